Source: an optimization exercise on an open RTL-to-GDS flow (aim: small area and a short achievable clock period). Production flows keep margins and buffers that such runs may drop.
At most, simulation tests tie the RTL to the original design; equivalence was not proved.
The runs stand in the order in which they began. Some may have run side by side, so a run need not build on the results above it, and the first need not be the original design.
The series may have gaps, and a smaller design here may also do less where the tests do not look.
The RTL of runs 2, 4, 5, 8 to 11, 15 and 17 was laid out without a check of its function.
Power is estimated from default activity; no workload was simulated.

==> design.v <==
module arb_res #(
    parameter N    = 64,                  
    parameter IW   = 6,                   
    parameter [N-1:0] LOCK_OK = 64'h0000_F000_0000_0000   
) (
    input  wire          clk,
    input  wire          rst,
    input  wire          tick_i,       
    input  wire          pause_i,      
    input  wire          cmd_valid_i,
    input  wire          cmd_op_i,     
    input  wire [IW-1:0] cmd_id_i,
    input  wire [15:0]   cmd_lst_i,
    input  wire          cmd_nodl_i,
    input  wire          cmd_lock_i,
    input  wire          unlock_i,     
    output wire          gnt_valid_o,
    output wire [IW-1:0] gnt_id_o,
    output wire          gnt_lock_o,
    output wire          gnt_miss_o,
    output wire [15:0]   gnt_slack_o,
    output wire          locked_o,
    output wire          lock_over_o,
    output wire          lock_reject_o,
    output wire          rewrite_o,
    output wire [IW:0]   sat_cnt_o,    
    output wire [IW:0]   shift_cnt_o,  
    output wire [IW-1:0] ptr_o,
    output wire [15:0]   now_o
);
    reg [N-1:0]  valid_q;
    reg [N-1:0]  sat_q;
    reg [N-1:0]  nodl_q;
    reg [N-1:0]  lock_q;
    reg [15:0]   lst_q [0:N-1];
    reg [15:0]   now_q;
    reg [IW-1:0] ptr_q;
    reg          lock_act_q;
    reg [5:0]    lock_beat_q;             
    wire cmd_new = cmd_valid_i & ~cmd_op_i;
    wire cmd_rw  = cmd_valid_i &  cmd_op_i;
    localparam PW = 18;                   
    localparam KW = PW + IW;
    wire [N-1:0]  new_hit;
    wire [N-1:0]  c_valid;
    wire [N-1:0]  c_nodl;
    wire [N-1:0]  c_lock;
    wire [N-1:0]  c_sat;
    wire [15:0]   c_lst   [0:N-1];
    wire [15:0]   c_slack [0:N-1];
    wire [KW-1:0] t_key  [0:2*N-2];
    wire          t_tie  [0:2*N-2];
    wire          t_lock [0:2*N-2];
    genvar i;
    generate
        for (i = 0; i < N; i = i + 1) begin : g_leaf
            assign new_hit[i] = cmd_new & (cmd_id_i == i) & ~valid_q[i];
            assign c_valid[i] = valid_q[i] | new_hit[i];
            assign c_nodl[i]  = new_hit[i] ? cmd_nodl_i : nodl_q[i];
            assign c_lock[i]  = new_hit[i] ? (cmd_lock_i & LOCK_OK[i]) : lock_q[i];
            assign c_sat[i]   = new_hit[i] ? 1'b0 : sat_q[i];
            assign c_lst[i]   = new_hit[i] ? cmd_lst_i : lst_q[i];
            assign c_slack[i] = c_sat[i] ? 16'h8000 : (c_lst[i] - now_q);
            wire [IW-1:0] rr = i[IW-1:0] - ptr_q;
            assign t_key[N-1+i]  = {~c_valid[i], c_nodl[i], c_slack[i] ^ 16'h8000, rr};
            assign t_tie[N-1+i]  = 1'b0;
            assign t_lock[N-1+i] = c_lock[i];
        end
        for (i = 0; i < N-1; i = i + 1) begin : g_node
            wire [KW-1:0] ka = t_key[2*i+1];
            wire [KW-1:0] kb = t_key[2*i+2];
            wire take_b = kb < ka;
            wire same   = ka[KW-1:IW] == kb[KW-1:IW];
            assign t_key[i]  = take_b ? kb : ka;
            assign t_lock[i] = take_b ? t_lock[2*i+2] : t_lock[2*i+1];
            assign t_tie[i]  = same | (take_b ? t_tie[2*i+2] : t_tie[2*i+1]);
        end
    endgenerate
    wire lock_end = lock_act_q & (lock_beat_q == 6'd33);
    wire held     = lock_act_q & ~lock_end;
    wire free     = ~pause_i & ~held;
    wire [KW-1:0] win_key = t_key[0];
    wire          win_tie = t_tie[0];
    assign gnt_valid_o = free & ~win_key[KW-1];
    assign gnt_id_o    = win_key[IW-1:0] + ptr_q;
    assign gnt_lock_o  = t_lock[0];
    assign gnt_slack_o = win_key[IW+15:IW] ^ 16'h8000;
    assign gnt_miss_o  = ~win_key[KW-2] & gnt_slack_o[15];
    assign locked_o    = held;
    assign lock_over_o = lock_end;
    assign ptr_o       = ptr_q;
    assign now_o       = now_q;
    wire [15:0] now_nx = now_q + (tick_i ? 16'd1 : 16'd0);
    wire        shift  = tick_i & pause_i;
    wire [N-1:0] granted;
    wire [N-1:0] rw_hit;
    wire [N-1:0] v_nx;
    wire [N-1:0] sat_ev;
    wire [15:0]  lst_nx [0:N-1];
    generate
        for (i = 0; i < N; i = i + 1) begin : g_next
            assign granted[i] = gnt_valid_o & (gnt_id_o == i);
            assign rw_hit[i]  = cmd_rw & (cmd_id_i == i) & valid_q[i] & ~granted[i];
            assign v_nx[i]    = c_valid[i] & ~granted[i];
            wire [15:0] lst_w = rw_hit[i] ? cmd_lst_i : c_lst[i];
            assign lst_nx[i]  = lst_w + ((shift & v_nx[i]) ? 16'd1 : 16'd0);
            wire [15:0] d = lst_nx[i] - now_nx;
            wire overdue  = d[15] & (~d[14] | (d[13:0] == 14'd0));
            assign sat_ev[i] = tick_i & v_nx[i] & ~c_sat[i] & overdue;
        end
    endgenerate
    reg [IW:0] sat_cnt;
    reg [IW:0] shift_cnt;
    integer k;
    always @* begin
        sat_cnt   = 0;
        shift_cnt = 0;
        for (k = 0; k < N; k = k + 1) begin
            sat_cnt   = sat_cnt + {{IW{1'b0}}, sat_ev[k]};
            shift_cnt = shift_cnt + {{IW{1'b0}}, shift & v_nx[k]};
        end
    end
    reg [IW:0] sat_cnt_q;
    reg [IW:0] shift_cnt_q;
    always @(posedge clk) begin
        if (rst) begin
            sat_cnt_q   <= {(IW+1){1'b0}};
            shift_cnt_q <= {(IW+1){1'b0}};
        end else begin
            sat_cnt_q   <= sat_cnt;
            shift_cnt_q <= shift_cnt;
        end
    end
    assign sat_cnt_o   = sat_cnt_q;
    assign shift_cnt_o = shift_cnt_q;
    assign rewrite_o     = |rw_hit;
    assign lock_reject_o = cmd_new & cmd_lock_i & ~LOCK_OK[cmd_id_i] & ~valid_q[cmd_id_i];
    always @(posedge clk) begin
        if (rst) begin
            valid_q <= {N{1'b0}};
            sat_q   <= {N{1'b0}};
        end else begin
            valid_q <= v_nx;
            sat_q   <= v_nx & (c_sat | sat_ev);
        end
    end
    always @(posedge clk) begin
        for (k = 0; k < N; k = k + 1) begin
            lst_q[k]  <= lst_nx[k];
            nodl_q[k] <= c_nodl[k];
            lock_q[k] <= c_lock[k];
        end
    end
    always @(posedge clk) begin
        if (rst) begin
            now_q       <= 16'd0;
            ptr_q       <= {IW{1'b0}};
            lock_act_q  <= 1'b0;
            lock_beat_q <= 6'd0;
        end else begin
            now_q <= now_nx;
            if (gnt_valid_o & win_tie)
                ptr_q <= gnt_id_o + 1'b1;
            if (gnt_valid_o & gnt_lock_o) begin
                lock_act_q  <= 1'b1;
                lock_beat_q <= 6'd2;
            end else if (lock_act_q) begin
                if (lock_end | unlock_i)
                    lock_act_q <= 1'b0;
                else
                    lock_beat_q <= lock_beat_q + 6'd1;
            end
        end
    end
endmodule
==> run.sh <==
#!/bin/bash
# synth_recipe.tcl (not shown) runs the flow's synth.tcl, then flattens the netlist and writes it again
# the make line also repeats each setting of config.mk as NAME=value (left out here)
make -C /OpenROAD-flow-scripts/flow DESIGN_CONFIG=/design/flow/config.mk WORK_HOME=/design/flow/orfs CLKGATE_MAP_FILE= SYNTH_SCRIPT=/design/flow/synth_recipe.tcl finish
==> config.mk <==
export PLATFORM = sky130hd
export DESIGN_NAME = arb_res
export DESIGN_NICKNAME = arb_res
export VERILOG_FILES = /design/flow/design.v
export SDC_FILE = /design/flow/constraint.sdc
export NUM_CORES = 8
export LEC_CHECK = 0
export CAP_MARGIN = 20
export CORE_MARGIN = 2
export CORE_UTILIZATION = 40
export SETUP_SLACK_MARGIN = 1.0
export SLEW_MARGIN = 20
==> constraint.sdc <==
create_clock -name core_clock -period 48.0 [get_ports {clk}]
set_input_delay 9.6000 -clock core_clock [delete_from_list [all_inputs] [get_ports {clk}]]
set_output_delay 9.6000 -clock core_clock [all_outputs]
set_load 0.01 [all_outputs]
==> results by group, run 1 <==
Status
  • Outcome: timing/DRC/antenna clean

Setup path
  • CP arrival: 36.96 ns
  • R2R Path Start: now_q[1]
  • FF-to-FF path depth: 142
  • Crit-path max FO: 32
  • Critical Path Sink Type: output port
  • Flop2flop setup slack: 11.24 ns
  • Cell repeated most along the worst path: buf_4
  • Slowest CP cell: nand4_1
  • CP Launch Type: input port
  • CP max stage delay: 0.80 ns
  • Worst R2R End: sat_cnt_q[6]
  • Crit path from: cmd_id_i[2]
  • Setup crit end: rewrite_o
  • CP required: 38.40 ns
  • Kind of critical path: input port to output port

STA
  • Least-Margin Pin Slew: 1.355 ns
  • Fin. max-slew vios: 0
  • RSZ-0062 raised after global routing: no
  • Clock skew: 0.07035 ns
  • Final Worst Setup Slack: 1.435 ns
  • Tmin final: 46.56 ns
  • Fin crit share: 97.01%
  • Hold Vio Cnt, Final: 0
  • Worst hold slack: 0.4584 ns
  • Slew headroom: 9.668%
  • Max Freq: 21.48 MHz
  • Setup violators final: 0

Drt
  • Total Wirelength: 1473000 um
  • WL per Instance: 36.97 um
  • Vias/cell: 6.395
  • Post-route ant nets: 0
  • First DRT Iteration DRCs: 38240
  • Via count: 254900
  • DRC Markers: 0
  • First-pass iteration count of the detailed router: 7

Logic synthesis
  • Number of flops mapped to enable cells by yosys: 0
  • Synth async-reset ratio: 0%
  • Cells after Synth: 30080
  • Area contributors post-synth: ha_1 (19%), dfxtp_1 (12%), xnor2_1 (7.0%)
  • Mapped Avg Cell Area: 7.413 um^2
  • Most common library cells after synthesis: ha_1 (3378), nand2_1 (2944), nor2_1 (2611)
  • Seq/Total Area, Yosys: 11.88%
  • Ys Warns: 2
  • Area leader, netlist: ha_1
  • Area of the mapped netlist: 222900 um^2
  • Yosys cell types: 139
  • Most common cell in the netlist: ha_1
  • Top_reg_cell synth: dfxtp_1
  • Flops & latches, synth: 1323
  • Top-area cell type share of the netlist area: 18.96%

Global routing
  • GRT Resource Usage Total: 49.85%
  • Vias in the first global route: 225000
  • First-pass GRT wire length: 1936000 um
  • Initial antenna violation count: 286
  • Global route overflow: 0
  • Pin count of the biggest net entering global routing: 50

Cells and area
  • Final Util: 47.07%
  • Non-filler cells, final: 39850
  • Share of layout cells above drive strength 1: 13.03%
  • Nets: 35600
  • Area Growth Syn to Fin: 17.39%

Floorplan
  • Core Box Area: 556100 um^2
  • Chip Height: 750.6 um
  • Die span in x: 750.6 um
  • Row Count: 274
  • Die area: 563300 um^2
  • IO Count: 96
  • Initial core utilization: 40.09%

Placed design
  • Placement Setup Slack: -0.6561 ns
  • DP Cell Count: 39140
  • IO buf count: 95
  • Global placer's final weighted congestion: 1.123
  • Hpwl dp: 1164000 um

Clock network
  • CTS tree: built
  • Cts bufs inserted: 198
  • Sink Count: 1323
  • Hold buffer count at CTS: 0
  • CTS max path bufs: 4
  • Clock Latency Late Sink: 1.05 ns
  • CTS Root Buffer Type: clkbuf_16
  • Htree depth: 4
  • Clk slew on worst S/H paths: 0.05 ns

Run
  • Max-cap viol count: 0

Worst hold path
  • Hold Crit Class: flip-flop to flip-flop
==> cells by family (layout without fill, tap and decap cells) <==
family	count (synthesis)	count (layout)	synth area share, %
other cells	0	285	0
mux	1794	1794	8.372
flops	1323	1323	11.88
xor+xnor	2744	2744	10.94
fa+ha+maj	3632	3632	21.16
buf+inv	3067	5097	5.253
simple gates	9666	9668	20.49
compound gates	7849	7857	21.90
==> flip-flops by register name, indices dropped and copies added, names as in the netlist <==
register,count
lock_act_q,1
lock_beat_q,6
lock_q,64
lst_q,1024
nodl_q,64
now_q,16
ptr_q,6
sat_cnt_q,7
sat_q,64
shift_cnt_q,7
valid_q,64
==> worst min path at each step <==
stage | startpoint | end | slack, ns | cells after the start
global placement | lock_q[44] | lock_q[44] | 0.43 | 2
finish | lock_q[4] | lock_q[4] | 0.46 | 1
CTS | lock_q[54] | lock_q[54] | 0.46 | 1
global route | lock_q[4] | lock_q[4] | 0.47 | 1
detailed placement | lock_q[17] | lock_q[17] | 0.44 | 1
floorplan | lock_q[44] | lock_q[44] | 0.42 | 2
==> repair_timing <==
item,CTS,global route
endpoints found under the hold margin,0,0
gates cloned,1,10
pin swaps,1,20
setup buffers,0,50
gates resized for setup,27,160
endpoints found under the setup margin,1,8
==> critical path, delay by kind of cell <==
kind,cells,cell delay [ns]
buffers and inverters,23,5.35
adders and majority gates,9,3.24
AOI/OAI and AO/OA,37,10.54
xor gates and xnor gates,2,0.32
and+or+nand+nor,28,6.86
muxes,2,0.86
==> area by class of cell <==
class | instances | area, um^2
Fill cell | 55960 | 294400
Multi-Input combinational cell | 25700 | 187100
Sequential cell | 1323 | 26500
Timing Repair Buffer | 2950 | 24420
Tap cell | 7452 | 9324
Inverter | 1787 | 6814
Clock buffer | 285 | 5807
Clock inverter | 74 | 1069
Antenna cell | 285 | 713.2
Timing Repair inverter | 1 | 5.005
==> routing by layer <==
layer	track usage [%]	vias to the layer above	part of all wire [%]
met1	64.14	122000	39
met5	0	-	0.041
met3	15.95	4097	13
met2	68.47	17970	39
met4	38.09	82	8.9
li1	-	110700	-
==> cells in the final DEF, fill, tap and decap left out, types with 325 or more instances in the layout <==
| cell type | count |
|---|---|
| xor2_1 | 942 |
| nor2b_1 | 564 |
| a21oi_1 | 2283 |
| inv_1 | 1755 |
| nor3_1 | 530 |
| nand2_1 | 2909 |
| o21ai_0 | 2109 |
| a21o_1 | 1504 |
| ha_1 | 3375 |
| nor2_1 | 2560 |
| dfxtp_1 | 1317 |
| and2_1 | 325 |
| nand4_1 | 329 |
| buf_4 | 2698 |
| nand3_1 | 712 |
| nand2b_1 | 650 |
| mux2i_1 | 1442 |
| xnor2_1 | 1753 |
==> stage by stage <==
stage | TNS [ns] | cell area [um^2]
2_1_floorplan | 0 | 222900
3_3_place_gp | -0.7253 | 252500
3_5_place_dp | -0.6561 | 252700
4_1_cts | 0 | 259700
5_1_grt | 0 | 261100
6_report | 0 | 261700
Power of run 1 is not shown: default switching activity piles up to over one toggle a cycle in this logic, so the estimate is an artifact.
==> run 2, diff against run 1 <==
==> design.v (replaced) <==
module arb_res (
    input  wire        clk,
    input  wire        rst,
    input  wire        tick_i,
    input  wire        pause_i,
    input  wire        cmd_valid_i,
    input  wire        cmd_op_i,
    input  wire [5:0]  cmd_id_i,
    input  wire [15:0] cmd_lst_i,
    input  wire        cmd_nodl_i,
    input  wire        cmd_lock_i,
    input  wire        unlock_i,
    output wire        gnt_valid_o,
    output wire [5:0]  gnt_id_o,
    output wire        gnt_lock_o,
    output wire        gnt_miss_o,
    output wire [15:0] gnt_slack_o,
    output wire        locked_o,
    output wire        lock_over_o,
    output wire        lock_reject_o,
    output wire        rewrite_o,
    output wire [6:0]  sat_cnt_o,
    output wire [6:0]  shift_cnt_o,
    output wire [5:0]  ptr_o,
    output wire [15:0] now_o
);
    localparam N  = 64;
    localparam KW = 18;                   
    reg [N-1:0]  v_q;                     
    reg [N-1:0]  s_q;                     
    reg [N-1:0]  n_q;                     
    reg [15:0]   k_q [0:N-1];             
    reg [3:0]    lk_q;                    
    reg [15:0]   now_q;
    reg [5:0]    ptr_q;
    reg          lock_act_q;
    reg [5:0]    lock_beat_q;
    reg [6:0]    nv_q;                    
    reg [6:0]    sat_cnt_q;
    reg [6:0]    shift_cnt_q;
    wire cmd_new = cmd_valid_i & ~cmd_op_i;
    wire cmd_rw  = cmd_valid_i &  cmd_op_i;
    wire dt      = tick_i & ~pause_i;     
    localparam W = 17;
    wire [N*W-1:0] l0_key;
    genvar i;
    generate
        for (i = 0; i < N; i = i + 1) begin : g_key
            assign l0_key[i*W +: W] = {n_q[i], k_q[i]};
        end
    endgenerate
    wire [16*W-1:0] l1_min;  wire [15:0] l1_any;  wire [63:0] l1_c;
    wire [4*W-1:0]  l2_min;  wire [3:0]  l2_any;  wire [15:0] l2_c;
    wire [W-1:0]    l3_min;  wire        l3_any;  wire [3:0]  l3_c;
    generate
        for (i = 0; i < 16; i = i + 1) begin : g_l1
            arb_elim #(.R(4), .W(W)) u (.c0(v_q[4*i +: 4]), .key(l0_key[4*W*i +: 4*W]),
                .m(l1_min[W*i +: W]), .any(l1_any[i]), .c(l1_c[4*i +: 4]));
        end
        for (i = 0; i < 4; i = i + 1) begin : g_l2
            arb_elim #(.R(4), .W(W)) u (.c0(l1_any[4*i +: 4]), .key(l1_min[4*W*i +: 4*W]),
                .m(l2_min[W*i +: W]), .any(l2_any[i]), .c(l2_c[4*i +: 4]));
        end
    endgenerate
    arb_elim #(.R(4), .W(W)) u_l3 (.c0(l2_any), .key(l2_min), .m(l3_min), .any(l3_any), .c(l3_c));
    wire [N-1:0] win;
    generate
        for (i = 0; i < N; i = i + 1) begin : g_win
            assign win[i] = l1_c[i] & l2_c[i/4] & l3_c[i/16];
        end
    endgenerate
    wire [N-1:0] above;
    generate
        for (i = 0; i < N; i = i + 1) begin : g_above
            assign above[i] = (i >= ptr_q);
        end
    endgenerate
    wire [N-1:0] hi   = win & above;
    wire [N-1:0] pick = (|hi) ? hi : win;
    wire [N-1:0] pre;                     
    arb_prefix_or #(.N(N)) u_pre (.x(pick), .y(pre));
    wire [N-1:0] sel  = pick & ~pre;
    wire         ties = |(win & ~sel);
    reg  [5:0]     ids;
    integer k;
    always @* begin
        ids = 6'd0;
        for (k = 0; k < N; k = k + 1)
            if (sel[k]) ids = ids | k[5:0];
    end
    wire [KW-1:0] ks  = {~l3_any, l3_min};
    wire          los = ids < ptr_q;
    wire        new_v  = cmd_new & ~v_q[cmd_id_i];
    wire [15:0] kc     = (cmd_lst_i - now_q) ^ 16'h8000;
    wire [KW-1:0] kn   = {1'b0, cmd_nodl_i, kc};
    wire        lon    = cmd_id_i < ptr_q;
    wire        n_lt   = kn < ks;
    wire        n_eq   = kn == ks;
    wire        new_w  = new_v & (n_lt | (n_eq & ({lon, cmd_id_i} < {los, ids})));
    wire        tie    = new_v ? (n_eq | (~n_lt & ties)) : ties;
    wire lock_end = lock_act_q & (lock_beat_q == 6'd33);
    wire held     = lock_act_q & ~lock_end;
    wire free     = ~pause_i & ~held;
    wire        lk_ok  = cmd_id_i[5:2] == 4'b1011;
    wire [15:0] kw     = new_w ? kc : ks[15:0];
    wire        nw     = new_w ? cmd_nodl_i : ks[16];
    wire        lkw    = new_w ? (cmd_lock_i & lk_ok)
                               : ((ids[5:2] == 4'b1011) & lk_q[ids[1:0]]);
    assign gnt_valid_o = free & (new_v | ~ks[KW-1]);
    assign gnt_id_o    = new_w ? cmd_id_i : ids;
    assign gnt_lock_o  = lkw;
    assign gnt_slack_o = kw ^ 16'h8000;
    assign gnt_miss_o  = ~nw & ~kw[15];
    assign locked_o      = held;
    assign lock_over_o   = lock_end;
    assign ptr_o         = ptr_q;
    assign now_o         = now_q;
    assign lock_reject_o = new_v & cmd_lock_i & ~lk_ok;
    assign sat_cnt_o     = sat_cnt_q;
    assign shift_cnt_o   = shift_cnt_q;
    wire gs_any = gnt_valid_o & ~new_w;           
    wire gn     = gnt_valid_o &  new_w;           
    assign rewrite_o = cmd_rw & v_q[cmd_id_i] & ~(gs_any & (ids == cmd_id_i));
    wire [15:0] kc_t  = dt ? kc - 16'd1 : kc;
    wire        sat_c = tick_i & ~kc_t[15] & (~kc_t[14] | (kc_t[13:0] == 14'd0));
    wire [15:0] kc_st = sat_c ? 16'd0 : kc_t;
    wire [N-1:0] v_nx, s_nx, ev;
    generate
        for (i = 0; i < N; i = i + 1) begin : g_slot
            wire hit   = (cmd_id_i == i);
            wire gs    = gs_any & sel[i];
            wire stn   = new_v & hit & ~gn;
            wire load  = stn | (cmd_rw & hit & v_q[i] & ~gs & ~s_q[i]);
            wire [15:0] kd = dt ? k_q[i] - 16'd1 : k_q[i];
            wire chk   = tick_i & ~kd[15] & (~kd[14] | (kd[13:0] == 14'd0));
            wire zero  = s_q[i] | chk;
            assign v_nx[i] = (v_q[i] & ~gs) | stn;
            assign s_nx[i] = load ? sat_c : (v_nx[i] & zero);
            assign ev[i]   = load ? sat_c : (v_nx[i] & ~s_q[i] & chk);
            always @(posedge clk) begin
                k_q[i] <= load ? kc_st : (zero ? 16'd0 : kd);
                if (stn) n_q[i] <= cmd_nodl_i;
            end
        end
    endgenerate
    reg [6:0] sat_cnt;
    always @* begin
        sat_cnt = 7'd0;
        for (k = 0; k < N; k = k + 1)
            sat_cnt = sat_cnt + {6'd0, ev[k]};
    end
    wire [6:0] nv_nx = nv_q + {6'd0, new_v & ~gn} - {6'd0, gs_any};
    always @(posedge clk) begin
        if (new_v & ~gn & lk_ok)
            lk_q[cmd_id_i[1:0]] <= cmd_lock_i;
    end
    always @(posedge clk) begin
        if (rst) begin
            v_q         <= {N{1'b0}};
            s_q         <= {N{1'b0}};
            nv_q        <= 7'd0;
            sat_cnt_q   <= 7'd0;
            shift_cnt_q <= 7'd0;
            now_q       <= 16'd0;
            ptr_q       <= 6'd0;
            lock_act_q  <= 1'b0;
            lock_beat_q <= 6'd0;
        end else begin
            v_q         <= v_nx;
            s_q         <= s_nx;
            nv_q        <= nv_nx;
            sat_cnt_q   <= sat_cnt;
            shift_cnt_q <= (tick_i & pause_i) ? nv_nx : 7'd0;
            now_q       <= now_q + {15'd0, tick_i};
            if (gnt_valid_o & tie)
                ptr_q <= gnt_id_o + 6'd1;
            if (gnt_valid_o & gnt_lock_o) begin
                lock_act_q  <= 1'b1;
                lock_beat_q <= 6'd2;
            end else if (lock_act_q) begin
                if (lock_end | unlock_i)
                    lock_act_q <= 1'b0;
                else
                    lock_beat_q <= lock_beat_q + 6'd1;
            end
        end
    end
endmodule
module arb_elim #(parameter R = 4, parameter W = 17) (
    input  wire [R-1:0]   c0,
    input  wire [R*W-1:0] key,
    output wire [W-1:0]   m,
    output wire           any,
    output wire [R-1:0]   c
);
    wire [R-1:0] cs [0:W];
    assign cs[W] = c0;
    genvar b, j;
    generate
        for (b = W-1; b >= 0; b = b - 1) begin : g_b
            wire [R-1:0] z;
            for (j = 0; j < R; j = j + 1) begin : g_j
                assign z[j] = cs[b+1][j] & ~key[j*W+b];
            end
            wire zb = |z;
            assign m[b] = ~zb;
            for (j = 0; j < R; j = j + 1) begin : g_c
                assign cs[b][j] = cs[b+1][j] & ~(key[j*W+b] & zb);
            end
        end
    endgenerate
    assign any = |c0;
    assign c   = cs[0];
endmodule
module arb_prefix_or #(parameter N = 64) (
    input  wire [N-1:0] x,
    output wire [N-1:0] y
);
    localparam L = $clog2(N);
    wire [N-1:0] s [0:L];
    assign s[0] = x;
    genvar l, i;
    generate
        for (l = 0; l < L; l = l + 1) begin : g_l
            for (i = 0; i < N; i = i + 1) begin : g_i
                if ((i >> l) & 1)
                    assign s[l+1][i] = s[l][i] | s[l][((i >> l) << l) - 1];
                else
                    assign s[l+1][i] = s[l][i];
            end
        end
    endgenerate
    assign y = {s[L][N-2:0], 1'b0};
endmodule
==> flow/run.sh (new file) <==
#!/bin/bash
# Layout flow: the standard ORFS flow (standard.sh), except that synthesis maps
# the logic with the ABC script in flow/abc.script instead of ORFS's own. The
# synthesis is otherwise the standard synthesis (synth_recipe.tcl), so the
# registers keep their names and cell types.
set -euo pipefail
W=$(pwd)
G=$W/flow_gen
mkdir -p "$G"

# ORFS's synth.tcl with the abc call pointed at our script
sed "s|log_cmd abc {\*}\$abc_args|log_cmd abc -script $W/flow/abc.script {*}[lrange \$abc_args 2 end]|" \
    "$FLOW_HOME/scripts/synth.tcl" > "$G/synth.tcl"
grep -q "abc -script $W/flow/abc.script" "$G/synth.tcl"
# The standard flow's synthesis wrapper, sourcing that copy
sed "s|source \$::env(SCRIPTS_DIR)/synth.tcl|source $G/synth.tcl|" synth_recipe.tcl > "$G/synth_recipe.tcl"
grep -q "source $G/synth.tcl" "$G/synth_recipe.tcl"

make -C "$FLOW_HOME" DESIGN_CONFIG="$W/config.mk" WORK_HOME="$W/orfs" CLKGATE_MAP_FILE= \
    SYNTH_SCRIPT="$G/synth_recipe.tcl" synth > "$W/synth.log" 2>&1

bash standard.sh > "$W/layout.log" 2>&1
==> flow/abc.script (new file) <==
&get -n
&st
&dch -f
&nf -R 1000
&put
==> standard.sh (new file) <==
#!/bin/bash
# synth_recipe.tcl (not shown) runs the flow's synth.tcl, then flattens the netlist and writes it again
# the make line also repeats each setting of config.mk as NAME=value (left out here)
make -C /OpenROAD-flow-scripts/flow DESIGN_CONFIG=/design/flow/config.mk WORK_HOME=/design/flow/orfs CLKGATE_MAP_FILE= SYNTH_SCRIPT=/design/flow/synth_recipe.tcl "${@:-finish}"
removed: run.sh
==> results by group, run 2 <==
Drt
  • Vias/cell: 6.528
  • Total Wirelength: 422000 um
  • Via count: 97550
  • Post-route ant nets: 0
  • WL per Instance: 28.24 um
  • First-pass iteration count of the detailed router: 9
  • First DRT Iteration DRCs: 12010
  • DRC Markers: 0

Placed design
  • Global placer's final weighted congestion: 1.069
  • DP Cell Count: 14620
  • IO buf count: 95
  • Hpwl dp: 316300 um

STA
  • Setup violators final: 0
  • Max Freq: 21.21 MHz
  • Hold Vio Cnt, Final: 0
  • Fin crit share: 98.20%
  • Least-Margin Pin Slew: 1.270 ns
  • Tmin final: 47.14 ns
  • Worst hold slack: 0.5260 ns
  • Fin. max-slew vios: 0
  • Slew headroom: 14.95%
  • Clock skew: 0.04120 ns
  • RSZ-0062 raised after global routing: no

Clock network
  • Sink Count: 1270
  • Clk slew on worst S/H paths: 0.06 ns
  • CTS tree: built
  • Hold buffer count at CTS: 0
  • CTS max path bufs: 3
  • Htree depth: 4
  • CTS Root Buffer Type: clkbuf_16
  • Cts bufs inserted: 158
  • Clock Latency Late Sink: 0.86 ns

Cells and area
  • Max reg flops: 1024
  • Leading cell types in the layout, fill and taps excluded: a21oi_1 (1902), dfxtp_1 (1202), nor2_1 (1087), o21ai_0 (866), xnor2_1 (695)
  • Non-filler cells, final: 14940
  • Final Util: 46.10%
  • Reg with most FFs: k_q
  • Share of layout cells above drive strength 1: 5.286%
  • Nets: 12190
  • Commonest non-fill, non-tap cell in the layout: a21oi_1
  • Layout fillers: 21370
  • Area Growth Syn to Fin: 14.29%

Run
  • Max-cap viol count: 0

Logic synthesis
  • Top-area cell type share of the netlist area: 27.74%
  • Seq/Total Area, Yosys: 30.10%
  • Most common cell in the netlist: a21oi_1
  • Yosys cell types: 66
  • Number of flops mapped to enable cells by yosys: 68
  • Area of the mapped netlist: 86740 um^2
  • Area contributors post-synth: dfxtp_1 (28%), a21oi_1 (11%), xnor2_1 (7.0%)
  • Mapped Avg Cell Area: 7.556 um^2
  • Most common library cells after synthesis: a21oi_1 (1909), dfxtp_1 (1202), nor2_1 (1130)
  • Area leader, netlist: dfxtp_1
  • Synth async-reset ratio: 0%
  • Top_reg_cell synth: dfxtp_1
  • Flops & latches, synth: 1270
  • Cells after Synth: 11480
  • Ys Warns: 4

Setup path
  • Cell repeated most along the worst path: nor2b_1
  • Flop2flop setup slack: 3.17 ns
  • Slowest CP cell: or4_1
  • Kind of critical path: flip-flop to output port
  • CP max stage delay: 0.84 ns
  • CP Launch Type: flip-flop
  • Critical Path Sink Type: output port
  • CP required: 38.40 ns
  • CP arrival: 37.54 ns
  • Crit-path max FO: 31

Global routing
  • GRT Resource Usage Total: 36.44%
  • Pin count of the biggest net entering global routing: 96
  • Vias in the first global route: 88790
  • Initial antenna violation count: 41
  • First-pass GRT wire length: 604600 um
  • Global route overflow: 0

Pwr
  • Total power: 5.515 mW
  • P per Cell Area: 55.63 nW/um^2
  • Peak supply drop: 0.00003503 V
  • LEAKAGE: 36.47 nW

Floorplan
  • IO Count: 96
  • Die area: 220600 um^2
  • Row Count: 170
  • Die span in x: 469.7 um
  • Chip Height: 469.7 um
  • Core Box Area: 215000 um^2
  • Initial core utilization: 40.34%

Status
  • Outcome: timing/DRC/antenna clean

Worst hold path
  • Hold Crit Class: flip-flop to flip-flop
==> run 2: cell count changes in the layout (fill, tap and decap cells not counted), moves of 421 or more <==
cell,before,now
mux2i_1,1442,27
nand2_1,2909,656
o21ai_0,2109,866
buf_4,2698,217
clkinv_1,5,426
inv_1,1755,0
a21o_1,1504,153
xor2_1,942,300
ha_1,3375,148
nand2b_1,650,47
nor2_1,2560,1087
xnor2_1,1753,695
==> run 2: where the power goes <==
part           switching [mW]  internal, mW
combinational            1.40         0.871
sequential              0.553          1.44
clock                   0.531         0.726
==> run 2: path summary, 6_finish.rpt <==
path / start / to / cells after the start
min reg2reg: lock_beat_q[5] / lock_beat_q[5] / 2
max: v_q[53] / rewrite_o / 102
max reg2reg: v_q[53] / sat_cnt_q[4] / 122
min: lock_beat_q[5] / lock_beat_q[5] / 2
==> run 2: critical path: cells and delay by family (launching register included) <==
family / cells / cell delay (ns)
buf+inv: 13 / 3.22
flops: 1 / 0.38
compound gates: 38 / 14.01
fa+ha+maj: 2 / 0.55
simple gates: 49 / 18.35
==> run 2: kinds of logic after synthesis <==
family	share of synthesized area, %
simple gates	26.68
compound gates	27.16
xor+xnor	10.08
mux	0.7400
fa+ha+maj	3.427
flops	30.10
buf+inv	1.826
==> run 2: final cells by class <==
| cell class | count | area, um^2 | share of cell area (%) |
|---|---|---|---|
| timing repair buffer | 317 | 2641 | 2.664 |
| antenna | 17 | 42.54 | 0.04291 |
| clock buffer | 228 | 4529 | 4.569 |
| sequential | 1270 | 26110 | 26.33 |
| clock inverter | 64 | 823.3 | 0.8304 |
| inverter | 422 | 1589 | 1.603 |
| tap | 2838 | 3551 | 3.582 |
| multi-input combinational | 9787 | 59860 | 60.38 |
==> run 2: metrics by stage <==
step	area, um^2	TNS, ns	worst slack [ns]
2_1_floorplan	86740	0	12.36
3_3_place_gp	93260	-251.11	-9.434
3_5_place_dp	93370	-93.85	-4.692
4_1_cts	98880	0	1.058
5_1_grt	99110	0	1.054
6_report	99140	0	0.8619
==> run 2: timing repair <==
action	4_1_cts	5_1_grt
pin swaps	3	1
setup buffers	6	5
endpoints found under the setup margin	32	25
gates resized for setup	29	8
==> run 2: per-layer routing <==
metal	vias to the layer above	track usage, %	wire length, um
met2	5214	56.25	181600
met4	14	17.94	23980
met3	1118	7.662	42760
li1	44200	-	-
met1	47010	48.09	173600
met5	-	0	101
==> run 3, diff against run 2 <==
==> design.v (replaced) <==
module arb_res (
    input  wire        clk,
    input  wire        rst,
    input  wire        tick_i,
    input  wire        pause_i,
    input  wire        cmd_valid_i,
    input  wire        cmd_op_i,
    input  wire [5:0]  cmd_id_i,
    input  wire [15:0] cmd_lst_i,
    input  wire        cmd_nodl_i,
    input  wire        cmd_lock_i,
    input  wire        unlock_i,
    output wire        gnt_valid_o,
    output wire [5:0]  gnt_id_o,
    output wire        gnt_lock_o,
    output wire        gnt_miss_o,
    output wire [15:0] gnt_slack_o,
    output wire        locked_o,
    output wire        lock_over_o,
    output wire        lock_reject_o,
    output wire        rewrite_o,
    output wire [6:0]  sat_cnt_o,
    output wire [6:0]  shift_cnt_o,
    output wire [5:0]  ptr_o,
    output wire [15:0] now_o
);
    localparam N = 64;
    localparam W = 17;                    
    reg [N-1:0]  v_q;                     
    reg [N-1:0]  s_q;                     
    reg [N-1:0]  nb_q;                    
    reg [15:0]   kb_q [0:N-1];            
    reg [3:0]    lk_q;                    
    reg [15:0]   now_q;
    reg [5:0]    ptr_q;
    reg          lock_act_q;
    reg [5:0]    lock_beat_q;
    reg [6:0]    nv_q;                    
    reg [6:0]    sat_cnt_q;
    reg [6:0]    shift_cnt_q;
    wire cmd_new = cmd_valid_i & ~cmd_op_i;
    wire cmd_rw  = cmd_valid_i &  cmd_op_i;
    wire dt      = tick_i & ~pause_i;     
    wire [N-1:0] lob;                     
    genvar i;
    generate
        for (i = 0; i < N; i = i + 1) begin : g_lo
            assign lob[i] = (i >= ptr_q);
        end
    endgenerate
    wire [16*W-1:0] l1_z;  wire [15:0] l1_any, l1_zlo, l1_tie;  wire [63:0] l1_sel;  wire [31:0] l1_idx;
    wire [4*W-1:0]  l2_z;  wire [3:0]  l2_any, l2_zlo, l2_tie;  wire [15:0] l2_sel;  wire [7:0]  l2_idx;
    wire [W-1:0]    l3_z;  wire        l3_any, l3_zlo, l3_tie;  wire [3:0]  l3_sel;  wire [1:0]  l3_idx;
    generate
        for (i = 0; i < 16; i = i + 1) begin : g_l1
            wire [4*W-1:0] key;
            genvar j;
            for (j = 0; j < 4; j = j + 1) begin : g_k
                assign key[j*W +: W] = {nb_q[4*i+j], kb_q[4*i+j]};
            end
            arb_node #(.W(W), .KB(1)) u (.c0(v_q[4*i +: 4]), .key(key), .lo(lob[4*i +: 4]),
                .tie_in(4'b0000), .z(l1_z[W*i +: W]), .zlo(l1_zlo[i]), .any(l1_any[i]),
                .sel(l1_sel[4*i +: 4]), .idx(l1_idx[2*i +: 2]), .tie(l1_tie[i]));
        end
        for (i = 0; i < 4; i = i + 1) begin : g_l2
            arb_node #(.W(W), .KB(0)) u (.c0(l1_any[4*i +: 4]), .key(l1_z[4*W*i +: 4*W]),
                .lo(l1_zlo[4*i +: 4]), .tie_in(l1_tie[4*i +: 4]), .z(l2_z[W*i +: W]),
                .zlo(l2_zlo[i]), .any(l2_any[i]), .sel(l2_sel[4*i +: 4]),
                .idx(l2_idx[2*i +: 2]), .tie(l2_tie[i]));
        end
    endgenerate
    arb_node #(.W(W), .KB(1)) u_l3 (.c0(l2_any), .key(l2_z), .lo(l2_zlo), .tie_in(l2_tie),
        .z(l3_z), .zlo(l3_zlo), .any(l3_any), .sel(l3_sel), .idx(l3_idx), .tie(l3_tie));
    wire [N-1:0] sel;                     
    generate
        for (i = 0; i < N; i = i + 1) begin : g_sel
            assign sel[i] = l1_sel[i] & l2_sel[i/4] & l3_sel[i/16];
        end
    endgenerate
    wire [1:0]  id2  = l2_idx[2*l3_idx +: 2];
    wire [5:0]  ids  = {l3_idx, id2, l1_idx[2*{l3_idx, id2} +: 2]};
    wire [W-1:0] l3_min = l3_z;
    wire        los  = l3_zlo;
    wire        ties = l3_tie;
    integer k;
    wire        new_v  = cmd_new & ~v_q[cmd_id_i];
    wire [15:0] kc     = (cmd_lst_i - now_q) ^ 16'h8000;
    wire [W:0]  kn     = {1'b0, cmd_nodl_i, kc};
    wire [W:0]  ks     = {~l3_any, l3_min};
    wire        n_lt   = kn < ks;
    wire        n_eq   = kn == ks;
    wire        n_first = {cmd_id_i < ptr_q, cmd_id_i} < {los, ids};
    wire        new_w  = new_v & (n_lt | (n_eq & n_first));
    wire        tie    = new_v ? (n_eq | (~n_lt & ties)) : ties;
    wire lock_end = lock_act_q & (lock_beat_q == 6'd33);
    wire held     = lock_act_q & ~lock_end;
    wire free     = ~pause_i & ~held;
    wire        lk_ok  = cmd_id_i[5:2] == 4'b1011;
    wire [15:0] kw     = new_w ? kc : l3_min[15:0];
    wire        nw     = new_w ? cmd_nodl_i : l3_min[16];
    wire        lkw    = new_w ? (cmd_lock_i & lk_ok)
                               : ((ids[5:2] == 4'b1011) & lk_q[ids[1:0]]);
    assign gnt_valid_o = free & (new_v | l3_any);
    assign gnt_id_o    = new_w ? cmd_id_i : ids;
    assign gnt_lock_o  = lkw;
    assign gnt_slack_o = kw ^ 16'h8000;
    assign gnt_miss_o  = ~nw & ~kw[15];
    assign locked_o      = held;
    assign lock_over_o   = lock_end;
    assign ptr_o         = ptr_q;
    assign now_o         = now_q;
    assign lock_reject_o = new_v & cmd_lock_i & ~lk_ok;
    assign sat_cnt_o     = sat_cnt_q;
    assign shift_cnt_o   = shift_cnt_q;
    wire gs_any = gnt_valid_o & ~new_w;           
    wire gn     = gnt_valid_o &  new_w;           
    wire [N-1:0] hit;
    generate
        for (i = 0; i < N; i = i + 1) begin : g_hit
            assign hit[i] = (cmd_id_i == i);
        end
    endgenerate
    wire rw_v   = cmd_rw & v_q[cmd_id_i];
    assign rewrite_o = rw_v & ~(gs_any & |(sel & hit));
    wire [15:0] kc_t  = dt ? kc - 16'd1 : kc;
    wire        sat_c = tick_i & ~kc_t[15] & (~kc_t[14] | (kc_t[13:0] == 14'd0));
    wire [15:0] kc_st = sat_c ? 16'd0 : kc_t;
    wire [N-1:0] chk;                     
    wire new_st = new_v & ~gn;            
    generate
        for (i = 0; i < N; i = i + 1) begin : g_slot
            wire [15:0] kb_nx;
            wire        s_nx, v_nx;
            arb_slot u (.kb(kb_q[i]), .s(s_q[i]), .v(v_q[i]), .hit(hit[i]), .gs(gs_any & sel[i]),
                .new_st(new_st), .cmd_rw(cmd_rw), .dt(dt), .tick(tick_i), .kc_st(kc_st),
                .sat_c(sat_c), .kb_nx(kb_nx), .s_nx(s_nx), .v_nx(v_nx), .chk(chk[i]));
            always @(posedge clk) begin
                kb_q[i] <= kb_nx;
                if (new_st & hit[i]) nb_q[i] <= ~cmd_nodl_i;
            end
            always @(posedge clk) begin
                if (rst) begin
                    v_q[i] <= 1'b0;
                    s_q[i] <= 1'b0;
                end else begin
                    v_q[i] <= v_nx;
                    s_q[i] <= s_nx;
                end
            end
        end
    endgenerate
    reg [6:0] chk_cnt;
    always @* begin
        chk_cnt = 7'd0;
        for (k = 0; k < N; k = k + 1)
            chk_cnt = chk_cnt + {6'd0, chk[k]};
    end
    wire chk_g   = gs_any & |(sel & chk);
    wire cmd_sat = sat_c & (new_st | (rw_v & ~s_q[cmd_id_i] & ~(gs_any & |(sel & hit))));
    wire [6:0] sat_cnt = chk_cnt - {6'd0, chk_g} + {6'd0, cmd_sat};
    wire [6:0] nv_nx = nv_q + {6'd0, new_st} - {6'd0, gs_any};
    always @(posedge clk) begin
        if (new_st & lk_ok)
            lk_q[cmd_id_i[1:0]] <= cmd_lock_i;
    end
    always @(posedge clk) begin
        if (rst) begin
            nv_q        <= 7'd0;
            sat_cnt_q   <= 7'd0;
            shift_cnt_q <= 7'd0;
            now_q       <= 16'd0;
            ptr_q       <= 6'd0;
            lock_act_q  <= 1'b0;
            lock_beat_q <= 6'd0;
        end else begin
            nv_q        <= nv_nx;
            sat_cnt_q   <= tick_i ? sat_cnt : 7'd0;
            shift_cnt_q <= (tick_i & pause_i) ? nv_nx : 7'd0;
            now_q       <= now_q + {15'd0, tick_i};
            if (gnt_valid_o & tie)
                ptr_q <= gnt_id_o + 6'd1;
            if (gnt_valid_o & gnt_lock_o) begin
                lock_act_q  <= 1'b1;
                lock_beat_q <= 6'd2;
            end else if (lock_act_q) begin
                if (lock_end | unlock_i)
                    lock_act_q <= 1'b0;
                else
                    lock_beat_q <= lock_beat_q + 6'd1;
            end
        end
    end
endmodule
module arb_slot (
    input  wire [15:0] kb,
    input  wire        s,
    input  wire        v,
    input  wire        hit,                 
    input  wire        gs,                  
    input  wire        new_st,              
    input  wire        cmd_rw,
    input  wire        dt,
    input  wire        tick,
    input  wire [15:0] kc_st,
    input  wire        sat_c,
    output wire [15:0] kb_nx,
    output wire        s_nx,
    output wire        v_nx,
    output wire        chk
);
    wire [15:0] k = ~kb;
    wire stn  = new_st & hit;
    wire rwh  = cmd_rw & hit & v & ~s;
    wire load = stn | (rwh & ~gs);
    wire [16:0] bw;                         
    assign bw[0] = dt;
    genvar j;
    generate
        for (j = 0; j < 16; j = j + 1) begin : g_bw
            assign bw[j+1] = bw[j] & kb[j];
        end
    endgenerate
    wire [15:0] kd = k ^ bw[15:0];
    wire lz   = (k[13:1] == 13'd0);
    wire r0   = ~k[15] & (~k[14] | (lz & ~k[0]));
    wire r1   = ~k[15] & (k[14] ? lz : ~(lz & ~k[0]));
    wire ck   = tick & (dt ? r1 : r0);
    wire zero = s | ck;
    wire keep = ~load & ~zero;
    assign v_nx  = (v & ~gs) | stn;
    assign chk   = v & ~s & ~rwh & ck;
    assign kb_nx = ~(({16{load}} & kc_st) | ({16{keep}} & kd));
    assign s_nx  = load ? sat_c : (v_nx & zero);
endmodule
module arb_node #(parameter W = 17, parameter KB = 0) (
    input  wire [3:0]     c0,
    input  wire [4*W-1:0] key,
    input  wire [3:0]     lo,
    input  wire [3:0]     tie_in,
    output wire [W-1:0]   z,
    output wire           zlo,
    output wire           any,
    output wire [3:0]     sel,
    output wire [1:0]     idx,
    output wire           tie
);
    wire [3:0] cs [0:W+1];
    assign cs[W+1] = c0;
    wire [4*(W+1)-1:0] kl;                
    wire [W:0] zo;
    genvar b;
    generate
        for (b = 0; b < 4; b = b + 1) begin : g_kl
            assign kl[b*(W+1) +: W+1] = {key[b*W +: W], lo[b]};
        end
        for (b = W; b >= 0; b = b - 1) begin : g_b
            wire [3:0] kb = {kl[3*(W+1)+b], kl[2*(W+1)+b], kl[(W+1)+b], kl[b]};
            if (KB) begin : g_n
                arb_estage_kb u (.c(cs[b+1]), .kb(kb), .m(zo[b]), .cn(cs[b]));
            end else begin : g_p
                arb_estage_k u (.c(cs[b+1]), .k(kb), .zb(zo[b]), .cn(cs[b]));
            end
        end
    endgenerate
    assign z   = zo[W:1];
    assign zlo = zo[0];
    wire [3:0] cl = cs[0];
    assign sel = {cl[3] & ~cl[2] & ~cl[1] & ~cl[0], cl[2] & ~cl[1] & ~cl[0], cl[1] & ~cl[0], cl[0]};
    assign idx = {sel[3] | sel[2], sel[3] | sel[1]};
    wire [3:0] ce = cs[1];                
    wire two = (ce[0] & ce[1]) | (ce[0] & ce[2]) | (ce[0] & ce[3]) |
               (ce[1] & ce[2]) | (ce[1] & ce[3]) | (ce[2] & ce[3]);
    assign tie = two | |(sel & tie_in);
    assign any = |c0;
endmodule
module arb_estage_k (
    input  wire [3:0] c,
    input  wire [3:0] k,
    output wire       zb,
    output wire [3:0] cn
);
    wire [3:0] y;
    genvar j;
    generate
        for (j = 0; j < 4; j = j + 1) begin : g_j
            arb_nand2b u_y (.a_n(k[j]), .b(c[j]), .y(y[j]));
            arb_a21boi u_c (.a1(k[j]), .a2(zb), .b1_n(c[j]), .y(cn[j]));
        end
    endgenerate
    arb_nand4 u_z (.a(y[0]), .b(y[1]), .c(y[2]), .d(y[3]), .y(zb));
endmodule
module arb_estage_kb (
    input  wire [3:0] c,
    input  wire [3:0] kb,
    output wire       m,
    output wire [3:0] cn
);
    wire [3:0] y;
    genvar j;
    generate
        for (j = 0; j < 4; j = j + 1) begin : g_j
            arb_nand2 u_y (.a(c[j]), .b(kb[j]), .y(y[j]));
            arb_o21a  u_c (.a1(kb[j]), .a2(m), .b1(c[j]), .x(cn[j]));
        end
    endgenerate
    arb_and4 u_m (.a(y[0]), .b(y[1]), .c(y[2]), .d(y[3]), .x(m));
endmodule
module arb_nand2b (input wire a_n, input wire b, output wire y);
    assign y = a_n | ~b;
endmodule
module arb_nand2 (input wire a, input wire b, output wire y);
    assign y = ~(a & b);
endmodule
module arb_nand4 (input wire a, input wire b, input wire c, input wire d, output wire y);
    assign y = ~(a & b & c & d);
endmodule
module arb_and4 (input wire a, input wire b, input wire c, input wire d, output wire x);
    assign x = a & b & c & d;
endmodule
module arb_a21boi (input wire a1, input wire a2, input wire b1_n, output wire y);
    assign y = ~((a1 & a2) | ~b1_n);
endmodule
module arb_o21a (input wire a1, input wire a2, input wire b1, output wire x);
    assign x = (a1 | a2) & b1;
endmodule
==> flow/run.sh (replaced) <==
#!/bin/bash
# Layout flow: the standard ORFS flow (standard.sh) with two changes.
#  1. Synthesis maps the logic with the ABC script flow/abc.script instead of
#     ORFS's own; it is otherwise the standard synthesis (synth_recipe.tcl),
#     so the registers keep their names and cell types.
#  2. Timing repair aims at the setup slack margin in flow/margin.txt (ns), so
#     that the critical paths are sized for a shorter period than the 48 ns
#     clock. Constraints (clock, I/O delays, loads) are the standard flow's, unchanged.
# Each tool's output goes to synth.log / layout.log here and ORFS's own logs
# under orfs/logs.
set -euo pipefail
W=$(pwd)
G=$W/flow_gen
mkdir -p "$G"
MARGIN=$(tr -d ' \n' < "$W/flow/margin.txt")

sed "s|log_cmd abc {\*}\$abc_args|log_cmd abc -script $W/flow/abc.script {*}[lrange \$abc_args 2 end]|" \
    "$FLOW_HOME/scripts/synth.tcl" > "$G/synth.tcl"
grep -q "abc -script $W/flow/abc.script" "$G/synth.tcl"
sed "s|source \$::env(SCRIPTS_DIR)/synth.tcl|source $G/synth.tcl|" synth_recipe.tcl > "$G/synth_recipe.tcl"
grep -q "source $G/synth.tcl" "$G/synth_recipe.tcl"

make -C "$FLOW_HOME" DESIGN_CONFIG="$W/config.mk" WORK_HOME="$W/orfs" CLKGATE_MAP_FILE= \
    SYNTH_SCRIPT="$G/synth_recipe.tcl" synth > "$W/synth.log" 2>&1

sed "s|\"\${@:-finish}\"|SETUP_SLACK_MARGIN=$MARGIN \"\${@:-finish}\"|" standard.sh > "$G/standard.sh"
grep -q "SETUP_SLACK_MARGIN=$MARGIN" "$G/standard.sh"
bash "$G/standard.sh" > "$W/layout.log" 2>&1
==> flow/margin.txt (new file) <==
24
--- a/config.mk
+++ b/config.mk
@@ -7,6 +7,6 @@
 export LEC_CHECK = 0
 export CAP_MARGIN = 20
 export CORE_MARGIN = 2
-export CORE_UTILIZATION = 40
-export SETUP_SLACK_MARGIN = 1.0
+export CORE_UTILIZATION = 55
 export SLEW_MARGIN = 20
+export SYNTH_HIERARCHICAL = 1
==> results by group, run 3 <==
Setup path
  • Critical Path Sink Type: output port
  • Cell repeated most along the worst path: and4_4
  • Slowest CP cell: mux4_2
  • CP Launch Type: flip-flop
  • CP required: 38.40 ns
  • CP arrival: 17.97 ns
  • Crit-path max FO: 14
  • Kind of critical path: flip-flop to output port
  • CP max stage delay: 0.52 ns

Logic synthesis
  • Compound-Gate Fraction of Synth Area: 23.49%
  • Cells after Synth: 10770
  • Seq/Total Area, Yosys: 30.19%
  • Synth async-reset ratio: 0%
  • Top-area cell type share of the netlist area: 27.83%
  • Yosys cell types: 55
  • Area leader, netlist: dfxtp_1
  • Area contributors post-synth: dfxtp_1 (28%), ha_1 (15%), o21a_1 (11%)
  • Top_reg_cell synth: dfxtp_1
  • Most common library cells after synthesis: nand2_1 (1533), nor2_1 (1340), o21a_1 (1226)
  • Area of the mapped netlist: 86460 um^2
  • Adder-cell share of the synthesized area: 16.39%
  • Largest family of logic cells by synthesized area: simple AND/OR/NAND/NOR gates
  • Simple-gate share of the synthesized area: 26.18%
  • Synthesized-area fraction occupied by xor and xnor cells: 1.206%
  • Mapped Avg Cell Area: 8.030 um^2
  • Ys Warns: 11
  • Number of flops mapped to enable cells by yosys: 68
  • Flops & latches, synth: 1270
  • Post-synthesis mux area share: 1.193%
  • Most common cell in the netlist: nand2_1

Floorplan
  • Chip Height: 400.5 um
  • Die area: 160400 um^2
  • Row Count: 145
  • Core Box Area: 156200 um^2
  • Initial core utilization: 55.35%
  • Die span in x: 400.5 um
  • IO Count: 96

Clock network
  • Sink Count: 1270
  • CTS max path bufs: 3
  • CTS Root Buffer Type: clkbuf_16
  • Htree depth: 4
  • Clock Latency Late Sink: 0.81 ns
  • Clk slew on worst S/H paths: 0.06 ns
  • Cts bufs inserted: 144
  • CTS tree: built

Placed design
  • IO buf count: 95
  • Hpwl dp: 264900 um
  • Global placer's final weighted congestion: 1.104

Drt
  • Post-route ant nets: 0
  • First-pass iteration count of the detailed router: 9
  • WL per Instance: 25.77 um
  • First DRT Iteration DRCs: 9454
  • Total Wirelength: 351100 um
  • DRC Markers: 0
  • Via count: 87970
  • Vias/cell: 6.456

Cells and area
  • Nets: 12580
  • Area Growth Syn to Fin: 15.27%
  • Layout fillers: 13720
  • Footprint of the multi-input gates: 60760 um^2
  • Leading cell types in the layout, fill and taps excluded: nand2_1 (1505), nor2_1 (1323), o21a_1 (1195), dfxtp_1 (1174), a21oi_1 (1164)
  • Share of layout cells above drive strength 1: 9.358%
  • Final Util: 63.80%
  • Reg area: 26150 um^2
  • Reg with most FFs: kb_q
  • Max reg flops: 1024
  • Commonest non-fill, non-tap cell in the layout: nand2_1

Run
  • Max-cap viol count: 0

STA
  • Clock skew: 0.03217 ns
  • Tmin final: 27.57 ns
  • Setup violators final: 0
  • RSZ-0062 raised after global routing: yes
  • Fin. max-slew vios: 0
  • Sum Neg Setup Slack: 0 ns
  • Slew headroom: 6.656%
  • Max Freq: 36.27 MHz
  • Fin crit share: 57.44%
  • Least-Margin Pin Slew: 1.395 ns
  • Hold Vio Cnt, Final: 0

Pwr
  • Power Internal: 2.778 mW
  • P per Cell Area: 47.43 nW/um^2
  • Peak supply drop: 0.00003952 V
  • Sw Share: 41.23%
  • Clock power share: 24.4%
  • Sw Pwr: 1.949 mW
  • Combinational power share: 34.7%
  • LEAKAGE: 38.04 nW
  • Sequential share of power: 40.9%

Global routing
  • Initial antenna violation count: 25
  • Global route overflow: 0
  • Vias in the first global route: 82790
  • GRT Resource Usage Total: 41.90%
  • First-pass GRT wire length: 514400 um
  • Pin count of the biggest net entering global routing: 73

Status
  • Outcome: timing/DRC/antenna clean

Worst hold path
  • Hold Crit Class: flip-flop to flip-flop
## run 3: cell count changes after synthesis, moves of 513 or more
cell,change
o21a_1,+1206
a21oi_1,-738
nand2_1,+867
o21ai_0,-513
ha_1,+890
xnor2_1,-667
## run 3: layout make-up
class | count | share of cell area [%]
antenna | 7 | 0.01758
clock buffer | 216 | 4.384
clock inverter | 40 | 0.5311
inverter | 309 | 1.185
multi-input combinational | 9255 | 60.97
sequential | 1270 | 26.24
tap | 2058 | 2.584
timing repair buffer | 472 | 4.089
## run 3: repair_timing
item | 4_1_cts | 5_1_grt
hold buffers | 0 | 0
cloned | 10 | 0
gates resized for setup | 369 | 224
pin swaps | 139 | 89
setup buffers | 161 | 54
setup endpoints to repair | 906 | 32
## run 3: kinds of logic (layout without fill, tap and decap cells)
group | after synthesis | count (layout)
AOI/OAI and AO/OA | 3201 | 3202
xor gates and xnor gates | 119 | 119
adders and majority gates | 1097 | 1097
buffers and inverters | 309 | 1037
DFF | 1270 | 1270
muxes | 58 | 58
other | 2 | 73
and+or+nand+nor | 4711 | 4713
## run 3: path summary, 6_finish.rpt
path,start,to,slack (ns),cells past startpoint
worst min register to register,lock_beat_q[5],lock_beat_q[5],0.54,2
worst max register to register,v_q[8],sat_cnt_q[4],24.28,104
worst min-delay path,lock_beat_q[5],lock_beat_q[5],0.54,2
worst max-delay path,v_q[8],rewrite_o,20.43,92
## run 3: worst max-delay path: cells and delay by family (launching register included)
kind	cells	cell delay, ns
AND/OR/NAND/NOR	47	8.30
AO/OA/AOI/OAI	24	4.59
buffers and inverters	17	2.51
multiplexers	3	0.93
flip-flops	1	0.43
adder cells (fa/ha/maj)	1	0.27
## run 3: through the flow
stage / cells / area, um^2 / power (mW) / hold slack (ns) / worst slack (ns)
after floorplan: 10830 / 87020 / 2.931 / 0.4794 / 24.00
after global routing: 13620 / 99640 / 5.066 / 0.5609 / 20.52
after detailed placement: 13140 / 91900 / 3.537 / 0.5228 / 15.43
after global placement: 13140 / 91890 / 3.449 / 0.5053 / 15.79
after CTS: 13570 / 98840 / 4.702 / 0.5389 / 21.21
final: 13630 / 99660 / 4.727 / 0.5378 / 20.43
## run 3: power groups by stage
stage	clock, mW	combinational, mW	sequential, mW
5_1_grt	1.20	1.88	1.99
3_5_place_dp	0	1.59	1.94
6_report	1.15	1.64	1.93
3_3_place_gp	0	1.52	1.93
2_1_floorplan	0	1.15	1.78
4_1_cts	1.16	1.62	1.92
## run 3: metal layers
layer | wire length (um) | part of all wire (%) | GRT usage [%] | vias to the layer above
li1 | - | - | - | 40640
met1 | 141300 | 40 | 54.12 | 41970
met2 | 152900 | 44 | 65.73 | 4324
met3 | 36480 | 10 | 9.160 | 1030
met4 | 20340 | 5.8 | 21.57 | 16
met5 | 109 | 0.031 | 0 | -
## run 3: Yosys stat by module, one instance, submodules excluded, excerpt
module / copies in the design / area [um^2]
arb_a21boi: 288 / 7.507
arb_and4: 306 / 8.758
arb_nand2: 1224 / 3.754
arb_nand2b: 288 / 6.256
arb_nand4: 72 / 6.256
arb_o21a: 1224 / 7.507
arb_res: 1 / 35680
arb_slot: 64 / 441.7
==> run 4, diff against run 3 <==
==> design.v (replaced) <==
module arb_res (
    input  wire        clk,
    input  wire        rst,
    input  wire        tick_i,
    input  wire        pause_i,
    input  wire        cmd_valid_i,
    input  wire        cmd_op_i,
    input  wire [5:0]  cmd_id_i,
    input  wire [15:0] cmd_lst_i,
    input  wire        cmd_nodl_i,
    input  wire        cmd_lock_i,
    input  wire        unlock_i,
    output wire        gnt_valid_o,
    output wire [5:0]  gnt_id_o,
    output wire        gnt_lock_o,
    output wire        gnt_miss_o,
    output wire [15:0] gnt_slack_o,
    output wire        locked_o,
    output wire        lock_over_o,
    output wire        lock_reject_o,
    output wire        rewrite_o,
    output wire [6:0]  sat_cnt_o,
    output wire [6:0]  shift_cnt_o,
    output wire [5:0]  ptr_o,
    output wire [15:0] now_o
);
    localparam N = 64;
    localparam W = 17;                    
    reg [N-1:0]  v_q;                     
    reg [N-1:0]  s_q;                     
    reg [N-1:0]  nb_q;                    
    reg [15:0]   kb_q [0:N-1];            
    reg [3:0]    lk_q;                    
    reg [15:0]   now_q;
    reg [5:0]    ptr_q;
    reg          lock_act_q;
    reg [4:0]    lock_beat_q;             
    reg [6:0]    nv_q;                    
    reg [6:0]    sat_cnt_q;
    reg [6:0]    shift_cnt_q;
    wire cmd_new = cmd_valid_i & ~cmd_op_i;
    wire cmd_rw  = cmd_valid_i &  cmd_op_i;
    wire dt      = tick_i & ~pause_i;     
    localparam WL = W + 1;                
    wire [N-1:0] lob;                     
    genvar i;
    generate
        for (i = 0; i < N; i = i + 1) begin : g_lo
            assign lob[i] = (i >= ptr_q);
        end
    endgenerate
    wire [16*WL-1:0] l1_z;  wire [15:0] l1_any, l1_tie;  wire [63:0] l1_sel;  wire [31:0] l1_idx;
    wire [4*WL-1:0]  l2_z;  wire [3:0]  l2_any, l2_tie;  wire [15:0] l2_sel;  wire [7:0]  l2_idx;
    wire [WL-1:0]    l3_z;  wire        l3_any, l3_tie;  wire [3:0]  l3_sel;  wire [1:0]  l3_idx;
    generate
        for (i = 0; i < 16; i = i + 1) begin : g_l1
            wire [4*WL-1:0] key;
            genvar j;
            for (j = 0; j < 4; j = j + 1) begin : g_k
                assign key[j*WL +: WL] = {nb_q[4*i+j], kb_q[4*i+j], lob[4*i+j]};
            end
            arb_node u (.c0(v_q[4*i +: 4]), .kb(key), .tie_in(4'b0000),
                .z(l1_z[WL*i +: WL]), .any(l1_any[i]), .sel(l1_sel[4*i +: 4]),
                .idx(l1_idx[2*i +: 2]), .tie(l1_tie[i]));
        end
        for (i = 0; i < 4; i = i + 1) begin : g_l2
            arb_node u (.c0(l1_any[4*i +: 4]), .kb(l1_z[4*WL*i +: 4*WL]), .tie_in(l1_tie[4*i +: 4]),
                .z(l2_z[WL*i +: WL]), .any(l2_any[i]), .sel(l2_sel[4*i +: 4]),
                .idx(l2_idx[2*i +: 2]), .tie(l2_tie[i]));
        end
    endgenerate
    arb_node u_l3 (.c0(l2_any), .kb(l2_z), .tie_in(l2_tie),
        .z(l3_z), .any(l3_any), .sel(l3_sel), .idx(l3_idx), .tie(l3_tie));
    wire [N-1:0] sel;                     
    generate
        for (i = 0; i < N; i = i + 1) begin : g_sel
            assign sel[i] = l1_sel[i] & l2_sel[i/4] & l3_sel[i/16];
        end
    endgenerate
    reg  [5:0]  ids;
    integer q;
    always @* begin
        ids = 6'd0;
        for (q = 0; q < 4; q = q + 1)
            ids = ids | (l3_sel[q] ? {q[1:0], l2_idx[2*q +: 2], 2'b00} : 6'd0);
        for (q = 0; q < 16; q = q + 1)
            ids = ids | ((l3_sel[q/4] & l2_sel[q]) ? {4'b0000, l1_idx[2*q +: 2]} : 6'd0);
    end
    wire [W-1:0] l3_min = ~l3_z[WL-1:1];
    wire        ties = l3_tie;
    integer k;
    wire        new_v  = cmd_new & ~v_q[cmd_id_i];
    wire [15:0] kc;
    arb_ksub u_ksub (.lst(cmd_lst_i), .now(now_q), .kc(kc));
    wire        n_lt, n_eq;
    arb_kcmp u_kcmp (.a({1'b0, cmd_nodl_i, kc}), .b({~l3_any, l3_min}), .lt(n_lt), .eq(n_eq));
    wire [N-1:0] pre;
    wire        c_ge_p = cmd_id_i >= ptr_q;
    generate
        for (i = 0; i < N; i = i + 1) begin : g_pre
            wire lt_c = (i < cmd_id_i);
            assign pre[i] = c_ge_p ? (lob[i] & lt_c) : (lob[i] | lt_c);
        end
    endgenerate
    wire        n_first = ~|(sel & pre);
    wire        new_w  = new_v & (n_lt | (n_eq & n_first));
    wire        tie    = new_v ? (n_eq | (~n_lt & ties)) : ties;
    wire lock_end = lock_act_q & (lock_beat_q == 5'd31);
    wire held     = lock_act_q & ~lock_end;
    wire free     = ~pause_i & ~held;
    wire        lk_ok  = cmd_id_i[5:2] == 4'b1011;
    wire [15:0] kw     = new_w ? kc : l3_min[15:0];
    wire        nw     = new_w ? cmd_nodl_i : l3_min[16];
    wire        lkw    = new_w ? (cmd_lock_i & lk_ok)
                               : |(sel[47:44] & lk_q);
    assign gnt_valid_o = free & (new_v | l3_any);
    assign gnt_id_o    = new_w ? cmd_id_i : ids;
    assign gnt_lock_o  = lkw;
    assign gnt_slack_o = kw ^ 16'h8000;
    assign gnt_miss_o  = ~nw & ~kw[15];
    assign locked_o      = held;
    assign lock_over_o   = lock_end;
    assign ptr_o         = ptr_q;
    assign now_o         = now_q;
    assign lock_reject_o = new_v & cmd_lock_i & ~lk_ok;
    assign sat_cnt_o     = sat_cnt_q;
    assign shift_cnt_o   = shift_cnt_q;
    wire gs_any = gnt_valid_o & ~new_w;           
    wire gn     = gnt_valid_o &  new_w;           
    wire [N-1:0] hit;
    generate
        for (i = 0; i < N; i = i + 1) begin : g_hit
            assign hit[i] = (cmd_id_i == i);
        end
    endgenerate
    wire rw_v   = cmd_rw & v_q[cmd_id_i];
    assign rewrite_o = rw_v & ~(gs_any & |(sel & hit));
    wire [15:0] kc_t  = dt ? kc - 16'd1 : kc;
    wire        sat_c = tick_i & ~kc_t[15] & (~kc_t[14] | (kc_t[13:0] == 14'd0));
    wire [15:0] kc_st = sat_c ? 16'd0 : kc_t;
    wire [N-1:0] chk;                     
    wire new_st = new_v & ~gn;            
    generate
        for (i = 0; i < N; i = i + 1) begin : g_slot
            wire [15:0] kb_nx;
            wire        s_nx, v_nx;
            arb_slot u (.kb(kb_q[i]), .s(s_q[i]), .v(v_q[i]), .hit(hit[i]), .gs(gs_any & sel[i]),
                .new_st(new_st), .cmd_rw(cmd_rw), .dt(dt), .tick(tick_i), .kc_st(kc_st),
                .sat_c(sat_c), .kb_nx(kb_nx), .s_nx(s_nx), .v_nx(v_nx), .chk(chk[i]));
            always @(posedge clk) begin
                kb_q[i] <= kb_nx;
                if (new_st & hit[i]) nb_q[i] <= ~cmd_nodl_i;
            end
            always @(posedge clk) begin
                if (rst)
                    v_q[i] <= 1'b0;
                else
                    v_q[i] <= v_nx;
                s_q[i] <= s_nx;
            end
        end
    endgenerate
    wire [6:0] chk_cnt;
    arb_popcount u_pc (.x(chk), .n(chk_cnt));
    wire chk_g   = gs_any & |(sel & chk);
    wire cmd_sat = sat_c & (new_st | (rw_v & ~s_q[cmd_id_i] & ~(gs_any & |(sel & hit))));
    wire [6:0] sat_cnt = chk_cnt - {6'd0, chk_g} + {6'd0, cmd_sat};
    wire [6:0] nv_nx = nv_q + {6'd0, new_st} - {6'd0, gs_any};
    always @(posedge clk) begin
        if (new_st & lk_ok)
            lk_q[cmd_id_i[1:0]] <= cmd_lock_i;
    end
    always @(posedge clk) begin
        if (rst) begin
            nv_q        <= 7'd0;
            sat_cnt_q   <= 7'd0;
            shift_cnt_q <= 7'd0;
            now_q       <= 16'd0;
            ptr_q       <= 6'd0;
            lock_act_q  <= 1'b0;
        end else begin
            nv_q        <= nv_nx;
            sat_cnt_q   <= tick_i ? sat_cnt : 7'd0;
            shift_cnt_q <= (tick_i & pause_i) ? nv_nx : 7'd0;
            now_q       <= now_q + {15'd0, tick_i};
            if (gnt_valid_o & tie)
                ptr_q <= gnt_id_o + 6'd1;
            if (gnt_valid_o & gnt_lock_o)
                lock_act_q <= 1'b1;
            else if (lock_act_q & (lock_end | unlock_i))
                lock_act_q <= 1'b0;
        end
    end
    always @(posedge clk) begin
        if (gnt_valid_o & gnt_lock_o)
            lock_beat_q <= 5'd0;
        else if (lock_act_q)
            lock_beat_q <= lock_beat_q + 5'd1;
    end
endmodule
module arb_slot (
    input  wire [15:0] kb,
    input  wire        s,
    input  wire        v,
    input  wire        hit,                 
    input  wire        gs,                  
    input  wire        new_st,              
    input  wire        cmd_rw,
    input  wire        dt,
    input  wire        tick,
    input  wire [15:0] kc_st,
    input  wire        sat_c,
    output wire [15:0] kb_nx,
    output wire        s_nx,
    output wire        v_nx,
    output wire        chk
);
    wire [15:0] k = ~kb;
    wire stn  = new_st & hit;
    wire rwh  = cmd_rw & hit & v & ~s;
    wire load = stn | (rwh & ~gs);
    wire [16:0] bw;                         
    assign bw[0] = dt;
    genvar j;
    generate
        for (j = 0; j < 16; j = j + 1) begin : g_bw
            assign bw[j+1] = bw[j] & kb[j];
        end
    endgenerate
    wire [15:0] kd = k ^ bw[15:0];
    wire lz   = (k[13:1] == 13'd0);
    wire r0   = ~k[15] & (~k[14] | (lz & ~k[0]));
    wire r1   = ~k[15] & (k[14] ? lz : ~(lz & ~k[0]));
    wire ck   = tick & (dt ? r1 : r0);
    wire zero = s | ck;
    wire keep = ~load & ~zero;
    assign v_nx  = (v & ~gs) | stn;
    assign chk   = v & ~s & ~rwh & ck;
    assign kb_nx = ~(({16{load}} & kc_st) | ({16{keep}} & kd));
    assign s_nx  = load ? sat_c : (v_nx & zero);
endmodule
module arb_ksub (
    input  wire [15:0] lst,
    input  wire [15:0] now,
    output wire [15:0] kc
);
    assign kc = (lst - now) ^ 16'h8000;
endmodule
module arb_kcmp (
    input  wire [17:0] a,
    input  wire [17:0] b,
    output wire        lt,
    output wire        eq
);
    assign lt = a < b;
    assign eq = a == b;
endmodule
module arb_popcount (
    input  wire [63:0] x,
    output reg  [6:0]  n
);
    integer i;
    always @* begin
        n = 7'd0;
        for (i = 0; i < 64; i = i + 1)
            n = n + {6'd0, x[i]};
    end
endmodule
module arb_node #(parameter WL = 18) (
    input  wire [3:0]      c0,
    input  wire [4*WL-1:0] kb,
    input  wire [3:0]      tie_in,
    output wire [WL-1:0]   z,
    output wire            any,
    output wire [3:0]      sel,
    output wire [1:0]      idx,
    output wire            tie
);
    localparam D = WL / 2;
    wire [3:0] cs [0:D];
    wire [3:0] cm;                         
    assign cs[D] = c0;
    genvar d;
    generate
        for (d = D-1; d >= 0; d = d - 1) begin : g_d
            wire [3:0] hb = {kb[3*WL+2*d+1], kb[2*WL+2*d+1], kb[WL+2*d+1], kb[2*d+1]};
            wire [3:0] lb = {kb[3*WL+2*d],   kb[2*WL+2*d],   kb[WL+2*d],   kb[2*d]};
            if (d == 0) begin : g_last
                arb_dstage_last u (.c(cs[d+1]), .hb(hb), .lb(lb), .zh(z[2*d+1]), .zl(z[2*d]),
                    .cn(cs[d]), .ch(cm));
            end else begin : g_mid
                arb_dstage u (.c(cs[d+1]), .hb(hb), .lb(lb), .zh(z[2*d+1]), .zl(z[2*d]),
                    .cn(cs[d]));
            end
        end
    endgenerate
    wire [3:0] cl = cs[0];
    assign sel = {cl[3] & ~cl[2] & ~cl[1] & ~cl[0], cl[2] & ~cl[1] & ~cl[0], cl[1] & ~cl[0], cl[0]};
    assign idx = {sel[3] | sel[2], sel[3] | sel[1]};
    wire two = (cm[0] & cm[1]) | (cm[0] & cm[2]) | (cm[0] & cm[3]) |
               (cm[1] & cm[2]) | (cm[1] & cm[3]) | (cm[2] & cm[3]);
    assign tie = two | |(sel & tie_in);
    assign any = |c0;
endmodule
module arb_dstage (
    input  wire [3:0] c,
    input  wire [3:0] hb,
    input  wire [3:0] lb,
    output wire       zh,
    output wire       zl,
    output wire [3:0] cn
);
    wire nzh;
    arb_dcore u (.c(c), .hb(hb), .lb(lb), .zh(zh), .zl(zl), .nzh(nzh), .cn(cn));
endmodule
module arb_dstage_last (
    input  wire [3:0] c,
    input  wire [3:0] hb,
    input  wire [3:0] lb,
    output wire       zh,
    output wire       zl,
    output wire [3:0] cn,
    output wire [3:0] ch
);
    wire nzh;
    arb_dcore u (.c(c), .hb(hb), .lb(lb), .zh(zh), .zl(zl), .nzh(nzh), .cn(cn));
    genvar j;
    generate
        for (j = 0; j < 4; j = j + 1) begin : g_j
            arb_o21a u_m (.a1(hb[j]), .a2(nzh), .b1(c[j]), .x(ch[j]));
        end
    endgenerate
endmodule
module arb_dcore (
    input  wire [3:0] c,
    input  wire [3:0] hb,
    input  wire [3:0] lb,
    output wire       zh,
    output wire       zl,
    output wire       nzh,
    output wire [3:0] cn
);
    wire [3:0] yh, ya, yb;
    wire       a, b, nzl;
    genvar j;
    generate
        for (j = 0; j < 4; j = j + 1) begin : g_j
            arb_nand2 u_h (.a(c[j]), .b(hb[j]), .y(yh[j]));            
            arb_nand3 u_a (.a(c[j]), .b(hb[j]), .c(lb[j]), .y(ya[j]));  
            arb_nand2 u_b (.a(c[j]), .b(lb[j]), .y(yb[j]));            
            arb_o221a u_c (.a1(hb[j]), .a2(nzh), .b1(lb[j]), .b2(nzl), .c1(c[j]), .x(cn[j]));
        end
    endgenerate
    arb_nand4 u_zh (.a(yh[0]), .b(yh[1]), .c(yh[2]), .d(yh[3]), .y(zh));   
    arb_nand4 u_a  (.a(ya[0]), .b(ya[1]), .c(ya[2]), .d(ya[3]), .y(a));
    arb_nand4 u_b  (.a(yb[0]), .b(yb[1]), .c(yb[2]), .d(yb[3]), .y(b));
    arb_inv   u_nh (.a(zh), .y(nzh));
    arb_mux2i u_l  (.a0(b), .a1(a), .s(zh), .y(nzl));    
    arb_inv   u_zl (.a(nzl), .y(zl));
endmodule
module arb_inv (input wire a, output wire y);
    assign y = ~a;
endmodule
module arb_nand2 (input wire a, input wire b, output wire y);
    assign y = ~(a & b);
endmodule
module arb_nand3 (input wire a, input wire b, input wire c, output wire y);
    assign y = ~(a & b & c);
endmodule
module arb_nand4 (input wire a, input wire b, input wire c, input wire d, output wire y);
    assign y = ~(a & b & c & d);
endmodule
module arb_mux2i (input wire a0, input wire a1, input wire s, output wire y);
    assign y = ~(s ? a1 : a0);
endmodule
module arb_o21a (input wire a1, input wire a2, input wire b1, output wire x);
    assign x = (a1 | a2) & b1;
endmodule
module arb_o221a (input wire a1, input wire a2, input wire b1, input wire b2, input wire c1,
                  output wire x);
    assign x = (a1 | a2) & (b1 | b2) & c1;
endmodule
==> flow/run.sh (replaced) <==
#!/bin/bash
# Layout flow: the standard ORFS flow (standard.sh) with two changes.
#  1. Synthesis maps the logic with our own ABC scripts instead of ORFS's:
#     the small modules named in flow/speed_modules.txt with abc_speed.script
#     (ORFS's own speed script), everything else with abc_area.script. It is
#     otherwise the standard synthesis (synth_recipe.tcl, with the
#     settings of config.mk), so the registers keep their names and cells.
#  2. Timing repair aims at the setup slack margin in flow/margin.txt (ns), so
#     that the critical paths are sized for a shorter period than the 48 ns
#     clock. The constraints (clock, I/O delays, loads) are the standard flow's.
# Each tool's output goes to synth.log / layout.log here, and ORFS's own logs
# under orfs/logs.
set -euo pipefail
W=$(pwd)
F=$W/flow
G=$W/flow_gen
mkdir -p "$G"
MARGIN=$(tr -d ' \n' < "$F/margin.txt")
SPEED=$(tr '\n' ' ' < "$F/speed_modules.txt")

sed "s|log_cmd abc {\*}\$abc_args|log_cmd abc -script $F/abc_speed.script {*}[lrange \$abc_args 2 end] $SPEED\n  log_cmd abc -script $F/abc_area.script {*}[lrange \$abc_args 2 end]|" \
    "$FLOW_HOME/scripts/synth.tcl" > "$G/synth.tcl"
grep -q "abc -script $F/abc_area.script" "$G/synth.tcl"
sed "s|source \$::env(SCRIPTS_DIR)/synth.tcl|source $G/synth.tcl|" synth_recipe.tcl > "$G/synth_recipe.tcl"
grep -q "source $G/synth.tcl" "$G/synth_recipe.tcl"

make -C "$FLOW_HOME" DESIGN_CONFIG="$W/config.mk" WORK_HOME="$W/orfs" CLKGATE_MAP_FILE= \
    SYNTH_SCRIPT="$G/synth_recipe.tcl" synth > "$W/synth.log" 2>&1

sed "s|\"\${@:-finish}\"|SETUP_SLACK_MARGIN=$MARGIN \"\${@:-finish}\"|" standard.sh > "$G/standard.sh"
grep -q "SETUP_SLACK_MARGIN=$MARGIN" "$G/standard.sh"
bash "$G/standard.sh" > "$W/layout.log" 2>&1
==> flow/abc_area.script (new file) <==
&get -n
&st
&dch -f
&nf -R 1000
&put
==> flow/abc_speed.script (new file) <==
&get -n
&st
&dch
&nf
&st
&syn2
&if -g -K 6
&synch2
&nf
&st
&syn2
&if -g -K 6
&synch2
&nf
&st
&syn2
&if -g -K 6
&synch2
&nf
&st
&syn2
&if -g -K 6
&synch2
&nf
&st
&syn2
&if -g -K 6
&synch2
&nf
&put
buffer -c
topo
stime -c
upsize -c
dnsize -c
==> flow/margin.txt (replaced) <==
25
==> flow/speed_modules.txt (new file) <==
arb_ksub
arb_kcmp
--- a/config.mk
+++ b/config.mk
@@ -8,5 +8,7 @@
 export CAP_MARGIN = 20
 export CORE_MARGIN = 2
 export CORE_UTILIZATION = 55
+export CTS_CLUSTER_DIAMETER = 80
+export CTS_CLUSTER_SIZE = 24
 export SLEW_MARGIN = 20
 export SYNTH_HIERARCHICAL = 1
removed: flow/abc.script
==> results by group, run 4 <==
Status
  • Outcome: timing/DRC/antenna clean

Logic synthesis
  • Ys Warns: 11
  • Area of the mapped netlist: 92380 um^2
  • Cells after Synth: 11820
  • Mapped Avg Cell Area: 7.814 um^2

Floorplan
  • Row Count: 150
  • Chip Height: 413.8 um
  • Die area: 171300 um^2
  • IO Count: 96
  • Core Box Area: 167000 um^2
  • Die span in x: 413.8 um
  • Initial core utilization: 55.31%

Drt
  • First DRT Iteration DRCs: 16120
  • WL per Instance: 27.85 um
  • Total Wirelength: 427900 um
  • DRC Markers: 0
  • Via count: 107300
  • Vias/cell: 6.985
  • Post-route ant nets: 0
  • First-pass iteration count of the detailed router: 17

Run
  • Max-cap viol count: 0

Setup path
  • Critical Path Sink Type: output port
  • Slowest CP cell: nor4_4
  • Flop2flop setup slack: 30.97 ns
  • R2R Path Start: nb_q[23]
  • Worst R2R End: kb_q[24][1]
  • Crit-path max FO: 7
  • CP arrival: 14.49 ns
  • CP max stage delay: 0.58 ns
  • Kind of critical path: flip-flop to output port
  • Cell repeated most along the worst path: nand4_1
  • CP required: 38.40 ns
  • Crit path from: nb_q[23]
  • CP Launch Type: flip-flop
  • FF-to-FF path depth: 68
  • Setup crit end: rewrite_o

Cells and area
  • Reg with most FFs: kb_q
  • Commonest non-fill, non-tap cell in the layout: nand2_1
  • Leading cell types in the layout, fill and taps excluded: nand2_1 (1849), nor2_1 (1296), a21oi_1 (1182), dfxtp_1 (1137), nand3_1 (1070)
  • Final Util: 68.64%
  • Area Growth Syn to Fin: 24.10%
  • Share of layout cells above drive strength 1: 17.18%
  • Max reg flops: 1024
  • Footprint of the multi-input gates: 69940 um^2
  • Layout fillers: 13330
  • Reg area: 26200 um^2
  • Nets: 14210

STA
  • Slew headroom: 14.20%
  • Clock skew: 0.04734 ns
  • Sum Neg Setup Slack: 0 ns
  • Least-Margin Pin Slew: 1.284 ns
  • Fin crit share: 50.18%
  • Max Freq: 41.52 MHz
  • Fin. max-slew vios: 0
  • RSZ-0062 raised after global routing: yes
  • Tmin final: 24.09 ns
  • Setup violators final: 0
  • Hold Vio Cnt, Final: 0
  • Final Worst Setup Slack: 23.91 ns

Global routing
  • Vias in the first global route: 96540
  • Pin count of the biggest net entering global routing: 71
  • GRT Resource Usage Total: 46.85%
  • First-pass GRT wire length: 610900 um
  • Initial antenna violation count: 14
  • Global route overflow: 0

Clock network
  • Clock Latency Late Sink: 0.82 ns
  • Htree depth: 3
  • CTS tree: built
  • CTS Root Buffer Type: clkbuf_16
  • Cts bufs inserted: 89
  • Sink Count: 1269
  • Clk slew on worst S/H paths: 0.09 ns
  • CTS max path bufs: 3

Placed design
  • Hpwl dp: 309600 um
  • Global placer's final weighted congestion: 1.125
  • IO buf count: 95
  • Placement Setup Slack: 17.14 ns

Worst hold path
  • Hold Crit Class: flip-flop to flip-flop
  • Hold path depth: 2

Pwr
  • LEAKAGE: 44.35 nW
  • Peak supply drop: 0.00005294 V
  • P per Cell Area: 41.28 nW/um^2
[run 4: cell count changes in the layout (fill, tap and decap cells not counted), moves of 296 or more]
cell,change
nand2_1,+344
o221a_4,+296
o21a_1,-1108
nand3_1,+780
o221a_1,+405
nand4_1,+495
buf_4,+565
[run 4: critical path: cells and delay by family (launching register included)]
kind	cells	cell delay [ns]
AO/OA/AOI/OAI	12	3.17
buffers and inverters	10	1.46
flip-flops	1	0.44
AND/OR/NAND/NOR	29	4.81
multiplexers	11	3.78
[run 4: cell type report]
type | count | share of cell area (%)
diodes | 6 | 0.01310
clock buffers | 99 | 2.057
clock inverters | 60 | 0.7454
inverters | 728 | 2.828
multi-input cells | 9896 | 61.00
flip-flops and latches | 1269 | 22.86
well taps | 2204 | 2.405
repair buffers | 1104 | 8.092
[run 4: per-stage QoR]
step                instances  instance area (um^2)  total power [mW]  hold slack [ns]
floorplan               11890                 92650             3.005           0.4672
CTS                     15060                109500             4.611           0.5152
global placement        14370                 97960             3.597           0.4870
detailed placement      14370                 97980             3.703           0.4946
finish                  15370                114600             4.733           0.5100
global route            15360                114600             5.034           0.5481
[run 4: worst min path at each step]
stage,startpoint,endpoint,slack (ns)
after floorplan,lock_beat_q[4],lock_beat_q[4],0.47
after global placement,lock_beat_q[4],lock_beat_q[4],0.49
after detailed placement,lock_beat_q[4],lock_beat_q[4],0.49
after CTS,lock_beat_q[4],lock_beat_q[4],0.52
after global routing,lock_beat_q[4],lock_beat_q[4],0.55
final,lock_beat_q[4],lock_beat_q[4],0.51
[run 4: where the power goes]
| part | switching (mW) | total, mW | internal [mW] |
|---|---|---|---|
| combinational | 1.03 | 1.68 | 0.657 |
| sequential | 0.704 | 2.17 | 1.46 |
| clock | 0.481 | 0.882 | 0.401 |
[run 4: repair_timing]
item                                    in CTS  in global routing
setup buffers                              518                291
pin swaps                                  392                299
endpoints found under the setup margin     560                 26
hold endpoints to repair                     0                  0
hold buffers                                 0                  0
gates cloned                                13                  3
gates resized for setup                   1088                479
[run 4: layer usage]
layer / track usage (%) / vias to the layer above / part of all wire [%]
li1: - / 46940 / -
met1: 60.16 / 50900 / 37
met2: 69.22 / 7507 / 41
met3: 12.84 / 1985 / 13
met4: 29.52 / 12 / 8.3
met5: 0 / - / 0.023
==> run 5, diff against run 4 <==
--- a/design.v
+++ b/design.v
@@ -77,15 +77,33 @@
             assign sel[i] = l1_sel[i] & l2_sel[i/4] & l3_sel[i/16];
         end
     endgenerate
-    reg  [5:0]  ids;
-    integer q;
-    always @* begin
-        ids = 6'd0;
-        for (q = 0; q < 4; q = q + 1)
-            ids = ids | (l3_sel[q] ? {q[1:0], l2_idx[2*q +: 2], 2'b00} : 6'd0);
-        for (q = 0; q < 16; q = q + 1)
-            ids = ids | ((l3_sel[q/4] & l2_sel[q]) ? {4'b0000, l1_idx[2*q +: 2]} : 6'd0);
-    end
+    wire [N-1:0] pre;                     
+    wire [N-1:0] hit;                     
+    wire        c_ge_p = cmd_id_i >= ptr_q;
+    generate
+        for (i = 0; i < N; i = i + 1) begin : g_pre
+            wire lt_c = (i < cmd_id_i);
+            assign pre[i] = c_ge_p ? (lob[i] & lt_c) : (lob[i] | lt_c);
+            assign hit[i] = (cmd_id_i == i);
+        end
+    endgenerate
+    wire [15:0] preg, hitg;
+    wire [15:0] idh;
+    wire [3:0]  preh, hith;
+    generate
+        for (i = 0; i < 16; i = i + 1) begin : g_g
+            assign preg[i] = |(l1_sel[4*i +: 4] & pre[4*i +: 4]);
+            assign hitg[i] = |(l1_sel[4*i +: 4] & hit[4*i +: 4]);
+        end
+        for (i = 0; i < 4; i = i + 1) begin : g_h
+            assign preh[i] = |(l2_sel[4*i +: 4] & preg[4*i +: 4]);
+            assign hith[i] = |(l2_sel[4*i +: 4] & hitg[4*i +: 4]);
+            assign idh[4*i +: 4] = {l2_idx[2*i +: 2],
+                (l2_sel[4*i]   ? l1_idx[8*i +: 2]   : 2'b00) | (l2_sel[4*i+1] ? l1_idx[8*i+2 +: 2] : 2'b00) |
+                (l2_sel[4*i+2] ? l1_idx[8*i+4 +: 2] : 2'b00) | (l2_sel[4*i+3] ? l1_idx[8*i+6 +: 2] : 2'b00)};
+        end
+    endgenerate
+    wire lkh = l2_sel[11] & |(l1_sel[47:44] & lk_q);     
     wire [W-1:0] l3_min = ~l3_z[WL-1:1];
     wire        ties = l3_tie;
     integer k;
@@ -94,30 +112,19 @@
     arb_ksub u_ksub (.lst(cmd_lst_i), .now(now_q), .kc(kc));
     wire        n_lt, n_eq;
     arb_kcmp u_kcmp (.a({1'b0, cmd_nodl_i, kc}), .b({~l3_any, l3_min}), .lt(n_lt), .eq(n_eq));
-    wire [N-1:0] pre;
-    wire        c_ge_p = cmd_id_i >= ptr_q;
-    generate
-        for (i = 0; i < N; i = i + 1) begin : g_pre
-            wire lt_c = (i < cmd_id_i);
-            assign pre[i] = c_ge_p ? (lob[i] & lt_c) : (lob[i] | lt_c);
-        end
-    endgenerate
-    wire        n_first = ~|(sel & pre);
-    wire        new_w  = new_v & (n_lt | (n_eq & n_first));
-    wire        tie    = new_v ? (n_eq | (~n_lt & ties)) : ties;
     wire lock_end = lock_act_q & (lock_beat_q == 5'd31);
     wire held     = lock_act_q & ~lock_end;
     wire free     = ~pause_i & ~held;
-    wire        lk_ok  = cmd_id_i[5:2] == 4'b1011;
-    wire [15:0] kw     = new_w ? kc : l3_min[15:0];
-    wire        nw     = new_w ? cmd_nodl_i : l3_min[16];
-    wire        lkw    = new_w ? (cmd_lock_i & lk_ok)
-                               : |(sel[47:44] & lk_q);
+    wire lk_ok    = cmd_id_i[5:2] == 4'b1011;
+    wire new_w, tie;
+    wire rw_v = cmd_rw & v_q[cmd_id_i];
+    arb_out u_out (.new_v(new_v), .n_lt(n_lt), .n_eq(n_eq), .ties(ties), .l3_sel(l3_sel),
+        .preh(preh), .hith(hith), .idh(idh), .lkh(lkh), .rw_v(rw_v), .free_any(free & l3_any),
+        .kc(kc), .mn(l3_min), .cmd_id(cmd_id_i), .cmd_nodl(cmd_nodl_i),
+        .lock_n(cmd_lock_i & lk_ok), .new_w(new_w), .tie(tie), .gnt_id(gnt_id_o),
+        .gnt_lock(gnt_lock_o), .gnt_slack(gnt_slack_o), .gnt_miss(gnt_miss_o),
+        .rewrite(rewrite_o));
     assign gnt_valid_o = free & (new_v | l3_any);
-    assign gnt_id_o    = new_w ? cmd_id_i : ids;
-    assign gnt_lock_o  = lkw;
-    assign gnt_slack_o = kw ^ 16'h8000;
-    assign gnt_miss_o  = ~nw & ~kw[15];
     assign locked_o      = held;
     assign lock_over_o   = lock_end;
     assign ptr_o         = ptr_q;
@@ -127,14 +134,6 @@
     assign shift_cnt_o   = shift_cnt_q;
     wire gs_any = gnt_valid_o & ~new_w;           
     wire gn     = gnt_valid_o &  new_w;           
-    wire [N-1:0] hit;
-    generate
-        for (i = 0; i < N; i = i + 1) begin : g_hit
-            assign hit[i] = (cmd_id_i == i);
-        end
-    endgenerate
-    wire rw_v   = cmd_rw & v_q[cmd_id_i];
-    assign rewrite_o = rw_v & ~(gs_any & |(sel & hit));
     wire [15:0] kc_t  = dt ? kc - 16'd1 : kc;
     wire        sat_c = tick_i & ~kc_t[15] & (~kc_t[14] | (kc_t[13:0] == 14'd0));
     wire [15:0] kc_st = sat_c ? 16'd0 : kc_t;
@@ -163,7 +162,7 @@
     wire [6:0] chk_cnt;
     arb_popcount u_pc (.x(chk), .n(chk_cnt));
     wire chk_g   = gs_any & |(sel & chk);
-    wire cmd_sat = sat_c & (new_st | (rw_v & ~s_q[cmd_id_i] & ~(gs_any & |(sel & hit))));
+    wire cmd_sat = sat_c & (new_st | (rw_v & ~s_q[cmd_id_i] & ~(gs_any & |(l3_sel & hith))));
     wire [6:0] sat_cnt = chk_cnt - {6'd0, chk_g} + {6'd0, cmd_sat};
     wire [6:0] nv_nx = nv_q + {6'd0, new_st} - {6'd0, gs_any};
     always @(posedge clk) begin
@@ -255,6 +254,46 @@
     assign lt = a < b;
     assign eq = a == b;
 endmodule
+module arb_out (
+    input  wire        new_v,
+    input  wire        n_lt,                
+    input  wire        n_eq,                
+    input  wire        ties,                
+    input  wire [3:0]  l3_sel,
+    input  wire [3:0]  preh,
+    input  wire [3:0]  hith,
+    input  wire [15:0] idh,
+    input  wire        lkh,                 
+    input  wire        rw_v,                
+    input  wire        free_any,
+    input  wire [15:0] kc,
+    input  wire [16:0] mn,                  
+    input  wire [5:0]  cmd_id,
+    input  wire        cmd_nodl,
+    input  wire        lock_n,
+    output wire        new_w,
+    output wire        tie,
+    output wire [5:0]  gnt_id,
+    output wire        gnt_lock,
+    output wire [15:0] gnt_slack,
+    output wire        gnt_miss,
+    output wire        rewrite
+);
+    wire       n_first = ~|(l3_sel & preh);     
+    wire       lock_s  = l3_sel[2] & lkh;
+    wire [3:0] idl     = (l3_sel[0] ? idh[3:0]   : 4'd0) | (l3_sel[1] ? idh[7:4]   : 4'd0) |
+                         (l3_sel[2] ? idh[11:8]  : 4'd0) | (l3_sel[3] ? idh[15:12] : 4'd0);
+    wire [5:0] ids     = {l3_sel[3] | l3_sel[2], l3_sel[3] | l3_sel[1], idl};
+    assign rewrite = rw_v & ~(free_any & |(l3_sel & hith));
+    assign new_w = new_v & (n_lt | (n_eq & n_first));
+    assign tie   = new_v ? (n_eq | (~n_lt & ties)) : ties;
+    wire [15:0] kw = new_w ? kc : mn[15:0];
+    wire        nw = new_w ? cmd_nodl : mn[16];
+    assign gnt_id    = new_w ? cmd_id : ids;
+    assign gnt_lock  = new_w ? lock_n : lock_s;
+    assign gnt_slack = kw ^ 16'h8000;
+    assign gnt_miss  = ~nw & ~kw[15];
+endmodule
 module arb_popcount (
     input  wire [63:0] x,
     output reg  [6:0]  n
==> flow/margin.txt (replaced) <==
22
==> flow/speed_modules.txt (replaced) <==
arb_ksub
arb_kcmp
arb_out
--- a/config.mk
+++ b/config.mk
@@ -7,7 +7,7 @@
 export LEC_CHECK = 0
 export CAP_MARGIN = 20
 export CORE_MARGIN = 2
-export CORE_UTILIZATION = 55
+export CORE_UTILIZATION = 70
 export CTS_CLUSTER_DIAMETER = 80
 export CTS_CLUSTER_SIZE = 24
 export SLEW_MARGIN = 20
==> results by group, run 5 <==
Pwr
  • LEAKAGE: 38.27 nW
  • Peak supply drop: 0.00004618 V
  • P per Cell Area: 45.02 nW/um^2

Clock network
  • Clock Latency Late Sink: 0.76 ns
  • Clk slew on worst S/H paths: 0.10 ns
  • CTS max path bufs: 3
  • Cts bufs inserted: 74
  • CTS tree: built
  • Htree depth: 3
  • CTS Root Buffer Type: clkbuf_16
  • Hold buffer count at CTS: 0
  • Sink Count: 1269

Setup path
  • CP arrival: 16.43 ns
  • Slowest CP cell: a222oi_1
  • CP Launch Type: flip-flop
  • CP Buf/Inv Count: 6
  • Crit-path max FO: 40
  • Cell repeated most along the worst path: mux2i_2
  • Crit path from: v_q[14]
  • CP max stage delay: 0.61 ns
  • Kind of critical path: flip-flop to output port
  • CP required: 38.40 ns
  • Cell family with most CP delay: multiplexers
  • R2R Path Start: v_q[63]
  • Critical Path Sink Type: output port

Cells and area
  • Commonest non-fill, non-tap cell in the layout: nand2_1
  • Non-filler cells, final: 14090
  • Max reg flops: 1024
  • Nets: 13410
  • Area Growth Syn to Fin: 9.659%
  • Reg with most FFs: kb_q
  • Leading cell types in the layout, fill and taps excluded: nand2_1 (1876), nor2_1 (1315), dfxtp_1 (1201), a21oi_1 (1160), nand3_1 (1064)
  • Footprint of the multi-input gates: 65170 um^2
  • Share of layout cells above drive strength 1: 5.573%
  • Layout fillers: 8943
  • Reg area: 26090 um^2

Drt
  • WL per Instance: 27.74 um
  • First-pass iteration count of the detailed router: 20
  • Via count: 106300
  • Vias/cell: 7.545
  • Total Wirelength: 390900 um
  • Post-route ant nets: 0
  • DRC Markers: 0
  • First DRT Iteration DRCs: 18370

Placed design
  • DP Cell Count: 13880
  • Global placer's final weighted congestion: 1.221
  • Hpwl dp: 287400 um
  • IO buf count: 95
  • Placement Setup Slack: 21.11 ns

Floorplan
  • Row Count: 133
  • Core Box Area: 131500 um^2
  • Die span in x: 367.8 um
  • IO Count: 96
  • Initial core utilization: 70.45%
  • Die area: 135200 um^2
  • Chip Height: 367.8 um

STA
  • Slew headroom: 12.17%
  • Hold Vio Cnt, Final: 0
  • Max Freq: 38.42 MHz
  • Sum Neg Setup Slack: 0 ns
  • Least-Margin Pin Slew: 1.317 ns
  • Final Worst Setup Slack: 21.97 ns
  • Setup violators final: 0
  • Tmin final: 26.03 ns
  • Fin. max-slew vios: 0
  • RSZ-0062 raised after global routing: no
  • Fin crit share: 54.23%
  • Clock skew: 0.04804 ns

Logic synthesis
  • Area of the mapped netlist: 92620 um^2
  • Mapped Avg Cell Area: 7.852 um^2
  • Cells after Synth: 11800
  • Ys Warns: 11

Global routing
  • First-pass GRT wire length: 578000 um
  • Initial antenna violation count: 20
  • Global route overflow: 0
  • GRT Resource Usage Total: 54.48%
  • Vias in the first global route: 100000
  • Pin count of the biggest net entering global routing: 65

Status
  • Outcome: timing/DRC/antenna clean

Run
  • Max-cap viol count: 0

Worst hold path
  • Hold Startpoint: lock_beat_q[4]
  • Hold Crit Class: flip-flop to flip-flop
-- run 5: path summary, 6_finish.rpt --
path	endpoint	cells past startpoint	slack, ns
hold / removal	lock_beat_q[4]	2	0.52
setup / recovery	gnt_id_o[4]	52	21.97
setup reg to reg	nv_q[6]	64	29.16
hold reg to reg	lock_beat_q[4]	2	0.52
-- run 5: area by class of cell --
type,instances,share of cell area (%)
diodes,10,0.02464
repair buffers,352,2.844
clock buffers,85,1.924
multi-input cells,9869,64.16
flip-flops and latches,1269,25.68
well taps,1755,2.162
inverters,714,2.639
clock inverters,38,0.5593
-- run 5: per-layer routing --
metal  vias up  track usage, %  part of all wire, %
met1     48620           63.61                   34
li1      45250               -                    -
met5         -          0.7479                 0.10
met3      3033           21.09                   16
met4        28           42.06                   10
met2      9384           80.11                   40
-- run 5: report_power, final --
part | internal, mW | total [mW] | switching (mW)
Combinational | 0.649 | 1.71 | 1.06
Sequential | 1.46 | 2.10 | 0.650
Clock | 0.332 | 0.753 | 0.421
-- run 5: stage by stage --
step,instance area (um^2),total power [mW],hold WS (ns),util [%]
global placement,97500,3.507,0.4814,74.16
detailed placement,97510,3.687,0.4994,74.17
finish,101600,4.572,0.5209,77.26
global route,101500,4.813,0.5564,77.24
floorplan,92870,2.989,0.4672,-
CTS,100600,4.441,0.5226,76.50
-- run 5: worst register-to-register path, delay by kind of cell, from the launching register on --
kind / cells / cell delay, ns
DFF: 1 / 0.47
adders and majority gates: 2 / 0.76
xor gates and xnor gates: 1 / 0.30
buffers and inverters: 11 / 4.12
and+or+nand+nor: 26 / 4.68
muxes: 10 / 4.21
AOI/OAI and AO/OA: 14 / 4.15
-- run 5: what timing repair did --
item | CTS | global route
gates resized for setup | 86 | 134
hold endpoints to repair | 0 | 0
pin swaps | 25 | 50
setup endpoints to repair | 25 | 25
setup buffers | 24 | 51
==> run 6, diff against run 5 <==
--- a/design.v
+++ b/design.v
@@ -49,32 +49,26 @@
             assign lob[i] = (i >= ptr_q);
         end
     endgenerate
-    wire [16*WL-1:0] l1_z;  wire [15:0] l1_any, l1_tie;  wire [63:0] l1_sel;  wire [31:0] l1_idx;
-    wire [4*WL-1:0]  l2_z;  wire [3:0]  l2_any, l2_tie;  wire [15:0] l2_sel;  wire [7:0]  l2_idx;
-    wire [WL-1:0]    l3_z;  wire        l3_any, l3_tie;  wire [3:0]  l3_sel;  wire [1:0]  l3_idx;
+    wire [8*WL-1:0] l1_z;  wire [7:0] l1_any, l1_tie;  wire [63:0] l1_sel;  wire [23:0] l1_idx;
+    wire [WL-1:0]   l3_z;  wire       l3_any, l3_tie;  wire [7:0]  l2_sel;
     generate
-        for (i = 0; i < 16; i = i + 1) begin : g_l1
-            wire [4*WL-1:0] key;
+        for (i = 0; i < 8; i = i + 1) begin : g_l1
+            wire [8*WL-1:0] key;
             genvar j;
-            for (j = 0; j < 4; j = j + 1) begin : g_k
-                assign key[j*WL +: WL] = {nb_q[4*i+j], kb_q[4*i+j], lob[4*i+j]};
+            for (j = 0; j < 8; j = j + 1) begin : g_k
+                assign key[j*WL +: WL] = {nb_q[8*i+j], kb_q[8*i+j], lob[8*i+j]};
             end
-            arb_node u (.c0(v_q[4*i +: 4]), .kb(key), .tie_in(4'b0000),
-                .z(l1_z[WL*i +: WL]), .any(l1_any[i]), .sel(l1_sel[4*i +: 4]),
-                .idx(l1_idx[2*i +: 2]), .tie(l1_tie[i]));
-        end
-        for (i = 0; i < 4; i = i + 1) begin : g_l2
-            arb_node u (.c0(l1_any[4*i +: 4]), .kb(l1_z[4*WL*i +: 4*WL]), .tie_in(l1_tie[4*i +: 4]),
-                .z(l2_z[WL*i +: WL]), .any(l2_any[i]), .sel(l2_sel[4*i +: 4]),
-                .idx(l2_idx[2*i +: 2]), .tie(l2_tie[i]));
+            arb_node u (.c0(v_q[8*i +: 8]), .kb(key), .tie_in(8'b0),
+                .z(l1_z[WL*i +: WL]), .any(l1_any[i]), .sel(l1_sel[8*i +: 8]),
+                .idx(l1_idx[3*i +: 3]), .tie(l1_tie[i]));
         end
     endgenerate
-    arb_node u_l3 (.c0(l2_any), .kb(l2_z), .tie_in(l2_tie),
-        .z(l3_z), .any(l3_any), .sel(l3_sel), .idx(l3_idx), .tie(l3_tie));
+    arb_root u_l2 (.c0(l1_any), .kb(l1_z), .tie_in(l1_tie),
+        .z(l3_z), .any(l3_any), .sel(l2_sel), .tie(l3_tie));
     wire [N-1:0] sel;                     
     generate
         for (i = 0; i < N; i = i + 1) begin : g_sel
-            assign sel[i] = l1_sel[i] & l2_sel[i/4] & l3_sel[i/16];
+            assign sel[i] = l1_sel[i] & l2_sel[i/8];
         end
     endgenerate
     wire [N-1:0] pre;                     
@@ -87,23 +81,14 @@
             assign hit[i] = (cmd_id_i == i);
         end
     endgenerate
-    wire [15:0] preg, hitg;
-    wire [15:0] idh;
-    wire [3:0]  preh, hith;
-    generate
-        for (i = 0; i < 16; i = i + 1) begin : g_g
-            assign preg[i] = |(l1_sel[4*i +: 4] & pre[4*i +: 4]);
-            assign hitg[i] = |(l1_sel[4*i +: 4] & hit[4*i +: 4]);
-        end
-        for (i = 0; i < 4; i = i + 1) begin : g_h
-            assign preh[i] = |(l2_sel[4*i +: 4] & preg[4*i +: 4]);
-            assign hith[i] = |(l2_sel[4*i +: 4] & hitg[4*i +: 4]);
-            assign idh[4*i +: 4] = {l2_idx[2*i +: 2],
-                (l2_sel[4*i]   ? l1_idx[8*i +: 2]   : 2'b00) | (l2_sel[4*i+1] ? l1_idx[8*i+2 +: 2] : 2'b00) |
-                (l2_sel[4*i+2] ? l1_idx[8*i+4 +: 2] : 2'b00) | (l2_sel[4*i+3] ? l1_idx[8*i+6 +: 2] : 2'b00)};
+    wire [7:0] preg, hitg;
+    generate
+        for (i = 0; i < 8; i = i + 1) begin : g_g
+            assign preg[i] = |(l1_sel[8*i +: 8] & pre[8*i +: 8]);
+            assign hitg[i] = |(l1_sel[8*i +: 8] & hit[8*i +: 8]);
         end
     endgenerate
-    wire lkh = l2_sel[11] & |(l1_sel[47:44] & lk_q);     
+    wire lkg = |(l1_sel[47:44] & lk_q);   
     wire [W-1:0] l3_min = ~l3_z[WL-1:1];
     wire        ties = l3_tie;
     integer k;
@@ -118,8 +103,8 @@
     wire lk_ok    = cmd_id_i[5:2] == 4'b1011;
     wire new_w, tie;
     wire rw_v = cmd_rw & v_q[cmd_id_i];
-    arb_out u_out (.new_v(new_v), .n_lt(n_lt), .n_eq(n_eq), .ties(ties), .l3_sel(l3_sel),
-        .preh(preh), .hith(hith), .idh(idh), .lkh(lkh), .rw_v(rw_v), .free_any(free & l3_any),
+    arb_out u_out (.new_v(new_v), .n_lt(n_lt), .n_eq(n_eq), .ties(ties), .l2_sel(l2_sel),
+        .preg(preg), .hitg(hitg), .idg(l1_idx), .lkg(lkg), .rw_v(rw_v), .free_any(free & l3_any),
         .kc(kc), .mn(l3_min), .cmd_id(cmd_id_i), .cmd_nodl(cmd_nodl_i),
         .lock_n(cmd_lock_i & lk_ok), .new_w(new_w), .tie(tie), .gnt_id(gnt_id_o),
         .gnt_lock(gnt_lock_o), .gnt_slack(gnt_slack_o), .gnt_miss(gnt_miss_o),
@@ -162,7 +147,7 @@
     wire [6:0] chk_cnt;
     arb_popcount u_pc (.x(chk), .n(chk_cnt));
     wire chk_g   = gs_any & |(sel & chk);
-    wire cmd_sat = sat_c & (new_st | (rw_v & ~s_q[cmd_id_i] & ~(gs_any & |(l3_sel & hith))));
+    wire cmd_sat = sat_c & (new_st | (rw_v & ~s_q[cmd_id_i] & ~(gs_any & |(l2_sel & hitg))));
     wire [6:0] sat_cnt = chk_cnt - {6'd0, chk_g} + {6'd0, cmd_sat};
     wire [6:0] nv_nx = nv_q + {6'd0, new_st} - {6'd0, gs_any};
     always @(posedge clk) begin
@@ -259,11 +244,11 @@
     input  wire        n_lt,                
     input  wire        n_eq,                
     input  wire        ties,                
-    input  wire [3:0]  l3_sel,
-    input  wire [3:0]  preh,
-    input  wire [3:0]  hith,
-    input  wire [15:0] idh,
-    input  wire        lkh,                 
+    input  wire [7:0]  l2_sel,
+    input  wire [7:0]  preg,
+    input  wire [7:0]  hitg,
+    input  wire [23:0] idg,
+    input  wire        lkg,                 
     input  wire        rw_v,                
     input  wire        free_any,
     input  wire [15:0] kc,
@@ -279,12 +264,16 @@
     output wire        gnt_miss,
     output wire        rewrite
 );
-    wire       n_first = ~|(l3_sel & preh);     
-    wire       lock_s  = l3_sel[2] & lkh;
-    wire [3:0] idl     = (l3_sel[0] ? idh[3:0]   : 4'd0) | (l3_sel[1] ? idh[7:4]   : 4'd0) |
-                         (l3_sel[2] ? idh[11:8]  : 4'd0) | (l3_sel[3] ? idh[15:12] : 4'd0);
-    wire [5:0] ids     = {l3_sel[3] | l3_sel[2], l3_sel[3] | l3_sel[1], idl};
-    assign rewrite = rw_v & ~(free_any & |(l3_sel & hith));
+    wire       n_first = ~|(l2_sel & preg);     
+    wire       lock_s  = l2_sel[5] & lkg;
+    reg  [5:0] ids;
+    integer g;
+    always @* begin
+        ids = 6'd0;
+        for (g = 0; g < 8; g = g + 1)
+            ids = ids | (l2_sel[g] ? {g[2:0], idg[3*g +: 3]} : 6'd0);
+    end
+    assign rewrite = rw_v & ~(free_any & |(l2_sel & hitg));
     assign new_w = new_v & (n_lt | (n_eq & n_first));
     assign tie   = new_v ? (n_eq | (~n_lt & ties)) : ties;
     wire [15:0] kw = new_w ? kc : mn[15:0];
@@ -306,24 +295,77 @@
     end
 endmodule
 module arb_node #(parameter WL = 18) (
-    input  wire [3:0]      c0,
-    input  wire [4*WL-1:0] kb,
-    input  wire [3:0]      tie_in,
+    input  wire [7:0]      c0,
+    input  wire [8*WL-1:0] kb,
+    input  wire [7:0]      tie_in,
+    output wire [WL-1:0]   z,
+    output wire            any,
+    output wire [7:0]      sel,
+    output wire [2:0]      idx,
+    output wire            tie
+);
+    localparam D = WL / 2;
+    wire [7:0] cs [0:D];
+    wire [7:0] cm;                         
+    assign cs[D] = c0;
+    genvar d, j;
+    generate
+        for (d = D-1; d >= 0; d = d - 1) begin : g_d
+            wire [7:0] hb, lb;
+            for (j = 0; j < 8; j = j + 1) begin : g_j
+                assign hb[j] = kb[j*WL+2*d+1];
+                assign lb[j] = kb[j*WL+2*d];
+            end
+            if (d == 0) begin : g_last
+                arb_dstage_last u (.c(cs[d+1]), .hb(hb), .lb(lb), .zh(z[2*d+1]), .zl(z[2*d]),
+                    .cn(cs[d]), .ch(cm));
+            end else begin : g_mid
+                arb_dstage u (.c(cs[d+1]), .hb(hb), .lb(lb), .zh(z[2*d+1]), .zl(z[2*d]),
+                    .cn(cs[d]));
+            end
+        end
+    endgenerate
+    wire [7:0] cl = cs[0];
+    wire [7:0] seen;                       
+    assign seen[0] = 1'b0;
+    generate
+        for (j = 1; j < 8; j = j + 1) begin : g_seen
+            assign seen[j] = |cl[j-1:0];
+        end
+    endgenerate
+    assign sel = cl & ~seen;
+    assign idx = {|sel[7:4], sel[7] | sel[6] | sel[3] | sel[2], sel[7] | sel[5] | sel[3] | sel[1]};
+    reg [1:0] cnt;                         
+    integer k;
+    always @* begin
+        cnt = 2'd0;
+        for (k = 0; k < 8; k = k + 1)
+            if (cm[k]) cnt = (cnt == 2'd0) ? 2'd1 : 2'd2;
+    end
+    assign tie = cnt[1] | |(sel & tie_in);
+    assign any = |c0;
+endmodule
+module arb_root #(parameter WL = 18) (
+    input  wire [7:0]      c0,
+    input  wire [8*WL-1:0] kb,
+    input  wire [7:0]      tie_in,
     output wire [WL-1:0]   z,
     output wire            any,
-    output wire [3:0]      sel,
-    output wire [1:0]      idx,
+    output wire [7:0]      sel,
     output wire            tie
 );
     localparam D = WL / 2;
-    wire [3:0] cs [0:D];
-    wire [3:0] cm;                         
+    wire [7:0] cs [0:D];
+    wire [7:0] cm;                         
     assign cs[D] = c0;
-    genvar d;
+    genvar d, j;
     generate
         for (d = D-1; d >= 0; d = d - 1) begin : g_d
-            wire [3:0] hb = {kb[3*WL+2*d+1], kb[2*WL+2*d+1], kb[WL+2*d+1], kb[2*d+1]};
-            wire [3:0] lb = {kb[3*WL+2*d],   kb[2*WL+2*d],   kb[WL+2*d],   kb[2*d]};
+            wire [7:0] hb, lb;
+            for (j = 0; j < 8; j = j + 1) begin : g_j
+                assign hb[j] = kb[j*WL+2*d+1];
+                assign lb[j] = kb[j*WL+2*d];
+            end
             if (d == 0) begin : g_last
                 arb_dstage_last u (.c(cs[d+1]), .hb(hb), .lb(lb), .zh(z[2*d+1]), .zl(z[2*d]),
                     .cn(cs[d]), .ch(cm));
@@ -333,68 +375,85 @@
             end
         end
     endgenerate
-    wire [3:0] cl = cs[0];
-    assign sel = {cl[3] & ~cl[2] & ~cl[1] & ~cl[0], cl[2] & ~cl[1] & ~cl[0], cl[1] & ~cl[0], cl[0]};
-    assign idx = {sel[3] | sel[2], sel[3] | sel[1]};
-    wire two = (cm[0] & cm[1]) | (cm[0] & cm[2]) | (cm[0] & cm[3]) |
-               (cm[1] & cm[2]) | (cm[1] & cm[3]) | (cm[2] & cm[3]);
-    assign tie = two | |(sel & tie_in);
+    wire [7:0] cl = cs[0];
+    wire [7:0] seen;                       
+    assign seen[0] = 1'b0;
+    generate
+        for (j = 1; j < 8; j = j + 1) begin : g_seen
+            assign seen[j] = |cl[j-1:0];
+        end
+    endgenerate
+    assign sel = cl & ~seen;
+    reg [1:0] cnt;                         
+    integer k;
+    always @* begin
+        cnt = 2'd0;
+        for (k = 0; k < 8; k = k + 1)
+            if (cm[k]) cnt = (cnt == 2'd0) ? 2'd1 : 2'd2;
+    end
+    assign tie = cnt[1] | |(sel & tie_in);
     assign any = |c0;
 endmodule
 module arb_dstage (
-    input  wire [3:0] c,
-    input  wire [3:0] hb,
-    input  wire [3:0] lb,
+    input  wire [7:0] c,
+    input  wire [7:0] hb,
+    input  wire [7:0] lb,
     output wire       zh,
     output wire       zl,
-    output wire [3:0] cn
+    output wire [7:0] cn
 );
     wire nzh;
     arb_dcore u (.c(c), .hb(hb), .lb(lb), .zh(zh), .zl(zl), .nzh(nzh), .cn(cn));
 endmodule
 module arb_dstage_last (
-    input  wire [3:0] c,
-    input  wire [3:0] hb,
-    input  wire [3:0] lb,
+    input  wire [7:0] c,
+    input  wire [7:0] hb,
+    input  wire [7:0] lb,
     output wire       zh,
     output wire       zl,
-    output wire [3:0] cn,
-    output wire [3:0] ch
+    output wire [7:0] cn,
+    output wire [7:0] ch
 );
     wire nzh;
     arb_dcore u (.c(c), .hb(hb), .lb(lb), .zh(zh), .zl(zl), .nzh(nzh), .cn(cn));
     genvar j;
     generate
-        for (j = 0; j < 4; j = j + 1) begin : g_j
+        for (j = 0; j < 8; j = j + 1) begin : g_j
             arb_o21a u_m (.a1(hb[j]), .a2(nzh), .b1(c[j]), .x(ch[j]));
         end
     endgenerate
 endmodule
 module arb_dcore (
-    input  wire [3:0] c,
-    input  wire [3:0] hb,
-    input  wire [3:0] lb,
+    input  wire [7:0] c,
+    input  wire [7:0] hb,
+    input  wire [7:0] lb,
     output wire       zh,
     output wire       zl,
     output wire       nzh,
-    output wire [3:0] cn
+    output wire [7:0] cn
 );
-    wire [3:0] yh, ya, yb;
-    wire       a, b, nzl;
+    wire [7:0] yh, ya, yb;
+    wire [1:0] ph, pa, pb;
+    wire       na, nb, nzl;
     genvar j;
     generate
-        for (j = 0; j < 4; j = j + 1) begin : g_j
+        for (j = 0; j < 8; j = j + 1) begin : g_j
             arb_nand2 u_h (.a(c[j]), .b(hb[j]), .y(yh[j]));            
             arb_nand3 u_a (.a(c[j]), .b(hb[j]), .c(lb[j]), .y(ya[j]));  
             arb_nand2 u_b (.a(c[j]), .b(lb[j]), .y(yb[j]));            
             arb_o221a u_c (.a1(hb[j]), .a2(nzh), .b1(lb[j]), .b2(nzl), .c1(c[j]), .x(cn[j]));
         end
+        for (j = 0; j < 2; j = j + 1) begin : g_q
+            arb_nand4 u_h (.a(yh[4*j]), .b(yh[4*j+1]), .c(yh[4*j+2]), .d(yh[4*j+3]), .y(ph[j]));
+            arb_nand4 u_a (.a(ya[4*j]), .b(ya[4*j+1]), .c(ya[4*j+2]), .d(ya[4*j+3]), .y(pa[j]));
+            arb_nand4 u_b (.a(yb[4*j]), .b(yb[4*j+1]), .c(yb[4*j+2]), .d(yb[4*j+3]), .y(pb[j]));
+        end
     endgenerate
-    arb_nand4 u_zh (.a(yh[0]), .b(yh[1]), .c(yh[2]), .d(yh[3]), .y(zh));   
-    arb_nand4 u_a  (.a(ya[0]), .b(ya[1]), .c(ya[2]), .d(ya[3]), .y(a));
-    arb_nand4 u_b  (.a(yb[0]), .b(yb[1]), .c(yb[2]), .d(yb[3]), .y(b));
-    arb_inv   u_nh (.a(zh), .y(nzh));
-    arb_mux2i u_l  (.a0(b), .a1(a), .s(zh), .y(nzl));    
+    arb_nor2  u_nh (.a(ph[0]), .b(ph[1]), .y(nzh));        
+    arb_inv   u_zh (.a(nzh), .y(zh));
+    arb_nor2  u_na (.a(pa[0]), .b(pa[1]), .y(na));
+    arb_nor2  u_nb (.a(pb[0]), .b(pb[1]), .y(nb));
+    arb_mux2  u_l  (.a0(na), .a1(nb), .s(nzh), .x(nzl));   
     arb_inv   u_zl (.a(nzl), .y(zl));
 endmodule
 module arb_inv (input wire a, output wire y);
@@ -409,8 +468,11 @@
 module arb_nand4 (input wire a, input wire b, input wire c, input wire d, output wire y);
     assign y = ~(a & b & c & d);
 endmodule
-module arb_mux2i (input wire a0, input wire a1, input wire s, output wire y);
-    assign y = ~(s ? a1 : a0);
+module arb_mux2 (input wire a0, input wire a1, input wire s, output wire x);
+    assign x = s ? a1 : a0;
+endmodule
+module arb_nor2 (input wire a, input wire b, output wire y);
+    assign y = ~(a | b);
 endmodule
 module arb_o21a (input wire a1, input wire a2, input wire b1, output wire x);
     assign x = (a1 | a2) & b1;
--- a/flow/run.sh
+++ b/flow/run.sh
@@ -8,6 +8,7 @@
 #  2. Timing repair aims at the setup slack margin in flow/margin.txt (ns), so
 #     that the critical paths are sized for a shorter period than the 48 ns
 #     clock. The constraints (clock, I/O delays, loads) are the standard flow's.
+#  3. The port buffers are buf_2 cells.
 # Each tool's output goes to synth.log / layout.log here, and ORFS's own logs
 # under orfs/logs.
 set -euo pipefail
@@ -27,6 +28,8 @@
 make -C "$FLOW_HOME" DESIGN_CONFIG="$W/config.mk" WORK_HOME="$W/orfs" CLKGATE_MAP_FILE= \
     SYNTH_SCRIPT="$G/synth_recipe.tcl" synth > "$W/synth.log" 2>&1
 
-sed "s|\"\${@:-finish}\"|SETUP_SLACK_MARGIN=$MARGIN \"\${@:-finish}\"|" standard.sh > "$G/standard.sh"
+# ports get buf_2 buffers (ORFS's buffer_ports otherwise picks a delay cell)
+sed "s|\"\${@:-finish}\"|SETUP_SLACK_MARGIN=$MARGIN 'BUFFER_PORTS_ARGS=-buffer_cell sky130_fd_sc_hd__buf_2' \"\${@:-finish}\"|" \
+    standard.sh > "$G/standard.sh"
 grep -q "SETUP_SLACK_MARGIN=$MARGIN" "$G/standard.sh"
 bash "$G/standard.sh" > "$W/layout.log" 2>&1
==> flow/margin.txt (replaced) <==
24
--- a/config.mk
+++ b/config.mk
@@ -7,8 +7,9 @@
 export LEC_CHECK = 0
 export CAP_MARGIN = 20
 export CORE_MARGIN = 2
-export CORE_UTILIZATION = 70
+export CORE_UTILIZATION = 62
 export CTS_CLUSTER_DIAMETER = 80
 export CTS_CLUSTER_SIZE = 24
 export SLEW_MARGIN = 20
 export SYNTH_HIERARCHICAL = 1
+export TNS_END_PERCENT = 10
==> results by group, run 6 <==
Status
  • Outcome: timing/DRC/antenna clean

Setup path
  • Cell family with most CP delay: simple AND/OR/NAND/NOR gates
  • Crit-path max FO: 13
  • CP Buf/Inv Count: 12
  • R2R Path Start: nb_q[23]
  • Critical Path Sink Type: output port
  • Slowest CP cell: edfxtp_1
  • Crit path from: nb_q[23]
  • CP arrival: 14.93 ns
  • CP required: 38.40 ns
  • CP max stage delay: 0.45 ns
  • CP Launch Type: flip-flop
  • Flop2flop setup slack: 30.09 ns
  • Kind of critical path: flip-flop to output port
  • Cell repeated most along the worst path: mux2_4

Floorplan
  • Core Box Area: 141800 um^2
  • Chip Height: 382.4 um
  • Initial core utilization: 62.62%
  • Die area: 146200 um^2
  • Die span in x: 382.4 um
  • IO Count: 96
  • Row Count: 138

STA
  • Hold Vio Cnt, Final: 0
  • Fin crit share: 51.11%
  • Clock skew: 0.06201 ns
  • Setup violators final: 0
  • Least-Margin Pin Slew: 1.337 ns
  • Final Worst Setup Slack: 23.47 ns
  • Slew headroom: 10.88%
  • Fin. max-slew vios: 0
  • Max Freq: 40.76 MHz
  • RSZ-0062 raised after global routing: yes
  • Tmin final: 24.53 ns
  • Sum Neg Setup Slack: 0 ns

Clock network
  • Cts bufs inserted: 81
  • CTS max path bufs: 3
  • Sink Count: 1269
  • Clk slew on worst S/H paths: 0.09 ns
  • Hold buffer count at CTS: 0
  • Htree depth: 3
  • Clock Latency Late Sink: 0.79 ns
  • CTS Root Buffer Type: clkbuf_16
  • CTS tree: built

Logic synthesis
  • Ys Warns: 13
  • Cells after Synth: 11170
  • Area of the mapped netlist: 88770 um^2
  • Mapped Avg Cell Area: 7.950 um^2

Drt
  • First DRT Iteration DRCs: 16460
  • DRC Markers: 0
  • Total Wirelength: 392100 um
  • Vias/cell: 7.274
  • WL per Instance: 28.46 um
  • First-pass iteration count of the detailed router: 14
  • Post-route ant nets: 0
  • Via count: 100200

Cells and area
  • Max reg flops: 1024
  • Non-filler cells, final: 13780
  • Layout fillers: 10650
  • Area Growth Syn to Fin: 13.52%
  • Reg area: 26090 um^2
  • Leading cell types in the layout, fill and taps excluded: nand2_1 (1613), nor2_1 (1412), dfxtp_1 (1197), a21oi_1 (1170), ha_1 (1057)
  • Final Util: 71.09%
  • Share of layout cells above drive strength 1: 10.32%
  • Nets: 12970
  • Commonest non-fill, non-tap cell in the layout: nand2_1
  • Reg with most FFs: kb_q
  • Footprint of the multi-input gates: 63680 um^2

Global routing
  • GRT Resource Usage Total: 50.56%
  • First-pass GRT wire length: 566400 um
  • Pin count of the biggest net entering global routing: 70
  • Global route overflow: 0
  • Vias in the first global route: 91680
  • Initial antenna violation count: 25

Pwr
  • P per Cell Area: 48.53 nW/um^2
  • Peak supply drop: 0.00005512 V
  • Total power: 4.890 mW
  • LEAKAGE: 40.15 nW

Worst hold path
  • Hold Crit Class: flip-flop to flip-flop
  • Hold Startpoint: lock_beat_q[3]

Placed design
  • IO buf count: 95
  • Global placer's final weighted congestion: 1.099
  • Hpwl dp: 286800 um
  • DP Cell Count: 13370
  • Placement Setup Slack: 18.56 ns

Run
  • Max-cap viol count: 0
[run 6: timing repair]
item,4_1_cts,5_1_grt
resized for setup,350,311
pin swaps,96,153
setup buffers,143,81
cloned,10,14
endpoints found under the setup margin,25,25
[run 6: worst register-to-register path, delay by kind of cell (launching register included)]
family / cells / cell delay [ns]
buffers and inverters: 14 / 3.40
multiplexers: 10 / 3.37
flip-flops: 1 / 0.45
AND/OR/NAND/NOR: 35 / 5.94
AO/OA/AOI/OAI: 15 / 3.63
adder cells (fa/ha/maj): 3 / 0.95
[run 6: layout make-up]
| cell class | instances | share of cell area (%) |
|---|---|---|
| diodes | 13 | 0.03228 |
| clock buffers | 92 | 2.136 |
| clock inverters | 47 | 0.6506 |
| inverters | 502 | 2.036 |
| multi-input cells | 9476 | 63.19 |
| flip-flops and latches | 1269 | 25.89 |
| well taps | 1890 | 2.347 |
| repair buffers | 489 | 3.716 |
[run 6: metrics by stage]
stage,instance area (um^2),hold slack [ns]
5_1_grt,100800,0.5628
6_report,100800,0.5299
3_5_place_dp,93340,0.5143
2_1_floorplan,89180,0.4672
3_3_place_gp,93330,0.4804
4_1_cts,98250,0.5324
[run 6: final timing paths]
path,endpoint,cells after the start
setup reg to reg,sat_cnt_q[4],77
setup / recovery,gnt_slack_o[3],67
hold reg to reg,lock_beat_q[3],2
hold / removal,lock_beat_q[3],2
[run 6: power by group]
part	switching, mW	internal [mW]
logic	1.13	0.710
registers	0.751	1.49
clock network	0.449	0.353
total	2.33	2.56
[run 6: layer usage]
metal	part of all wire (%)	track usage (%)
met5	0.023	0
met4	8.9	35.37
met3	15	14.59
met2	41	75.39
met1	35	62.73
==> run 7, diff against run 6 <==
--- a/flow/run.sh
+++ b/flow/run.sh
@@ -8,7 +8,6 @@
 #  2. Timing repair aims at the setup slack margin in flow/margin.txt (ns), so
 #     that the critical paths are sized for a shorter period than the 48 ns
 #     clock. The constraints (clock, I/O delays, loads) are the standard flow's.
-#  3. The port buffers are buf_2 cells.
 # Each tool's output goes to synth.log / layout.log here, and ORFS's own logs
 # under orfs/logs.
 set -euo pipefail
@@ -28,8 +27,6 @@
 make -C "$FLOW_HOME" DESIGN_CONFIG="$W/config.mk" WORK_HOME="$W/orfs" CLKGATE_MAP_FILE= \
     SYNTH_SCRIPT="$G/synth_recipe.tcl" synth > "$W/synth.log" 2>&1
 
-# ports get buf_2 buffers (ORFS's buffer_ports otherwise picks a delay cell)
-sed "s|\"\${@:-finish}\"|SETUP_SLACK_MARGIN=$MARGIN 'BUFFER_PORTS_ARGS=-buffer_cell sky130_fd_sc_hd__buf_2' \"\${@:-finish}\"|" \
-    standard.sh > "$G/standard.sh"
+sed "s|\"\${@:-finish}\"|SETUP_SLACK_MARGIN=$MARGIN \"\${@:-finish}\"|" standard.sh > "$G/standard.sh"
 grep -q "SETUP_SLACK_MARGIN=$MARGIN" "$G/standard.sh"
 bash "$G/standard.sh" > "$W/layout.log" 2>&1
==> results by group, run 7 <==
Setup path
  • Critical Path Sink Type: output port
  • R2R Path Start: nb_q[38]
  • Setup crit end: gnt_slack_o[14]
  • Cell family with most CP delay: buffers and inverters
  • Crit-path max FO: 31
  • CP required: 38.40 ns
  • Slowest CP cell: mux2i_1
  • CP Cell Sequence: buf_2 -> buf_6 -> buf_4 -> mux4_2 -> mux2i_1 -> o22ai_1 -> nor3_2 -> a21o_1 -> and3b_1 -> buf_6 -> nand4_1 -> o21ai_4 -> buf_12 -> buf_12 -> buf_16 -> mux2_4 -> clkdlybuf4s50_1
  • Kind of critical path: input port to output port
  • CP Launch Type: input port
  • Crit path from: cmd_id_i[1]
  • FF-to-FF path depth: 73
  • Critical path depth in cells: 17
  • Worst R2R End: shift_cnt_q[6]
  • Flop2flop setup slack: 30.05 ns
  • CP Buf/Inv Count: 8
  • CP max stage delay: 0.79 ns
  • CP arrival: 15.31 ns

Drt
  • First-pass iteration count of the detailed router: 16
  • Total Wirelength: 380000 um
  • Post-route ant nets: 0
  • WL per Instance: 27.67 um
  • First DRT Iteration DRCs: 15070
  • DRC Markers: 0
  • Vias/cell: 7.162
  • Via count: 98340

Placed design
  • IO buf count: 95
  • Post-DP Area: 93690 um^2
  • Global placer's final weighted congestion: 1.169
  • Hpwl dp: 279300 um

Global routing
  • M3 GR Usage: 16.53%
  • Grt peak-use layer: met2
  • Pin count of the biggest net entering global routing: 79
  • Global-route met2 utilization: 73.29%
  • M1 GR Usage: 61.10%
  • Global route overflow: 0
  • GRT Resource Usage Total: 49.58%
  • Vias in the first global route: 90950
  • Initial antenna violation count: 21
  • First-pass GRT wire length: 558600 um

Floorplan
  • Chip Height: 382.4 um
  • Core Box Area: 141800 um^2
  • IO Count: 96
  • Row Count: 138
  • Initial core utilization: 62.62%
  • Die span in x: 382.4 um
  • Die area: 146200 um^2

STA
  • Hold Vio Cnt, Final: 0
  • Setup violators final: 0
  • Clock skew: 0.05442 ns
  • Fin crit share: 51.90%
  • Sum Neg Setup Slack: 0 ns
  • Least-Margin Pin Slew: 1.302 ns
  • Tmin final: 24.91 ns
  • Max Freq: 40.14 MHz
  • RSZ-0062 raised after global routing: yes
  • Slew headroom: 13.20%
  • Fin. max-slew vios: 0

Cells and area
  • Layout fillers: 11140
  • Commonest non-fill, non-tap cell in the layout: nand2_1
  • Reg with most FFs: kb_q
  • Max reg flops: 1024
  • Finished layout cell area: 100300 um^2
  • Leading cell types in the layout, fill and taps excluded: nand2_1 (1627), nor2_1 (1412), dfxtp_1 (1200), a21oi_1 (1170), ha_1 (1056)
  • Share of layout cells above drive strength 1: 8.791%
  • Area Growth Syn to Fin: 12.94%
  • Nets: 12920

Clock network
  • Clk slew on worst S/H paths: 0.09 ns
  • CTS tree: built
  • Cts bufs inserted: 79
  • CTS max path bufs: 3
  • Clock Latency Late Sink: 0.75 ns
  • Sink Count: 1269
  • Hold buffer count at CTS: 0
  • Htree depth: 3
  • CTS Root Buffer Type: clkbuf_16

Worst hold path
  • Hold Crit Class: flip-flop to flip-flop
  • Hold path depth: 2

Pwr
  • Power Internal: 2.539 mW
  • Sw Pwr: 2.259 mW
  • Combinational power share: 37.7%
  • P per Cell Area: 47.86 nW/um^2
  • LEAKAGE: 39.67 nW
  • Sequential share of power: 46.2%
  • Peak supply drop: 0.00005303 V
  • Sw Share: 47.09%
  • Clock power share: 16.1%

Logic synthesis
  • Area of the mapped netlist: 88770 um^2
  • Ys Warns: 13
  • Mapped Avg Cell Area: 7.950 um^2
  • Cells after Synth: 11170

Status
  • Outcome: timing/DRC/antenna clean

Run
  • Max-cap viol count: 0
## run 7: timing repair
item / CTS / global route
setup endpoints to repair: 27 / 27
resized for setup: 442 / 143
setup buffers: 172 / 31
cloned: 10 / 11
pin swaps: 99 / 51
endpoints found under the hold margin: 0 / 0
## run 7: worst reg2reg max path, delay by kind of cell, from the launching register on
family	cells	cell delay (ns)
muxes	9	3.48
AOI/OAI and AO/OA	14	3.25
buffers and inverters	11	3.54
adders and majority gates	2	0.75
DFF	1	0.43
xor gates and xnor gates	1	0.22
and+or+nand+nor	36	6.14
## run 7: how the worst min path moves through the flow
stage	from	to	slack, ns
floorplan	lock_beat_q[4]	lock_beat_q[4]	0.47
detailed placement	lock_beat_q[3]	lock_beat_q[3]	0.50
global route	lock_beat_q[4]	lock_beat_q[4]	0.56
finish	lock_beat_q[3]	lock_beat_q[3]	0.53
global placement	lock_beat_q[3]	lock_beat_q[3]	0.49
CTS	lock_beat_q[3]	lock_beat_q[3]	0.53
## run 7: area by class of cell
cell class	count	area, um^2	area share, %
sequential	1269	26090	26.02
timing repair buffer	452	3851	3.841
clock inverter	42	560.5	0.5591
antenna	11	27.53	0.02745
multi-input combinational	9473	63270	63.11
inverter	502	1989	1.984
clock buffer	92	2110	2.104
tap	1890	2365	2.359
## run 7: power by group through the flow
| stage | clock (mW) | combinational [mW] | sequential (mW) |
|---|---|---|---|
| final | 0.774 | 1.81 | 2.22 |
| after global routing | 0.810 | 2.04 | 2.27 |
| after CTS | 0.772 | 1.75 | 2.17 |
| after detailed placement | 0 | 1.72 | 2.20 |
| after global placement | 0 | 1.60 | 2.16 |
| after floorplan | 0 | 1.23 | 1.94 |
## run 7: routing by layer
metal,routed length (um),up-vias
met2,155200,7462
met3,55890,1828
met1,136500,45990
met5,135,-
li1,-,43040
met4,32250,14
## run 7: stage by stage
stage / utilization [%] / power, mW / hold slack (ns) / setup WS, ns / instances
floorplan: - / 3.167 / 0.4672 / 24.01 / 11230
global placement: 66.09 / 3.767 / 0.4885 / 18.27 / 13360
detailed placement: 66.09 / 3.916 / 0.5024 / 18.17 / 13360
CTS: 69.89 / 4.693 / 0.5277 / 23.78 / 13680
global route: 70.72 / 5.111 / 0.5625 / 23.24 / 13730
finish: 70.73 / 4.798 / 0.5261 / 23.09 / 13730
==> run 8, diff against run 7 <==
--- a/design.v
+++ b/design.v
@@ -92,7 +92,9 @@
     wire [W-1:0] l3_min = ~l3_z[WL-1:1];
     wire        ties = l3_tie;
     integer k;
-    wire        new_v  = cmd_new & ~v_q[cmd_id_i];
+    wire        new_v, rw_v;
+    arb_vsel u_vsel (.cmd_valid(cmd_valid_i), .cmd_op(cmd_op_i), .cmd_id(cmd_id_i), .v(v_q),
+        .new_v(new_v), .rw_v(rw_v));
     wire [15:0] kc;
     arb_ksub u_ksub (.lst(cmd_lst_i), .now(now_q), .kc(kc));
     wire        n_lt, n_eq;
@@ -102,7 +104,6 @@
     wire free     = ~pause_i & ~held;
     wire lk_ok    = cmd_id_i[5:2] == 4'b1011;
     wire new_w, tie;
-    wire rw_v = cmd_rw & v_q[cmd_id_i];
     arb_out u_out (.new_v(new_v), .n_lt(n_lt), .n_eq(n_eq), .ties(ties), .l2_sel(l2_sel),
         .preg(preg), .hitg(hitg), .idg(l1_idx), .lkg(lkg), .rw_v(rw_v), .free_any(free & l3_any),
         .kc(kc), .mn(l3_min), .cmd_id(cmd_id_i), .cmd_nodl(cmd_nodl_i),
@@ -283,6 +284,18 @@
     assign gnt_slack = kw ^ 16'h8000;
     assign gnt_miss  = ~nw & ~kw[15];
 endmodule
+module arb_vsel (
+    input  wire        cmd_valid,
+    input  wire        cmd_op,
+    input  wire [5:0]  cmd_id,
+    input  wire [63:0] v,
+    output wire        new_v,
+    output wire        rw_v
+);
+    wire vc = v[cmd_id];
+    assign new_v = cmd_valid & ~cmd_op & ~vc;
+    assign rw_v  = cmd_valid &  cmd_op &  vc;
+endmodule
 module arb_popcount (
     input  wire [63:0] x,
     output reg  [6:0]  n
--- a/flow/run.sh
+++ b/flow/run.sh
@@ -8,6 +8,7 @@
 #  2. Timing repair aims at the setup slack margin in flow/margin.txt (ns), so
 #     that the critical paths are sized for a shorter period than the 48 ns
 #     clock. The constraints (clock, I/O delays, loads) are the standard flow's.
+#  3. The port buffers are buf_2 cells.
 # Each tool's output goes to synth.log / layout.log here, and ORFS's own logs
 # under orfs/logs.
 set -euo pipefail
@@ -27,6 +28,8 @@
 make -C "$FLOW_HOME" DESIGN_CONFIG="$W/config.mk" WORK_HOME="$W/orfs" CLKGATE_MAP_FILE= \
     SYNTH_SCRIPT="$G/synth_recipe.tcl" synth > "$W/synth.log" 2>&1
 
-sed "s|\"\${@:-finish}\"|SETUP_SLACK_MARGIN=$MARGIN \"\${@:-finish}\"|" standard.sh > "$G/standard.sh"
+# ports get buf_2 buffers (ORFS's buffer_ports otherwise picks a delay cell)
+sed "s|\"\${@:-finish}\"|SETUP_SLACK_MARGIN=$MARGIN 'BUFFER_PORTS_ARGS=-buffer_cell sky130_fd_sc_hd__buf_2' \"\${@:-finish}\"|" \
+    standard.sh > "$G/standard.sh"
 grep -q "SETUP_SLACK_MARGIN=$MARGIN" "$G/standard.sh"
 bash "$G/standard.sh" > "$W/layout.log" 2>&1
==> flow/speed_modules.txt (replaced) <==
arb_ksub
arb_kcmp
arb_out
arb_vsel
--- a/config.mk
+++ b/config.mk
@@ -7,7 +7,7 @@
 export LEC_CHECK = 0
 export CAP_MARGIN = 20
 export CORE_MARGIN = 2
-export CORE_UTILIZATION = 62
+export CORE_UTILIZATION = 60
 export CTS_CLUSTER_DIAMETER = 80
 export CTS_CLUSTER_SIZE = 24
 export SLEW_MARGIN = 20
==> results by group, run 8 <==
Drt
  • Vias/cell: 7.154
  • Total Wirelength: 389000 um
  • Via count: 99210
  • Post-route ant nets: 1
  • WL per Instance: 28.05 um
  • First DRT Iteration DRCs: 13890
  • First-pass iteration count of the detailed router: 10
  • DRC Markers: 0

Setup path
  • Cell repeated most along the worst path: mux2_4
  • CP required: 38.40 ns
  • CP max stage delay: 0.57 ns
  • CP arrival: 14.62 ns
  • Setup crit end: gnt_slack_o[10]
  • Kind of critical path: flip-flop to output port
  • Worst R2R End: shift_cnt_q[6]
  • Slowest CP cell: a2111oi_4
  • FF-to-FF path depth: 76
  • Crit path from: v_q[48]
  • Critical Path Sink Type: output port
  • Crit-path max FO: 7
  • Flop2flop setup slack: 30.05 ns
  • CP Launch Type: flip-flop
  • R2R Path Start: v_q[48]

Run
  • Max-cap viol count: 0

Logic synthesis
  • Area of the mapped netlist: 88820 um^2
  • Ys Warns: 13
  • Cells after Synth: 11170
  • Mapped Avg Cell Area: 7.955 um^2

Clock network
  • Htree depth: 3
  • Cts bufs inserted: 78
  • Hold buffer count at CTS: 0
  • Clk slew on worst S/H paths: 0.09 ns
  • Sink Count: 1269
  • Clock Latency Late Sink: 0.77 ns
  • CTS max path bufs: 3
  • CTS Root Buffer Type: clkbuf_16
  • CTS tree: built

STA
  • Hold Vio Cnt, Final: 0
  • Worst hold slack: 0.5258 ns
  • Tmin final: 24.22 ns
  • Fin crit share: 50.46%
  • Slew headroom: 11.36%
  • Sum Neg Setup Slack: 0 ns
  • Max Freq: 41.29 MHz
  • RSZ-0062 raised after global routing: yes
  • Setup violators final: 0
  • Clock skew: 0.07131 ns
  • Least-Margin Pin Slew: 1.330 ns
  • Fin. max-slew vios: 0

Floorplan
  • Die area: 151100 um^2
  • Initial core utilization: 60.29%
  • Core Box Area: 147300 um^2
  • Die span in x: 388.7 um
  • IO Count: 96
  • Chip Height: 388.7 um
  • Row Count: 141

Global routing
  • Initial antenna violation count: 15
  • First-pass GRT wire length: 555900 um
  • Vias in the first global route: 90800
  • GRT Resource Usage Total: 47.77%
  • Global route overflow: 0
  • Pin count of the biggest net entering global routing: 81

Pwr
  • Peak supply drop: 0.00005411 V
  • Sw Pwr: 2.085 mW
  • Power Internal: 2.380 mW
  • Combinational power share: 35.5%
  • Sequential share of power: 47.4%
  • P per Cell Area: 43.48 nW/um^2
  • Clock power share: 17.1%
  • LEAKAGE: 40.80 nW
  • Sw Share: 46.69%

Cells and area
  • Reg area: 26090 um^2
  • Layout fillers: 11540
  • Footprint of the multi-input gates: 65330 um^2
  • Area Growth Syn to Fin: 15.65%
  • Reg with most FFs: kb_q
  • Nets: 13020
  • Max reg flops: 1024
  • Leading cell types in the layout, fill and taps excluded: nand2_1 (1619), nor2_1 (1405), dfxtp_1 (1195), a21oi_1 (1173), ha_1 (1057)
  • Share of layout cells above drive strength 1: 12.01%
  • Commonest non-fill, non-tap cell in the layout: nand2_1

Status
  • Layout Check Fails: antenna violations
  • Outcome: complete, but fails checks

Placed design
  • Global placer's final weighted congestion: 1.132
  • Hpwl dp: 285500 um
  • IO buf count: 95

Worst hold path
  • Hold Crit Class: flip-flop to flip-flop
  • Hold path depth: 2
  • Hold Startpoint: lock_beat_q[3]
[run 8: timing repair]
item	4_1_cts	5_1_grt
gates cloned	9	36
hold endpoints to repair	0	0
resized for setup	420	487
pin swaps	76	164
setup buffers	114	131
endpoints found under the setup margin	26	25
[run 8: layout make-up]
| cell class | count | share of cell area [%] |
|---|---|---|
| antenna | 12 | 0.02924 |
| clock buffer | 90 | 2.026 |
| clock inverter | 43 | 0.5591 |
| inverter | 499 | 2.064 |
| multi-input combinational | 9493 | 63.61 |
| sequential | 1269 | 25.40 |
| tap | 1930 | 2.351 |
| timing repair buffer | 533 | 3.960 |
[run 8: worst min path at each step]
stage	to	slack [ns]
5_1_grt	lock_beat_q[3]	0.55
2_1_floorplan	lock_beat_q[4]	0.47
6_report	lock_beat_q[3]	0.53
4_1_cts	lock_beat_q[3]	0.53
3_5_place_dp	lock_beat_q[3]	0.51
3_3_place_gp	lock_beat_q[4]	0.48
[run 8: power by group through the flow]
stage	sequential (mW)	clock [mW]	combinational, mW
final	2.12	0.766	1.58
after CTS	2.05	0.764	1.52
after global routing	2.15	0.801	1.78
after global placement	2.05	0	1.40
after floorplan	1.83	0	1.07
after detailed placement	2.07	0	1.49
[run 8: through the flow]
stage,cell area [um^2],worst slack (ns),power [mW],std cells,utilization (%)
after floorplan,89070,21.84,2.900,11230,-
after global placement,93450,18.72,3.442,13430,63.43
after detailed placement,93470,18.40,3.563,13430,63.45
after CTS,98200,24.00,4.330,13690,66.66
after global routing,102700,23.73,4.735,13860,69.71
final,102700,23.78,4.466,13870,69.73
[run 8: layer usage]
layer	up-vias	track usage, %	wire, um
met5	-	0	47
met4	8	34.28	37020
met3	2148	12.34	50690
met2	7390	72.97	162200
met1	46330	58.39	139000
li1	43340	-	-
[run 8: critical path: cells and delay by family (launching register included)]
kind / cells / cell delay [ns]
mux: 10 / 3.41
flops: 1 / 0.41
fa+ha+maj: 1 / 0.30
simple gates: 29 / 4.41
buf+inv: 14 / 2.26
compound gates: 11 / 3.06
==> run 9, diff against run 8 <==
--- a/design.v
+++ b/design.v
@@ -71,23 +71,15 @@
             assign sel[i] = l1_sel[i] & l2_sel[i/8];
         end
     endgenerate
-    wire [N-1:0] pre;                     
     wire [N-1:0] hit;                     
-    wire        c_ge_p = cmd_id_i >= ptr_q;
     generate
-        for (i = 0; i < N; i = i + 1) begin : g_pre
-            wire lt_c = (i < cmd_id_i);
-            assign pre[i] = c_ge_p ? (lob[i] & lt_c) : (lob[i] | lt_c);
+        for (i = 0; i < N; i = i + 1) begin : g_hit
             assign hit[i] = (cmd_id_i == i);
         end
     endgenerate
     wire [7:0] preg, hitg;
-    generate
-        for (i = 0; i < 8; i = i + 1) begin : g_g
-            assign preg[i] = |(l1_sel[8*i +: 8] & pre[8*i +: 8]);
-            assign hitg[i] = |(l1_sel[8*i +: 8] & hit[8*i +: 8]);
-        end
-    endgenerate
+    arb_pre u_pre (.cmd_id(cmd_id_i), .ptr(ptr_q), .lob(lob), .l1_sel(l1_sel),
+        .preg(preg), .hitg(hitg));
     wire lkg = |(l1_sel[47:44] & lk_q);   
     wire [W-1:0] l3_min = ~l3_z[WL-1:1];
     wire        ties = l3_tie;
@@ -296,6 +288,29 @@
     assign new_v = cmd_valid & ~cmd_op & ~vc;
     assign rw_v  = cmd_valid &  cmd_op &  vc;
 endmodule
+module arb_pre (
+    input  wire [5:0]  cmd_id,
+    input  wire [5:0]  ptr,
+    input  wire [63:0] lob,                 
+    input  wire [63:0] l1_sel,
+    output wire [7:0]  preg,
+    output wire [7:0]  hitg
+);
+    wire        c_ge_p = cmd_id >= ptr;
+    wire [63:0] pre, hit;
+    genvar i;
+    generate
+        for (i = 0; i < 64; i = i + 1) begin : g_i
+            wire lt_c = (i < cmd_id);
+            assign pre[i] = c_ge_p ? (lob[i] & lt_c) : (lob[i] | lt_c);
+            assign hit[i] = (cmd_id == i);
+        end
+        for (i = 0; i < 8; i = i + 1) begin : g_g
+            assign preg[i] = |(l1_sel[8*i +: 8] & pre[8*i +: 8]);
+            assign hitg[i] = |(l1_sel[8*i +: 8] & hit[8*i +: 8]);
+        end
+    endgenerate
+endmodule
 module arb_popcount (
     input  wire [63:0] x,
     output reg  [6:0]  n
==> flow/margin.txt (replaced) <==
25
==> flow/speed_modules.txt (replaced) <==
arb_ksub
arb_kcmp
arb_out
arb_vsel
arb_pre
==> results by group, run 9 <==
Pwr
  • LEAKAGE: 42.65 nW
  • Peak supply drop: 0.00005224 V
  • P per Cell Area: 43.93 nW/um^2
  • Combinational power share: 35.9%
  • Power Internal: 2.444 mW
  • Sw Pwr: 2.242 mW
  • Sequential share of power: 45.9%
  • Sw Share: 47.85%
  • Clock power share: 18.2%

STA
  • Max Freq: 38.09 MHz
  • Slew headroom: 14.42%
  • Fin. max-slew vios: 0
  • Setup violators final: 0
  • Least-Margin Pin Slew: 1.284 ns
  • RSZ-0062 raised after global routing: yes
  • Sum Neg Setup Slack: 0 ns
  • Worst hold slack: 0.5284 ns
  • Hold Vio Cnt, Final: 0
  • Tmin final: 26.25 ns
  • Fin crit share: 54.70%
  • Clock skew: 0.05660 ns

Run
  • Max-cap viol count: 0

Global routing
  • Vias in the first global route: 96090
  • First-pass GRT wire length: 597900 um
  • Pin count of the biggest net entering global routing: 78
  • Initial antenna violation count: 34
  • Global route overflow: 0
  • GRT Resource Usage Total: 51.40%

Floorplan
  • Chip Height: 390.1 um
  • Die span in x: 390.1 um
  • Row Count: 141
  • Core Box Area: 147800 um^2
  • Initial core utilization: 60.50%
  • IO Count: 96
  • Die area: 152200 um^2

Setup path
  • CP arrival: 16.65 ns
  • Cell family with most CP delay: simple AND/OR/NAND/NOR gates
  • CP max stage delay: 0.81 ns
  • Kind of critical path: flip-flop to output port
  • R2R Path Start: nb_q[47]
  • Cell repeated most along the worst path: nand4_1
  • CP Buf/Inv Count: 8
  • Critical Path Sink Type: output port
  • Crit-path max FO: 7
  • CP Launch Type: flip-flop
  • Crit path from: nb_q[47]
  • CP required: 38.40 ns
  • Slowest CP cell: nor3b_1

Drt
  • WL per Instance: 30.35 um
  • Vias/cell: 7.472
  • Via count: 105600
  • Post-route ant nets: 0
  • First-pass iteration count of the detailed router: 17
  • First DRT Iteration DRCs: 17460
  • Total Wirelength: 429000 um
  • DRC Markers: 0

Clock network
  • CTS max path bufs: 3
  • Clock Latency Late Sink: 0.79 ns
  • Hold buffer count at CTS: 0
  • Cts bufs inserted: 85
  • Htree depth: 3
  • CTS tree: built
  • CTS Root Buffer Type: clkbuf_16
  • Clk slew on worst S/H paths: 0.09 ns
  • Sink Count: 1269

Placed design
  • Global placer's final weighted congestion: 1.146
  • IO buf count: 95
  • Hpwl dp: 298100 um
  • DP Cell Count: 13510

Cells and area
  • Area Growth Syn to Fin: 19.26%
  • Share of layout cells above drive strength 1: 15.26%
  • Max reg flops: 1024
  • Layout fillers: 10490
  • Non-filler cells, final: 14130
  • Nets: 13270
  • Final Util: 72.15%
  • Reg with most FFs: kb_q
  • Commonest non-fill, non-tap cell in the layout: nand2_1
  • Leading cell types in the layout, fill and taps excluded: nand2_1 (1625), nor2_1 (1424), a21oi_1 (1178), dfxtp_1 (1178), ha_1 (1059)

Logic synthesis
  • Area of the mapped netlist: 89440 um^2
  • Ys Warns: 13
  • Mapped Avg Cell Area: 7.928 um^2
  • Cells after Synth: 11280

Worst hold path
  • Hold Startpoint: now_q[14]
  • Hold Crit Class: flip-flop to flip-flop

Status
  • Outcome: timing/DRC/antenna clean
[run 9: layer usage]
layer	up-vias	GRT usage, %	part of all wire [%]
met2	9425	77.07	41
met1	48930	62.67	34
met3	3113	15.92	15
met5	-	0	0.053
met4	22	36.02	9.8
li1	44130	-	-
[run 9: power by group through the flow]
stage	combinational [mW]	clock (mW)	sequential (mW)
floorplan	1.07	0	1.83
global placement	1.42	0	2.04
detailed placement	1.53	0	2.07
CTS	1.57	0.845	2.06
global route	1.85	0.881	2.18
finish	1.68	0.853	2.15
[run 9: layout make-up]
cell class | instances | area (um^2) | area share (%)
well taps | 1930 | 2415 | 2.264
diodes | 18 | 45.04 | 0.04223
inverters | 503 | 2197 | 2.060
clock buffers | 93 | 2230 | 2.090
repair buffers | 662 | 5065 | 4.748
multi-input cells | 9602 | 67790 | 63.55
flip-flops and latches | 1269 | 26110 | 24.48
clock inverters | 57 | 808.3 | 0.7578
[run 9: what timing repair did]
action,in CTS,in global routing
gates cloned,43,26
setup buffers,231,152
endpoints found under the setup margin,27,25
pin swaps,155,260
gates resized for setup,694,387
[run 9: worst paths after layout]
path / to / cells past startpoint / slack (ns)
max: gnt_id_o[0] / 59 / 21.75
min: now_q[14] / 1 / 0.53
max reg2reg: sat_cnt_q[6] / 71 / 29.43
min reg2reg: now_q[14] / 1 / 0.53
[run 9: stage by stage]
stage                     setup WS, ns  power [mW]  cell area (um^2)
after floorplan                  25.00       2.904             90320
after global placement           20.60       3.459             94440
after detailed placement         20.71       3.593             94490
after CTS                        24.56       4.470            102600
after global routing             22.29       4.917            106600
final                            21.75       4.685            106700
==> run 10, diff against run 9 <==
==> flow/run.sh (replaced) <==
#!/bin/bash
# Layout flow: the standard ORFS flow (standard.sh) with two changes.
#  1. Synthesis maps the logic with our own ABC scripts instead of ORFS's:
#     the small modules named in flow/speed_modules.txt with abc_speed.script
#     (ORFS's own speed script), everything else with abc_area.script. It is
#     otherwise the standard synthesis (synth_recipe.tcl, with the
#     settings of config.mk), so the registers keep their names and cells.
#  2. Timing repair aims at the setup slack margins in flow/margin.txt (ns):
#     the first up to clock tree synthesis, the second after it (global
#     route), so that the critical paths are sized for a shorter period than
#     the 48 ns clock. The constraints (clock, I/O delays, loads) are the standard flow's.
#  3. The port buffers are buf_2 cells.
# Each tool's output goes to synth.log / layout_cts.log / layout.log here, and ORFS's own logs
# under orfs/logs.
set -euo pipefail
W=$(pwd)
F=$W/flow
G=$W/flow_gen
mkdir -p "$G"
read -r MARGIN MARGIN2 < "$F/margin.txt"
SPEED=$(tr '\n' ' ' < "$F/speed_modules.txt")

sed "s|log_cmd abc {\*}\$abc_args|log_cmd abc -script $F/abc_speed.script {*}[lrange \$abc_args 2 end] $SPEED\n  log_cmd abc -script $F/abc_area.script {*}[lrange \$abc_args 2 end]|" \
    "$FLOW_HOME/scripts/synth.tcl" > "$G/synth.tcl"
grep -q "abc -script $F/abc_area.script" "$G/synth.tcl"
sed "s|source \$::env(SCRIPTS_DIR)/synth.tcl|source $G/synth.tcl|" synth_recipe.tcl > "$G/synth_recipe.tcl"
grep -q "source $G/synth.tcl" "$G/synth_recipe.tcl"

make -C "$FLOW_HOME" DESIGN_CONFIG="$W/config.mk" WORK_HOME="$W/orfs" CLKGATE_MAP_FILE= \
    SYNTH_SCRIPT="$G/synth_recipe.tcl" synth > "$W/synth.log" 2>&1

# ports get buf_2 buffers (ORFS's buffer_ports otherwise picks a delay cell)
for M in "$MARGIN" "$MARGIN2"; do
    sed "s|\"\${@:-finish}\"|SETUP_SLACK_MARGIN=$M 'BUFFER_PORTS_ARGS=-buffer_cell sky130_fd_sc_hd__buf_2' \"\${@:-finish}\"|" \
        standard.sh > "$G/standard_$M.sh"
    grep -q "SETUP_SLACK_MARGIN=$M" "$G/standard_$M.sh"
done
bash "$G/standard_$MARGIN.sh" cts > "$W/layout_cts.log" 2>&1
bash "$G/standard_$MARGIN2.sh" > "$W/layout.log" 2>&1
==> flow/margin.txt (replaced) <==
25 20
==> results by group, run 10 <==
Cells and area
  • Finished layout cell area: 102700 um^2
  • Final Util: 69.44%
  • Share of layout cells above drive strength 1: 11.58%
  • Layout fillers: 11340
  • Commonest non-fill, non-tap cell in the layout: nand2_1
  • Nets: 13090
  • Leading cell types in the layout, fill and taps excluded: nand2_1 (1646), nor2_1 (1425), dfxtp_1 (1195), a21oi_1 (1179), ha_1 (1059)
  • Area Growth Syn to Fin: 14.79%
  • Reg with most FFs: kb_q
  • Max reg flops: 1024
  • Non-filler cells, final: 13940

Drt
  • Met2 wire length: 169000 um
  • WL per Instance: 29.21 um
  • Met1 wire length: 144600 um
  • Total Wirelength: 407100 um
  • Highest routed layer: met5
  • Via count: 101000
  • First-pass iteration count of the detailed router: 17
  • Vias/cell: 7.247
  • Routed wl met3: 57420 um
  • Post-route ant nets: 0
  • DRC Markers: 0
  • First DRT Iteration DRCs: 15480

Placed design
  • IO buf count: 95
  • Post-DP Area: 94490 um^2
  • Hpwl dp: 298100 um
  • Global placer's final weighted congestion: 1.146
  • DP Cell Count: 13510
  • Placement Setup Slack: 20.71 ns

Run
  • Max-cap viol count: 0

STA
  • RSZ-0062 raised after global routing: no
  • Slew headroom: 14.69%
  • Clock skew: 0.05565 ns
  • Hold Vio Cnt, Final: 0
  • Final Worst Setup Slack: 23.56 ns
  • Least-Margin Pin Slew: 1.280 ns
  • Fin. max-slew vios: 0
  • Setup violators final: 0
  • Worst hold slack: 0.5283 ns
  • Tmin final: 24.44 ns
  • Fin crit share: 50.91%
  • Sum Neg Setup Slack: 0 ns
  • Max Freq: 40.92 MHz

Pwr
  • Sw Share: 46.98%
  • Peak supply drop: 0.00005230 V
  • Sequential share of power: 45.9%
  • Sw Pwr: 2.156 mW
  • LEAKAGE: 41.05 nW
  • P per Cell Area: 44.71 nW/um^2
  • Combinational power share: 35.6%
  • Power Internal: 2.434 mW
  • Total power: 4.590 mW
  • Clock power share: 18.5%

Setup path
  • Critical Path Sink Type: output port
  • CP arrival: 14.84 ns
  • Crit path from: nb_q[47]
  • CP required: 38.40 ns
  • CP Launch Type: flip-flop
  • Crit-path max FO: 9
  • Slowest CP cell: nand4_1
  • R2R Path Start: nb_q[47]
  • CP max stage delay: 0.54 ns
  • Kind of critical path: flip-flop to output port

Clock network
  • Clock Latency Late Sink: 0.79 ns
  • Cts bufs inserted: 85
  • CTS max path bufs: 3
  • Sink Count: 1269
  • Hold buffer count at CTS: 0
  • Clk slew on worst S/H paths: 0.09 ns
  • CTS Root Buffer Type: clkbuf_16
  • Htree depth: 3
  • CTS tree: built

Worst hold path
  • Hold Crit Class: flip-flop to flip-flop
  • Hold Startpoint: now_q[14]

Floorplan
  • Die span in x: 390.1 um
  • Die area: 152200 um^2
  • Initial core utilization: 60.50%
  • Core Box Area: 147800 um^2
  • Row Count: 141
  • Chip Height: 390.1 um
  • IO Count: 96

Logic synthesis
  • Mapped Avg Cell Area: 7.928 um^2
  • Area of the mapped netlist: 89440 um^2
  • Ys Warns: 13
  • Cells after Synth: 11280

Global routing
  • GRT Resource Usage Total: 51.40%
  • First-pass GRT wire length: 597900 um
  • Global route overflow: 0
  • Initial antenna violation count: 21
  • Pin count of the biggest net entering global routing: 78
  • Vias in the first global route: 96090

Status
  • Outcome: timing/DRC/antenna clean
[run 10: cell types whose count changed in the layout (fill, tap and decap cells not counted), sizes merged]
cell      before  now
buf          660  507
clkbuf        95   93
clkinv       440  458
clkinvlp       4    1
diode         18    2
inv          113   98
mux2         169  147
nor2b         99   98
[run 10: what timing repair did]
action,4_1_cts,5_1_grt
setup buffers,231,0
setup endpoints to repair,27,0
gates resized for setup,694,0
[run 10: path summary, 6_finish.rpt]
| kind | slack, ns | endpoint | depth (start not counted) |
|---|---|---|---|
| worst max-delay path | 23.56 | gnt_id_o[0] | 59 |
| worst min-delay path | 0.53 | now_q[14] | 1 |
| worst max register to register | 31.15 | sat_cnt_q[6] | 70 |
| worst min register to register | 0.53 | now_q[14] | 1 |
[run 10: metal layers]
| layer | GRT usage, % | up-vias |
|---|---|---|
| met5 | 0 | - |
| li1 | - | 43650 |
| met2 | 77.07 | 7976 |
| met1 | 62.67 | 47160 |
| met4 | 36.02 | 18 |
| met3 | 15.92 | 2227 |
[run 10: power by group through the flow]
stage | logic, mW | registers [mW] | clock network (mW)
after floorplan | 1.07 | 1.83 | 0
after global placement | 1.42 | 2.04 | 0
after detailed placement | 1.53 | 2.07 | 0
after CTS | 1.57 | 2.06 | 0.845
after global routing | 1.82 | 2.14 | 0.880
final | 1.63 | 2.11 | 0.849
[run 10: area by class of cell]
cell class	instances	area, um^2	area share (%)
inverter	503	2152	2.096
sequential	1269	26090	25.41
tap	1930	2415	2.352
timing repair buffer	507	3780	3.682
clock buffer	93	2230	2.172
multi-input combinational	9579	65180	63.49
clock inverter	57	808.3	0.7873
antenna	2	5.005	0.004875
[run 10: critical path, delay by kind of cell, from the launching register on]
family / cells / cell delay (ns)
mux: 11 / 3.98
compound gates: 11 / 3.38
simple gates: 33 / 5.55
flops: 1 / 0.45
buf+inv: 4 / 0.67
==> run 11, diff against run 10 <==
--- a/design.v
+++ b/design.v
@@ -49,22 +49,27 @@
             assign lob[i] = (i >= ptr_q);
         end
     endgenerate
-    wire [8*WL-1:0] l1_z;  wire [7:0] l1_any, l1_tie;  wire [63:0] l1_sel;  wire [23:0] l1_idx;
-    wire [WL-1:0]   l3_z;  wire       l3_any, l3_tie;  wire [7:0]  l2_sel;
+    reg  [63:0]     pc1_q;                
+    reg  [7:0]      pcr_q;                
+    reg  [1:0]      rz_q;                 
+    localparam WR = WL - 2;               
+    wire [8*WR-1:0] l1_z;  wire [7:0] l1_any, l1_tie;  wire [63:0] l1_sel;  wire [23:0] l1_idx;
+    wire [WR-1:0]   l2_z;  wire       l3_any, l3_tie;  wire [7:0]  l2_sel, l2_rem;
+    wire [WL-1:0]   l3_z = {rz_q, l2_z};
     generate
         for (i = 0; i < 8; i = i + 1) begin : g_l1
-            wire [8*WL-1:0] key;
+            wire [8*WR-1:0] key;
             genvar j;
             for (j = 0; j < 8; j = j + 1) begin : g_k
-                assign key[j*WL +: WL] = {nb_q[8*i+j], kb_q[8*i+j], lob[8*i+j]};
+                assign key[j*WR +: WR] = {kb_q[8*i+j][14:0], lob[8*i+j]};
             end
-            arb_node u (.c0(v_q[8*i +: 8]), .kb(key), .tie_in(8'b0),
-                .z(l1_z[WL*i +: WL]), .any(l1_any[i]), .sel(l1_sel[8*i +: 8]),
+            arb_node u (.c0(v_q[8*i +: 8]), .cp(pc1_q[8*i +: 8]), .kb(key), .tie_in(8'b0),
+                .z(l1_z[WR*i +: WR]), .any(l1_any[i]), .sel(l1_sel[8*i +: 8]),
                 .idx(l1_idx[3*i +: 3]), .tie(l1_tie[i]));
         end
     endgenerate
-    arb_root u_l2 (.c0(l1_any), .kb(l1_z), .tie_in(l1_tie),
-        .z(l3_z), .any(l3_any), .sel(l2_sel), .tie(l3_tie));
+    arb_root u_l2 (.c0(l1_any), .cp(pcr_q), .kb(l1_z), .tie_in(l1_tie),
+        .z(l2_z), .any(l3_any), .sel(l2_sel), .rem(l2_rem), .tie(l3_tie));
     wire [N-1:0] sel;                     
     generate
         for (i = 0; i < N; i = i + 1) begin : g_sel
@@ -96,7 +101,7 @@
     wire free     = ~pause_i & ~held;
     wire lk_ok    = cmd_id_i[5:2] == 4'b1011;
     wire new_w, tie;
-    arb_out u_out (.new_v(new_v), .n_lt(n_lt), .n_eq(n_eq), .ties(ties), .l2_sel(l2_sel),
+    arb_out u_out (.new_v(new_v), .n_lt(n_lt), .n_eq(n_eq), .ties(ties), .rem(l2_rem),
         .preg(preg), .hitg(hitg), .idg(l1_idx), .lkg(lkg), .rw_v(rw_v), .free_any(free & l3_any),
         .kc(kc), .mn(l3_min), .cmd_id(cmd_id_i), .cmd_nodl(cmd_nodl_i),
         .lock_n(cmd_lock_i & lk_ok), .new_w(new_w), .tie(tie), .gnt_id(gnt_id_o),
@@ -116,6 +121,7 @@
     wire        sat_c = tick_i & ~kc_t[15] & (~kc_t[14] | (kc_t[13:0] == 14'd0));
     wire [15:0] kc_st = sat_c ? 16'd0 : kc_t;
     wire [N-1:0] chk;                     
+    wire [N-1:0] nx_v, nx_nb, nx_k;       
     wire new_st = new_v & ~gn;            
     generate
         for (i = 0; i < N; i = i + 1) begin : g_slot
@@ -124,9 +130,12 @@
             arb_slot u (.kb(kb_q[i]), .s(s_q[i]), .v(v_q[i]), .hit(hit[i]), .gs(gs_any & sel[i]),
                 .new_st(new_st), .cmd_rw(cmd_rw), .dt(dt), .tick(tick_i), .kc_st(kc_st),
                 .sat_c(sat_c), .kb_nx(kb_nx), .s_nx(s_nx), .v_nx(v_nx), .chk(chk[i]));
+            assign nx_v[i]  = v_nx;
+            assign nx_nb[i] = (new_st & hit[i]) ? ~cmd_nodl_i : nb_q[i];
+            assign nx_k[i]  = kb_nx[15];
             always @(posedge clk) begin
                 kb_q[i] <= kb_nx;
-                if (new_st & hit[i]) nb_q[i] <= ~cmd_nodl_i;
+                nb_q[i] <= nx_nb[i];
             end
             always @(posedge clk) begin
                 if (rst)
@@ -137,6 +146,37 @@
             end
         end
     endgenerate
+    wire [63:0] pc1_nx;
+    wire [15:0] pz1_nx;
+    wire [7:0]  pcr_nx;
+    wire [1:0]  rz_nx;
+    generate
+        for (i = 0; i < 8; i = i + 1) begin : g_p1
+            arb_dstage u (.c(nx_v[8*i +: 8]), .hb(nx_nb[8*i +: 8]), .lb(nx_k[8*i +: 8]),
+                .zh(pz1_nx[2*i+1]), .zl(pz1_nx[2*i]), .cn(pc1_nx[8*i +: 8]));
+        end
+    endgenerate
+    wire [7:0] any_nx;
+    wire [7:0] pzh_nx, pzl_nx;
+    generate
+        for (i = 0; i < 8; i = i + 1) begin : g_pa
+            assign any_nx[i] = |nx_v[8*i +: 8];
+            assign pzh_nx[i] = pz1_nx[2*i+1];
+            assign pzl_nx[i] = pz1_nx[2*i];
+        end
+    endgenerate
+    arb_dstage u_pr (.c(any_nx), .hb(pzh_nx), .lb(pzl_nx), .zh(rz_nx[1]), .zl(rz_nx[0]), .cn(pcr_nx));
+    always @(posedge clk) begin
+        if (rst) begin
+            pc1_q <= 64'd0;
+            pcr_q <= 8'd0;
+            rz_q  <= 2'd0;
+        end else begin
+            pc1_q <= pc1_nx;
+            pcr_q <= pcr_nx;
+            rz_q  <= rz_nx;
+        end
+    end
     wire [6:0] chk_cnt;
     arb_popcount u_pc (.x(chk), .n(chk_cnt));
     wire chk_g   = gs_any & |(sel & chk);
@@ -237,7 +277,7 @@
     input  wire        n_lt,                
     input  wire        n_eq,                
     input  wire        ties,                
-    input  wire [7:0]  l2_sel,
+    input  wire [7:0]  rem,
     input  wire [7:0]  preg,
     input  wire [7:0]  hitg,
     input  wire [23:0] idg,
@@ -257,16 +297,30 @@
     output wire        gnt_miss,
     output wire        rewrite
 );
-    wire       n_first = ~|(l2_sel & preg);     
-    wire       lock_s  = l2_sel[5] & lkg;
-    reg  [5:0] ids;
-    integer g;
-    always @* begin
-        ids = 6'd0;
-        for (g = 0; g < 8; g = g + 1)
-            ids = ids | (l2_sel[g] ? {g[2:0], idg[3*g +: 3]} : 6'd0);
-    end
-    assign rewrite = rw_v & ~(free_any & |(l2_sel & hitg));
+    wire [8:0] d [0:7];
+    wire [8:0] a [0:3];
+    wire [8:0] b [0:1];
+    wire [3:0] ya;
+    wire [1:0] yb;
+    genvar g;
+    generate
+        for (g = 0; g < 8; g = g + 1) begin : g_d
+            assign d[g] = {g[2:0], idg[3*g +: 3], preg[g], hitg[g], (g == 5) ? lkg : 1'b0};
+        end
+        for (g = 0; g < 4; g = g + 1) begin : g_a
+            assign a[g]  = rem[2*g] ? d[2*g] : d[2*g+1];
+            assign ya[g] = rem[2*g] | rem[2*g+1];
+        end
+        for (g = 0; g < 2; g = g + 1) begin : g_b
+            assign b[g]  = ya[2*g] ? a[2*g] : a[2*g+1];
+            assign yb[g] = ya[2*g] | ya[2*g+1];
+        end
+    endgenerate
+    wire [8:0] f       = yb[0] ? b[0] : b[1];
+    wire [5:0] ids     = f[8:3];
+    wire       n_first = ~f[2];                
+    wire       lock_s  = f[0];
+    assign rewrite = rw_v & ~(free_any & f[1]);
     assign new_w = new_v & (n_lt | (n_eq & n_first));
     assign tie   = new_v ? (n_eq | (~n_lt & ties)) : ties;
     wire [15:0] kw = new_w ? kc : mn[15:0];
@@ -322,8 +376,9 @@
             n = n + {6'd0, x[i]};
     end
 endmodule
-module arb_node #(parameter WL = 18) (
+module arb_node #(parameter WL = 16) (
     input  wire [7:0]      c0,
+    input  wire [7:0]      cp,                 
     input  wire [8*WL-1:0] kb,
     input  wire [7:0]      tie_in,
     output wire [WL-1:0]   z,
@@ -335,7 +390,7 @@
     localparam D = WL / 2;
     wire [7:0] cs [0:D];
     wire [7:0] cm;                         
-    assign cs[D] = c0;
+    assign cs[D] = cp;
     genvar d, j;
     generate
         for (d = D-1; d >= 0; d = d - 1) begin : g_d
@@ -373,19 +428,21 @@
     assign tie = cnt[1] | |(sel & tie_in);
     assign any = |c0;
 endmodule
-module arb_root #(parameter WL = 18) (
+module arb_root #(parameter WL = 16) (
     input  wire [7:0]      c0,
+    input  wire [7:0]      cp,                 
     input  wire [8*WL-1:0] kb,
     input  wire [7:0]      tie_in,
     output wire [WL-1:0]   z,
     output wire            any,
     output wire [7:0]      sel,
+    output wire [7:0]      rem,
     output wire            tie
 );
     localparam D = WL / 2;
     wire [7:0] cs [0:D];
     wire [7:0] cm;                         
-    assign cs[D] = c0;
+    assign cs[D] = cp;
     genvar d, j;
     generate
         for (d = D-1; d >= 0; d = d - 1) begin : g_d
@@ -412,6 +469,7 @@
         end
     endgenerate
     assign sel = cl & ~seen;
+    assign rem = cl;
     reg [1:0] cnt;                         
     integer k;
     always @* begin
--- a/config.mk
+++ b/config.mk
@@ -8,8 +8,8 @@
 export CAP_MARGIN = 20
 export CORE_MARGIN = 2
 export CORE_UTILIZATION = 60
-export CTS_CLUSTER_DIAMETER = 80
-export CTS_CLUSTER_SIZE = 24
+export CTS_CLUSTER_DIAMETER = 90
+export CTS_CLUSTER_SIZE = 28
 export SLEW_MARGIN = 20
 export SYNTH_HIERARCHICAL = 1
 export TNS_END_PERCENT = 10
==> results by group, run 11 <==
Status
  • Outcome: timing/DRC/antenna clean

Setup path
  • Cell repeated most along the worst path: nand2_1
  • Kind of critical path: flip-flop to output port
  • CP required: 38.40 ns
  • Slowest CP cell: o21ai_0
  • CP Launch Type: flip-flop
  • Crit-path max FO: 12
  • CP arrival: 14.39 ns
  • CP max stage delay: 0.79 ns
  • Critical Path Sink Type: output port

Pwr
  • P per Cell Area: 45.68 nW/um^2
  • Clock power share: 16.0%
  • Sw Pwr: 2.165 mW
  • Power Internal: 2.447 mW
  • Sequential share of power: 47.2%
  • Sw Share: 46.93%
  • Combinational power share: 36.8%
  • Peak supply drop: 0.00004567 V
  • LEAKAGE: 39.94 nW

STA
  • Max Freq: 41.69 MHz
  • Setup violators final: 0
  • Fin. max-slew vios: 0
  • Sum Neg Setup Slack: 0 ns
  • Fin crit share: 49.97%
  • Hold Vio Cnt, Final: 0
  • Clock skew: 0.06315 ns
  • Slew headroom: 14.45%
  • RSZ-0062 raised after global routing: no
  • Least-Margin Pin Slew: 1.283 ns
  • Worst hold slack: 0.5309 ns
  • Final Worst Setup Slack: 24.01 ns
  • Tmin final: 23.99 ns

Logic synthesis
  • Cells after Synth: 11600
  • Mapped Avg Cell Area: 7.895 um^2
  • Area of the mapped netlist: 91550 um^2
  • Ys Warns: 13

Cells and area
  • Reg with most FFs: kb_q
  • Share of layout cells above drive strength 1: 7.363%
  • Leading cell types in the layout, fill and taps excluded: nand2_1 (1663), nor2_1 (1491), dfxtp_1 (1338), a21oi_1 (1251), ha_1 (1053)
  • Commonest non-fill, non-tap cell in the layout: nand2_1
  • Nets: 13250
  • Layout fillers: 12690
  • Footprint of the multi-input gates: 64060 um^2
  • Area Growth Syn to Fin: 10.27%
  • Max reg flops: 1024
  • Reg area: 26930 um^2

Global routing
  • Global route overflow: 0
  • Initial antenna violation count: 6
  • GRT Resource Usage Total: 48.78%
  • First-pass GRT wire length: 586900 um
  • Vias in the first global route: 95980
  • Pin count of the biggest net entering global routing: 84

Clock network
  • Sink Count: 1343
  • CTS max path bufs: 3
  • CTS Root Buffer Type: clkbuf_16
  • Hold buffer count at CTS: 0
  • Clock Latency Late Sink: 0.76 ns
  • CTS tree: built
  • Htree depth: 3
  • Cts bufs inserted: 70
  • Clk slew on worst S/H paths: 0.11 ns

Drt
  • First DRT Iteration DRCs: 13930
  • Vias/cell: 7.128
  • First-pass iteration count of the detailed router: 10
  • WL per Instance: 28.04 um
  • Via count: 101000
  • DRC Markers: 0
  • Post-route ant nets: 0
  • Total Wirelength: 397500 um

Run
  • Max-cap viol count: 0

Floorplan
  • Die area: 155700 um^2
  • Die span in x: 394.6 um
  • Core Box Area: 151700 um^2
  • Initial core utilization: 60.34%
  • Row Count: 143
  • Chip Height: 394.6 um
  • IO Count: 96

Placed design
  • Hpwl dp: 298800 um
  • Global placer's final weighted congestion: 1.129
  • Placement Setup Slack: 18.66 ns
  • IO buf count: 95

Worst hold path
  • Hold Crit Class: flip-flop to flip-flop
## run 11: critical path, delay by kind of cell (launching register included)
kind                   cells  cell delay [ns]
buffers and inverters      5             1.05
AO/OA/AOI/OAI             10             3.63
multiplexers              10             3.53
flip-flops                 1             0.39
AND/OR/NAND/NOR           28             4.93
## run 11: layer usage
| layer | routed length [um] | track usage [%] |
|---|---|---|
| met3 | 49850 | 13.03 |
| met5 | 10 | 0.1539 |
| met2 | 170800 | 75.64 |
| met4 | 36940 | 37.28 |
| met1 | 139900 | 57.50 |
## run 11: power by group through the flow
stage | logic (mW) | registers [mW] | clock network (mW)
after CTS | 1.65 | 2.14 | 0.736
after global placement | 1.51 | 2.14 | 0
after detailed placement | 1.63 | 2.16 | 0
final | 1.70 | 2.18 | 0.738
after floorplan | 1.12 | 1.92 | 0
after global routing | 1.90 | 2.21 | 0.771
## run 11: final timing paths
check / end / startpoint / cells after the start / slack (ns)
setup / recovery: gnt_id_o[0] / kb_q[47][14] / 53 / 24.01
hold / removal: nb_q[30] / nb_q[30] / 2 / 0.53
setup reg to reg: pcr_q[4] / kb_q[47][14] / 79 / 27.45
hold reg to reg: nb_q[30] / nb_q[30] / 2 / 0.53
## run 11: area by class of cell
| type | instances | share of cell area, % |
|---|---|---|
| Multi-Input combinational cell | 9776 | 63.45 |
| Sequential cell | 1343 | 26.67 |
| Tap cell | 2030 | 2.516 |
| Inverter | 501 | 1.888 |
| Antenna cell | 5 | 0.01239 |
| Timing Repair Buffer | 413 | 3.162 |
| Clock inverter | 35 | 0.5267 |
| Clock buffer | 74 | 1.771 |
## run 11: what timing repair did
action,in CTS,in global routing
endpoints found under the setup margin,623,0
gates resized for setup,416,0
setup buffers,109,0
## run 11: through the flow
step | power, mW | cell area [um^2] | util, % | std cells
floorplan | 3.044 | 91810 | - | 11660
global placement | 3.651 | 96250 | 63.43 | 13940
detailed placement | 3.787 | 96330 | 63.49 | 13950
CTS | 4.523 | 100900 | 66.52 | 14170
global route | 4.885 | 100900 | 66.53 | 14170
finish | 4.612 | 101000 | 66.54 | 14180
==> run 12, diff against run 11 <==
--- a/design.v
+++ b/design.v
@@ -51,8 +51,8 @@
     endgenerate
     reg  [63:0]     pc1_q;                
     reg  [7:0]      pcr_q;                
-    reg  [1:0]      rz_q;                 
-    localparam WR = WL - 2;               
+    reg  [3:0]      rz_q;                 
+    localparam WR = WL - 4;               
     wire [8*WR-1:0] l1_z;  wire [7:0] l1_any, l1_tie;  wire [63:0] l1_sel;  wire [23:0] l1_idx;
     wire [WR-1:0]   l2_z;  wire       l3_any, l3_tie;  wire [7:0]  l2_sel, l2_rem;
     wire [WL-1:0]   l3_z = {rz_q, l2_z};
@@ -61,7 +61,7 @@
             wire [8*WR-1:0] key;
             genvar j;
             for (j = 0; j < 8; j = j + 1) begin : g_k
-                assign key[j*WR +: WR] = {kb_q[8*i+j][14:0], lob[8*i+j]};
+                assign key[j*WR +: WR] = {kb_q[8*i+j][12:0], lob[8*i+j]};
             end
             arb_node u (.c0(v_q[8*i +: 8]), .cp(pc1_q[8*i +: 8]), .kb(key), .tie_in(8'b0),
                 .z(l1_z[WR*i +: WR]), .any(l1_any[i]), .sel(l1_sel[8*i +: 8]),
@@ -121,7 +121,7 @@
     wire        sat_c = tick_i & ~kc_t[15] & (~kc_t[14] | (kc_t[13:0] == 14'd0));
     wire [15:0] kc_st = sat_c ? 16'd0 : kc_t;
     wire [N-1:0] chk;                     
-    wire [N-1:0] nx_v, nx_nb, nx_k;       
+    wire [N-1:0] nx_v, nx_nb, nx_k, nx_k14, nx_k13;    
     wire new_st = new_v & ~gn;            
     generate
         for (i = 0; i < N; i = i + 1) begin : g_slot
@@ -133,6 +133,8 @@
             assign nx_v[i]  = v_nx;
             assign nx_nb[i] = (new_st & hit[i]) ? ~cmd_nodl_i : nb_q[i];
             assign nx_k[i]  = kb_nx[15];
+            assign nx_k14[i] = kb_nx[14];
+            assign nx_k13[i] = kb_nx[13];
             always @(posedge clk) begin
                 kb_q[i] <= kb_nx;
                 nb_q[i] <= nx_nb[i];
@@ -146,31 +148,31 @@
             end
         end
     endgenerate
-    wire [63:0] pc1_nx;
-    wire [15:0] pz1_nx;
-    wire [7:0]  pcr_nx;
-    wire [1:0]  rz_nx;
+    wire [63:0] pc8_nx, pc1_nx;
+    wire [7:0]  z8h, z8l, z7h, z7l;
     generate
         for (i = 0; i < 8; i = i + 1) begin : g_p1
-            arb_dstage u (.c(nx_v[8*i +: 8]), .hb(nx_nb[8*i +: 8]), .lb(nx_k[8*i +: 8]),
-                .zh(pz1_nx[2*i+1]), .zl(pz1_nx[2*i]), .cn(pc1_nx[8*i +: 8]));
+            arb_dstage u8 (.c(nx_v[8*i +: 8]), .hb(nx_nb[8*i +: 8]), .lb(nx_k[8*i +: 8]),
+                .zh(z8h[i]), .zl(z8l[i]), .cn(pc8_nx[8*i +: 8]));
+            arb_dstage u7 (.c(pc8_nx[8*i +: 8]), .hb(nx_k14[8*i +: 8]), .lb(nx_k13[8*i +: 8]),
+                .zh(z7h[i]), .zl(z7l[i]), .cn(pc1_nx[8*i +: 8]));
         end
     endgenerate
     wire [7:0] any_nx;
-    wire [7:0] pzh_nx, pzl_nx;
     generate
         for (i = 0; i < 8; i = i + 1) begin : g_pa
             assign any_nx[i] = |nx_v[8*i +: 8];
-            assign pzh_nx[i] = pz1_nx[2*i+1];
-            assign pzl_nx[i] = pz1_nx[2*i];
         end
     endgenerate
-    arb_dstage u_pr (.c(any_nx), .hb(pzh_nx), .lb(pzl_nx), .zh(rz_nx[1]), .zl(rz_nx[0]), .cn(pcr_nx));
+    wire [7:0] pcr8_nx, pcr_nx;
+    wire [3:0] rz_nx;
+    arb_dstage u_pr8 (.c(any_nx), .hb(z8h), .lb(z8l), .zh(rz_nx[3]), .zl(rz_nx[2]), .cn(pcr8_nx));
+    arb_dstage u_pr7 (.c(pcr8_nx), .hb(z7h), .lb(z7l), .zh(rz_nx[1]), .zl(rz_nx[0]), .cn(pcr_nx));
     always @(posedge clk) begin
         if (rst) begin
             pc1_q <= 64'd0;
             pcr_q <= 8'd0;
-            rz_q  <= 2'd0;
+            rz_q  <= 4'd0;
         end else begin
             pc1_q <= pc1_nx;
             pcr_q <= pcr_nx;
@@ -261,7 +263,46 @@
     input  wire [15:0] now,
     output wire [15:0] kc
 );
-    assign kc = (lst - now) ^ 16'h8000;
+    wire [15:0] p;                        
+    wire [15:0] gk [0:4];                 
+    wire [15:0] pk [0:3];
+    genvar i, l;
+    generate
+        for (i = 0; i < 16; i = i + 1) begin : g_pg
+            arb_xnor2 u_p (.a(lst[i]), .b(now[i]), .y(p[i]));
+            if (i == 0) begin : g_c0                       
+                arb_nand2b u_g (.a_n(lst[0]), .b(now[0]), .y(gk[0][0]));
+            end else begin : g_g
+                arb_andn u_g (.a(lst[i]), .b(now[i]), .x(gk[0][i]));
+            end
+            assign pk[0][i] = p[i];
+        end
+        for (l = 0; l < 4; l = l + 1) begin : g_l
+            for (i = 0; i < 16; i = i + 1) begin : g_i
+                if (i >= (1 << l)) begin : g_m
+                    arb_a21o u_g (.a1(pk[l][i]), .a2(gk[l][i - (1 << l)]), .b1(gk[l][i]),
+                        .x(gk[l+1][i]));
+                    if (l < 3 && i >= (2 << l)) begin : g_p
+                        arb_and2 u_p (.a(pk[l][i]), .b(pk[l][i - (1 << l)]), .x(pk[l+1][i]));
+                    end else begin : g_np
+                        assign pk[l+1][i] = 1'b0;
+                    end
+                end else begin : g_pass
+                    assign gk[l+1][i] = gk[l][i];
+                    assign pk[l+1][i] = 1'b0;
+                end
+            end
+        end
+        for (i = 0; i < 16; i = i + 1) begin : g_s
+            if (i == 0) begin : g_s0
+                arb_xor2 u_s (.a(lst[0]), .b(now[0]), .y(kc[0]));
+            end else if (i == 15) begin : g_s15
+                arb_xnor2 u_s (.a(p[15]), .b(gk[4][14]), .y(kc[15]));
+            end else begin : g_si
+                arb_xor2 u_s (.a(p[i]), .b(gk[4][i-1]), .y(kc[i]));
+            end
+        end
+    endgenerate
 endmodule
 module arb_kcmp (
     input  wire [17:0] a,
@@ -376,7 +417,7 @@
             n = n + {6'd0, x[i]};
     end
 endmodule
-module arb_node #(parameter WL = 16) (
+module arb_node #(parameter WL = 14) (
     input  wire [7:0]      c0,
     input  wire [7:0]      cp,                 
     input  wire [8*WL-1:0] kb,
@@ -428,7 +469,7 @@
     assign tie = cnt[1] | |(sel & tie_in);
     assign any = |c0;
 endmodule
-module arb_root #(parameter WL = 16) (
+module arb_root #(parameter WL = 14) (
     input  wire [7:0]      c0,
     input  wire [7:0]      cp,                 
     input  wire [8*WL-1:0] kb,
@@ -554,6 +595,24 @@
 module arb_nand4 (input wire a, input wire b, input wire c, input wire d, output wire y);
     assign y = ~(a & b & c & d);
 endmodule
+module arb_xor2 (input wire a, input wire b, output wire y);
+    assign y = a ^ b;
+endmodule
+module arb_xnor2 (input wire a, input wire b, output wire y);
+    assign y = ~(a ^ b);
+endmodule
+module arb_andn (input wire a, input wire b, output wire x);
+    assign x = a & ~b;
+endmodule
+module arb_and2 (input wire a, input wire b, output wire x);
+    assign x = a & b;
+endmodule
+module arb_a21o (input wire a1, input wire a2, input wire b1, output wire x);
+    assign x = (a1 & a2) | b1;
+endmodule
+module arb_nand2b (input wire a_n, input wire b, output wire y);
+    assign y = a_n | ~b;
+endmodule
 module arb_mux2 (input wire a0, input wire a1, input wire s, output wire x);
     assign x = s ? a1 : a0;
 endmodule
==> flow/margin.txt (replaced) <==
26 20
==> flow/speed_modules.txt (replaced) <==
arb_kcmp
arb_out
arb_vsel
arb_pre
--- a/config.mk
+++ b/config.mk
@@ -8,8 +8,8 @@
 export CAP_MARGIN = 20
 export CORE_MARGIN = 2
 export CORE_UTILIZATION = 60
-export CTS_CLUSTER_DIAMETER = 90
-export CTS_CLUSTER_SIZE = 28
+export CTS_CLUSTER_DIAMETER = 80
+export CTS_CLUSTER_SIZE = 24
 export SLEW_MARGIN = 20
 export SYNTH_HIERARCHICAL = 1
 export TNS_END_PERCENT = 10
==> results by group, run 12 <==
STA
  • Clock skew: 0.05629 ns
  • Hold Vio Cnt, Final: 0
  • Slew headroom: 8.527%
  • Max Freq: 43.03 MHz
  • Sum Neg Setup Slack: 0 ns
  • Setup violators final: 0
  • RSZ-0062 raised after global routing: no
  • Tmin final: 23.24 ns
  • Fin crit share: 48.42%
  • Least-Margin Pin Slew: 1.369 ns
  • Fin. max-slew vios: 0

Setup path
  • R2R Path Start: kb_q[40][12]
  • Setup crit end: rewrite_o
  • CP arrival: 13.64 ns
  • Crit-path max FO: 18
  • CP max stage delay: 0.72 ns
  • CP Launch Type: flip-flop
  • Kind of critical path: flip-flop to output port
  • CP required: 38.40 ns
  • Slowest CP cell: or4_4
  • Worst R2R End: pcr_q[7]
  • Critical Path Sink Type: output port
  • Flop2flop setup slack: 26.50 ns
  • FF-to-FF path depth: 76
  • Crit path from: kb_q[40][12]

Cells and area
  • Nets: 13250
  • Layout fillers: 12180
  • Footprint of the multi-input gates: 64280 um^2
  • Final Util: 67.35%
  • Leading cell types in the layout, fill and taps excluded: nand2_1 (1656), nor2_1 (1492), dfxtp_1 (1341), a21oi_1 (1230), ha_1 (1039)
  • Max reg flops: 1024
  • Non-filler cells, final: 14230
  • Commonest non-fill, non-tap cell in the layout: nand2_1
  • Reg with most FFs: kb_q
  • Share of layout cells above drive strength 1: 7.180%
  • Reg area: 26970 um^2
  • Area Growth Syn to Fin: 11.60%

Placed design
  • Hpwl dp: 300300 um
  • IO buf count: 95
  • DP Cell Count: 13940
  • Global placer's final weighted congestion: 1.102

Drt
  • First DRT Iteration DRCs: 14960
  • Post-route ant nets: 0
  • WL per Instance: 28.44 um
  • Total Wirelength: 404700 um
  • Via count: 101900
  • Vias/cell: 7.163
  • DRC Markers: 0
  • First-pass iteration count of the detailed router: 10

Global routing
  • Initial antenna violation count: 26
  • Vias in the first global route: 95660
  • Pin count of the biggest net entering global routing: 81
  • First-pass GRT wire length: 595000 um
  • Global route overflow: 0
  • GRT Resource Usage Total: 49.60%

Pwr
  • LEAKAGE: 40.27 nW
  • P per Cell Area: 46.92 nW/um^2
  • Peak supply drop: 0.00005250 V

Clock network
  • Sink Count: 1345
  • CTS tree: built
  • CTS Root Buffer Type: clkbuf_16
  • Htree depth: 3
  • Cts bufs inserted: 85
  • Clock Latency Late Sink: 0.79 ns
  • Hold buffer count at CTS: 0
  • Clk slew on worst S/H paths: 0.09 ns
  • CTS max path bufs: 3

Logic synthesis
  • Ys Warns: 14
  • Cells after Synth: 11590
  • Mapped Avg Cell Area: 7.898 um^2
  • Area of the mapped netlist: 91560 um^2

Floorplan
  • Row Count: 143
  • Core Box Area: 151700 um^2
  • Chip Height: 394.6 um
  • Die area: 155700 um^2
  • Initial core utilization: 60.34%
  • IO Count: 96
  • Die span in x: 394.6 um

Run
  • Max-cap viol count: 0

Status
  • Outcome: timing/DRC/antenna clean

Worst hold path
  • Hold Crit Class: flip-flop to flip-flop
==> run 12: metrics by stage <==
step	worst slack [ns]	power [mW]	hold slack (ns)	instance area, um^2
2_1_floorplan	25.56	3.071	0.4672	91850
3_3_place_gp	21.98	3.660	0.4815	96270
3_5_place_dp	21.85	3.810	0.5084	96270
4_1_cts	25.20	4.680	0.5293	102100
5_1_grt	24.44	5.053	0.5577	102100
6_report	24.76	4.794	0.5365	102200
==> run 12: cell type report <==
class	instances	area share, %
Timing Repair Buffer	412	3.473
Multi-Input combinational cell	9792	62.91
Clock buffer	90	2.131
Sequential cell	1345	26.39
Clock inverter	55	0.7727
Tap cell	2030	2.486
Antenna cell	27	0.06612
Inverter	479	1.776
==> run 12: layer usage <==
layer / vias up / share of wire, % / track usage (%)
met1: 47720 / 36 / 60.44
li1: 44230 / - / -
met3: 2128 / 14 / 15.49
met2: 7828 / 41 / 73.58
met4: 24 / 9.0 / 36.25
met5: - / 0.047 / 0.1847
==> run 12: timing repair <==
| item | CTS | global route |
|---|---|---|
| resized for setup | 382 | 0 |
| setup endpoints to repair | 94 | 0 |
| setup buffers | 108 | 0 |
==> run 12: worst min path at each step <==
stage	end	slack, ns	from	cells after the start
3_5_place_dp	nb_q[37]	0.51	nb_q[37]	2
6_report	nb_q[21]	0.54	nb_q[21]	2
3_3_place_gp	lock_beat_q[4]	0.48	lock_beat_q[4]	2
5_1_grt	nb_q[39]	0.56	nb_q[39]	2
2_1_floorplan	lock_beat_q[4]	0.47	lock_beat_q[4]	2
4_1_cts	nb_q[21]	0.53	nb_q[21]	2
==> run 12: critical path: cells and delay by family, from the launching register on <==
family | cells | cell delay (ns)
muxes | 7 | 3.33
buffers and inverters | 8 | 1.67
DFF | 1 | 0.37
and+or+nand+nor | 25 | 4.19
AOI/OAI and AO/OA | 10 | 3.23
==> run 12: where the power goes <==
group / switching, mW / leakage [nW] / internal, mW / total, mW
registers: 0.624 / 11.0 / 1.52 / 2.15
logic: 1.14 / 27.8 / 0.654 / 1.79
clock network: 0.476 / 1.43 / 0.376 / 0.852
total: 2.24 / 40.3 / 2.55 / 4.79
==> run 13, diff against run 12 <==
--- a/design.v
+++ b/design.v
@@ -49,27 +49,22 @@
             assign lob[i] = (i >= ptr_q);
         end
     endgenerate
-    reg  [63:0]     pc1_q;                
-    reg  [7:0]      pcr_q;                
-    reg  [3:0]      rz_q;                 
-    localparam WR = WL - 4;               
-    wire [8*WR-1:0] l1_z;  wire [7:0] l1_any, l1_tie;  wire [63:0] l1_sel;  wire [23:0] l1_idx;
-    wire [WR-1:0]   l2_z;  wire       l3_any, l3_tie;  wire [7:0]  l2_sel, l2_rem;
-    wire [WL-1:0]   l3_z = {rz_q, l2_z};
+    wire [8*WL-1:0] l1_z;  wire [7:0] l1_any, l1_tie;  wire [63:0] l1_sel;  wire [23:0] l1_idx;
+    wire [WL-1:0]   l3_z;  wire       l3_any, l3_tie;  wire [7:0]  l2_sel, l2_rem;
     generate
         for (i = 0; i < 8; i = i + 1) begin : g_l1
-            wire [8*WR-1:0] key;
+            wire [8*WL-1:0] key;
             genvar j;
             for (j = 0; j < 8; j = j + 1) begin : g_k
-                assign key[j*WR +: WR] = {kb_q[8*i+j][12:0], lob[8*i+j]};
+                assign key[j*WL +: WL] = {nb_q[8*i+j], kb_q[8*i+j], lob[8*i+j]};
             end
-            arb_node u (.c0(v_q[8*i +: 8]), .cp(pc1_q[8*i +: 8]), .kb(key), .tie_in(8'b0),
-                .z(l1_z[WR*i +: WR]), .any(l1_any[i]), .sel(l1_sel[8*i +: 8]),
+            arb_node u (.c0(v_q[8*i +: 8]), .kb(key), .tie_in(8'b0),
+                .z(l1_z[WL*i +: WL]), .any(l1_any[i]), .sel(l1_sel[8*i +: 8]),
                 .idx(l1_idx[3*i +: 3]), .tie(l1_tie[i]));
         end
     endgenerate
-    arb_root u_l2 (.c0(l1_any), .cp(pcr_q), .kb(l1_z), .tie_in(l1_tie),
-        .z(l2_z), .any(l3_any), .sel(l2_sel), .rem(l2_rem), .tie(l3_tie));
+    arb_root u_l2 (.c0(l1_any), .kb(l1_z), .tie_in(l1_tie),
+        .z(l3_z), .any(l3_any), .sel(l2_sel), .rem(l2_rem), .tie(l3_tie));
     wire [N-1:0] sel;                     
     generate
         for (i = 0; i < N; i = i + 1) begin : g_sel
@@ -121,7 +116,6 @@
     wire        sat_c = tick_i & ~kc_t[15] & (~kc_t[14] | (kc_t[13:0] == 14'd0));
     wire [15:0] kc_st = sat_c ? 16'd0 : kc_t;
     wire [N-1:0] chk;                     
-    wire [N-1:0] nx_v, nx_nb, nx_k, nx_k14, nx_k13;    
     wire new_st = new_v & ~gn;            
     generate
         for (i = 0; i < N; i = i + 1) begin : g_slot
@@ -130,14 +124,9 @@
             arb_slot u (.kb(kb_q[i]), .s(s_q[i]), .v(v_q[i]), .hit(hit[i]), .gs(gs_any & sel[i]),
                 .new_st(new_st), .cmd_rw(cmd_rw), .dt(dt), .tick(tick_i), .kc_st(kc_st),
                 .sat_c(sat_c), .kb_nx(kb_nx), .s_nx(s_nx), .v_nx(v_nx), .chk(chk[i]));
-            assign nx_v[i]  = v_nx;
-            assign nx_nb[i] = (new_st & hit[i]) ? ~cmd_nodl_i : nb_q[i];
-            assign nx_k[i]  = kb_nx[15];
-            assign nx_k14[i] = kb_nx[14];
-            assign nx_k13[i] = kb_nx[13];
             always @(posedge clk) begin
                 kb_q[i] <= kb_nx;
-                nb_q[i] <= nx_nb[i];
+                if (new_st & hit[i]) nb_q[i] <= ~cmd_nodl_i;
             end
             always @(posedge clk) begin
                 if (rst)
@@ -148,37 +137,6 @@
             end
         end
     endgenerate
-    wire [63:0] pc8_nx, pc1_nx;
-    wire [7:0]  z8h, z8l, z7h, z7l;
-    generate
-        for (i = 0; i < 8; i = i + 1) begin : g_p1
-            arb_dstage u8 (.c(nx_v[8*i +: 8]), .hb(nx_nb[8*i +: 8]), .lb(nx_k[8*i +: 8]),
-                .zh(z8h[i]), .zl(z8l[i]), .cn(pc8_nx[8*i +: 8]));
-            arb_dstage u7 (.c(pc8_nx[8*i +: 8]), .hb(nx_k14[8*i +: 8]), .lb(nx_k13[8*i +: 8]),
-                .zh(z7h[i]), .zl(z7l[i]), .cn(pc1_nx[8*i +: 8]));
-        end
-    endgenerate
-    wire [7:0] any_nx;
-    generate
-        for (i = 0; i < 8; i = i + 1) begin : g_pa
-            assign any_nx[i] = |nx_v[8*i +: 8];
-        end
-    endgenerate
-    wire [7:0] pcr8_nx, pcr_nx;
-    wire [3:0] rz_nx;
-    arb_dstage u_pr8 (.c(any_nx), .hb(z8h), .lb(z8l), .zh(rz_nx[3]), .zl(rz_nx[2]), .cn(pcr8_nx));
-    arb_dstage u_pr7 (.c(pcr8_nx), .hb(z7h), .lb(z7l), .zh(rz_nx[1]), .zl(rz_nx[0]), .cn(pcr_nx));
-    always @(posedge clk) begin
-        if (rst) begin
-            pc1_q <= 64'd0;
-            pcr_q <= 8'd0;
-            rz_q  <= 4'd0;
-        end else begin
-            pc1_q <= pc1_nx;
-            pcr_q <= pcr_nx;
-            rz_q  <= rz_nx;
-        end
-    end
     wire [6:0] chk_cnt;
     arb_popcount u_pc (.x(chk), .n(chk_cnt));
     wire chk_g   = gs_any & |(sel & chk);
@@ -263,46 +221,7 @@
     input  wire [15:0] now,
     output wire [15:0] kc
 );
-    wire [15:0] p;                        
-    wire [15:0] gk [0:4];                 
-    wire [15:0] pk [0:3];
-    genvar i, l;
-    generate
-        for (i = 0; i < 16; i = i + 1) begin : g_pg
-            arb_xnor2 u_p (.a(lst[i]), .b(now[i]), .y(p[i]));
-            if (i == 0) begin : g_c0                       
-                arb_nand2b u_g (.a_n(lst[0]), .b(now[0]), .y(gk[0][0]));
-            end else begin : g_g
-                arb_andn u_g (.a(lst[i]), .b(now[i]), .x(gk[0][i]));
-            end
-            assign pk[0][i] = p[i];
-        end
-        for (l = 0; l < 4; l = l + 1) begin : g_l
-            for (i = 0; i < 16; i = i + 1) begin : g_i
-                if (i >= (1 << l)) begin : g_m
-                    arb_a21o u_g (.a1(pk[l][i]), .a2(gk[l][i - (1 << l)]), .b1(gk[l][i]),
-                        .x(gk[l+1][i]));
-                    if (l < 3 && i >= (2 << l)) begin : g_p
-                        arb_and2 u_p (.a(pk[l][i]), .b(pk[l][i - (1 << l)]), .x(pk[l+1][i]));
-                    end else begin : g_np
-                        assign pk[l+1][i] = 1'b0;
-                    end
-                end else begin : g_pass
-                    assign gk[l+1][i] = gk[l][i];
-                    assign pk[l+1][i] = 1'b0;
-                end
-            end
-        end
-        for (i = 0; i < 16; i = i + 1) begin : g_s
-            if (i == 0) begin : g_s0
-                arb_xor2 u_s (.a(lst[0]), .b(now[0]), .y(kc[0]));
-            end else if (i == 15) begin : g_s15
-                arb_xnor2 u_s (.a(p[15]), .b(gk[4][14]), .y(kc[15]));
-            end else begin : g_si
-                arb_xor2 u_s (.a(p[i]), .b(gk[4][i-1]), .y(kc[i]));
-            end
-        end
-    endgenerate
+    assign kc = (lst - now) ^ 16'h8000;
 endmodule
 module arb_kcmp (
     input  wire [17:0] a,
@@ -417,9 +336,8 @@
             n = n + {6'd0, x[i]};
     end
 endmodule
-module arb_node #(parameter WL = 14) (
+module arb_node #(parameter WL = 18) (
     input  wire [7:0]      c0,
-    input  wire [7:0]      cp,                 
     input  wire [8*WL-1:0] kb,
     input  wire [7:0]      tie_in,
     output wire [WL-1:0]   z,
@@ -431,7 +349,7 @@
     localparam D = WL / 2;
     wire [7:0] cs [0:D];
     wire [7:0] cm;                         
-    assign cs[D] = cp;
+    assign cs[D] = c0;
     genvar d, j;
     generate
         for (d = D-1; d >= 0; d = d - 1) begin : g_d
@@ -469,9 +387,8 @@
     assign tie = cnt[1] | |(sel & tie_in);
     assign any = |c0;
 endmodule
-module arb_root #(parameter WL = 14) (
+module arb_root #(parameter WL = 18) (
     input  wire [7:0]      c0,
-    input  wire [7:0]      cp,                 
     input  wire [8*WL-1:0] kb,
     input  wire [7:0]      tie_in,
     output wire [WL-1:0]   z,
@@ -483,7 +400,7 @@
     localparam D = WL / 2;
     wire [7:0] cs [0:D];
     wire [7:0] cm;                         
-    assign cs[D] = cp;
+    assign cs[D] = c0;
     genvar d, j;
     generate
         for (d = D-1; d >= 0; d = d - 1) begin : g_d
@@ -595,24 +512,6 @@
 module arb_nand4 (input wire a, input wire b, input wire c, input wire d, output wire y);
     assign y = ~(a & b & c & d);
 endmodule
-module arb_xor2 (input wire a, input wire b, output wire y);
-    assign y = a ^ b;
-endmodule
-module arb_xnor2 (input wire a, input wire b, output wire y);
-    assign y = ~(a ^ b);
-endmodule
-module arb_andn (input wire a, input wire b, output wire x);
-    assign x = a & ~b;
-endmodule
-module arb_and2 (input wire a, input wire b, output wire x);
-    assign x = a & b;
-endmodule
-module arb_a21o (input wire a1, input wire a2, input wire b1, output wire x);
-    assign x = (a1 & a2) | b1;
-endmodule
-module arb_nand2b (input wire a_n, input wire b, output wire y);
-    assign y = a_n | ~b;
-endmodule
 module arb_mux2 (input wire a0, input wire a1, input wire s, output wire x);
     assign x = s ? a1 : a0;
 endmodule
==> flow/margin.txt (replaced) <==
25 20
==> flow/speed_modules.txt (replaced) <==
arb_ksub
arb_kcmp
arb_out
arb_vsel
arb_pre
--- a/config.mk
+++ b/config.mk
@@ -8,8 +8,8 @@
 export CAP_MARGIN = 20
 export CORE_MARGIN = 2
 export CORE_UTILIZATION = 60
-export CTS_CLUSTER_DIAMETER = 80
-export CTS_CLUSTER_SIZE = 24
+export CTS_CLUSTER_DIAMETER = 90
+export CTS_CLUSTER_SIZE = 28
 export SLEW_MARGIN = 20
 export SYNTH_HIERARCHICAL = 1
 export TNS_END_PERCENT = 10
==> results by group, run 13 <==
Status
  • Outcome: timing/DRC/antenna clean

Cells and area
  • Max reg flops: 1024
  • Footprint of the multi-input gates: 63220 um^2
  • Nets: 13010
  • Leading cell types in the layout, fill and taps excluded: nand2_1 (1655), nor2_1 (1429), dfxtp_1 (1201), a21oi_1 (1187), ha_1 (1059)
  • Area Growth Syn to Fin: 10.49%
  • Reg area: 26090 um^2
  • Commonest non-fill, non-tap cell in the layout: nand2_1
  • Layout fillers: 12250
  • Non-filler cells, final: 13840
  • Final Util: 66.89%
  • Finished layout cell area: 99010 um^2
  • Reg with most FFs: kb_q
  • Share of layout cells above drive strength 1: 8.573%

Setup path
  • Crit-path max FO: 16
  • R2R Path Start: nb_q[15]
  • Flop2flop setup slack: 29.78 ns
  • FF-to-FF path depth: 73
  • Critical Path Sink Type: output port
  • Worst R2R End: sat_cnt_q[6]
  • CP Buf/Inv Count: 4
  • CP Launch Type: flip-flop
  • Cell family with most CP delay: simple AND/OR/NAND/NOR gates
  • CP required: 38.40 ns
  • CP arrival: 14.80 ns
  • CP max stage delay: 0.43 ns
  • Slowest CP cell: edfxtp_1
  • Kind of critical path: flip-flop to output port

STA
  • RSZ-0062 raised after global routing: no
  • Clock skew: 0.04522 ns
  • Sum Neg Setup Slack: 0 ns
  • Least-Margin Pin Slew: 1.275 ns
  • Slew headroom: 15.00%
  • Fin crit share: 50.83%
  • Hold Vio Cnt, Final: 0
  • Fin. max-slew vios: 0
  • Setup violators final: 0
  • Tmin final: 24.40 ns
  • Max Freq: 40.99 MHz

Logic synthesis
  • Ys Warns: 13
  • Mapped Avg Cell Area: 7.916 um^2
  • Area of the mapped netlist: 89610 um^2
  • Cells after Synth: 11320

Placed design
  • Global placer's final weighted congestion: 1.097
  • Hpwl dp: 289900 um
  • IO buf count: 95
  • Post-DP Area: 94240 um^2
  • DP Cell Count: 13550

Drt
  • WL per Instance: 27.79 um
  • Total Wirelength: 384700 um
  • DRC Markers: 0
  • Via count: 98570
  • First DRT Iteration DRCs: 14180
  • Vias/cell: 7.122
  • First-pass iteration count of the detailed router: 10
  • Post-route ant nets: 0

Floorplan
  • Chip Height: 390.5 um
  • Die area: 152500 um^2
  • IO Count: 96
  • Initial core utilization: 60.54%
  • Core Box Area: 148000 um^2
  • Die span in x: 390.5 um
  • Row Count: 141

Worst hold path
  • Hold Path Sink: lock_beat_q[3]
  • Hold path depth: 2
  • Hold Crit Class: flip-flop to flip-flop
  • Hold Startpoint: lock_beat_q[3]

Clock network
  • CTS Root Buffer Type: clkbuf_16
  • Sink Count: 1269
  • Hold buffer count at CTS: 0
  • Clock Latency Late Sink: 0.77 ns
  • Htree depth: 2
  • Cts bufs inserted: 59
  • CTS max path bufs: 3
  • Clk slew on worst S/H paths: 0.11 ns
  • CTS tree: built

Pwr
  • P per Cell Area: 43.45 nW/um^2
  • LEAKAGE: 39.30 nW
  • Peak supply drop: 0.00004594 V
  • Total power: 4.301 mW

Global routing
  • Global route overflow: 0
  • Initial antenna violation count: 16
  • First-pass GRT wire length: 566700 um
  • Pin count of the biggest net entering global routing: 139
  • GRT Resource Usage Total: 48.37%
  • Vias in the first global route: 92600

Run
  • Max-cap viol count: 0
==> run 13: how the worst max path moves through the flow <==
| stage | from | endpoint | slack [ns] | cells after the start |
|---|---|---|---|---|
| after global placement | nb_q[46] | gnt_id_o[2] | 19.54 | 61 |
| after global routing | nb_q[42] | gnt_id_o[4] | 23.26 | 58 |
| after floorplan | nb_q[38] | gnt_id_o[4] | 24.22 | 58 |
| final | nb_q[15] | gnt_id_o[4] | 23.60 | 61 |
| after CTS | nb_q[15] | gnt_id_o[4] | 24.25 | 61 |
| after detailed placement | nb_q[46] | gnt_id_o[0] | 19.36 | 60 |
==> run 13: where the power goes <==
group / switching (mW) / leakage [nW] / internal (mW) / total, mW
clock network: 0.390 / 0.925 / 0.255 / 0.645
registers: 0.638 / 10.5 / 1.44 / 2.08
logic: 0.975 / 27.9 / 0.604 / 1.58
==> run 13: final cells by class <==
class / instances / area share, %
diodes: 12 / 0.03033
clock buffers: 70 / 1.585
clock inverters: 23 / 0.3399
inverters: 504 / 1.973
multi-input cells: 9568 / 63.85
flip-flops and latches: 1269 / 26.35
well taps: 1930 / 2.439
repair buffers: 464 / 3.437
==> run 13: per-stage QoR <==
step / setup slack (ns) / hold WS, ns
floorplan: 24.22 / 0.4672
global placement: 19.54 / 0.4870
detailed placement: 19.36 / 0.4937
CTS: 24.25 / 0.5236
global route: 23.26 / 0.5822
finish: 23.60 / 0.5233
==> run 13: metal layers <==
metal | up-vias | global-route usage, % | wire length [um]
li1 | 43320 | - | -
met1 | 46300 | 59.01 | 139500
met2 | 7136 | 73.54 | 161500
met3 | 1812 | 12.41 | 49230
met4 | 8 | 35.83 | 34390
met5 | - | 0 | 46
==> run 13: repair_timing <==
| action | 4_1_cts | 5_1_grt |
|---|---|---|
| setup endpoints to repair | 25 | 0 |
| gates resized for setup | 479 | 0 |
| setup buffers | 175 | 0 |
==> run 13: tightest hold or removal path, stage by stage, from the launching register on <==
cell and delay, ns:
dfxtp_1 0.35, xor2_1 0.07, nor2_1 0.07
==> run 14, diff against run 13 <==
==> design.v: back to that of run 12 <==
==> flow/speed_modules.txt (replaced) <==
arb_kcmp
arb_out
arb_vsel
arb_pre
--- a/config.mk
+++ b/config.mk
@@ -8,8 +8,8 @@
 export CAP_MARGIN = 20
 export CORE_MARGIN = 2
 export CORE_UTILIZATION = 60
-export CTS_CLUSTER_DIAMETER = 90
-export CTS_CLUSTER_SIZE = 28
+export CTS_CLUSTER_DIAMETER = 80
+export CTS_CLUSTER_SIZE = 24
 export SLEW_MARGIN = 20
 export SYNTH_HIERARCHICAL = 1
 export TNS_END_PERCENT = 10
==> results by group, run 14 <==
Status
  • Outcome: timing/DRC/antenna clean

Setup path
  • Kind of critical path: flip-flop to output port
  • CP Buf/Inv Count: 10
  • Cell family with most CP delay: simple AND/OR/NAND/NOR gates
  • CP arrival: 13.92 ns
  • Critical Path Sink Type: output port
  • Crit-path max FO: 18
  • CP max stage delay: 0.57 ns
  • CP Launch Type: flip-flop
  • CP required: 38.40 ns
  • Slowest CP cell: mux2_1

Floorplan
  • Initial core utilization: 60.34%
  • Die span in x: 394.6 um
  • Chip Height: 394.6 um
  • IO Count: 96
  • Die area: 155700 um^2
  • Row Count: 143
  • Core Box Area: 151700 um^2

STA
  • Least-Margin Pin Slew: 1.385 ns
  • Slew headroom: 7.472%
  • Hold Vio Cnt, Final: 0
  • Sum Neg Setup Slack: 0 ns
  • Setup violators final: 0
  • RSZ-0062 raised after global routing: no
  • Final Worst Setup Slack: 24.48 ns
  • Fin. max-slew vios: 0
  • Max Freq: 42.52 MHz
  • Clock skew: 0.05010 ns
  • Fin crit share: 49.00%
  • Tmin final: 23.52 ns

Clock network
  • Hold buffer count at CTS: 0
  • CTS tree: built
  • CTS Root Buffer Type: clkbuf_16
  • CTS max path bufs: 3
  • Cts bufs inserted: 85
  • Sink Count: 1345
  • Clk slew on worst S/H paths: 0.09 ns
  • Htree depth: 3
  • Clock Latency Late Sink: 0.78 ns

Cells and area
  • Leading cell types in the layout, fill and taps excluded: nand2_1 (1656), nor2_1 (1493), dfxtp_1 (1341), a21oi_1 (1233), ha_1 (1043)
  • Commonest non-fill, non-tap cell in the layout: nand2_1
  • Share of layout cells above drive strength 1: 6.404%
  • Nets: 13190
  • Finished layout cell area: 101000 um^2
  • Non-filler cells, final: 14170
  • Layout fillers: 12370
  • Reg with most FFs: kb_q
  • Max reg flops: 1024
  • Area Growth Syn to Fin: 10.27%

Global routing
  • Initial antenna violation count: 22
  • Vias in the first global route: 94910
  • Pin count of the biggest net entering global routing: 81
  • GRT Resource Usage Total: 48.90%
  • First-pass GRT wire length: 587600 um
  • Global route overflow: 0

Logic synthesis
  • Area of the mapped netlist: 91560 um^2
  • Cells after Synth: 11590
  • Mapped Avg Cell Area: 7.898 um^2
  • Ys Warns: 14

Pwr
  • Clock power share: 17.8%
  • Sequential share of power: 45.0%
  • LEAKAGE: 39.69 nW
  • Sw Share: 46.68%
  • Sw Pwr: 2.224 mW
  • Combinational power share: 37.2%
  • Peak supply drop: 0.00005297 V
  • P per Cell Area: 47.20 nW/um^2
  • Power Internal: 2.541 mW

Drt
  • WL per Instance: 28.11 um
  • First DRT Iteration DRCs: 14810
  • Via count: 101400
  • Post-route ant nets: 0
  • Total Wirelength: 398200 um
  • First-pass iteration count of the detailed router: 13
  • Vias/cell: 7.161
  • DRC Markers: 0

Placed design
  • DP Cell Count: 13940
  • Placement Setup Slack: 21.85 ns
  • Post-DP Area: 96270 um^2
  • Hpwl dp: 300300 um
  • IO buf count: 95
  • Global placer's final weighted congestion: 1.102

Run
  • Max-cap viol count: 0

Worst hold path
  • Hold Crit Class: flip-flop to flip-flop
## run 14: worst register-to-register path: cells and delay by family, from the launching register on
family	cells	cell delay (ns)
AO/OA/AOI/OAI	12	3.95
buffers and inverters	14	4.97
flip-flops	1	0.37
multiplexers	8	4.17
AND/OR/NAND/NOR	39	8.13
adder cells (fa/ha/maj)	1	0.19
## run 14: cell type report
type | instances | area (um^2) | share of cell area (%)
clock buffers | 90 | 2177 | 2.156
inverters | 479 | 1813 | 1.796
repair buffers | 357 | 2696 | 2.671
well taps | 2030 | 2540 | 2.516
multi-input cells | 9792 | 63940 | 63.32
clock inverters | 55 | 789.5 | 0.7820
diodes | 19 | 47.55 | 0.04709
flip-flops and latches | 1345 | 26970 | 26.71
## run 14: path summary, 6_finish.rpt
path	slack (ns)	end	from	depth (start not counted)
worst max-delay path	24.48	gnt_slack_o[3]	kb_q[2][12]	54
worst min-delay path	0.53	nb_q[62]	nb_q[62]	2
worst max register to register	26.06	rz_q[0]	kb_q[2][12]	74
worst min register to register	0.53	nb_q[62]	nb_q[62]	2
## run 14: metrics by stage
stage	power [mW]	util, %	hold slack [ns]
global route	5.034	66.52	0.5576
detailed placement	3.810	63.45	0.5084
finish	4.766	66.54	0.5324
floorplan	3.071	-	0.4672
CTS	4.664	66.51	0.5293
global placement	3.660	63.45	0.4815
## run 14: routing by layer
metal / GRT usage, % / up-vias / wire length (um)
li1: - / 44130 / -
met1: 60.11 / 47470 / 144600
met2: 72.93 / 7715 / 165400
met3: 14.57 / 2117 / 52720
met4: 34.73 / 20 / 35230
met5: 0 / - / 232
## run 14: power groups by stage
stage,Combinational [mW],Sequential (mW),Clock (mW)
2_1_floorplan,1.17,1.90,0
3_3_place_gp,1.56,2.10,0
3_5_place_dp,1.68,2.13,0
4_1_cts,1.71,2.11,0.847
5_1_grt,1.96,2.18,0.887
6_report,1.77,2.14,0.849
## run 14: what timing repair did
item | 4_1_cts | 5_1_grt
setup buffers | 61 | 0
gates resized for setup | 269 | 0
hold endpoints to repair | 0 | 0
setup endpoints to repair | 37 | 0
==> run 15, diff against run 14 <==
--- a/design.v
+++ b/design.v
@@ -95,7 +95,7 @@
     wire [15:0] kc;
     arb_ksub u_ksub (.lst(cmd_lst_i), .now(now_q), .kc(kc));
     wire        n_lt, n_eq;
-    arb_kcmp u_kcmp (.a({1'b0, cmd_nodl_i, kc}), .b({~l3_any, l3_min}), .lt(n_lt), .eq(n_eq));
+    arb_kcmp u_kcmp (.a({1'b0, cmd_nodl_i, kc}), .bz({l3_any, l3_z[WL-1:1]}), .lt(n_lt), .eq(n_eq));
     wire lock_end = lock_act_q & (lock_beat_q == 5'd31);
     wire held     = lock_act_q & ~lock_end;
     wire free     = ~pause_i & ~held;
@@ -306,12 +306,42 @@
 endmodule
 module arb_kcmp (
     input  wire [17:0] a,
-    input  wire [17:0] b,
+    input  wire [17:0] bz,
     output wire        lt,
     output wire        eq
 );
-    assign lt = a < b;
-    assign eq = a == b;
+    wire [17:0] g0, e0;                   
+    genvar i;
+    generate
+        for (i = 0; i < 18; i = i + 1) begin : g_b
+            arb_nor2 u_g (.a(bz[i]), .b(a[i]), .y(g0[i]));
+            arb_xor2 u_e (.a(a[i]), .b(bz[i]), .y(e0[i]));
+        end
+    endgenerate
+    wire [7:0] g1, e1;
+    wire [3:0] g2, e2;
+    wire [1:0] g3, e3;
+    wire       g4, e4, gl, el;
+    generate
+        for (i = 0; i < 8; i = i + 1) begin : g_l1
+            arb_a21o u_g (.a1(e0[2*i+3]), .a2(g0[2*i+2]), .b1(g0[2*i+3]), .x(g1[i]));
+            arb_and2 u_e (.a(e0[2*i+3]), .b(e0[2*i+2]), .x(e1[i]));
+        end
+        for (i = 0; i < 4; i = i + 1) begin : g_l2
+            arb_a21o u_g (.a1(e1[2*i+1]), .a2(g1[2*i]), .b1(g1[2*i+1]), .x(g2[i]));
+            arb_and2 u_e (.a(e1[2*i+1]), .b(e1[2*i]), .x(e2[i]));
+        end
+        for (i = 0; i < 2; i = i + 1) begin : g_l3
+            arb_a21o u_g (.a1(e2[2*i+1]), .a2(g2[2*i]), .b1(g2[2*i+1]), .x(g3[i]));
+            arb_and2 u_e (.a(e2[2*i+1]), .b(e2[2*i]), .x(e3[i]));
+        end
+    endgenerate
+    arb_a21o u_g4 (.a1(e3[1]), .a2(g3[0]), .b1(g3[1]), .x(g4));
+    arb_and2 u_e4 (.a(e3[1]), .b(e3[0]), .x(e4));
+    arb_a21o u_gl (.a1(e0[1]), .a2(g0[0]), .b1(g0[1]), .x(gl));
+    arb_and2 u_el (.a(e0[1]), .b(e0[0]), .x(el));
+    arb_a21o u_lt (.a1(e4), .a2(gl), .b1(g4), .x(lt));
+    arb_and2 u_eq (.a(e4), .b(el), .x(eq));
 endmodule
 module arb_out (
     input  wire        new_v,
==> flow/speed_modules.txt (replaced) <==
arb_out
arb_vsel
arb_pre
==> results by group, run 15 <==
Clock network
  • Clock Latency Late Sink: 0.78 ns
  • Clk slew on worst S/H paths: 0.10 ns
  • Htree depth: 3
  • Cts bufs inserted: 87
  • CTS Root Buffer Type: clkbuf_16
  • CTS tree: built
  • Sink Count: 1345
  • CTS max path bufs: 3

Floorplan
  • Core Box Area: 151700 um^2
  • IO Count: 96
  • Row Count: 143
  • Die span in x: 394.6 um
  • Chip Height: 394.6 um
  • Initial core utilization: 60.33%
  • Die area: 155700 um^2

Placed design
  • DP Cell Count: 13950
  • IO buf count: 95
  • Global placer's final weighted congestion: 1.116
  • Hpwl dp: 296600 um

STA
  • Hold Vio Cnt, Final: 0
  • Fin. max-slew vios: 0
  • Setup violators final: 0
  • Slew headroom: 22.06%
  • Clock skew: 0.04170 ns
  • RSZ-0062 raised after global routing: no
  • Max Freq: 42.24 MHz
  • Sum Neg Setup Slack: 0 ns
  • Worst hold slack: 0.5174 ns
  • Tmin final: 23.67 ns
  • Fin crit share: 49.32%
  • Least-Margin Pin Slew: 1.169 ns

Drt
  • DRC Markers: 0
  • First DRT Iteration DRCs: 14170
  • Via count: 100600
  • Total Wirelength: 389900 um
  • Vias/cell: 7.102
  • WL per Instance: 27.52 um
  • First-pass iteration count of the detailed router: 10
  • Post-route ant nets: 0

Pwr
  • LEAKAGE: 39.50 nW
  • Total power: 4.685 mW
  • Peak supply drop: 0.00005124 V
  • P per Cell Area: 46.43 nW/um^2

Setup path
  • CP Buf/Inv Count: 7
  • Kind of critical path: flip-flop to output port
  • Crit-path max FO: 34
  • Critical Path Sink Type: output port
  • CP Launch Type: flip-flop
  • Slowest CP cell: mux2_1
  • CP required: 38.40 ns
  • Cell family with most CP delay: multiplexers
  • Cell repeated most along the worst path: nand4_1
  • CP arrival: 14.07 ns
  • CP max stage delay: 0.53 ns

Logic synthesis
  • Ys Warns: 14
  • Area of the mapped netlist: 91540 um^2
  • Cells after Synth: 11600
  • Mapped Avg Cell Area: 7.895 um^2

Cells and area
  • Leading cell types in the layout, fill and taps excluded: nand2_1 (1652), nor2_1 (1515), dfxtp_1 (1341), a21oi_1 (1233), ha_1 (1026)
  • Nets: 13180
  • Max reg flops: 1024
  • Reg with most FFs: kb_q
  • Area Growth Syn to Fin: 10.22%
  • Share of layout cells above drive strength 1: 6.201%
  • Non-filler cells, final: 14170
  • Commonest non-fill, non-tap cell in the layout: nand2_1

Global routing
  • Pin count of the biggest net entering global routing: 72
  • GRT Resource Usage Total: 47.78%
  • Global route overflow: 0
  • Vias in the first global route: 94030
  • Initial antenna violation count: 9
  • First-pass GRT wire length: 575500 um

Worst hold path
  • Hold Crit Class: flip-flop to flip-flop

Status
  • Outcome: timing/DRC/antenna clean

Run
  • Max-cap viol count: 0
[run 15: repair_timing]
action | in CTS | in global routing
hold buffers | 0 | 0
endpoints found under the hold margin | 0 | 0
endpoints found under the setup margin | 36 | 0
setup buffers | 51 | 0
gates resized for setup | 246 | 0
[run 15: worst min-delay path, cell delays in order (launching register included)]
cell     delay [ns]
dfxtp_1        0.34
mux2i_1        0.07
nor2_1         0.08
[run 15: per-stage QoR]
stage / instance area (um^2) / setup slack (ns) / utilization [%]
floorplan: 91830 / 25.28 / -
global placement: 96330 / 22.49 / 63.49
detailed placement: 96330 / 22.23 / 63.49
CTS: 100900 / 25.00 / 66.48
global route: 100900 / 24.10 / 66.49
finish: 100900 / 24.33 / 66.50
[run 15: routing by layer]
layer,global-route usage [%],vias to the layer above,share of wire (%)
met5,0,-,0.013
li1,-,44100,-
met4,30.34,8,7.7
met2,71.89,7110,42
met3,13.84,1713,13
met1,59.84,47680,37
[run 15: path summary, 6_finish.rpt]
kind / cells past startpoint / slack [ns] / startpoint / endpoint
max: 49 / 24.33 / kb_q[62][12] / gnt_id_o[0]
min: 2 / 0.52 / lock_beat_q[4] / lock_beat_q[4]
max reg2reg: 73 / 26.93 / kb_q[62][12] / pcr_q[2]
min reg2reg: 2 / 0.52 / lock_beat_q[4] / lock_beat_q[4]
[run 15: report_power, final]
group	internal, mW	total, mW	switching, mW
Clock	0.396	0.879	0.483
Sequential	1.50	2.09	0.591
Combinational	0.617	1.71	1.10
[run 15: layout make-up]
cell class,instances,area (um^2)
Multi-Input combinational cell,9812,63870
Fill cell,12810,50830
Sequential cell,1345,26970
Timing Repair Buffer,358,2644
Tap cell,2030,2540
Clock buffer,97,2307
Inverter,460,1737
Clock inverter,55,813.3
Antenna cell,9,22.52
==> run 16, diff against run 15 <==
--- a/design.v
+++ b/design.v
@@ -436,16 +436,125 @@
         end
     endgenerate
 endmodule
-module arb_popcount (
-    input  wire [63:0] x,
-    output reg  [6:0]  n
-);
-    integer i;
-    always @* begin
-        n = 7'd0;
-        for (i = 0; i < 64; i = i + 1)
-            n = n + {6'd0, x[i]};
-    end
+module arb_popcount (input wire [63:0] x, output wire [6:0] n);
+    wire w1, w2;
+    arb_fa u_w1 (.a(x[0]), .b(x[1]), .c(x[2]), .s(w1), .co(w2));
+    wire w3, w4;
+    arb_fa u_w3 (.a(x[3]), .b(x[4]), .c(x[5]), .s(w3), .co(w4));
+    wire w5, w6;
+    arb_fa u_w5 (.a(x[6]), .b(x[7]), .c(x[8]), .s(w5), .co(w6));
+    wire w7, w8;
+    arb_fa u_w7 (.a(x[9]), .b(x[10]), .c(x[11]), .s(w7), .co(w8));
+    wire w9, w10;
+    arb_fa u_w9 (.a(x[12]), .b(x[13]), .c(x[14]), .s(w9), .co(w10));
+    wire w11, w12;
+    arb_fa u_w11 (.a(x[15]), .b(x[16]), .c(x[17]), .s(w11), .co(w12));
+    wire w13, w14;
+    arb_fa u_w13 (.a(x[18]), .b(x[19]), .c(x[20]), .s(w13), .co(w14));
+    wire w15, w16;
+    arb_fa u_w15 (.a(x[21]), .b(x[22]), .c(x[23]), .s(w15), .co(w16));
+    wire w17, w18;
+    arb_fa u_w17 (.a(x[24]), .b(x[25]), .c(x[26]), .s(w17), .co(w18));
+    wire w19, w20;
+    arb_fa u_w19 (.a(x[27]), .b(x[28]), .c(x[29]), .s(w19), .co(w20));
+    wire w21, w22;
+    arb_fa u_w21 (.a(x[30]), .b(x[31]), .c(x[32]), .s(w21), .co(w22));
+    wire w23, w24;
+    arb_fa u_w23 (.a(x[33]), .b(x[34]), .c(x[35]), .s(w23), .co(w24));
+    wire w25, w26;
+    arb_fa u_w25 (.a(x[36]), .b(x[37]), .c(x[38]), .s(w25), .co(w26));
+    wire w27, w28;
+    arb_fa u_w27 (.a(x[39]), .b(x[40]), .c(x[41]), .s(w27), .co(w28));
+    wire w29, w30;
+    arb_fa u_w29 (.a(x[42]), .b(x[43]), .c(x[44]), .s(w29), .co(w30));
+    wire w31, w32;
+    arb_fa u_w31 (.a(x[45]), .b(x[46]), .c(x[47]), .s(w31), .co(w32));
+    wire w33, w34;
+    arb_fa u_w33 (.a(x[48]), .b(x[49]), .c(x[50]), .s(w33), .co(w34));
+    wire w35, w36;
+    arb_fa u_w35 (.a(x[51]), .b(x[52]), .c(x[53]), .s(w35), .co(w36));
+    wire w37, w38;
+    arb_fa u_w37 (.a(x[54]), .b(x[55]), .c(x[56]), .s(w37), .co(w38));
+    wire w39, w40;
+    arb_fa u_w39 (.a(x[57]), .b(x[58]), .c(x[59]), .s(w39), .co(w40));
+    wire w41, w42;
+    arb_fa u_w41 (.a(x[60]), .b(x[61]), .c(x[62]), .s(w41), .co(w42));
+    wire w43, w44;
+    arb_fa u_w43 (.a(w1), .b(w3), .c(w5), .s(w43), .co(w44));
+    wire w45, w46;
+    arb_fa u_w45 (.a(w7), .b(w9), .c(w11), .s(w45), .co(w46));
+    wire w47, w48;
+    arb_fa u_w47 (.a(w13), .b(w15), .c(w17), .s(w47), .co(w48));
+    wire w49, w50;
+    arb_fa u_w49 (.a(w19), .b(w21), .c(w23), .s(w49), .co(w50));
+    wire w51, w52;
+    arb_fa u_w51 (.a(w25), .b(w27), .c(w29), .s(w51), .co(w52));
+    wire w53, w54;
+    arb_fa u_w53 (.a(w31), .b(w33), .c(w35), .s(w53), .co(w54));
+    wire w55, w56;
+    arb_fa u_w55 (.a(w37), .b(w39), .c(w41), .s(w55), .co(w56));
+    wire w57, w58;
+    arb_fa u_w57 (.a(w2), .b(w4), .c(w6), .s(w57), .co(w58));
+    wire w59, w60;
+    arb_fa u_w59 (.a(w8), .b(w10), .c(w12), .s(w59), .co(w60));
+    wire w61, w62;
+    arb_fa u_w61 (.a(w14), .b(w16), .c(w18), .s(w61), .co(w62));
+    wire w63, w64;
+    arb_fa u_w63 (.a(w20), .b(w22), .c(w24), .s(w63), .co(w64));
+    wire w65, w66;
+    arb_fa u_w65 (.a(w26), .b(w28), .c(w30), .s(w65), .co(w66));
+    wire w67, w68;
+    arb_fa u_w67 (.a(w32), .b(w34), .c(w36), .s(w67), .co(w68));
+    wire w69, w70;
+    arb_fa u_w69 (.a(w38), .b(w40), .c(w42), .s(w69), .co(w70));
+    wire w71, w72;
+    arb_fa u_w71 (.a(w43), .b(w45), .c(w47), .s(w71), .co(w72));
+    wire w73, w74;
+    arb_fa u_w73 (.a(w49), .b(w51), .c(w53), .s(w73), .co(w74));
+    wire w75, w76;
+    arb_fa u_w75 (.a(w44), .b(w46), .c(w48), .s(w75), .co(w76));
+    wire w77, w78;
+    arb_fa u_w77 (.a(w50), .b(w52), .c(w54), .s(w77), .co(w78));
+    wire w79, w80;
+    arb_fa u_w79 (.a(w56), .b(w57), .c(w59), .s(w79), .co(w80));
+    wire w81, w82;
+    arb_fa u_w81 (.a(w61), .b(w63), .c(w65), .s(w81), .co(w82));
+    wire w83, w84;
+    arb_fa u_w83 (.a(w58), .b(w60), .c(w62), .s(w83), .co(w84));
+    wire w85, w86;
+    arb_fa u_w85 (.a(w64), .b(w66), .c(w68), .s(w85), .co(w86));
+    wire w87, w88;
+    arb_fa u_w87 (.a(w71), .b(w73), .c(w55), .s(w87), .co(w88));
+    wire w89, w90;
+    arb_fa u_w89 (.a(w72), .b(w74), .c(w75), .s(w89), .co(w90));
+    wire w91, w92;
+    arb_fa u_w91 (.a(w77), .b(w79), .c(w81), .s(w91), .co(w92));
+    wire w93, w94;
+    arb_fa u_w93 (.a(w76), .b(w78), .c(w80), .s(w93), .co(w94));
+    wire w95, w96;
+    arb_fa u_w95 (.a(w82), .b(w83), .c(w85), .s(w95), .co(w96));
+    wire w97, w98;
+    arb_fa u_w97 (.a(w88), .b(w89), .c(w91), .s(w97), .co(w98));
+    wire w99, w100;
+    arb_fa u_w99 (.a(w90), .b(w92), .c(w93), .s(w99), .co(w100));
+    wire w101, w102;
+    arb_fa u_w101 (.a(w94), .b(w96), .c(w84), .s(w101), .co(w102));
+    wire w103, w104;
+    arb_fa u_w103 (.a(w97), .b(w67), .c(w69), .s(w103), .co(w104));
+    wire w105, w106;
+    arb_fa u_w105 (.a(w98), .b(w99), .c(w95), .s(w105), .co(w106));
+    wire w107, w108;
+    arb_fa u_w107 (.a(w100), .b(w101), .c(w86), .s(w107), .co(w108));
+    wire w109, w110;
+    arb_fa u_w109 (.a(w104), .b(w105), .c(w70), .s(w109), .co(w110));
+    wire w111, w112;
+    arb_fa u_w111 (.a(w110), .b(w106), .c(w107), .s(w111), .co(w112));
+    wire w113, w114;
+    arb_fa u_w113 (.a(w112), .b(w108), .c(w102), .s(w113), .co(w114));
+    assign n = {1'b0, w114, w113, w111, w109, w103, w87} + {1'b0, 1'b0, 1'b0, 1'b0, 1'b0, 1'b0, x[63]};
+endmodule
+module arb_fa (input wire a, input wire b, input wire c, output wire s, output wire co);
+    assign {co, s} = a + b + c;
 endmodule
 module arb_node #(parameter WL = 14) (
     input  wire [7:0]      c0,
==> flow/speed_modules.txt (replaced) <==
arb_out
arb_vsel
==> results by group, run 16 <==
Status
  • Outcome: timing/DRC/antenna clean

Pwr
  • Sequential share of power: 45.0%
  • Clock power share: 17.9%
  • Sw Share: 46.66%
  • LEAKAGE: 39.50 nW
  • Sw Pwr: 2.180 mW
  • P per Cell Area: 46.62 nW/um^2
  • Peak supply drop: 0.00005647 V
  • Combinational power share: 37.2%
  • Power Internal: 2.492 mW

Logic synthesis
  • Mapped Avg Cell Area: 7.920 um^2
  • Cells after Synth: 11460
  • Area of the mapped netlist: 90760 um^2
  • Ys Warns: 13

Placed design
  • Hpwl dp: 301800 um
  • IO buf count: 95
  • Global placer's final weighted congestion: 1.120
  • Placement Setup Slack: 22.00 ns
  • DP Cell Count: 13830

Clock network
  • CTS tree: built
  • Clock Latency Late Sink: 0.78 ns
  • Clk slew on worst S/H paths: 0.10 ns
  • CTS max path bufs: 3
  • Sink Count: 1345
  • Cts bufs inserted: 84
  • CTS Root Buffer Type: clkbuf_16
  • Hold buffer count at CTS: 0
  • Htree depth: 3

Run
  • Max-cap viol count: 0

Worst hold path
  • Hold Path Sink: nb_q[53]
  • Hold Crit Class: flip-flop to flip-flop
  • Hold Startpoint: nb_q[53]
  • Hold path depth: 2

STA
  • Setup violators final: 0
  • Hold Vio Cnt, Final: 0
  • Clock skew: 0.05357 ns
  • Max Freq: 42.57 MHz
  • Slew headroom: 20.09%
  • Least-Margin Pin Slew: 1.196 ns
  • Final Worst Setup Slack: 24.51 ns
  • Tmin final: 23.49 ns
  • Fin. max-slew vios: 0
  • Fin crit share: 48.94%
  • Sum Neg Setup Slack: 0 ns
  • RSZ-0062 raised after global routing: no
  • Worst hold slack: 0.5292 ns

Setup path
  • Critical Path Sink Type: output port
  • Slowest CP cell: mux2_1
  • FF-to-FF path depth: 67
  • R2R Path Start: kb_q[14][12]
  • Worst R2R End: pcr_q[3]
  • CP arrival: 13.89 ns
  • Crit-path max FO: 10
  • CP required: 38.40 ns
  • CP max stage delay: 0.54 ns
  • Flop2flop setup slack: 26.09 ns
  • Cell repeated most along the worst path: nand2_1
  • CP Launch Type: flip-flop
  • Kind of critical path: flip-flop to output port

Drt
  • DRC Markers: 0
  • Vias/cell: 7.146
  • First DRT Iteration DRCs: 14830
  • Post-route ant nets: 0
  • First-pass iteration count of the detailed router: 13
  • Total Wirelength: 403400 um
  • Via count: 100300
  • WL per Instance: 28.74 um

Floorplan
  • Die area: 154400 um^2
  • Chip Height: 392.9 um
  • IO Count: 96
  • Row Count: 142
  • Initial core utilization: 60.52%
  • Die span in x: 392.9 um
  • Core Box Area: 150000 um^2

Cells and area
  • Leading cell types in the layout, fill and taps excluded: nand2_1 (1634), nor2_1 (1516), dfxtp_1 (1341), a21oi_1 (1233), ha_1 (1010)
  • Non-filler cells, final: 14040
  • Footprint of the multi-input gates: 63700 um^2
  • Reg with most FFs: kb_q
  • Share of layout cells above drive strength 1: 6.133%
  • Reg area: 26970 um^2
  • Layout fillers: 12200
  • Area Growth Syn to Fin: 10.43%
  • Nets: 13050
  • Commonest non-fill, non-tap cell in the layout: nand2_1
  • Max reg flops: 1024
  • Final Util: 66.83%

Global routing
  • GRT Resource Usage Total: 50.46%
  • Initial antenna violation count: 28
  • Global route overflow: 0
  • First-pass GRT wire length: 588100 um
  • Pin count of the biggest net entering global routing: 73
  • Vias in the first global route: 93860
==> run 16: cell count changes in the layout (fill, tap and decap cells not counted), moves of 9 or more <==
cell	change
clkinv_1	-79
buf_4	-15
ha_1	-16
mux2i_1	-12
nand2_1	-18
maj3_1	+39
diode_2	+9
a22oi_1	+15
nand3_1	+17
o211ai_1	-13
a31oi_1	-9
==> run 16: how the worst max path moves through the flow <==
| stage | start | end | cells after the start |
|---|---|---|---|
| 3_5_place_dp | kb_q[19][12] | gnt_slack_o[0] | 45 |
| 3_3_place_gp | kb_q[18][12] | gnt_slack_o[0] | 45 |
| 5_1_grt | kb_q[19][12] | rewrite_o | 49 |
| 2_1_floorplan | cmd_id_i[0] | gnt_id_o[3] | 15 |
| 6_report | kb_q[45][12] | gnt_id_o[4] | 50 |
| 4_1_cts | cmd_lst_i[9] | gnt_id_o[4] | 22 |
==> run 16: through the flow <==
stage / power [mW] / instance area, um^2
2_1_floorplan: 3.001 / 91210
3_3_place_gp: 3.583 / 95840
3_5_place_dp: 3.725 / 95840
4_1_cts: 4.557 / 100200
5_1_grt: 4.926 / 100200
6_report: 4.672 / 100200
==> run 16: metal layers <==
layer / track usage, % / part of all wire, % / wire, um
met1: 60.90 / 36 / 144500
met2: 74.37 / 41 / 165600
met3: 16.91 / 14 / 56090
met4: 37.24 / 9.1 / 36900
met5: 1.499 / 0.059 / 240
==> run 16: layout make-up <==
type | count | area share (%)
clock buffers | 93 | 2.236
clock inverters | 45 | 0.6592
repair buffers | 350 | 2.612
inverters | 380 | 1.463
flip-flops and latches | 1345 | 26.91
well taps | 2016 | 2.517
diodes | 18 | 0.04494
multi-input cells | 9788 | 63.56
==> run 16: critical path: cells and delay by family, from the launching register on <==
family | cells | cell delay, ns
AND/OR/NAND/NOR | 27 | 5.23
AO/OA/AOI/OAI | 12 | 3.32
multiplexers | 7 | 3.56
buffers and inverters | 4 | 0.63
flip-flops | 1 | 0.38
==> run 16: power by group through the flow <==
stage | sequential, mW | combinational, mW | clock (mW)
2_1_floorplan | 1.86 | 1.14 | 0
3_3_place_gp | 2.06 | 1.52 | 0
3_5_place_dp | 2.09 | 1.64 | 0
4_1_cts | 2.06 | 1.67 | 0.829
5_1_grt | 2.14 | 1.92 | 0.868
6_report | 2.10 | 1.74 | 0.834
==> run 16: what timing repair did <==
item | CTS | global route
setup endpoints to repair | 35 | 0
setup buffers | 43 | 0
gates resized for setup | 257 | 0
==> run 17, diff against run 16 <==
--- a/design.v
+++ b/design.v
@@ -700,7 +700,7 @@
 );
     wire [7:0] yh, ya, yb;
     wire [1:0] ph, pa, pb;
-    wire       na, nb, nzl;
+    wire       a, b, nzl;
     genvar j;
     generate
         for (j = 0; j < 8; j = j + 1) begin : g_j
@@ -716,10 +716,10 @@
         end
     endgenerate
     arb_nor2  u_nh (.a(ph[0]), .b(ph[1]), .y(nzh));        
-    arb_inv   u_zh (.a(nzh), .y(zh));
-    arb_nor2  u_na (.a(pa[0]), .b(pa[1]), .y(na));
-    arb_nor2  u_nb (.a(pb[0]), .b(pb[1]), .y(nb));
-    arb_mux2  u_l  (.a0(na), .a1(nb), .s(nzh), .x(nzl));   
+    arb_or2   u_zh (.a(ph[0]), .b(ph[1]), .x(zh));         
+    arb_or2   u_a  (.a(pa[0]), .b(pa[1]), .x(a));
+    arb_or2   u_b  (.a(pb[0]), .b(pb[1]), .x(b));
+    arb_mux2i u_l  (.a0(b), .a1(a), .s(zh), .y(nzl));      
     arb_inv   u_zl (.a(nzl), .y(zl));
 endmodule
 module arb_inv (input wire a, output wire y);
@@ -752,8 +752,11 @@
 module arb_nand2b (input wire a_n, input wire b, output wire y);
     assign y = a_n | ~b;
 endmodule
-module arb_mux2 (input wire a0, input wire a1, input wire s, output wire x);
-    assign x = s ? a1 : a0;
+module arb_mux2i (input wire a0, input wire a1, input wire s, output wire y);
+    assign y = ~(s ? a1 : a0);
+endmodule
+module arb_or2 (input wire a, input wire b, output wire x);
+    assign x = a | b;
 endmodule
 module arb_nor2 (input wire a, input wire b, output wire y);
     assign y = ~(a | b);
==> results by group, run 17 <==
Clock network
  • CTS max path bufs: 3
  • Clk slew on worst S/H paths: 0.10 ns
  • CTS tree: built
  • Cts bufs inserted: 86
  • Clock Latency Late Sink: 0.80 ns
  • CTS Root Buffer Type: clkbuf_16
  • Htree depth: 3
  • Sink Count: 1345

Setup path
  • Kind of critical path: flip-flop to output port
  • Slowest CP cell: mux2i_4
  • CP arrival: 14.24 ns
  • CP required: 38.40 ns
  • Critical Path Sink Type: output port
  • Crit-path max FO: 20
  • CP Launch Type: flip-flop
  • CP max stage delay: 0.57 ns

Logic synthesis
  • Mapped Avg Cell Area: 7.964 um^2
  • Area of the mapped netlist: 91270 um^2
  • Cells after Synth: 11460
  • Ys Warns: 13

Status
  • Outcome: timing/DRC/antenna clean

Floorplan
  • Die area: 155200 um^2
  • Initial core utilization: 60.22%
  • Chip Height: 394.0 um
  • Core Box Area: 151500 um^2
  • Die span in x: 394.0 um
  • IO Count: 96
  • Row Count: 143

STA
  • Final Worst Setup Slack: 24.16 ns
  • Least-Margin Pin Slew: 1.328 ns
  • Hold Vio Cnt, Final: 0
  • RSZ-0062 raised after global routing: no
  • Fin crit share: 49.66%
  • Tmin final: 23.84 ns
  • Fin. max-slew vios: 0
  • Sum Neg Setup Slack: 0 ns
  • Clock skew: 0.08243 ns
  • Max Freq: 41.96 MHz
  • Setup violators final: 0
  • Slew headroom: 11.49%

Worst hold path
  • Hold Crit Class: flip-flop to flip-flop

Drt
  • First DRT Iteration DRCs: 15690
  • Total Wirelength: 409600 um
  • Post-route ant nets: 0
  • WL per Instance: 29.12 um
  • Vias/cell: 7.180
  • Via count: 101000
  • DRC Markers: 0
  • First-pass iteration count of the detailed router: 14

Global routing
  • Vias in the first global route: 93790
  • Pin count of the biggest net entering global routing: 71
  • First-pass GRT wire length: 593300 um
  • Initial antenna violation count: 23
  • Global route overflow: 0
  • GRT Resource Usage Total: 50.19%

Placed design
  • IO buf count: 95
  • Global placer's final weighted congestion: 1.090
  • Hpwl dp: 308100 um
  • DP Cell Count: 13850
  • Placement Setup Slack: 19.63 ns

Pwr
  • Clock power share: 17.9%
  • Sw Share: 46.49%
  • Sw Pwr: 2.166 mW
  • Combinational power share: 37.7%
  • Sequential share of power: 44.4%
  • Peak supply drop: 0.00004632 V
  • P per Cell Area: 45.84 nW/um^2
  • LEAKAGE: 40.06 nW
  • Power Internal: 2.493 mW

Cells and area
  • Area Growth Syn to Fin: 11.35%
  • Share of layout cells above drive strength 1: 6.621%
  • Commonest non-fill, non-tap cell in the layout: nand2_1
  • Layout fillers: 12300
  • Leading cell types in the layout, fill and taps excluded: nand2_1 (1635), nor2_1 (1403), dfxtp_1 (1341), a21oi_1 (1232), ha_1 (1010)
  • Nets: 13070
  • Max reg flops: 1024
  • Reg with most FFs: kb_q
  • Non-filler cells, final: 14070

Run
  • Max-cap viol count: 0
==> run 17: cell types whose count changed in the layout (fill, tap and decap cells not counted), moves of 8 or more <==
cell      previous run  this run
buf_12               6        14
or2_2                0        21
or2_1                1        13
nor2_4              63        17
or2_4                0        29
mux2i_1             24        44
or2_0                6       187
mux2_2              30         8
nor2_1            1516      1403
clkinv_1           363       280
mux2i_4              0        62
mux2_1              59         0
==> run 17: what timing repair did <==
item,in CTS,in global routing
hold buffers,0,0
endpoints found under the setup margin,100,0
setup buffers,53,0
endpoints found under the hold margin,0,0
resized for setup,389,0
==> run 17: worst max-delay path, delay by kind of cell, from the launching register on <==
| kind | cells | cell delay (ns) |
|---|---|---|
| AOI/OAI and AO/OA | 10 | 3.23 |
| buffers and inverters | 6 | 1.40 |
| and+or+nand+nor | 25 | 4.79 |
| DFF | 1 | 0.49 |
| muxes | 8 | 3.49 |
==> run 17: power by group through the flow <==
| stage | registers [mW] | clock network [mW] | logic (mW) |
|---|---|---|---|
| 2_1_floorplan | 1.86 | 0 | 1.14 |
| 3_3_place_gp | 2.03 | 0 | 1.54 |
| 3_5_place_dp | 2.06 | 0 | 1.66 |
| 4_1_cts | 2.03 | 0.831 | 1.69 |
| 5_1_grt | 2.10 | 0.872 | 1.94 |
| 6_report | 2.07 | 0.836 | 1.76 |
==> run 17: stage by stage <==
step                power (mW)  utilization, %  area (um^2)  hold slack [ns]
floorplan                3.002               -        91720           0.4672
global placement         3.573           63.61        96400           0.4793
detailed placement       3.716           63.65        96460           0.5056
CTS                      4.558           67.02       101600           0.5273
global route             4.917           67.04       101600           0.5559
finish                   4.658           67.06       101600           0.5304
==> run 17: routing by layer <==
layer	GRT usage [%]	up-vias	wire, um
met1	62.32	47470	148200
li1	-	43890	-
met3	13.74	1962	55720
met2	74.77	7649	169300
met5	0	-	112
met4	36.34	18	36230
==> run 17: area by class of cell <==
class	count	area [um^2]	area share, %
multi-input cells	9869	65000	63.96
flip-flops and latches	1345	26970	26.54
repair buffers	367	3008	2.960
well taps	2030	2540	2.499
clock buffers	87	2156	2.121
inverters	299	1169	1.150
clock inverters	55	747.0	0.7350
diodes	14	35.03	0.03447
==> run 17: worst paths after layout <==
check                     from          end  slack (ns)  cells after the start
setup / recovery  kb_q[36][12]  gnt_id_o[4]       24.16                     49
hold / removal         nb_q[4]      nb_q[4]        0.53                      2
setup reg to reg  kb_q[36][12]     pcr_q[2]       25.30                     72
hold reg to reg        nb_q[4]      nb_q[4]        0.53                      2
==> run 18, diff against run 17 <==
--- a/design.v
+++ b/design.v
@@ -700,7 +700,7 @@
 );
     wire [7:0] yh, ya, yb;
     wire [1:0] ph, pa, pb;
-    wire       a, b, nzl;
+    wire       na, nb, nzl;
     genvar j;
     generate
         for (j = 0; j < 8; j = j + 1) begin : g_j
@@ -716,10 +716,10 @@
         end
     endgenerate
     arb_nor2  u_nh (.a(ph[0]), .b(ph[1]), .y(nzh));        
-    arb_or2   u_zh (.a(ph[0]), .b(ph[1]), .x(zh));         
-    arb_or2   u_a  (.a(pa[0]), .b(pa[1]), .x(a));
-    arb_or2   u_b  (.a(pb[0]), .b(pb[1]), .x(b));
-    arb_mux2i u_l  (.a0(b), .a1(a), .s(zh), .y(nzl));      
+    arb_inv   u_zh (.a(nzh), .y(zh));
+    arb_nor2  u_na (.a(pa[0]), .b(pa[1]), .y(na));
+    arb_nor2  u_nb (.a(pb[0]), .b(pb[1]), .y(nb));
+    arb_mux2  u_l  (.a0(na), .a1(nb), .s(nzh), .x(nzl));   
     arb_inv   u_zl (.a(nzl), .y(zl));
 endmodule
 module arb_inv (input wire a, output wire y);
@@ -752,11 +752,8 @@
 module arb_nand2b (input wire a_n, input wire b, output wire y);
     assign y = a_n | ~b;
 endmodule
-module arb_mux2i (input wire a0, input wire a1, input wire s, output wire y);
-    assign y = ~(s ? a1 : a0);
-endmodule
-module arb_or2 (input wire a, input wire b, output wire x);
-    assign x = a | b;
+module arb_mux2 (input wire a0, input wire a1, input wire s, output wire x);
+    assign x = s ? a1 : a0;
 endmodule
 module arb_nor2 (input wire a, input wire b, output wire y);
     assign y = ~(a | b);
==> flow/margin.txt (replaced) <==
25 24.5
==> results by group, run 18 <==
Status
  • Outcome: timing/DRC/antenna clean

Logic synthesis
  • Area of the mapped netlist: 90760 um^2
  • Mapped Avg Cell Area: 7.920 um^2
  • Cells after Synth: 11460
  • Ys Warns: 13

Drt
  • Via count: 100600
  • First-pass iteration count of the detailed router: 12
  • First DRT Iteration DRCs: 14710
  • Post-route ant nets: 0
  • DRC Markers: 0
  • WL per Instance: 28.72 um
  • Total Wirelength: 403800 um
  • Vias/cell: 7.153

STA
  • Least-Margin Pin Slew: 1.186 ns
  • Worst hold slack: 0.5281 ns
  • Fin crit share: 48.83%
  • Clock skew: 0.05619 ns
  • Max Freq: 42.67 MHz
  • Final Worst Setup Slack: 24.56 ns
  • Setup violators final: 0
  • Tmin final: 23.44 ns
  • Hold Vio Cnt, Final: 0
  • Sum Neg Setup Slack: 0 ns
  • RSZ-0062 raised after global routing: yes
  • Slew headroom: 20.79%
  • Fin. max-slew vios: 0

Clock network
  • CTS max path bufs: 3
  • Clk slew on worst S/H paths: 0.10 ns
  • Htree depth: 3
  • Clock Latency Late Sink: 0.78 ns
  • CTS Root Buffer Type: clkbuf_16
  • Sink Count: 1345
  • Cts bufs inserted: 84
  • CTS tree: built

Global routing
  • First-pass GRT wire length: 588100 um
  • Vias in the first global route: 93860
  • Initial antenna violation count: 28
  • GRT Resource Usage Total: 50.46%
  • Pin count of the biggest net entering global routing: 73
  • Global route overflow: 0

Cells and area
  • Area Growth Syn to Fin: 10.67%
  • Layout fillers: 12190
  • Non-filler cells, final: 14060
  • Nets: 13080
  • Reg area: 26970 um^2
  • Reg with most FFs: kb_q
  • Share of layout cells above drive strength 1: 6.444%
  • Leading cell types in the layout, fill and taps excluded: nand2_1 (1634), nor2_1 (1516), dfxtp_1 (1341), a21oi_1 (1233), ha_1 (1010)
  • Max reg flops: 1024
  • Footprint of the multi-input gates: 63730 um^2
  • Commonest non-fill, non-tap cell in the layout: nand2_1

Setup path
  • Cell repeated most along the worst path: and2_0
  • Cell family with most CP delay: simple AND/OR/NAND/NOR gates
  • CP max stage delay: 0.46 ns
  • CP Buf/Inv Count: 4
  • Kind of critical path: input port to output port
  • Critical Path Sink Type: output port
  • Slowest CP cell: xnor2_4
  • CP arrival: 13.84 ns
  • Crit-path max FO: 9
  • CP required: 38.40 ns
  • CP Launch Type: input port
  • CP Cell Sequence: buf_2 -> xnor2_4 -> and2_0 -> and2_0 -> and2_0 -> a21o_1 -> xor2_4 -> xor2_1 -> and2_0 -> and2_1 -> and2_1 -> and2_4 -> and2_1 -> and2_4 -> o2111ai_2 -> o221ai_4 -> buf_6 -> buf_6 -> nand2_1 -> o21ai_4 -> buf_2

Floorplan
  • Die area: 154400 um^2
  • Core Box Area: 150000 um^2
  • IO Count: 96
  • Chip Height: 392.9 um
  • Initial core utilization: 60.52%
  • Row Count: 142
  • Die span in x: 392.9 um

Placed design
  • Placement Setup Slack: 22.00 ns
  • DP Cell Count: 13830
  • Hpwl dp: 301800 um
  • IO buf count: 95
  • Global placer's final weighted congestion: 1.120

Pwr
  • Peak supply drop: 0.00005680 V
  • Total power: 4.676 mW
  • P per Cell Area: 46.56 nW/um^2
  • LEAKAGE: 39.63 nW

Run
  • Max-cap viol count: 0

Worst hold path
  • Hold Crit Class: flip-flop to flip-flop
run 18: per-stage QoR:
step	cell area, um^2	util [%]
after global placement	95840	63.91
final	100400	66.98
after floorplan	91210	-
after CTS	100200	66.80
after detailed placement	95840	63.92
after global routing	100400	66.97
run 18: worst register-to-register path, delay by kind of cell (launching register included):
family	cells	cell delay, ns
AO/OA/AOI/OAI	11	3.80
buffers and inverters	9	3.23
flip-flops	1	0.38
multiplexers	9	5.12
AND/OR/NAND/NOR	38	9.02
run 18: routing by layer:
metal / routed length, um / share of wire (%) / global-route usage [%]
met2: 166500 / 41 / 74.37
met1: 144200 / 36 / 60.90
met4: 36460 / 9.0 / 37.24
met3: 56460 / 14 / 16.91
met5: 243 / 0.060 / 1.499
run 18: where the power goes:
group / internal [mW] / total (mW) / switching (mW)
sequential: 1.50 / 2.10 / 0.600
combinational: 0.621 / 1.74 / 1.12
clock: 0.370 / 0.834 / 0.464
total: 2.49 / 4.68 / 2.18
run 18: final timing paths:
path	start	slack, ns	cells after the start	endpoint
hold reg to reg	nb_q[53]	0.53	2	nb_q[53]
setup reg to reg	kb_q[14][12]	26.27	67	pcr_q[3]
hold / removal	nb_q[53]	0.53	2	nb_q[53]
setup / recovery	cmd_lst_i[12]	24.56	21	gnt_id_o[1]
run 18: area by class of cell:
cell class	instances	area share, %
tap	2016	2.511
multi-input combinational	9788	63.45
inverter	380	1.460
antenna	18	0.04484
sequential	1345	26.85
clock buffer	93	2.231
clock inverter	45	0.6577
timing repair buffer	376	2.800
run 18: timing repair:
action	CTS	global route
setup buffers	43	26
gates cloned	3	0
hold buffers	0	0
pin swaps	31	13
endpoints found under the setup margin	35	25
resized for setup	257	16

port drivers added, routing unchanged:
Ports are ideal in the flow. The routed layouts listed here were re-timed in OpenROAD.
Step 1, drivers: a clkbuf_16 drives clk and a buf_2 each remaining input, both assumed.
Step 2 adds t to the input delays and takes it off the output delays; t is the mean of the earliest and latest rising clock arrival at the registers after step 1. Input paths then give back, and output paths get back, about the clock's delay inside the block.
a / b / c = no drivers / after step 1 / after step 2; a / b = the first two.
| run | shift t [ns] | setup WS [ns] | worst data-port slew with drivers (ns) |
|---|---|---|---|
| run 1 | 1.158 | 1.435 / 1.214 / 1.214 | 0.22 |
| run 2 | 0.948 | 0.862 / 0.754 / 1.702 | 0.15 |
| run 3 | 0.882 | 20.427 / 20.344 / 21.226 | 0.10 |
| run 4 | 0.893 | 23.913 / 23.818 / 24.399 | 0.14 |
| run 5 | 0.823 | 21.969 / 21.885 / 22.556 | 0.12 |
| run 6 | 0.858 | 23.468 / 23.373 / 23.551 | 0.19 |
| run 7 | 0.816 | 23.089 / 23.064 / 23.064 | 0.14 |
| run 8 | 0.829 | 23.779 / 23.685 / 23.922 | 0.25 |
| run 9 | 0.855 | 21.746 / 21.654 / 22.510 | 0.10 |
| run 10 | 0.851 | 23.561 / 23.469 / 24.289 | 0.10 |
| run 11 | 0.828 | 24.013 / 23.917 / 24.467 | 0.13 |
| run 12 | 0.848 | 24.759 / 24.669 / 24.839 | 0.31 |
| run 13 | 0.839 | 23.601 / 23.508 / 23.908 | 0.14 |
| run 14 | 0.845 | 24.480 / 24.388 / 24.665 | 0.33 |
| run 15 | 0.847 | 24.326 / 24.240 / 24.691 | 0.14 |
| run 16 | 0.845 | 24.508 / 24.412 / 24.487 | 0.47 |
| run 17 | 0.852 | 24.165 / 24.069 / 24.665 | 0.24 |
| run 18 | 0.847 | 24.563 / 24.437 / 24.437 | 0.42 |
The setup slack of run 1, which loses most, moves by -0.221 ns with the drivers and by -0.221 ns with both steps.
